This design comes from an exercise in tuning for small area, a short achievable clock period and few clock cycles on the open sky130 flow, not from production work.
Where RTL was checked, it was by simulation tests only, not by an equivalence proof against the original.
Order is by start time. A run may have started before the one above it ended, and the first run may already hold edits.
Not every run is shown, and edits may drop behaviour that the tests do not exercise.
For runs 3 to 5, 8 and 13, only the layout was checked, not whether the RTL still works.
Power and IR drop assume default switching activity.

===== design.v =====
module fp8dot (
    input  wire        clk,
    input  wire        rst,           
    input  wire        in_valid,
    output wire        in_ready,
    input  wire        in_first,      
    input  wire        in_last,       
    input  wire [3:0]  in_mask,       
    input  wire        in_fmt_a,      
    input  wire        in_fmt_b,
    input  wire [31:0] in_a,          
    input  wire [31:0] in_b,
    input  wire [2:0]  in_out_fmt,    
    input  wire [10:0] in_scale,      
    output reg         out_valid,
    output reg  [31:0] out_data,      
    output reg         out_sat,       
    output wire [95:0] out_value,     
    output wire [2:0]  out_flags      
);
    reg  s1_first, s1_last;      
    reg  acc_done;               
    reg  xfer_d;                 
    wire xfer = acc_done & ~xfer_d;
    assign in_ready = ~(xfer & s1_last);
    wire beat = in_valid & in_ready & ~rst;
    wire [3:0] l_nan, l_inf, l_sgn;
    wire [7:0] l_prod [0:3];
    wire [5:0] l_exp  [0:3];
    genvar i;
    generate
        for (i = 0; i < 4; i = i + 1) begin : g_lane
            wire       sa, sb, za, zb, ia, ib, na, nb;
            wire [3:0] siga, sigb;
            wire [4:0] ea, eb;
            fp8dot_decode u_da (.fmt(in_fmt_a), .x(in_a[8*i +: 8]), .sign(sa), .sig(siga),
                                .exp(ea), .zero(za), .inf(ia), .nan(na));
            fp8dot_decode u_db (.fmt(in_fmt_b), .x(in_b[8*i +: 8]), .sign(sb), .sig(sigb),
                                .exp(eb), .zero(zb), .inf(ib), .nan(nb));
            assign l_prod[i] = siga * sigb;
            assign l_exp[i]  = {1'b0, ea} + {1'b0, eb};
            assign l_nan[i]  = na | nb | (ia & zb) | (za & ib);
            assign l_inf[i]  = ia | ib;
            assign l_sgn[i]  = sa ^ sb;
        end
    endgenerate
    wire [3:0] on     = in_mask & {4{beat}};
    wire       b_nan  = |(on & l_nan);
    wire       b_pinf = |(on & l_inf & ~l_nan & ~l_sgn);
    wire       b_ninf = |(on & l_inf & ~l_nan &  l_sgn);
    wire       b_flag = b_nan | b_pinf | b_ninf;
    reg        red_flag;
    wire       flagged = b_flag | (red_flag & ~in_first);
    always @(posedge clk)
        if (beat) red_flag <= flagged;
    wire [3:0] use_l = on & {4{~flagged}};
    reg [7:0]  s1_p [0:3];
    reg [5:0]  s1_e [0:3];
    reg [3:0]  s1_s;
    reg [2:0]  s1_flg;           
    reg [2:0]  s1_ofmt;
    reg [10:0] s1_scale;
    integer k;
    always @(posedge clk) begin
        for (k = 0; k < 4; k = k + 1) begin
            s1_p[k] <= use_l[k] ? l_prod[k] : 8'd0;
            s1_e[k] <= l_exp[k];
        end
        s1_s     <= use_l & l_sgn;
        s1_flg   <= {b_ninf, b_pinf, b_nan};
        s1_first <= beat & in_first;
        s1_last  <= beat & in_last;
        s1_ofmt  <= in_out_fmt;
        s1_scale <= in_scale;
    end
    reg  [88:0] acc;
    reg  [2:0]  acc_flg;
    reg  [2:0]  h_ofmt;
    reg  [10:0] h_scale;
    wire [88:0] term [0:3];
    generate
        for (i = 0; i < 4; i = i + 1) begin : g_term
            wire [2:0]  h = s1_e[i][5:3];
            wire [2:0]  l = s1_e[i][2:0];
            wire        s = s1_s[i];
            wire [14:0] c = ({7'd0, s1_p[i]} << l) ^ {15{s}};
            genvar j;
            for (j = 0; j < 89; j = j + 1) begin : g_bit
                wire lo = (h == (j >> 3));
                wire hi = ((j & 7) != 7) && ((j >> 3) >= 1) && (h == (j >> 3) - 1);
                if ((j >> 3) >= 1 && (j & 7) != 7)
                    assign term[i][j] = lo ? c[j & 7] : hi ? c[8 + (j & 7)] : s;
                else
                    assign term[i][j] = lo ? c[j & 7] : s;
            end
        end
    endgenerate
    wire        clr   = s1_first | (|s1_flg);
    wire [88:0] base  = clr ? 89'd0 : acc;
    wire [88:0] sa_ = term[0] ^ term[1] ^ term[2];
    wire [88:0] ca_ = {(term[0][87:0] & term[1][87:0]) | (term[0][87:0] & term[2][87:0]) |
                       (term[1][87:0] & term[2][87:0]), s1_s[0]};
    wire [88:0] sb_ = sa_ ^ ca_ ^ term[3];
    wire [88:0] cb_ = {(sa_[87:0] & ca_[87:0]) | (sa_[87:0] & term[3][87:0]) |
                       (ca_[87:0] & term[3][87:0]), s1_s[1]};
    wire [88:0] sc_ = sb_ ^ cb_ ^ base;
    wire [88:0] cc_ = {(sb_[87:0] & cb_[87:0]) | (sb_[87:0] & base[87:0]) |
                       (cb_[87:0] & base[87:0]), s1_s[2]};
    wire [88:0] acc_next = sc_ + cc_ + {88'd0, s1_s[3]};
    always @(posedge clk) begin
        acc     <= acc_next;
        acc_flg <= (s1_first ? 3'd0 : acc_flg) | s1_flg;
        if (s1_last) begin
            h_ofmt  <= s1_ofmt;
            h_scale <= s1_scale;
        end
        if (rst) begin
            acc_done <= 1'b0;
            xfer_d   <= 1'b0;
        end else begin
            acc_done <= s1_last | (acc_done & ~xfer);
            xfer_d   <= xfer;
        end
    end
    wire        v_neg = acc[88];
    wire [87:0] w     = acc[87:0] ^ {88{v_neg}};      
    wire [6:0]  w_msb;
    wire        w_any;
    fp8dot_msb u_msb (.x({40'd0, w}), .pos(w_msb), .any(w_any));
    wire [6:0]  v_tz;
    wire        v_any;
    fp8dot_lsb u_lsb (.x({39'd0, acc}), .pos(v_tz), .any(v_any));
    reg  [4:0]  mb;
    reg  [4:0]  m24;              
    reg  signed [11:0] emin32;    
    always @(*) begin
        case (h_ofmt)
            3'd1:    begin mb = 5'd7;  m24 = 5'd17; emin32 = -12'sd94; end
            3'd2:    begin mb = 5'd10; m24 = 5'd14; emin32 =  12'sd18; end
            3'd3:    begin mb = 5'd3;  m24 = 5'd21; emin32 =  12'sd26; end
            3'd4:    begin mb = 5'd2;  m24 = 5'd22; emin32 =  12'sd18; end
            default: begin mb = 5'd23; m24 = 5'd1;  emin32 = -12'sd94; end
        endcase
    end
    wire signed [11:0] thr    = emin32 - {h_scale[10], h_scale};
    wire signed [11:0] msbw   = w_any ? $signed({5'd0, w_msb}) : -12'sd1;
    wire               normal = (msbw >= thr);
    wire signed [11:0] top    = normal ? msbw : thr;
    wire signed [11:0] qv     = top + $signed({7'd0, m24});       
    wire        [6:0]  qs     = (qv > 12'sd127) ? 7'd127 : qv[6:0];
    wire signed [11:0] tz24   = $signed({5'd0, v_tz}) + 12'sd24;
    wire               r_ge   = (tz24 >= qv);                     
    wire               r_eq1  = (tz24 + 12'sd1 == qv);            
    wire signed [11:0] ebf_w  = normal ? (msbw - thr) : 12'sd0;
    wire        [8:0]  ebf    = (ebf_w > 12'sd511) ? 9'd511 : ebf_w[8:0];
    reg  [6:0]  r0_qs;
    reg         r0_ge, r0_eq1, r0_neg, r0_zero;
    reg  [8:0]  r0_ebf;
    reg  [2:0]  r0_fmt;
    always @(posedge clk) begin
        r0_qs   <= qs;
        r0_ge   <= r_ge;
        r0_eq1  <= r_eq1;
        r0_neg  <= v_neg;
        r0_zero <= ~v_any;
        r0_ebf  <= ebf;
        r0_fmt  <= h_ofmt;
    end
    reg  [88:0] ov;
    reg  [2:0]  oflg;
    always @(posedge clk)
        if (xfer) begin
            ov   <= acc;
            oflg <= acc_flg;
        end
    assign out_value = {{7{ov[88]}}, ov};
    assign out_flags = oflg;
    wire signed [113:0] vext = {ov, 25'd0};
    wire        [24:0]  shv  = vext >>> r0_qs;
    wire        [24:0]  mw   = shv ^ {25{r0_neg}};                
    wire                lt   = ~r0_ge & ~r0_eq1;                  
    wire                grd  = lt ? mw[0] : r0_eq1;
    wire                inc  = (r0_neg & r0_ge) | (grd & (lt | mw[1]));
    wire        [24:0]  mr   = {1'b0, mw[24:1]} + {24'd0, inc};
    reg  [1:0]  top2;
    always @(*) begin
        case (r0_fmt)
            3'd1:    top2 = mr[8:7];
            3'd2:    top2 = mr[11:10];
            3'd3:    top2 = mr[4:3];
            3'd4:    top2 = mr[3:2];
            default: top2 = mr[24:23];
        endcase
    end
    wire [9:0] ef = {1'b0, r0_ebf} + {8'd0, top2};
    reg        ovf;
    reg [30:0] body, maxb, infb, nanb;
    reg        is8;
    always @(*) begin
        case (r0_fmt)
            3'd1: begin
                ovf  = (ef >= 10'd255);
                body = {16'd0, ef[7:0], mr[6:0]};
                maxb = 31'h7F7F; infb = 31'h7F80; nanb = 31'h7FC0; is8 = 1'b0;
            end
            3'd2: begin
                ovf  = (ef >= 10'd31);
                body = {16'd0, ef[4:0], mr[9:0]};
                maxb = 31'h7BFF; infb = 31'h7C00; nanb = 31'h7E00; is8 = 1'b0;
            end
            3'd3: begin
                ovf  = (ef > 10'd15) | ((ef == 10'd15) & (mr[2:0] == 3'd7));
                body = {24'd0, ef[3:0], mr[2:0]};
                maxb = 31'h7E; infb = 31'h7E; nanb = 31'h7F; is8 = 1'b1;
            end
            3'd4: begin
                ovf  = (ef >= 10'd31);
                body = {24'd0, ef[4:0], mr[1:0]};
                maxb = 31'h7B; infb = 31'h7C; nanb = 31'h7E; is8 = 1'b1;
            end
            default: begin
                ovf  = (ef >= 10'd255);
                body = {ef[7:0], mr[22:0]};
                maxb = 31'h7F7FFFFF; infb = 31'h7F800000; nanb = 31'h7FC00000; is8 = 1'b0;
            end
        endcase
    end
    wire f_nan = oflg[0] | (oflg[1] & oflg[2]);
    wire f_inf = oflg[1] | oflg[2];
    reg [30:0] rb;
    reg        rs, rsat;
    always @(*) begin
        rsat = 1'b0;
        rs   = r0_neg;
        if (f_nan) begin
            rb = nanb; rs = 1'b0;
        end else if (f_inf) begin
            rb = infb; rs = oflg[2]; rsat = (r0_fmt == 3'd3);
        end else if (r0_zero) begin
            rb = 31'd0; rs = 1'b0;
        end else if (ovf) begin
            rb = is8 ? maxb : infb; rsat = is8;
        end else begin
            rb = body;
        end
    end
    reg [31:0] rd;
    always @(*) begin
        case (r0_fmt)
            3'd1, 3'd2: rd = {16'd0, rs, rb[14:0]};
            3'd3, 3'd4: rd = {24'd0, rs, rb[6:0]};
            default:    rd = {rs, rb};
        endcase
    end
    always @(posedge clk) begin
        out_data  <= rd;
        out_sat   <= rsat;
        out_valid <= ~rst & xfer_d;
    end
endmodule
module fp8dot_decode (
    input  wire       fmt,    
    input  wire [7:0] x,
    output wire       sign,
    output wire [3:0] sig,
    output wire [4:0] exp,
    output wire       zero,
    output wire       inf,
    output wire       nan
);
    wire [3:0] e4 = x[6:3];
    wire [2:0] m4 = x[2:0];
    wire [4:0] e5 = x[6:2];
    wire [1:0] m5 = x[1:0];
    assign sign = x[7];
    assign sig  = fmt ? {1'b0, e5 != 5'd0, m5} : {e4 != 4'd0, m4};
    assign exp  = fmt ? ((e5 == 5'd0) ? 5'd0 : e5 - 5'd1)
                      : ((e4 == 4'd0) ? 5'd7 : {1'b0, e4} + 5'd6);
    assign zero = (x[6:0] == 7'd0);
    assign inf  = fmt & (e5 == 5'd31) & (m5 == 2'd0);
    assign nan  = fmt ? ((e5 == 5'd31) & (m5 != 2'd0)) : (x[6:0] == 7'h7F);
endmodule
module fp8dot_msb (
    input  wire [127:0] x,
    output wire [6:0]   pos,
    output wire         any
);
    wire [127:0] a0 = x;
    wire [63:0]  a1;  wire [63:0]  p1;
    wire [31:0]  a2;  wire [63:0]  p2;
    wire [15:0]  a3;  wire [47:0]  p3;
    wire [7:0]   a4;  wire [31:0]  p4;
    wire [3:0]   a5;  wire [19:0]  p5;
    wire [1:0]   a6;  wire [11:0]  p6;
    genvar n;
    generate
        for (n = 0; n < 64; n = n + 1) begin : l1
            assign a1[n] = a0[2*n+1] | a0[2*n];
            assign p1[n] = a0[2*n+1];
        end
        for (n = 0; n < 32; n = n + 1) begin : l2
            assign a2[n] = a1[2*n+1] | a1[2*n];
            assign p2[2*n +: 2] = a1[2*n+1] ? {1'b1, p1[2*n+1]} : {1'b0, p1[2*n]};
        end
        for (n = 0; n < 16; n = n + 1) begin : l3
            assign a3[n] = a2[2*n+1] | a2[2*n];
            assign p3[3*n +: 3] = a2[2*n+1] ? {1'b1, p2[2*(2*n+1) +: 2]} : {1'b0, p2[2*(2*n) +: 2]};
        end
        for (n = 0; n < 8; n = n + 1) begin : l4
            assign a4[n] = a3[2*n+1] | a3[2*n];
            assign p4[4*n +: 4] = a3[2*n+1] ? {1'b1, p3[3*(2*n+1) +: 3]} : {1'b0, p3[3*(2*n) +: 3]};
        end
        for (n = 0; n < 4; n = n + 1) begin : l5
            assign a5[n] = a4[2*n+1] | a4[2*n];
            assign p5[5*n +: 5] = a4[2*n+1] ? {1'b1, p4[4*(2*n+1) +: 4]} : {1'b0, p4[4*(2*n) +: 4]};
        end
        for (n = 0; n < 2; n = n + 1) begin : l6
            assign a6[n] = a5[2*n+1] | a5[2*n];
            assign p6[6*n +: 6] = a5[2*n+1] ? {1'b1, p5[5*(2*n+1) +: 5]} : {1'b0, p5[5*(2*n) +: 5]};
        end
    endgenerate
    assign any = a6[1] | a6[0];
    assign pos = a6[1] ? {1'b1, p6[11:6]} : {1'b0, p6[5:0]};
endmodule
module fp8dot_lsb (
    input  wire [127:0] x,
    output wire [6:0]   pos,
    output wire         any
);
    wire [127:0] a0 = x;
    wire [63:0]  a1;  wire [63:0]  p1;
    wire [31:0]  a2;  wire [63:0]  p2;
    wire [15:0]  a3;  wire [47:0]  p3;
    wire [7:0]   a4;  wire [31:0]  p4;
    wire [3:0]   a5;  wire [19:0]  p5;
    wire [1:0]   a6;  wire [11:0]  p6;
    genvar n;
    generate
        for (n = 0; n < 64; n = n + 1) begin : l1
            assign a1[n] = a0[2*n+1] | a0[2*n];
            assign p1[n] = ~a0[2*n];
        end
        for (n = 0; n < 32; n = n + 1) begin : l2
            assign a2[n] = a1[2*n+1] | a1[2*n];
            assign p2[2*n +: 2] = a1[2*n] ? {1'b0, p1[2*n]} : {1'b1, p1[2*n+1]};
        end
        for (n = 0; n < 16; n = n + 1) begin : l3
            assign a3[n] = a2[2*n+1] | a2[2*n];
            assign p3[3*n +: 3] = a2[2*n] ? {1'b0, p2[2*(2*n) +: 2]} : {1'b1, p2[2*(2*n+1) +: 2]};
        end
        for (n = 0; n < 8; n = n + 1) begin : l4
            assign a4[n] = a3[2*n+1] | a3[2*n];
            assign p4[4*n +: 4] = a3[2*n] ? {1'b0, p3[3*(2*n) +: 3]} : {1'b1, p3[3*(2*n+1) +: 3]};
        end
        for (n = 0; n < 4; n = n + 1) begin : l5
            assign a5[n] = a4[2*n+1] | a4[2*n];
            assign p5[5*n +: 5] = a4[2*n] ? {1'b0, p4[4*(2*n) +: 4]} : {1'b1, p4[4*(2*n+1) +: 4]};
        end
        for (n = 0; n < 2; n = n + 1) begin : l6
            assign a6[n] = a5[2*n+1] | a5[2*n];
            assign p6[6*n +: 6] = a5[2*n] ? {1'b0, p5[5*(2*n) +: 5]} : {1'b1, p5[5*(2*n+1) +: 5]};
        end
    endgenerate
    assign any = a6[1] | a6[0];
    assign pos = a6[0] ? {1'b0, p6[5:0]} : {1'b1, p6[11:6]};
endmodule

===== constraint.sdc =====
create_clock -name core_clock -period 22.0 [get_ports {clk}]
set_input_delay 4.4000 -clock core_clock [delete_from_list [all_inputs] [get_ports {clk}]]
set_output_delay 4.4000 -clock core_clock [all_outputs]
set_load 0.01 [all_outputs]

===== config.mk =====
export PLATFORM = sky130hd
export DESIGN_NAME = fp8dot
export DESIGN_NICKNAME = fp8dot
export VERILOG_FILES = /design/flow/design.v
export SDC_FILE = /design/flow/constraint.sdc
export NUM_CORES = 4
export LEC_CHECK = 0
export CAP_MARGIN = 35
export CORE_MARGIN = 2
export CORE_UTILIZATION = 40
export SLEW_MARGIN = 35
export SETUP_SLACK_MARGIN = 14

===== flow/run.sh =====
#!/bin/bash
set -e
cat standard.sh > flow_standard_copy.log 2>&1 || true
cat config.mk > config_orig.log
echo "export SETUP_SLACK_MARGIN = 14" >> config.mk
bash standard.sh > standard.log 2>&1

===== standard.sh =====
#!/bin/bash
# synth_recipe.tcl (not shown) runs the flow's synth.tcl, then flattens the netlist and writes it again
# the make line also repeats each setting of config.mk as NAME=value (left out here)
make -C /OpenROAD-flow-scripts/flow DESIGN_CONFIG=/design/flow/config.mk WORK_HOME=/design/flow/orfs CLKGATE_MAP_FILE= SYNTH_SCRIPT=/design/flow/synth_recipe.tcl "${@:-finish}"

==> flow_summary.ini, run 1 <==
[placement]
io_buffers = 222
post-dp-hpwl_um = 140000
routabilityCongestion = 1.02
dp_cells = 6976

[cts]
clock_latency_ps = 640
ctsRootBufferMaster = clkbuf_16
clkTransAtPathRegs_ps = 60
clock_sinks = 337
cts_tree = done
htree_levels = 2
clock_tree.buffer_depth = 3
cts_buffers = 43

[global_route]
track_usage_pct = 30.0
antenna_found_initial = 2
grt_pass1_wl_um = 267000
grt_pass1_vias = 42533
grt_max_degree = 68
overflow = 0

[pwr]
power.total_mw = 9.47
ir_worst_vdd_v = 0.000238
powerDensity_mw_per_mm2 = 185
power_leakage_nw = 21.0

[sta]
final.setup.tns_ps = 0
slew_headroom_pct = 29.7
clock.fmax_ghz = 0.129
rsz0062_at_grt = no
finClkSkew_ps = 38.4
worst_slew_pin_slew_ps = 1040
min_period_ps = 7750
slew_violations = 0
setup_violations = 0
hold_viol_final = 0
post-route-period-util_pct = 35.2

[drt]
drc = 0
viasPerCell = 6.19
wirelength_um = 180000
detailroute.via_count = 43877
wl_per_cell_um = 25.4
first_pass_iters = 9
antenna_left = 0
drt_iter0_drc = 4815

[critical_path]
critPathMaxFanout = 30
start_kind = register
cpMostUsedCell = buf_4
required_ps = 22530
cp.arrival_ps = 8280
worst-path-buf-inv = 5
crit_family = simple AND/OR/NAND/NOR gates
cp_slowest_stage_delay_ps = 570
critical_path_class = reg -> reg
cp_slowest_cell = nor4_1
endpoint_kind = register

[job]
cap_violations = 0

[synth]
avgSynthCellArea_um2 = 8.25
synth_cell_types = 111
synth.net_count = 6046
synth_edf_count = 107
yosysWarnings = 3
ys_ff_latch = 337
ys.flop_type = dfxtp_1
synthTopCellsByArea = fa_1 11%, dfxtp_1 10%, mux4_2 7.3%, edfxtp_1 7.1%, ha_1 6.7%
synth_seq_area_share_pct = 17.4
syn_inst = 5459
synth_top_cell_by_area = fa_1
syn_area_mm2 = 0.0450
async_flop_share_pct = 0
synth_top_area_share_pct = 11.5

[layout]
most-common-layout-cells = 505 x inv_1, 493 x nand2_1, 420 x o21ai_0
num_antenna_cells = 0
nets = 6145
syn_to_final_growth_pct = 13.6
layout_commonest_cell = inv_1
drive_gt1_share_pct = 11.1
fin_cells = 7093
fin_util_pct = 45.6

[die]
start_util_pct = 40.2
die-width_um = 339
dieArea_mm2 = 0.115
die_height_um = 339
pin_count = 223
core_area_mm2 = 0.112
rows = 123

[hold_path]
min_path_type = reg -> reg

[run_status]
status = timing/DRC/antenna clean
==> layer usage <==
layer  vias up  part of all wire [%]  track usage [%]
li1      19954                     -                -
met1     21013                    39             37.3
met2      2330                    46             49.7
met3       580                   7.9             4.58
met4         0                   6.8             16.7
met5         -                     0                0
==> sequential cells by signal (all words and copies together), names as in the netlist, 4 cells and up <==
register / cells
out_data: 32
s1_p: 32
ov: 89
s1_scale: 11
s1_s: 4
acc: 89
h_scale: 11
s1_e: 24
r0_ebf: 9
r0_qs: 7
==> through the flow <==
| stage | instance area, µm² | hold slack [ps] | setup WS [ps] |
|---|---|---|---|
| floorplan | 45000 | 345 | 14200 |
| global placement | 48600 | 386 | 12010 |
| detailed placement | 48700 | 389 | 12290 |
| CTS | 50500 | 404 | 14010 |
| global route | 51100 | 409 | 13950 |
| finish | 51100 | 402 | 14250 |
==> cell type report <==
class | instances | area (µm²)
sequential | 337 | 7850
fill | 11164 | 60900
timing repair buffer | 376 | 3760
inverter | 513 | 1940
clock buffer | 54 | 1200
tap | 1500 | 1880
clock inverter | 26 | 213
multi-input combinational | 4287 | 34300
==> kinds of logic (layout without fill, tap and decap cells) <==
group                      Yosys count  count (layout)  synth area share, %
buffers and inverters              835             969                 7.47
AOI/OAI and AO/OA                 1618            1618                 23.2
xor gates and xnor gates           256             256                 4.98
DFF                                337             337                 17.4
muxes                              344             344                 12.1
adders and majority gates          498             498                 18.1
and+or+nand+nor                   1571            1571                 16.8
==> repair_timing <==
| action | 4_1_cts | 5_1_grt |
|---|---|---|
| setup endpoints to repair | 53 | 59 |
| hold buffers | 0 | 0 |
| setup buffers | 4 | 26 |
| pin swaps | 3 | 15 |
| resized for setup | 59 | 76 |
| cloned | 4 | 3 |
==> worst paths after layout <==
check | end | slack, ps | start | cells past startpoint
worst max-delay path | out_data[14] | 14250 | r0_qs[5] | 28
worst min register to register | h_scale[4] | 400 | s1_scale[4] | 0
worst min-delay path | h_scale[4] | 400 | s1_scale[4] | 0
worst max register to register | out_data[14] | 14250 | r0_qs[5] | 28
==> power breakdown <==
part | internal [mW] | leakage, nW | switching (mW)
Clock | 0.394 | 0.695 | 0.310
Combinational | 2.96 | 17.4 | 4.58
Sequential | 0.886 | 2.89 | 0.332
==> cells in the mapped netlist (63+ instances only) <==
library cell    n
mux4_2        145
a21oi_1       400
dfxtp_1       230
nor2b_1        71
mux2i_1       109
o21ai_0       438
nor3_1         95
mux2_2         76
nand3_1       111
a221oi_1       65
nor2_1        398
inv_1         507
nand2_1       494
clkbuf_1      224
nand2b_1       68
xor2_1         68
ha_1          240
a21o_1        109
xnor2_1       188
o22ai_1        63
edfxtp_1      107
and2_1         78
fa_1          258
Testbench counts, summed over its fixed seeds: cycles 60,988.
==> inputs of run 2 (changes only) <==
==> run.sh (new file) <==
#!/bin/bash
# synth_recipe.tcl (not shown) runs the flow's synth.tcl, then flattens the netlist and writes it again
# the make line also repeats each setting of config.mk as NAME=value (left out here)
make -C /OpenROAD-flow-scripts/flow DESIGN_CONFIG=/design/flow/config.mk WORK_HOME=/design/flow/orfs CLKGATE_MAP_FILE= SYNTH_SCRIPT=/design/flow/synth_recipe.tcl finish
--- a/config.mk
+++ b/config.mk
@@ -11,2 +11 @@
 export SLEW_MARGIN = 35
-export SETUP_SLACK_MARGIN = 14
removed: flow/run.sh
removed: standard.sh
==> run 2 against run 1 <==
Compared with the run above: critical path type unchanged; first-iteration DRC count up 3.4%; clock-buffer cell count up 2; sequential cell count unchanged.
==> flow_summary.ini, run 2 <==
[run_status]
status = timing/DRC/antenna clean

[cts]
cts_buffers = 41
clkTransAtPathRegs_ps = 60
cts_tree = done
cts_setup_buffers = 0
htree_levels = 2
cts_resized = 0
clock_tree.buffer_depth = 3
cts_hold_buf = 0
ctsRootBufferMaster = clkbuf_16
clock_latency_ps = 630
clock_sinks = 337

[critical_path]
cp_slowest_stage_delay_ps = 830
cpMostUsedCell = a21oi_1
cp.arrival_ps = 10480
critPathMaxFanout = 66
critical_path_class = reg -> reg
required_ps = 22490
start_kind = register
cp_slowest_cell = a211oi_2
endpoint_kind = register

[pwr]
power_leakage_nw = 20.4
seqPwrFrac_pct = 13.2
switchingPower_mw = 5.18
power_frac_clock_pct = 7.6
ir_worst_vdd_v = 0.000258
p_int_mw = 4.17
pwr-share-comb_pct = 79.2
swShare_pct = 55.4
powerDensity_mw_per_mm2 = 187

[layout]
nets = 6094
drive_gt1_share_pct = 9.04
n_fill_cell = 11244
syn_to_final_growth_pct = 11.1
multiInputGateArea_mm2 = 0.0339
most-common-layout-cells = 506 x inv_1, 494 x nand2_1, 424 x o21ai_0
top_regs = acc x89, ov x89
layout_commonest_cell = inv_1
fin_cells = 7041
ff_latch_area_mm2 = 0.00784

[placement]
dp_cells = 6963
post-dp-hpwl_um = 137000
routabilityCongestion = 1.07
io_buffers = 222

[synth]
synth_edf_count = 107
synthTopCellsByCount = 507 x inv_1, 494 x nand2_1, 438 x o21ai_0
ys.flop_type = dfxtp_1
synthTopCellsByArea = fa_1 11%, dfxtp_1 10%, mux4_2 7.3%, edfxtp_1 7.1%, ha_1 6.7%
yosysWarnings = 3
synth_xor_area_share_pct = 4.98
synth_top_area_share_pct = 11.5
synth_compound_area_share_pct = 23.2
synth_adder_area_share_pct = 18.1
ys_ff_latch = 337
synth_comb_area_leader = compound AO/OA/AOI/OAI gates
avgSynthCellArea_um2 = 8.25
syn_area_mm2 = 0.0450
synth_cell_types = 111
yosys.area_share.simple_pct = 16.8
synth.net_count = 6046
syn_inst = 5459
yosysMostFrequentCell = inv_1
synth.area.mux_share_pct = 12.1
synth_seq_area_share_pct = 17.4
async_flop_share_pct = 0
synth_top_cell_by_area = fa_1

[die]
die_height_um = 339
pin_count = 223
die-width_um = 339
core_area_mm2 = 0.112
rows = 123
dieArea_mm2 = 0.115
start_util_pct = 40.2

[global_route]
grt_busiest_layer = met2
overflow = 0
grtUsageMet1_pct = 36.4
grt_pass1_vias = 42155
track_usage_pct = 29.3
grt_pass1_wl_um = 261000
grt_max_degree = 81
use_met3_pct = 5.96
antenna_found_initial = 2
use_met2_pct = 47.3

[drt]
drc = 0
viasPerCell = 6.21
first_pass_iters = 8
drt_iter0_drc = 4979
antenna_left = 0
wl_per_cell_um = 24.8
wirelength_um = 174000
detailroute.via_count = 43723

[sta]
finClkSkew_ps = 26.5
setup_violations = 0
clock.fmax_ghz = 0.100
final.setup.tns_ps = 0
post-route-period-util_pct = 45.4
slew_violations = 0
min_period_ps = 9980
rsz0062_at_grt = no
hold_viol_final = 0
worst_slew_pin_slew_ps = 1010
slew_headroom_pct = 32.4

[hold_path]
min_path_type = reg -> reg

[job]
cap_violations = 0
## run 2: metrics by stage
step	area, µm²	utilization [%]	setup slack [ps]	hold WS (ps)	power, mW
final	50000	44.7	12020	402	9.35
after global routing	50000	44.7	11520	405	10.1
after CTS	50000	44.6	12090	402	9.21
after detailed placement	48600	43.4	12150	389	8.46
after global placement	48500	43.3	11460	390	8.40
after floorplan	45000	-	12490	345	6.51
## run 2: worst paths after layout
check | from | endpoint | slack [ps] | cells past startpoint
worst min-delay path | s1_scale[2] | h_scale[2] | 400 | 0
worst min register to register | s1_scale[2] | h_scale[2] | 400 | 0
worst max-delay path | r0_qs[0] | out_data[5] | 12020 | 33
worst max register to register | r0_qs[0] | out_data[5] | 12020 | 33
## run 2: power groups by stage
stage,Combinational [mW],Sequential [mW],Clock [mW]
after floorplan,5.49,1.02,0
after global placement,7.17,1.23,0
after detailed placement,7.22,1.24,0
after CTS,7.26,1.22,0.731
after global routing,8.13,1.27,0.753
final,7.40,1.24,0.713
## run 2: worst max-delay path: cells and delay by family (launching register included)
family	cells	cell delay (ps)
compound gates	15	3780
xor+xnor	3	950
fa+ha+maj	4	1140
buf+inv	5	1730
flops	1	670
mux	2	940
simple gates	4	550
## run 2: cell families (layout without fill, tap and decap cells)
kind of cell             after synthesis  after routing
multiplexers                         344            344
buffers and inverters                835            915
XOR/XNOR                             256            256
adder cells (fa/ha/maj)              498            498
flip-flops                           337            337
AND/OR/NAND/NOR                     1571           1571
AO/OA/AOI/OAI                       1618           1618
other                                  0              2
## run 2: cell type report
cell class,count,area share [%]
antenna,2,0.0100
clock buffer,56,2.30
clock inverter,19,0.520
inverter,513,3.85
multi-input combinational,4287,67.8
sequential,337,15.7
tap,1500,3.75
timing repair buffer,327,6.07
## run 2: layer usage
layer	vias up	wire, µm
li1	19821	-
met1	20823	67700
met2	2468	79000
met3	605	15800
met4	6	11700
met5	-	36
==> inputs of run 3 (changes only) <==
--- a/design.v
+++ b/design.v
@@ -21,9 +21,24 @@
     reg  s1_first, s1_last;      
+    reg  s2_first, s2_last;      
     reg  acc_done;               
     reg  xfer_d;                 
+    reg  rdy;                    
     wire xfer = acc_done & ~xfer_d;
-    assign in_ready = ~(xfer & s1_last);
-    wire beat = in_valid & in_ready & ~rst;
+    assign in_ready = rdy;
+    wire beat = in_valid & rdy & ~rst;
+    wire s1_last_n  = beat & in_last;
+    wire acc_done_n = ~rst & (s2_last | (acc_done & ~xfer));
+    wire xfer_d_n   = ~rst & xfer;
+    wire xfer_n     = acc_done_n & ~xfer_d_n;
+    wire acc_done_nn = s1_last | (acc_done_n & ~xfer_n);
+    wire xfer_nn    = acc_done_nn & ~xfer_n;
+    always @(posedge clk) begin
+        acc_done <= acc_done_n;
+        xfer_d   <= xfer_d_n;
+        rdy      <= rst | ~(xfer_nn & s1_last_n);
+        out_valid <= ~rst & xfer_d;
+    end
     wire [3:0] l_nan, l_inf, l_sgn;
-    wire [7:0] l_prod [0:3];
+    wire [3:0] l_siga [0:3];
+    wire [3:0] l_sigb [0:3];
     wire [5:0] l_exp  [0:3];
@@ -33,9 +48,7 @@
             wire       sa, sb, za, zb, ia, ib, na, nb;
-            wire [3:0] siga, sigb;
             wire [4:0] ea, eb;
-            fp8dot_decode u_da (.fmt(in_fmt_a), .x(in_a[8*i +: 8]), .sign(sa), .sig(siga),
+            fp8dot_decode u_da (.fmt(in_fmt_a), .x(in_a[8*i +: 8]), .sign(sa), .sig(l_siga[i]),
                                 .exp(ea), .zero(za), .inf(ia), .nan(na));
-            fp8dot_decode u_db (.fmt(in_fmt_b), .x(in_b[8*i +: 8]), .sign(sb), .sig(sigb),
+            fp8dot_decode u_db (.fmt(in_fmt_b), .x(in_b[8*i +: 8]), .sign(sb), .sig(l_sigb[i]),
                                 .exp(eb), .zero(zb), .inf(ib), .nan(nb));
-            assign l_prod[i] = siga * sigb;
             assign l_exp[i]  = {1'b0, ea} + {1'b0, eb};
@@ -43,3 +56,3 @@
             assign l_inf[i]  = ia | ib;
-            assign l_sgn[i]  = sa ^ sb;
+            assign l_sgn[i]  = (sa ^ sb) & ~za & ~zb;
         end
@@ -56,4 +69,5 @@
     wire [3:0] use_l = on & {4{~flagged}};
-    reg [7:0]  s1_p [0:3];
-    reg [5:0]  s1_e [0:3];
+    reg [3:0]  s1_sa [0:3];
+    reg [3:0]  s1_sb [0:3];
+    reg [5:0]  s1_e  [0:3];
     reg [3:0]  s1_s;
@@ -65,4 +79,5 @@
         for (k = 0; k < 4; k = k + 1) begin
-            s1_p[k] <= use_l[k] ? l_prod[k] : 8'd0;
-            s1_e[k] <= l_exp[k];
+            s1_sa[k] <= use_l[k] ? l_siga[k] : 4'd0;
+            s1_sb[k] <= l_sigb[k];
+            s1_e[k]  <= l_exp[k];
         end
@@ -71,3 +86,3 @@
         s1_first <= beat & in_first;
-        s1_last  <= beat & in_last;
+        s1_last  <= s1_last_n;
         s1_ofmt  <= in_out_fmt;
@@ -75,2 +90,27 @@
     end
+    reg [14:0] s2_c [0:3];
+    reg [2:0]  s2_h [0:3];
+    reg [3:0]  s2_s;
+    reg [2:0]  s2_flg;
+    reg [2:0]  s2_ofmt;
+    reg [10:0] s2_scale;
+    generate
+        for (i = 0; i < 4; i = i + 1) begin : g_mul
+            wire [7:0]  p = s1_sa[i] * s1_sb[i];
+            wire [2:0]  l = s1_e[i][2:0];
+            wire [14:0] c = ({7'd0, p} << l) ^ {15{s1_s[i]}};
+            always @(posedge clk) begin
+                s2_c[i] <= c;
+                s2_h[i] <= s1_e[i][5:3];
+            end
+        end
+    endgenerate
+    always @(posedge clk) begin
+        s2_s     <= s1_s;
+        s2_flg   <= s1_flg;
+        s2_first <= s1_first & ~rst;
+        s2_last  <= s1_last & ~rst;
+        s2_ofmt  <= s1_ofmt;
+        s2_scale <= s1_scale;
+    end
     reg  [88:0] acc;
@@ -82,14 +122,12 @@
         for (i = 0; i < 4; i = i + 1) begin : g_term
-            wire [2:0]  h = s1_e[i][5:3];
-            wire [2:0]  l = s1_e[i][2:0];
-            wire        s = s1_s[i];
-            wire [14:0] c = ({7'd0, s1_p[i]} << l) ^ {15{s}};
+            wire [7:0]  oh = 8'd1 << s2_h[i];
+            wire        s  = s2_s[i];
+            wire [14:0] c  = s2_c[i];
             genvar j;
             for (j = 0; j < 89; j = j + 1) begin : g_bit
-                wire lo = (h == (j >> 3));
-                wire hi = ((j & 7) != 7) && ((j >> 3) >= 1) && (h == (j >> 3) - 1);
-                if ((j >> 3) >= 1 && (j & 7) != 7)
-                    assign term[i][j] = lo ? c[j & 7] : hi ? c[8 + (j & 7)] : s;
-                else
-                    assign term[i][j] = lo ? c[j & 7] : s;
+                localparam integer G = j >> 3;
+                localparam integer R = j & 7;
+                wire lo = (G <= 7) ? oh[G & 7] : 1'b0;
+                wire hi = (G >= 1 && G <= 8 && R != 7) ? oh[(G - 1) & 7] : 1'b0;
+                assign term[i][j] = (lo & c[R]) | (hi & c[(8 + R) % 15]) | (s & ~lo & ~hi);
             end
@@ -97,3 +135,3 @@
     endgenerate
-    wire        clr   = s1_first | (|s1_flg);
+    wire        clr   = s2_first | (|s2_flg);
     wire [88:0] base  = clr ? 89'd0 : acc;
@@ -101,23 +139,17 @@
     wire [88:0] ca_ = {(term[0][87:0] & term[1][87:0]) | (term[0][87:0] & term[2][87:0]) |
-                       (term[1][87:0] & term[2][87:0]), s1_s[0]};
+                       (term[1][87:0] & term[2][87:0]), s2_s[0]};
     wire [88:0] sb_ = sa_ ^ ca_ ^ term[3];
     wire [88:0] cb_ = {(sa_[87:0] & ca_[87:0]) | (sa_[87:0] & term[3][87:0]) |
-                       (ca_[87:0] & term[3][87:0]), s1_s[1]};
+                       (ca_[87:0] & term[3][87:0]), s2_s[1]};
     wire [88:0] sc_ = sb_ ^ cb_ ^ base;
     wire [88:0] cc_ = {(sb_[87:0] & cb_[87:0]) | (sb_[87:0] & base[87:0]) |
-                       (cb_[87:0] & base[87:0]), s1_s[2]};
-    wire [88:0] acc_next = sc_ + cc_ + {88'd0, s1_s[3]};
+                       (cb_[87:0] & base[87:0]), s2_s[2]};
+    wire [88:0] acc_next;
+    fp8dot_add #(.N(89)) u_add (.a(sc_), .b(cc_), .cin(s2_s[3]), .s(acc_next));
     always @(posedge clk) begin
         acc     <= acc_next;
-        acc_flg <= (s1_first ? 3'd0 : acc_flg) | s1_flg;
-        if (s1_last) begin
-            h_ofmt  <= s1_ofmt;
-            h_scale <= s1_scale;
-        end
-        if (rst) begin
-            acc_done <= 1'b0;
-            xfer_d   <= 1'b0;
-        end else begin
-            acc_done <= s1_last | (acc_done & ~xfer);
-            xfer_d   <= xfer;
+        acc_flg <= (s2_first ? 3'd0 : acc_flg) | s2_flg;
+        if (s2_last) begin
+            h_ofmt  <= s2_ofmt;
+            h_scale <= s2_scale;
         end
@@ -125,6 +157,6 @@
     wire        v_neg = acc[88];
-    wire [87:0] w     = acc[87:0] ^ {88{v_neg}};      
+    wire [87:0] lsd   = acc[88:1] ^ acc[87:0];
     wire [6:0]  w_msb;
     wire        w_any;
-    fp8dot_msb u_msb (.x({40'd0, w}), .pos(w_msb), .any(w_any));
+    fp8dot_msb u_msb (.x({40'd0, lsd}), .pos(w_msb), .any(w_any));
     wire [6:0]  v_tz;
@@ -133,11 +165,10 @@
     reg  [4:0]  mb;
-    reg  [4:0]  m24;              
-    reg  signed [11:0] emin32;    
+    reg  signed [11:0] emin32;
     always @(*) begin
         case (h_ofmt)
-            3'd1:    begin mb = 5'd7;  m24 = 5'd17; emin32 = -12'sd94; end
-            3'd2:    begin mb = 5'd10; m24 = 5'd14; emin32 =  12'sd18; end
-            3'd3:    begin mb = 5'd3;  m24 = 5'd21; emin32 =  12'sd26; end
-            3'd4:    begin mb = 5'd2;  m24 = 5'd22; emin32 =  12'sd18; end
-            default: begin mb = 5'd23; m24 = 5'd1;  emin32 = -12'sd94; end
+            3'd1:    begin mb = 5'd7;  emin32 = -12'sd94; end
+            3'd2:    begin mb = 5'd10; emin32 =  12'sd18; end
+            3'd3:    begin mb = 5'd3;  emin32 =  12'sd26; end
+            3'd4:    begin mb = 5'd2;  emin32 =  12'sd18; end
+            default: begin mb = 5'd23; emin32 = -12'sd94; end
         endcase
@@ -145,12 +176,19 @@
     wire signed [11:0] thr    = emin32 - {h_scale[10], h_scale};
+    wire signed [11:0] tq     = thr - $signed({7'd0, mb});        
     wire signed [11:0] msbw   = w_any ? $signed({5'd0, w_msb}) : -12'sd1;
-    wire               normal = (msbw >= thr);
-    wire signed [11:0] top    = normal ? msbw : thr;
-    wire signed [11:0] qv     = top + $signed({7'd0, m24});       
-    wire        [6:0]  qs     = (qv > 12'sd127) ? 7'd127 : qv[6:0];
-    wire signed [11:0] tz24   = $signed({5'd0, v_tz}) + 12'sd24;
-    wire               r_ge   = (tz24 >= qv);                     
-    wire               r_eq1  = (tz24 + 12'sd1 == qv);            
-    wire signed [11:0] ebf_w  = normal ? (msbw - thr) : 12'sd0;
-    wire        [8:0]  ebf    = (ebf_w > 12'sd511) ? 9'd511 : ebf_w[8:0];
+    wire signed [11:0] diff   = msbw - thr;
+    wire               normal = ~diff[11];
+    wire signed [11:0] qv_n   = msbw + 12'sd24 - $signed({7'd0, mb});
+    wire signed [11:0] qv_s   = tq + 12'sd24;
+    wire        [6:0]  qs_s   = (qv_s > 12'sd127) ? 7'd127 : qv_s[6:0];
+    wire        [6:0]  qs     = normal ? qv_n[6:0] : qs_s;
+    wire signed [11:0] tzs    = $signed({5'd0, v_tz});
+    wire signed [11:0] dn     = msbw - tzs;                       
+    wire               ge_n   = (dn <= $signed({7'd0, mb}));
+    wire               eq_n   = (dn == $signed({7'd0, mb}) + 12'sd1);
+    wire               ge_s   = (tzs >= tq);
+    wire               eq_s   = (tzs + 12'sd1 == tq);
+    wire               r_ge   = normal ? ge_n : ge_s;
+    wire               r_eq1  = normal ? eq_n : eq_s;
+    wire        [8:0]  ebf    = ~normal ? 9'd0 : (diff > 12'sd511) ? 9'd511 : diff[8:0];
     reg  [6:0]  r0_qs;
@@ -177,9 +215,10 @@
     assign out_flags = oflg;
-    wire signed [113:0] vext = {ov, 25'd0};
-    wire        [24:0]  shv  = vext >>> r0_qs;
-    wire        [24:0]  mw   = shv ^ {25{r0_neg}};                
-    wire                lt   = ~r0_ge & ~r0_eq1;                  
-    wire                grd  = lt ? mw[0] : r0_eq1;
-    wire                inc  = (r0_neg & r0_ge) | (grd & (lt | mw[1]));
-    wire        [24:0]  mr   = {1'b0, mw[24:1]} + {24'd0, inc};
+    wire [24:0] shv;
+    fp8dot_shr u_shr (.x({ov, 25'd0}), .sh(r0_qs), .y(shv));
+    wire [24:0] mw   = shv ^ {25{r0_neg}};               
+    wire [23:0] mant = mw[24:1];
+    wire        lt   = ~r0_ge & ~r0_eq1;                 
+    wire        grd  = lt ? mw[0] : r0_eq1;
+    wire        inc  = (r0_neg & r0_ge) | (grd & (lt | mant[0]));
+    wire [24:0] mr   = {1'b0, mant} + {24'd0, inc};
     reg  [1:0]  top2;
@@ -187,7 +226,7 @@
         case (r0_fmt)
-            3'd1:    top2 = mr[8:7];
-            3'd2:    top2 = mr[11:10];
-            3'd3:    top2 = mr[4:3];
-            3'd4:    top2 = mr[3:2];
-            default: top2 = mr[24:23];
+            3'd1:    top2 = {1'b0, mant[7]}  + {1'b0, inc & (&mant[6:0])};
+            3'd2:    top2 = {1'b0, mant[10]} + {1'b0, inc & (&mant[9:0])};
+            3'd3:    top2 = {1'b0, mant[3]}  + {1'b0, inc & (&mant[2:0])};
+            3'd4:    top2 = {1'b0, mant[2]}  + {1'b0, inc & (&mant[1:0])};
+            default: top2 = {1'b0, mant[23]} + {1'b0, inc & (&mant[22:0])};
         endcase
@@ -257,3 +296,2 @@
         out_sat   <= rsat;
-        out_valid <= ~rst & xfer_d;
     end
@@ -282,2 +320,71 @@
 endmodule
+module fp8dot_add #(parameter integer N = 89) (
+    input  wire [N-1:0] a,
+    input  wire [N-1:0] b,
+    input  wire         cin,
+    output wire [N-1:0] s
+);
+    localparam integer M  = N + 1;           
+    localparam integer LV = $clog2(M);
+    wire [M*(LV+1)-1:0] g, p;
+    assign g[M-1:0] = {a & b, cin};
+    assign p[M-1:0] = {a ^ b, 1'b0};
+    genvar l, n;
+    generate
+        for (l = 0; l < LV; l = l + 1) begin : lv
+            for (n = 0; n < M; n = n + 1) begin : bt
+                if (((n >> l) & 1) == 1) begin : cmb
+                    localparam integer J = ((n >> l) << l) - 1;
+                    assign g[(l+1)*M + n] = g[l*M + n] | (p[l*M + n] & g[l*M + J]);
+                    assign p[(l+1)*M + n] = p[l*M + n] & p[l*M + J];
+                end else begin : pas
+                    assign g[(l+1)*M + n] = g[l*M + n];
+                    assign p[(l+1)*M + n] = p[l*M + n];
+                end
+            end
+        end
+    endgenerate
+    assign s = p[M-1:1] ^ g[LV*M + M-2 : LV*M];
+endmodule
+module fp8dot_shr (
+    input  wire [113:0] x,
+    input  wire [6:0]   sh,
+    output wire [24:0]  y
+);
+    wire sx = x[113];
+    wire [87:0] a6;    
+    wire [55:0] a5;
+    wire [39:0] a4;
+    wire [31:0] a3;
+    wire [27:0] a2;
+    wire [25:0] a1;
+    genvar n;
+    generate
+        for (n = 0; n < 88; n = n + 1) begin : s6
+            if (n + 64 < 114) begin : in_r
+                assign a6[n] = sh[6] ? x[n + 64] : x[n];
+            end else begin : fill
+                assign a6[n] = sh[6] ? sx : x[n];
+            end
+        end
+        for (n = 0; n < 56; n = n + 1) begin : s5
+            assign a5[n] = sh[5] ? a6[n + 32] : a6[n];
+        end
+        for (n = 0; n < 40; n = n + 1) begin : s4
+            assign a4[n] = sh[4] ? a5[n + 16] : a5[n];
+        end
+        for (n = 0; n < 32; n = n + 1) begin : s3
+            assign a3[n] = sh[3] ? a4[n + 8] : a4[n];
+        end
+        for (n = 0; n < 28; n = n + 1) begin : s2
+            assign a2[n] = sh[2] ? a3[n + 4] : a3[n];
+        end
+        for (n = 0; n < 26; n = n + 1) begin : s1
+            assign a1[n] = sh[1] ? a2[n + 2] : a2[n];
+        end
+        for (n = 0; n < 25; n = n + 1) begin : s0
+            assign y[n] = sh[0] ? a1[n + 1] : a1[n];
+        end
+    endgenerate
+endmodule
 module fp8dot_msb (
==> flow/run.sh (new file) <==
#!/bin/bash
# The standard layout, with ORFS's timing repair aimed below the clock
# period (extra setup margin); the clock and constraints are unchanged.
set -e
echo "export SETUP_SLACK_MARGIN = 16" >> config.mk
bash standard.sh > standard.log 2>&1
==> standard.sh (new file) <==
#!/bin/bash
# synth_recipe.tcl (not shown) runs the flow's synth.tcl, then flattens the netlist and writes it again
# the make line also repeats each setting of config.mk as NAME=value (left out here)
make -C /OpenROAD-flow-scripts/flow DESIGN_CONFIG=/design/flow/config.mk WORK_HOME=/design/flow/orfs CLKGATE_MAP_FILE= SYNTH_SCRIPT=/design/flow/synth_recipe.tcl "${@:-finish}"
--- a/config.mk
+++ b/config.mk
@@ -11 +11,2 @@
 export SLEW_MARGIN = 35
+export SETUP_SLACK_MARGIN = 16
removed: run.sh
==> run 3 against run 2 <==
Compared with the run above: still clean on timing, DRC and antenna; worst hold slack lost 110 ps; synthesized area fell by 9.0%; register-to-register slack improved by 2400 ps; total power decreased by 13%; global-route usage shrank 1.3 points; sequential share of layout area is 3.6 points higher; via count shrank 15%; sequential cell count grew 96.
==> flow_summary.ini, run 3 <==
[synth]
synth_cell_types = 97
yosysWarnings = 11
async_flop_share_pct = 0
synthTopCellsByArea = dfxtp_1 16%, fa_1 13%, ha_1 9.4%, edfxtp_1 7.8%, o21ai_0 4.6%
syn_inst = 4664
synth_seq_area_share_pct = 23.8
ys_ff_latch = 433
syn_area_mm2 = 0.0409
avgSynthCellArea_um2 = 8.78
yosysMostFrequentCell = inv_1
synth_edf_count = 107
synthTopCellsByCount = 492 x inv_1, 376 x o21ai_0, 372 x nand2_1
synth_top_area_share_pct = 15.9
ys.flop_type = dfxtp_1
synth_top_cell_by_area = dfxtp_1
synth.net_count = 5323

[drt]
first_pass_iters = 7
wirelength_um = 150000
wl_per_cell_um = 23.1
antenna_left = 0
viasPerCell = 5.74
detailroute.via_count = 37221
drt_iter0_drc = 3356
drc = 0

[hold_path]
min_path_type = reg -> reg

[cts]
clock_latency_ps = 650
cts_tree = done
ctsRootBufferMaster = clkbuf_16
cts_buffers = 49
cts_hold_buf = 0
clock_tree.buffer_depth = 3
clkTransAtPathRegs_ps = 70
clock_sinks = 433
htree_levels = 2

[critical_path]
start_kind = register
cp_slowest_cell = or4_4
critical_path_class = reg -> reg
crit_family = compound AO/OA/AOI/OAI gates
cp_slowest_stage_delay_ps = 520
cp.arrival_ps = 8190
required_ps = 22570
endpoint_kind = register
critPathMaxFanout = 20
worst-path-buf-inv = 3

[global_route]
grt_pass1_wl_um = 221000
overflow = 0
antenna_found_initial = 5
grt_max_degree = 79
grt_pass1_vias = 35752
track_usage_pct = 28.0

[sta]
min_period_ps = 7620
rsz0062_at_grt = yes
hold_ws_ps = 291
hold_viol_final = 0
slew_violations = 0
worst_slack_ps = 14380
setup_violations = 0
clock.fmax_ghz = 0.131
post-route-period-util_pct = 34.7
slew_headroom_pct = 36.2
final.setup.tns_ps = 0
worst_slew_pin_slew_ps = 931
finClkSkew_ps = 38.8

[pwr]
switchingPower_mw = 3.99
power.total_mw = 8.18
seqPwrFrac_pct = 16.5
power_leakage_nw = 22.3
p_int_mw = 4.19
pwr-share-comb_pct = 72.7
swShare_pct = 48.8
power_frac_clock_pct = 10.8
powerDensity_mw_per_mm2 = 161
ir_worst_vdd_v = 0.000164

[run_status]
status = timing/DRC/antenna clean

[layout]
fin_util_pct = 50.0
most-common-layout-cells = 465 x inv_1, 349 x nand2_1, 320 x o21ai_0
layout_commonest_cell = inv_1
syn_to_final_growth_pct = 24.1
final_area_mm2 = 0.0508
fin_cells = 6479
drive_gt1_share_pct = 19.7
nets = 5728
top_regs = acc x89, ov x89, s2_c x60

[die]
die-width_um = 324
core_area_mm2 = 0.102
rows = 117
dieArea_mm2 = 0.105
start_util_pct = 40.3
pin_count = 223
die_height_um = 324

[placement]
io_buffers = 222
dp_cells = 6116
post-dp-hpwl_um = 114000
place_area_mm2 = 0.0448
place_ws_ps = 12630
routabilityCongestion = 1.08

[job]
cap_violations = 0
[run 3: cell types whose count changed after synthesis, sizes merged, moves of 39 or more]
cell,change
dfxtp,+96
a21oi,-171
a21o,-39
clkbuf,-102
nand2,-122
o21ai,-62
mux4,-116
buf,-43
xor2,+62
nor2,-136
nand3,-42
ha,+67
and2,+45
[run 3: per-layer routing]
| metal | wire length [µm] | GRT usage, % | vias to the layer above | part of all wire [%] |
|---|---|---|---|---|
| met5 | 0 | 0 | - | 0 |
| met4 | 10900 | 17.2 | 0 | 7.3 |
| met3 | 10700 | 4.54 | 483 | 7.1 |
| met2 | 68000 | 45.8 | 1690 | 45 |
| met1 | 60300 | 34.5 | 17744 | 40 |
| li1 | - | - | 17304 | - |
[run 3: what timing repair did]
action / CTS / global route
gates resized for setup: 712 / 238
pin swaps: 64 / 58
cloned: 13 / 5
setup buffers: 210 / 42
setup endpoints to repair: 236 / 142
[run 3: cell families (layout without fill, tap and decap cells)]
group           count (synthesis)  in the layout  share of synthesized area, %
compound gates               1227           1229                          19.6
xor+xnor                      305            305                          6.56
fa+ha+maj                     578            578                          22.4
buf+inv                       675           1119                          6.50
flops                         433            433                          23.8
mux                           209            209                          6.35
other cells                     0              1                             0
simple gates                 1237           1237                          14.8
[run 3: final cells by class]
type / count / area (µm²)
flip-flops and latches: 433 / 9780
well taps: 1368 / 1710
inverters: 498 / 1910
diodes: 1 / 2.50
fillers: 9627 / 50800
repair inverters: 1 / 5.00
clock inverters: 27 / 309
multi-input cells: 3558 / 30400
clock buffers: 65 / 1440
repair buffers: 528 / 5210
[run 3: final timing paths]
check | end | slack [ps] | start | depth (start not counted)
worst max register to register | out_data[9] | 14380 | r0_qs[6] | 28
worst max-delay path | out_data[9] | 14380 | r0_qs[6] | 28
worst min register to register | s2_scale[1] | 290 | s1_scale[1] | 0
worst min-delay path | s2_scale[1] | 290 | s1_scale[1] | 0
[run 3: power groups by stage]
stage                     Combinational, mW  Sequential [mW]  Clock, mW
after global placement                 5.29             1.35          0
after floorplan                        4.17             1.20          0
final                                  5.94             1.35      0.885
after CTS                              5.60             1.33      0.905
after detailed placement               5.35             1.35          0
after global routing                   6.58             1.37      0.934
[run 3: worst register-to-register path, delay by kind of cell, from the launching register on]
kind,cells,cell delay [ps]
compound gates,10,2160
mux,5,1840
simple gates,7,1770
fa+ha+maj,3,830
buf+inv,3,530
flops,1,440
==> inputs of run 4 (changes only) <==
--- a/design.v
+++ b/design.v
@@ -23,5 +23,5 @@
     reg  acc_done;               
-    reg  xfer_d;                 
+    reg  xfer_d1, xfer_d2;       
     reg  rdy;                    
-    wire xfer = acc_done & ~xfer_d;
+    wire xfer = acc_done & ~xfer_d1 & ~xfer_d2;
     assign in_ready = rdy;
@@ -29,12 +29,15 @@
     wire s1_last_n  = beat & in_last;
-    wire acc_done_n = ~rst & (s2_last | (acc_done & ~xfer));
-    wire xfer_d_n   = ~rst & xfer;
-    wire xfer_n     = acc_done_n & ~xfer_d_n;
-    wire acc_done_nn = s1_last | (acc_done_n & ~xfer_n);
-    wire xfer_nn    = acc_done_nn & ~xfer_n;
+    wire acc_done_1 = ~rst & (s2_last | (acc_done & ~xfer));
+    wire xd1_1      = ~rst & xfer;
+    wire xd2_1      = ~rst & xfer_d1;
+    wire xfer_1     = acc_done_1 & ~xd1_1 & ~xd2_1;
+    wire acc_done_2 = s1_last | (acc_done_1 & ~xfer_1);
+    wire xfer_2     = acc_done_2 & ~xfer_1 & ~xd1_1;
+    wire acc_done_3 = s1_last_n | (acc_done_2 & ~xfer_2);
+    wire blocked_3  = acc_done_3 & (xfer_2 | xfer_1);
     always @(posedge clk) begin
-        acc_done <= acc_done_n;
-        xfer_d   <= xfer_d_n;
-        rdy      <= rst | ~(xfer_nn & s1_last_n);
-        out_valid <= ~rst & xfer_d;
+        acc_done <= acc_done_1;
+        xfer_d1  <= xd1_1;
+        xfer_d2  <= xd2_1;
+        rdy      <= rst | ~blocked_3;
     end
@@ -63,8 +66,2 @@
     wire       b_ninf = |(on & l_inf & ~l_nan &  l_sgn);
-    wire       b_flag = b_nan | b_pinf | b_ninf;
-    reg        red_flag;
-    wire       flagged = b_flag | (red_flag & ~in_first);
-    always @(posedge clk)
-        if (beat) red_flag <= flagged;
-    wire [3:0] use_l = on & {4{~flagged}};
     reg [3:0]  s1_sa [0:3];
@@ -73,2 +70,3 @@
     reg [3:0]  s1_s;
+    reg        s1_beat;
     reg [2:0]  s1_flg;           
@@ -79,3 +77,3 @@
         for (k = 0; k < 4; k = k + 1) begin
-            s1_sa[k] <= use_l[k] ? l_siga[k] : 4'd0;
+            s1_sa[k] <= on[k] ? l_siga[k] : 4'd0;
             s1_sb[k] <= l_sigb[k];
@@ -83,3 +81,4 @@
         end
-        s1_s     <= use_l & l_sgn;
+        s1_s     <= on & l_sgn;
+        s1_beat  <= beat;
         s1_flg   <= {b_ninf, b_pinf, b_nan};
@@ -96,7 +95,12 @@
     reg [10:0] s2_scale;
+    reg        red_flag;
+    wire       flagged = (|s1_flg) | (red_flag & ~s1_first);
+    always @(posedge clk)
+        if (s1_beat) red_flag <= flagged;
+    wire [3:0] s1_use = s1_s & {4{~flagged}};
     generate
         for (i = 0; i < 4; i = i + 1) begin : g_mul
-            wire [7:0]  p = s1_sa[i] * s1_sb[i];
+            wire [7:0]  p = flagged ? 8'd0 : s1_sa[i] * s1_sb[i];
             wire [2:0]  l = s1_e[i][2:0];
-            wire [14:0] c = ({7'd0, p} << l) ^ {15{s1_s[i]}};
+            wire [14:0] c = ({7'd0, p} << l) ^ {15{s1_use[i]}};
             always @(posedge clk) begin
@@ -108,3 +112,3 @@
     always @(posedge clk) begin
-        s2_s     <= s1_s;
+        s2_s     <= s1_use;
         s2_flg   <= s1_flg;
@@ -218,6 +222,18 @@
     wire [24:0] mw   = shv ^ {25{r0_neg}};               
-    wire [23:0] mant = mw[24:1];
     wire        lt   = ~r0_ge & ~r0_eq1;                 
     wire        grd  = lt ? mw[0] : r0_eq1;
-    wire        inc  = (r0_neg & r0_ge) | (grd & (lt | mant[0]));
+    reg  [23:0] r1_mant;
+    reg         r1_inc, r1_neg, r1_zero;
+    reg  [8:0]  r1_ebf;
+    reg  [2:0]  r1_fmt;
+    always @(posedge clk) begin
+        r1_mant <= mw[24:1];
+        r1_inc  <= (r0_neg & r0_ge) | (grd & (lt | mw[1]));
+        r1_neg  <= r0_neg;
+        r1_zero <= r0_zero;
+        r1_ebf  <= r0_ebf;
+        r1_fmt  <= r0_fmt;
+    end
+    wire [23:0] mant = r1_mant;
+    wire        inc  = r1_inc;
     wire [24:0] mr   = {1'b0, mant} + {24'd0, inc};
@@ -225,3 +241,3 @@
     always @(*) begin
-        case (r0_fmt)
+        case (r1_fmt)
             3'd1:    top2 = {1'b0, mant[7]}  + {1'b0, inc & (&mant[6:0])};
@@ -233,3 +249,3 @@
     end
-    wire [9:0] ef = {1'b0, r0_ebf} + {8'd0, top2};
+    wire [9:0] ef = {1'b0, r1_ebf} + {8'd0, top2};
     reg        ovf;
@@ -238,3 +254,3 @@
     always @(*) begin
-        case (r0_fmt)
+        case (r1_fmt)
             3'd1: begin
@@ -272,3 +288,3 @@
         rsat = 1'b0;
-        rs   = r0_neg;
+        rs   = r1_neg;
         if (f_nan) begin
@@ -276,4 +292,4 @@
         end else if (f_inf) begin
-            rb = infb; rs = oflg[2]; rsat = (r0_fmt == 3'd3);
-        end else if (r0_zero) begin
+            rb = infb; rs = oflg[2]; rsat = (r1_fmt == 3'd3);
+        end else if (r1_zero) begin
             rb = 31'd0; rs = 1'b0;
@@ -287,3 +303,3 @@
     always @(*) begin
-        case (r0_fmt)
+        case (r1_fmt)
             3'd1, 3'd2: rd = {16'd0, rs, rb[14:0]};
@@ -296,2 +312,3 @@
         out_sat   <= rsat;
+        out_valid <= ~rst & xfer_d2;
     end
==> run 4 against run 3 <==
Compared with the run above: register-to-register slack gained 1800 ps; routed wire length shrank 15%; critical path depth decreased by 27; critical endpoint is now out_flags[0]; sequential share of layout area is 3.2 points higher; maximum frequency is 28% higher; still clean on timing, DRC and antenna; combinational power down 17%.
==> flow_summary.ini, run 4 <==
[critical_path]
path_cells = dlygate4sd2_1
required_ps = 17600
endpoint_kind = output port
critPathMaxFanout = 2
worst-path-buf-inv = 1
start_kind = register
crit_cells = 1
critPathLaunch = oflg[0]
r2r_start = s2_h[1][0]
critical_path_class = reg -> out
cp_slowest_stage_delay_ps = 540
crit_family = flip-flops
cp.arrival_ps = 1570
r2r_cells = 21
cp_slowest_cell = edfxtp_1

[placement]
post-dp-hpwl_um = 104000
dp_cells = 5951
routabilityCongestion = 1.04
io_buffers = 222
place_area_mm2 = 0.0440

[synth]
async_flop_share_pct = 0
syn_inst = 4566
synthTopCellsByArea = dfxtp_1 18%, fa_1 13%, ha_1 9.4%, edfxtp_1 7.9%, o21ai_0 5.0%
ys.flop_type = dfxtp_1
yosysMostFrequentCell = inv_1
yosysWarnings = 11
synth_edf_count = 107
synth.net_count = 5221
ys_ff_latch = 474
synth_seq_area_share_pct = 26.1
synthTopCellsByCount = 485 x inv_1, 420 x nand2_1, 407 x o21ai_0
synth_cell_types = 94
syn_area_mm2 = 0.0404
synth_top_cell_by_area = dfxtp_1
avgSynthCellArea_um2 = 8.86
synth_top_area_share_pct = 18.2

[sta]
worst_slew_pin_slew_ps = 913
clock.fmax_ghz = 0.167
finClkSkew_ps = 64.4
slew_violations = 0
setup_violations = 0
post-route-period-util_pct = 27.1
min_period_ps = 5970
slew_headroom_pct = 37.6
final.setup.tns_ps = 0
rsz0062_at_grt = yes
hold_viol_final = 0

[cts]
htree_levels = 2
clock_sinks = 474
clkTransAtPathRegs_ps = 60
ctsRootBufferMaster = clkbuf_16
clock_tree.buffer_depth = 3
clock_latency_ps = 690
cts_tree = done
cts_buffers = 55

[die]
die-width_um = 322
dieArea_mm2 = 0.104
die_height_um = 322
rows = 116
core_area_mm2 = 0.100
start_util_pct = 40.4
pin_count = 223

[layout]
syn_to_final_growth_pct = 16.6
num_antenna_cells = 0
top_regs = acc x89, ov x89, s2_c x60
final_area_mm2 = 0.0472
nets = 5457
fin_cells = 6145
drive_gt1_share_pct = 10.2
layout_commonest_cell = inv_1
most-common-layout-cells = 475 x inv_1, 410 x nand2_1, 374 x o21ai_0

[global_route]
grt_pass1_vias = 32789
antenna_found_initial = 3
track_usage_pct = 24.2
overflow = 0
grt_pass1_wl_um = 192000
grt_max_degree = 90

[pwr]
ir_worst_vdd_v = 0.000128
powerDensity_mw_per_mm2 = 157
power.total_mw = 7.40
power_leakage_nw = 21.0

[job]
cap_violations = 0

[drt]
wirelength_um = 128000
detailroute.via_count = 34198
first_pass_iters = 6
drc = 0
antenna_left = 0
wl_per_cell_um = 20.8
viasPerCell = 5.57
drt_iter0_drc = 2995

[run_status]
status = timing/DRC/antenna clean

[hold_path]
min_path_type = reg -> reg
hold_depth = 0
min_from = s1_scale[7]
-- run 4: cell types whose count changed after synthesis, moves of 19 or more --
cell      change
a221oi_1     -27
dfxtp_1      +41
a22o_1       +19
xnor2_1      +33
nand2b_1     -27
nand2_1      +48
mux2_2       -23
o21ai_0      +31
and2_1       -23
nand3_1      +31
a211oi_1     -27
a21boi_0     -20
a22oi_1      -20
-- run 4: cell type report --
type,instances,area [µm²]
inverters,496,1880
fillers,9652,53000
clock buffers,70,1550
well taps,1298,1620
repair inverters,1,5.00
clock inverters,32,437
multi-input cells,3434,28000
flip-flops and latches,474,10600
repair buffers,340,3060
-- run 4: logic make-up (layout without fill, tap and decap cells) --
family                     after synthesis  after routing  synth area share (%)
buffers and inverters                  658            939                  6.23
xor gates and xnor gates               323            323                  7.07
muxes                                  203            203                  6.27
AOI/OAI and AO/OA                     1123           1123                  17.6
DFF                                    474            474                  26.1
and+or+nand+nor                       1211           1211                  14.1
adders and majority gates              574            574                  22.6
-- run 4: layer usage --
layer | wire length [µm] | GRT usage (%) | share of wire, %
met1 | 53800 | 30.9 | 42
met2 | 58100 | 39.3 | 45
met3 | 7960 | 3.23 | 6.2
met4 | 7890 | 13.6 | 6.2
met5 | 13 | 0 | 0.010
-- run 4: timing repair --
item | 4_1_cts | 5_1_grt
endpoints found under the setup margin | 190 | 93
hold buffers | 0 | 0
pin swaps | 4 | 11
gates cloned | 1 | 1
resized for setup | 184 | 134
setup buffers | 75 | 15
-- run 4: worst register-to-register path, delay by kind of cell, from the launching register on --
kind / cells / cell delay, ps
adders and majority gates: 4 / 1860
and+or+nand+nor: 5 / 1080
xor gates and xnor gates: 1 / 130
buffers and inverters: 3 / 510
AOI/OAI and AO/OA: 8 / 1810
DFF: 1 / 350
-- run 4: worst paths after layout --
| check | to | slack, ps |
|---|---|---|
| min | s2_scale[7] | 310 |
| max | out_flags[0] | 16030 |
| min reg2reg | s2_scale[7] | 310 |
| max reg2reg | acc[87] | 16210 |
-- run 4: where the power goes --
part	internal [mW]	switching [mW]	leakage [nW]
combinational	2.06	2.86	16.0
sequential	1.17	0.333	4.03
clock	0.578	0.405	0.958
total	3.81	3.59	21.0
-- run 4: through the flow --
stage / setup slack (ps) / hold slack, ps / util, %
detailed placement: 15120 / 312 / 43.9
finish: 16030 / 306 / 47.1
floorplan: 15980 / 310 / -
CTS: 15940 / 296 / 46.5
global placement: 15090 / 310 / 43.9
global route: 15900 / 302 / 47.1
==> inputs of run 5 (changes only) <==
--- a/design.v
+++ b/design.v
@@ -165,5 +165,2 @@
     fp8dot_msb u_msb (.x({40'd0, lsd}), .pos(w_msb), .any(w_any));
-    wire [6:0]  v_tz;
-    wire        v_any;
-    fp8dot_lsb u_lsb (.x({39'd0, acc}), .pos(v_tz), .any(v_any));
     reg  [4:0]  mb;
@@ -188,13 +185,5 @@
     wire        [6:0]  qs     = normal ? qv_n[6:0] : qs_s;
-    wire signed [11:0] tzs    = $signed({5'd0, v_tz});
-    wire signed [11:0] dn     = msbw - tzs;                       
-    wire               ge_n   = (dn <= $signed({7'd0, mb}));
-    wire               eq_n   = (dn == $signed({7'd0, mb}) + 12'sd1);
-    wire               ge_s   = (tzs >= tq);
-    wire               eq_s   = (tzs + 12'sd1 == tq);
-    wire               r_ge   = normal ? ge_n : ge_s;
-    wire               r_eq1  = normal ? eq_n : eq_s;
     wire        [8:0]  ebf    = ~normal ? 9'd0 : (diff > 12'sd511) ? 9'd511 : diff[8:0];
     reg  [6:0]  r0_qs;
-    reg         r0_ge, r0_eq1, r0_neg, r0_zero;
+    reg         r0_neg, r0_zero;
     reg  [8:0]  r0_ebf;
@@ -203,6 +192,4 @@
         r0_qs   <= qs;
-        r0_ge   <= r_ge;
-        r0_eq1  <= r_eq1;
         r0_neg  <= v_neg;
-        r0_zero <= ~v_any;
+        r0_zero <= ~w_any & ~v_neg;
         r0_ebf  <= ebf;
@@ -220,6 +207,8 @@
     wire [24:0] shv;
-    fp8dot_shr u_shr (.x({ov, 25'd0}), .sh(r0_qs), .y(shv));
+    wire        stk;
+    fp8dot_shr u_shr (.x({ov, 25'd0}), .sh(r0_qs), .y(shv), .sticky(stk));
     wire [24:0] mw   = shv ^ {25{r0_neg}};               
-    wire        lt   = ~r0_ge & ~r0_eq1;                 
-    wire        grd  = lt ? mw[0] : r0_eq1;
+    wire        r_ge = ~stk & ~shv[0];                   
+    wire        lt   = stk;
+    wire        grd  = lt ? mw[0] : shv[0];
     reg  [23:0] r1_mant;
@@ -230,3 +219,3 @@
         r1_mant <= mw[24:1];
-        r1_inc  <= (r0_neg & r0_ge) | (grd & (lt | mw[1]));
+        r1_inc  <= (r0_neg & r_ge) | (grd & (lt | mw[1]));
         r1_neg  <= r0_neg;
@@ -368,3 +357,4 @@
     input  wire [6:0]   sh,
-    output wire [24:0]  y
+    output wire [24:0]  y,
+    output wire         sticky    
 );
@@ -405,2 +395,5 @@
     endgenerate
+    assign sticky = (sh[6] & (|x[63:0])) | (sh[5] & (|a6[31:0])) | (sh[4] & (|a5[15:0])) |
+                    (sh[3] & (|a4[7:0]))  | (sh[2] & (|a3[3:0]))  | (sh[1] & (|a2[1:0])) |
+                    (sh[0] & a1[0]);
 endmodule
@@ -448,43 +441 @@
 endmodule
-module fp8dot_lsb (
-    input  wire [127:0] x,
-    output wire [6:0]   pos,
-    output wire         any
-);
-    wire [127:0] a0 = x;
-    wire [63:0]  a1;  wire [63:0]  p1;
-    wire [31:0]  a2;  wire [63:0]  p2;
-    wire [15:0]  a3;  wire [47:0]  p3;
-    wire [7:0]   a4;  wire [31:0]  p4;
-    wire [3:0]   a5;  wire [19:0]  p5;
-    wire [1:0]   a6;  wire [11:0]  p6;
-    genvar n;
-    generate
-        for (n = 0; n < 64; n = n + 1) begin : l1
-            assign a1[n] = a0[2*n+1] | a0[2*n];
-            assign p1[n] = ~a0[2*n];
-        end
-        for (n = 0; n < 32; n = n + 1) begin : l2
-            assign a2[n] = a1[2*n+1] | a1[2*n];
-            assign p2[2*n +: 2] = a1[2*n] ? {1'b0, p1[2*n]} : {1'b1, p1[2*n+1]};
-        end
-        for (n = 0; n < 16; n = n + 1) begin : l3
-            assign a3[n] = a2[2*n+1] | a2[2*n];
-            assign p3[3*n +: 3] = a2[2*n] ? {1'b0, p2[2*(2*n) +: 2]} : {1'b1, p2[2*(2*n+1) +: 2]};
-        end
-        for (n = 0; n < 8; n = n + 1) begin : l4
-            assign a4[n] = a3[2*n+1] | a3[2*n];
-            assign p4[4*n +: 4] = a3[2*n] ? {1'b0, p3[3*(2*n) +: 3]} : {1'b1, p3[3*(2*n+1) +: 3]};
-        end
-        for (n = 0; n < 4; n = n + 1) begin : l5
-            assign a5[n] = a4[2*n+1] | a4[2*n];
-            assign p5[5*n +: 5] = a4[2*n] ? {1'b0, p4[4*(2*n) +: 4]} : {1'b1, p4[4*(2*n+1) +: 4]};
-        end
-        for (n = 0; n < 2; n = n + 1) begin : l6
-            assign a6[n] = a5[2*n+1] | a5[2*n];
-            assign p6[6*n +: 6] = a5[2*n] ? {1'b0, p5[5*(2*n) +: 5]} : {1'b1, p5[5*(2*n+1) +: 5]};
-        end
-    endgenerate
-    assign any = a6[1] | a6[0];
-    assign pos = a6[0] ? {1'b0, p6[5:0]} : {1'b1, p6[11:6]};
-endmodule
==> flow/run.sh (replaced) <==
#!/bin/bash
# The standard layout, with ORFS's timing repair aimed below the clock
# period (extra setup margin) and plain buffers on the ports; the clock and
# constraints are unchanged.
set -e
cat >> config.mk <<'EOS'
export SETUP_SLACK_MARGIN = 16.5
export BUFFER_PORTS_ARGS = -buffer_cell sky130_fd_sc_hd__buf_2
EOS
bash standard.sh > standard.log 2>&1
--- a/config.mk
+++ b/config.mk
@@ -9,4 +9,6 @@
 export CORE_MARGIN = 2
-export CORE_UTILIZATION = 40
+export CORE_UTILIZATION = 55
+export PLACE_DENSITY = 0.7
 export SLEW_MARGIN = 35
-export SETUP_SLACK_MARGIN = 16
+export SETUP_SLACK_MARGIN = 16.5
+export BUFFER_PORTS_ARGS = -buffer_cell sky130_fd_sc_hd__buf_2
==> run 5 against run 4 <==
Compared with the run above: highest routed layer unchanged; largest power group unchanged; sequential share of layout area is 0.20 points higher; global-route usage is 9.9 points higher; setup slack better by 110 ps; routed wire length hardly changed; design area is 0.88% lower; sequential cell count is 2 lower; sequential power hardly changed; synthesized cell count is 5.8% lower.
==> flow_summary.ini, run 5 <==
[synth]
synthTopCellsByArea = dfxtp_1 19%, fa_1 14%, edfxtp_1 8.3%, ha_1 8.0%, o21ai_0 5.1%
syn_inst = 4303
synth_top_area_share_pct = 19.0
avgSynthCellArea_um2 = 8.95
async_flop_share_pct = 0
synthTopCellsByCount = 395 x nand2_1, 390 x o21ai_0, 365 x dfxtp_1
yosysWarnings = 11
syn_area_mm2 = 0.0385
synth_cell_types = 100
synth.net_count = 4901
yosysMostFrequentCell = nand2_1
synth_edf_count = 107
synth_top_cell_by_area = dfxtp_1
synth_seq_area_share_pct = 27.3
ys_ff_latch = 472
ys.flop_type = dfxtp_1

[critical_path]
r2r_cells = 21
endpoint_kind = output port
required_ps = 17600
critPathMaxFanout = 2
crit_cells = 1
start_kind = register
worst-path-buf-inv = 1
cp_slowest_cell = edfxtp_1
endpoint = out_value[47]
crit_family = flip-flops
cp.arrival_ps = 1470
ff2ff_setup_slack_ps = 16440
regToRegEndpoint = acc[77]
r2r_start = s2_h[1][0]
critical_path_class = reg -> out
path_cells = buf_6
cp_slowest_stage_delay_ps = 620
critPathLaunch = ov[47]

[layout]
most-common-layout-cells = 358 x nand2_1, 344 x o21ai_0, 326 x dfxtp_1
drive_gt1_share_pct = 22.4
top_regs = acc x89, ov x89, s2_c x60
layout_commonest_cell = nand2_1
ff_latch_area_mm2 = 0.0106
multiInputGateArea_mm2 = 0.0276
nets = 5303
n_fill_cell = 5602
syn_to_final_growth_pct = 21.4

[pwr]
power.total_mw = 7.62
power_frac_clock_pct = 11.5
switchingPower_mw = 3.64
p_int_mw = 3.98
ir_worst_vdd_v = 0.000154
pwr-share-comb_pct = 68.4
powerDensity_mw_per_mm2 = 163
power_leakage_nw = 20.7
seqPwrFrac_pct = 20.1
swShare_pct = 47.7

[cts]
cts_tree = done
clock_sinks = 472
clkTransAtPathRegs_ps = 60
cts_hold_buf = 0
ctsRootBufferMaster = clkbuf_16
clock_latency_ps = 640
htree_levels = 2
clock_tree.buffer_depth = 3
cts_buffers = 50

[sta]
clock.fmax_ghz = 0.170
rsz0062_at_grt = yes
finClkSkew_ps = 36.6
min_period_ps = 5870
post-route-period-util_pct = 26.7
hold_viol_final = 0
final.setup.tns_ps = 0
worst_slew_pin_slew_ps = 953
slew_headroom_pct = 35.8
setup_violations = 0
slew_violations = 0

[die]
start_util_pct = 55.3
core_area_mm2 = 0.0697
pin_count = 223
rows = 97
die_height_um = 269
die-width_um = 269
dieArea_mm2 = 0.0722

[job]
cap_violations = 0

[drt]
drt_iter0_drc = 4013
first_pass_iters = 9
viasPerCell = 6.11
drc = 0
wirelength_um = 128000
wl_per_cell_um = 22.4
detailroute.via_count = 34738
antenna_left = 0

[global_route]
grt_pass1_vias = 32535
overflow = 0
grt_pass1_wl_um = 188000
grt_max_degree = 82
antenna_found_initial = 1
track_usage_pct = 34.0

[run_status]
status = timing/DRC/antenna clean

[placement]
io_buffers = 222
routabilityCongestion = 1.13
post-dp-hpwl_um = 93000

[hold_path]
min_path_type = reg -> reg
-- run 5: timing repair --
action,in CTS,in global routing
hold endpoints to repair,0,0
setup buffers,142,118
pin swaps,59,137
gates cloned,3,1
gates resized for setup,247,322
endpoints found under the setup margin,225,228
-- run 5: stage by stage --
| stage | hold WS, ps | instance area (µm²) | worst slack, ps | util, % | std cells |
|---|---|---|---|---|---|
| 6_report | 324 | 46700 | 16130 | 67.1 | 5687 |
| 5_1_grt | 330 | 46700 | 16120 | 67.1 | 5685 |
| 4_1_cts | 327 | 44500 | 16200 | 63.8 | 5565 |
| 3_5_place_dp | 313 | 40700 | 15310 | 58.4 | 5328 |
| 3_3_place_gp | 310 | 40700 | 15350 | 58.4 | 5328 |
| 2_1_floorplan | 310 | 39000 | 15970 | - | 4303 |
-- run 5: cell type report --
cell class	count	share of cell area, %
Timing Repair Buffer	519	8.78
Clock inverter	31	0.806
Tap cell	940	2.52
Clock buffer	61	2.87
Inverter	375	3.31
Antenna cell	2	0.0107
Sequential cell	472	22.7
Multi-Input combinational cell	3287	59.0
-- run 5: routing by layer --
metal	share of wire [%]	routed length, µm	GRT usage [%]
met3	9.9	12700	7.61
met5	0.013	17	0
met1	38	48700	42.9
met2	45	57900	54.8
met4	6.6	8370	17.6
-- run 5: cell families after synthesis --
kind of cell | count (synthesis) | share of synthesized area (%)
xor gates and xnor gates | 265 | 6.12
DFF | 472 | 27.3
AOI/OAI and AO/OA | 1130 | 18.6
muxes | 191 | 5.90
adders and majority gates | 517 | 21.9
buffers and inverters | 544 | 5.45
and+or+nand+nor | 1184 | 14.8
-- run 5: worst min path at each step --
stage,to,cells past startpoint,start
after floorplan,r1_ebf[0],0,r0_ebf[0]
after global placement,r1_ebf[2],0,r0_ebf[2]
after detailed placement,r1_fmt[1],0,r0_fmt[1]
after CTS,s2_h[3][1],0,s1_e[3][4]
after global routing,r1_ebf[2],0,r0_ebf[2]
final,r1_fmt[1],0,r0_fmt[1]
-- run 5: power groups by stage --
stage                     Sequential (mW)  Clock [mW]  Combinational, mW
final                                1.53       0.879               5.21
after global routing                 1.55       0.926               5.67
after CTS                            1.51       0.889               4.52
after detailed placement             1.53           0               4.23
after global placement               1.53           0               4.15
after floorplan                      1.33           0               3.34
==> inputs of run 6 (changes only) <==
--- a/design.v
+++ b/design.v
@@ -165,2 +165,5 @@
     fp8dot_msb u_msb (.x({40'd0, lsd}), .pos(w_msb), .any(w_any));
+    wire [6:0]  v_tz;
+    wire        v_any;
+    fp8dot_lsb u_lsb (.x({39'd0, acc}), .pos(v_tz), .any(v_any));
     reg  [4:0]  mb;
@@ -185,5 +188,13 @@
     wire        [6:0]  qs     = normal ? qv_n[6:0] : qs_s;
+    wire signed [11:0] tzs    = $signed({5'd0, v_tz});
+    wire signed [11:0] dn     = msbw - tzs;                       
+    wire               ge_n   = (dn <= $signed({7'd0, mb}));
+    wire               eq_n   = (dn == $signed({7'd0, mb}) + 12'sd1);
+    wire               ge_s   = (tzs >= tq);
+    wire               eq_s   = (tzs + 12'sd1 == tq);
+    wire               r_ge   = normal ? ge_n : ge_s;
+    wire               r_eq1  = normal ? eq_n : eq_s;
     wire        [8:0]  ebf    = ~normal ? 9'd0 : (diff > 12'sd511) ? 9'd511 : diff[8:0];
     reg  [6:0]  r0_qs;
-    reg         r0_neg, r0_zero;
+    reg         r0_ge, r0_eq1, r0_neg, r0_zero;
     reg  [8:0]  r0_ebf;
@@ -192,4 +203,6 @@
         r0_qs   <= qs;
+        r0_ge   <= r_ge;
+        r0_eq1  <= r_eq1;
         r0_neg  <= v_neg;
-        r0_zero <= ~w_any & ~v_neg;
+        r0_zero <= ~v_any;
         r0_ebf  <= ebf;
@@ -207,8 +220,6 @@
     wire [24:0] shv;
-    wire        stk;
-    fp8dot_shr u_shr (.x({ov, 25'd0}), .sh(r0_qs), .y(shv), .sticky(stk));
+    fp8dot_shr u_shr (.x({ov, 25'd0}), .sh(r0_qs), .y(shv));
     wire [24:0] mw   = shv ^ {25{r0_neg}};               
-    wire        r_ge = ~stk & ~shv[0];                   
-    wire        lt   = stk;
-    wire        grd  = lt ? mw[0] : shv[0];
+    wire        lt   = ~r0_ge & ~r0_eq1;                 
+    wire        grd  = lt ? mw[0] : r0_eq1;
     reg  [23:0] r1_mant;
@@ -219,3 +230,3 @@
         r1_mant <= mw[24:1];
-        r1_inc  <= (r0_neg & r_ge) | (grd & (lt | mw[1]));
+        r1_inc  <= (r0_neg & r0_ge) | (grd & (lt | mw[1]));
         r1_neg  <= r0_neg;
@@ -333,3 +344,3 @@
     localparam integer M  = N + 1;           
-    localparam integer LV = $clog2(M);
+    localparam integer LV = (M > 64) ? 7 : (M > 32) ? 6 : (M > 16) ? 5 : (M > 8) ? 4 : (M > 4) ? 3 : 2;
     wire [M*(LV+1)-1:0] g, p;
@@ -357,4 +368,3 @@
     input  wire [6:0]   sh,
-    output wire [24:0]  y,
-    output wire         sticky    
+    output wire [24:0]  y
 );
@@ -395,5 +405,2 @@
     endgenerate
-    assign sticky = (sh[6] & (|x[63:0])) | (sh[5] & (|a6[31:0])) | (sh[4] & (|a5[15:0])) |
-                    (sh[3] & (|a4[7:0]))  | (sh[2] & (|a3[3:0]))  | (sh[1] & (|a2[1:0])) |
-                    (sh[0] & a1[0]);
 endmodule
@@ -441 +448,43 @@
 endmodule
+module fp8dot_lsb (
+    input  wire [127:0] x,
+    output wire [6:0]   pos,
+    output wire         any
+);
+    wire [127:0] a0 = x;
+    wire [63:0]  a1;  wire [63:0]  p1;
+    wire [31:0]  a2;  wire [63:0]  p2;
+    wire [15:0]  a3;  wire [47:0]  p3;
+    wire [7:0]   a4;  wire [31:0]  p4;
+    wire [3:0]   a5;  wire [19:0]  p5;
+    wire [1:0]   a6;  wire [11:0]  p6;
+    genvar n;
+    generate
+        for (n = 0; n < 64; n = n + 1) begin : l1
+            assign a1[n] = a0[2*n+1] | a0[2*n];
+            assign p1[n] = ~a0[2*n];
+        end
+        for (n = 0; n < 32; n = n + 1) begin : l2
+            assign a2[n] = a1[2*n+1] | a1[2*n];
+            assign p2[2*n +: 2] = a1[2*n] ? {1'b0, p1[2*n]} : {1'b1, p1[2*n+1]};
+        end
+        for (n = 0; n < 16; n = n + 1) begin : l3
+            assign a3[n] = a2[2*n+1] | a2[2*n];
+            assign p3[3*n +: 3] = a2[2*n] ? {1'b0, p2[2*(2*n) +: 2]} : {1'b1, p2[2*(2*n+1) +: 2]};
+        end
+        for (n = 0; n < 8; n = n + 1) begin : l4
+            assign a4[n] = a3[2*n+1] | a3[2*n];
+            assign p4[4*n +: 4] = a3[2*n] ? {1'b0, p3[3*(2*n) +: 3]} : {1'b1, p3[3*(2*n+1) +: 3]};
+        end
+        for (n = 0; n < 4; n = n + 1) begin : l5
+            assign a5[n] = a4[2*n+1] | a4[2*n];
+            assign p5[5*n +: 5] = a4[2*n] ? {1'b0, p4[4*(2*n) +: 4]} : {1'b1, p4[4*(2*n+1) +: 4]};
+        end
+        for (n = 0; n < 2; n = n + 1) begin : l6
+            assign a6[n] = a5[2*n+1] | a5[2*n];
+            assign p6[6*n +: 6] = a5[2*n] ? {1'b0, p5[5*(2*n) +: 5]} : {1'b1, p5[5*(2*n+1) +: 5]};
+        end
+    endgenerate
+    assign any = a6[1] | a6[0];
+    assign pos = a6[0] ? {1'b0, p6[5:0]} : {1'b1, p6[11:6]};
+endmodule
==> flow/run.sh (replaced) <==
#!/bin/bash
# The standard layout, with ORFS's timing repair aimed below the clock
# period (extra setup margin); the clock and constraints are unchanged.
set -e
echo "export SETUP_SLACK_MARGIN = 16" >> config.mk
bash standard.sh > standard.log 2>&1
--- a/config.mk
+++ b/config.mk
@@ -9,6 +9,4 @@
 export CORE_MARGIN = 2
-export CORE_UTILIZATION = 55
-export PLACE_DENSITY = 0.7
+export CORE_UTILIZATION = 40
 export SLEW_MARGIN = 35
-export SETUP_SLACK_MARGIN = 16.5
-export BUFFER_PORTS_ARGS = -buffer_cell sky130_fd_sc_hd__buf_2
+export SETUP_SLACK_MARGIN = 16
==> run 6 against run 5 <==
Compared with the run above: still clean; die area rose by 44%; clock-buffer cell count increased by 9; synthesized area is 5.0% higher; sequential power hardly changed; design area is 0.89% higher; worst hold slack lost 18 ps; final cell count grew 8.1%; clock power up 12%; non-clock buffer count fell by 179; critical endpoint is now out_flags[0]; largest power group unchanged.
==> flow_summary.ini, run 6 <==
[cts]
clock_tree.buffer_depth = 3
clock_latency_ps = 690
clkTransAtPathRegs_ps = 60
cts_hold_buf = 0
cts_buffers = 55
clock_sinks = 474
cts_tree = done
ctsRootBufferMaster = clkbuf_16
htree_levels = 2

[layout]
layout_commonest_cell = inv_1
n_fill_cell = 9652
most-common-layout-cells = 475 x inv_1, 410 x nand2_1, 374 x o21ai_0
top_regs = acc x89, ov x89, s2_c x60
nets = 5457
num_antenna_cells = 0
syn_to_final_growth_pct = 16.6
drive_gt1_share_pct = 10.2

[synth]
yosysWarnings = 11
ys_ff_latch = 474
syn_inst = 4566
yosysMostFrequentCell = inv_1
synthTopCellsByCount = 485 x inv_1, 420 x nand2_1, 407 x o21ai_0
synth_seq_area_share_pct = 26.1
synth.net_count = 5221
async_flop_share_pct = 0
synth_edf_count = 107
synth_cell_types = 94
synth_top_area_share_pct = 18.2
ys.flop_type = dfxtp_1
avgSynthCellArea_um2 = 8.86
synthTopCellsByArea = dfxtp_1 18%, fa_1 13%, ha_1 9.4%, edfxtp_1 7.9%, o21ai_0 5.0%
syn_area_mm2 = 0.0404
synth_top_cell_by_area = dfxtp_1

[die]
start_util_pct = 40.4
die_height_um = 322
die-width_um = 322
rows = 116
dieArea_mm2 = 0.104
pin_count = 223
core_area_mm2 = 0.100

[critical_path]
endpoint_kind = output port
cp.arrival_ps = 1570
r2r_cells = 21
crit_family = flip-flops
start_kind = register
critPathMaxFanout = 2
cp_slowest_cell = edfxtp_1
crit_cells = 1
worst-path-buf-inv = 1
cp_slowest_stage_delay_ps = 540
path_cells = dlygate4sd2_1
required_ps = 17600
critical_path_class = reg -> out

[sta]
final.setup.tns_ps = 0
worst_slack_ps = 16030
finClkSkew_ps = 64.4
worst_slew_pin_slew_ps = 913
rsz0062_at_grt = yes
slew_headroom_pct = 37.6
min_period_ps = 5970
clock.fmax_ghz = 0.167
post-route-period-util_pct = 27.1
hold_viol_final = 0
setup_violations = 0
slew_violations = 0

[drt]
drt_iter0_drc = 2995
wl_per_cell_um = 20.8
antenna_left = 0
viasPerCell = 5.57
first_pass_iters = 6
detailroute.via_count = 34198
wirelength_um = 128000
drc = 0

[placement]
place_ws_ps = 15120
routabilityCongestion = 1.04
post-dp-hpwl_um = 104000
io_buffers = 222

[pwr]
power_leakage_nw = 21.0
powerDensity_mw_per_mm2 = 157
ir_worst_vdd_v = 0.000128

[global_route]
grt_pass1_wl_um = 192000
grt_pass1_vias = 32789
track_usage_pct = 24.2
grt_max_degree = 90
antenna_found_initial = 3
overflow = 0

[hold_path]
hold_depth = 0
min_path_type = reg -> reg

[run_status]
status = timing/DRC/antenna clean

[job]
cap_violations = 0
[run 6: layout make-up]
class / instances / area, µm² / share of cell area, %
Sequential cell: 474 / 10600 / 22.5
Multi-Input combinational cell: 3434 / 28000 / 59.4
Inverter: 496 / 1880 / 4.00
Clock inverter: 32 / 437 / 0.926
Tap cell: 1298 / 1620 / 3.44
Clock buffer: 70 / 1550 / 3.29
Timing Repair inverter: 1 / 5.00 / 0.0106
Timing Repair Buffer: 340 / 3060 / 6.48
[run 6: per-layer routing]
layer / share of wire [%] / vias up / track usage [%]
met5: 0.010 / - / 0
met4: 6.2 / 2 / 13.6
met3: 6.2 / 328 / 3.23
met2: 45 / 1347 / 39.3
met1: 42 / 16144 / 30.9
li1: - / 16377 / -
[run 6: timing repair]
item / 4_1_cts / 5_1_grt
cloned: 1 / 1
setup endpoints to repair: 190 / 93
pin swaps: 4 / 11
setup buffers: 75 / 15
gates resized for setup: 184 / 134
[run 6: stage by stage]
stage / cell area (µm²) / instances / hold WS, ps / power (mW) / utilization [%]
floorplan: 40600 / 4566 / 310 / 4.96 / -
detailed placement: 44000 / 5951 / 312 / 6.21 / 43.9
global route: 47200 / 6145 / 302 / 8.04 / 47.1
global placement: 44000 / 5951 / 310 / 6.15 / 43.9
finish: 47200 / 6145 / 306 / 7.40 / 47.1
CTS: 46600 / 6129 / 296 / 7.27 / 46.5
[run 6: final timing paths]
check | start | end | slack, ps
hold reg to reg | s1_scale[7] | s2_scale[7] | 310
setup reg to reg | s2_h[1][0] | acc[87] | 16210
setup / recovery | oflg[0] | out_flags[0] | 16030
hold / removal | s1_scale[7] | s2_scale[7] | 310
[run 6: cells by family (layout without fill, tap and decap cells)]
logic type                 count (synthesis)  in the layout  synth area share, %
and+or+nand+nor                         1211           1211                 14.1
AOI/OAI and AO/OA                       1123           1123                 17.6
muxes                                    203            203                 6.27
adders and majority gates                574            574                 22.6
xor gates and xnor gates                 323            323                 7.07
buffers and inverters                    658            939                 6.23
DFF                                      474            474                 26.1
[run 6: power breakdown]
part / switching [mW] / internal (mW) / leakage (nW)
clock: 0.405 / 0.578 / 0.958
combinational: 2.86 / 2.06 / 16.0
sequential: 0.333 / 1.17 / 4.03
total: 3.59 / 3.81 / 21.0
Testbench counts for the RTL of run 6, summed over its fixed seeds: cycles 61,386.
==> inputs of run 7 (changes only) <==
--- a/design.v
+++ b/design.v
@@ -165,5 +165,2 @@
     fp8dot_msb u_msb (.x({40'd0, lsd}), .pos(w_msb), .any(w_any));
-    wire [6:0]  v_tz;
-    wire        v_any;
-    fp8dot_lsb u_lsb (.x({39'd0, acc}), .pos(v_tz), .any(v_any));
     reg  [4:0]  mb;
@@ -188,13 +185,5 @@
     wire        [6:0]  qs     = normal ? qv_n[6:0] : qs_s;
-    wire signed [11:0] tzs    = $signed({5'd0, v_tz});
-    wire signed [11:0] dn     = msbw - tzs;                       
-    wire               ge_n   = (dn <= $signed({7'd0, mb}));
-    wire               eq_n   = (dn == $signed({7'd0, mb}) + 12'sd1);
-    wire               ge_s   = (tzs >= tq);
-    wire               eq_s   = (tzs + 12'sd1 == tq);
-    wire               r_ge   = normal ? ge_n : ge_s;
-    wire               r_eq1  = normal ? eq_n : eq_s;
     wire        [8:0]  ebf    = ~normal ? 9'd0 : (diff > 12'sd511) ? 9'd511 : diff[8:0];
     reg  [6:0]  r0_qs;
-    reg         r0_ge, r0_eq1, r0_neg, r0_zero;
+    reg         r0_neg, r0_zero;
     reg  [8:0]  r0_ebf;
@@ -203,6 +192,4 @@
         r0_qs   <= qs;
-        r0_ge   <= r_ge;
-        r0_eq1  <= r_eq1;
         r0_neg  <= v_neg;
-        r0_zero <= ~v_any;
+        r0_zero <= ~w_any & ~v_neg;
         r0_ebf  <= ebf;
@@ -220,6 +207,8 @@
     wire [24:0] shv;
-    fp8dot_shr u_shr (.x({ov, 25'd0}), .sh(r0_qs), .y(shv));
+    wire        stk;
+    fp8dot_shr u_shr (.x({ov, 25'd0}), .sh(r0_qs), .y(shv), .sticky(stk));
     wire [24:0] mw   = shv ^ {25{r0_neg}};               
-    wire        lt   = ~r0_ge & ~r0_eq1;                 
-    wire        grd  = lt ? mw[0] : r0_eq1;
+    wire        r_ge = ~stk & ~shv[0];                   
+    wire        lt   = stk;
+    wire        grd  = lt ? mw[0] : shv[0];
     reg  [23:0] r1_mant;
@@ -230,3 +219,3 @@
         r1_mant <= mw[24:1];
-        r1_inc  <= (r0_neg & r0_ge) | (grd & (lt | mw[1]));
+        r1_inc  <= (r0_neg & r_ge) | (grd & (lt | mw[1]));
         r1_neg  <= r0_neg;
@@ -368,3 +357,4 @@
     input  wire [6:0]   sh,
-    output wire [24:0]  y
+    output wire [24:0]  y,
+    output wire         sticky    
 );
@@ -405,2 +395,5 @@
     endgenerate
+    assign sticky = (sh[6] & (|x[63:0])) | (sh[5] & (|a6[31:0])) | (sh[4] & (|a5[15:0])) |
+                    (sh[3] & (|a4[7:0]))  | (sh[2] & (|a3[3:0]))  | (sh[1] & (|a2[1:0])) |
+                    (sh[0] & a1[0]);
 endmodule
@@ -448,43 +441 @@
 endmodule
-module fp8dot_lsb (
-    input  wire [127:0] x,
-    output wire [6:0]   pos,
-    output wire         any
-);
-    wire [127:0] a0 = x;
-    wire [63:0]  a1;  wire [63:0]  p1;
-    wire [31:0]  a2;  wire [63:0]  p2;
-    wire [15:0]  a3;  wire [47:0]  p3;
-    wire [7:0]   a4;  wire [31:0]  p4;
-    wire [3:0]   a5;  wire [19:0]  p5;
-    wire [1:0]   a6;  wire [11:0]  p6;
-    genvar n;
-    generate
-        for (n = 0; n < 64; n = n + 1) begin : l1
-            assign a1[n] = a0[2*n+1] | a0[2*n];
-            assign p1[n] = ~a0[2*n];
-        end
-        for (n = 0; n < 32; n = n + 1) begin : l2
-            assign a2[n] = a1[2*n+1] | a1[2*n];
-            assign p2[2*n +: 2] = a1[2*n] ? {1'b0, p1[2*n]} : {1'b1, p1[2*n+1]};
-        end
-        for (n = 0; n < 16; n = n + 1) begin : l3
-            assign a3[n] = a2[2*n+1] | a2[2*n];
-            assign p3[3*n +: 3] = a2[2*n] ? {1'b0, p2[2*(2*n) +: 2]} : {1'b1, p2[2*(2*n+1) +: 2]};
-        end
-        for (n = 0; n < 8; n = n + 1) begin : l4
-            assign a4[n] = a3[2*n+1] | a3[2*n];
-            assign p4[4*n +: 4] = a3[2*n] ? {1'b0, p3[3*(2*n) +: 3]} : {1'b1, p3[3*(2*n+1) +: 3]};
-        end
-        for (n = 0; n < 4; n = n + 1) begin : l5
-            assign a5[n] = a4[2*n+1] | a4[2*n];
-            assign p5[5*n +: 5] = a4[2*n] ? {1'b0, p4[4*(2*n) +: 4]} : {1'b1, p4[4*(2*n+1) +: 4]};
-        end
-        for (n = 0; n < 2; n = n + 1) begin : l6
-            assign a6[n] = a5[2*n+1] | a5[2*n];
-            assign p6[6*n +: 6] = a5[2*n] ? {1'b0, p5[5*(2*n) +: 5]} : {1'b1, p5[5*(2*n+1) +: 5]};
-        end
-    endgenerate
-    assign any = a6[1] | a6[0];
-    assign pos = a6[0] ? {1'b0, p6[5:0]} : {1'b1, p6[11:6]};
-endmodule
==> flow/run.sh (replaced) <==
#!/bin/bash
# The standard layout, with ORFS's timing repair aimed below the clock
# period (extra setup margin) and plain buffers on the ports; the clock and
# constraints are unchanged.
set -e
cat >> config.mk <<'EOS'
export SETUP_SLACK_MARGIN = 16
export BUFFER_PORTS_ARGS = -buffer_cell sky130_fd_sc_hd__buf_2
EOS
bash standard.sh > standard.log 2>&1
--- a/config.mk
+++ b/config.mk
@@ -9,4 +9,5 @@
 export CORE_MARGIN = 2
-export CORE_UTILIZATION = 40
+export CORE_UTILIZATION = 45
 export SLEW_MARGIN = 35
 export SETUP_SLACK_MARGIN = 16
+export BUFFER_PORTS_ARGS = -buffer_cell sky130_fd_sc_hd__buf_2
==> run 7 against run 6 <==
Compared with the run above: still clean on timing, DRC and antenna; first-iteration DRC count shrank 12%; via count fell by 5.2%; non-clock buffer count decreased by 73; clock power is 4.0% lower; synthesized area shrank 4.7%; clock skew fell by 41 ps; critical path depth rose by 17; largest cell class unchanged.
==> flow_summary.ini, run 7 <==
[placement]
dp_cells = 5534
post-dp-hpwl_um = 99200
place_ws_ps = 15310
routabilityCongestion = 1.03
io_buffers = 222

[sta]
post-route-period-util_pct = 26.8
clock.fmax_ghz = 0.170
slew_violations = 0
slew_headroom_pct = 39.7
hold_viol_final = 0
worst_slew_pin_slew_ps = 896
finClkSkew_ps = 23.0
worst_slack_ps = 16110
final.setup.tns_ps = 0
setup_violations = 0
hold_ws_ps = 323
rsz0062_at_grt = yes
min_period_ps = 5890

[layout]
top_regs = acc x89, ov x89, s2_c x60
syn_to_final_growth_pct = 12.1
most-common-layout-cells = 388 x nand2_1, 368 x o21ai_0, 356 x inv_1, 356 x dfxtp_1, 256 x fa_1
nets = 5055
fin_cells = 5646
drive_gt1_share_pct = 12.9
layout_commonest_cell = nand2_1
n_fill_cell = 8130

[global_route]
track_usage_pct = 27.9
grt_pass1_wl_um = 186000
grt_pass1_vias = 31221
grt_max_degree = 71
overflow = 0
antenna_found_initial = 0

[cts]
clock_latency_ps = 630
clkTransAtPathRegs_ps = 60
cts_hold_buf = 0
htree_levels = 2
clock_sinks = 472
ctsRootBufferMaster = clkbuf_16
cts_tree = done
cts_buffers = 53
clock_tree.buffer_depth = 3

[drt]
first_pass_iters = 6
wirelength_um = 124000
antenna_left = 0
wl_per_cell_um = 21.9
drc = 0
viasPerCell = 5.74
drt_iter0_drc = 2637
detailroute.via_count = 32406

[critical_path]
crit_family = compound AO/OA/AOI/OAI gates
required_ps = 22560
cp.arrival_ps = 6450
endpoint_kind = register
worst-path-buf-inv = 2
cp_slowest_stage_delay_ps = 740
critPathMaxFanout = 30
path_cells = buf_6 > o21ai_0 > o21ai_0 > fa_1 > fa_1 > fa_1 > inv_1 > ha_1 > a2111oi_1 > o21ai_1 > a221o_1 > a2bb2oi_1 > nor3_4 > o211a_4 > o21ai_2 > a221o_1 > a21oi_1 > xnor2_1
cpMostUsedCell = fa_1
cp_slowest_cell = o21ai_0
start_kind = register
critical_path_class = reg -> reg

[synth]
ys_ff_latch = 472
yosysMostFrequentCell = nand2_1
synth_top_area_share_pct = 19.0
avgSynthCellArea_um2 = 8.95
synth.net_count = 4901
syn_inst = 4303
synth_seq_area_share_pct = 27.3
syn_area_mm2 = 0.0385
synth_cell_types = 100
ys.flop_type = dfxtp_1
yosysWarnings = 11
synth_top_cell_by_area = dfxtp_1
synthTopCellsByCount = 395 x nand2_1, 390 x o21ai_0, 365 x dfxtp_1
async_flop_share_pct = 0
synthTopCellsByArea = dfxtp_1 19%, fa_1 14%, edfxtp_1 8.3%, ha_1 8.0%, o21ai_0 5.1%
synth_edf_count = 107

[hold_path]
min_path_type = reg -> reg

[pwr]
ir_worst_vdd_v = 0.000131
pwr-share-comb_pct = 64.5
powerDensity_mw_per_mm2 = 161
power.total_mw = 6.97
p_int_mw = 3.62
power_leakage_nw = 19.1
seqPwrFrac_pct = 21.9
switchingPower_mw = 3.35
power_frac_clock_pct = 13.5
swShare_pct = 48.0

[die]
die-width_um = 297
rows = 107
die_height_um = 297
dieArea_mm2 = 0.0879
start_util_pct = 45.3
pin_count = 223
core_area_mm2 = 0.0850

[run_status]
status = timing/DRC/antenna clean

[job]
cap_violations = 0
[run 7: cell types whose count changed after synthesis, moves of 18 or more]
cell	delta
a21oi_1	-18
and3_1	+22
ha_1	-56
inv_1	-124
nand2_1	-25
nand4_1	-19
nor2_1	-19
o21ai_1	+18
o221ai_1	-18
xor2_1	-46
[run 7: layout make-up]
| class | count | area, µm² | area share, % |
|---|---|---|---|
| Multi-Input combinational cell | 3287 | 26400 | 61.1 |
| Sequential cell | 472 | 10500 | 24.4 |
| Timing Repair Buffer | 267 | 1490 | 3.45 |
| Clock buffer | 63 | 1470 | 3.40 |
| Inverter | 375 | 1430 | 3.32 |
| Tap cell | 1144 | 1430 | 3.32 |
| Clock inverter | 36 | 408 | 0.945 |
| Timing Repair inverter | 1 | 5.00 | 0.0116 |
| Antenna cell | 1 | 2.50 | 0.00580 |
[run 7: cell families after synthesis]
| group | after synthesis | synth area share [%] |
|---|---|---|
| compound gates | 1130 | 18.6 |
| mux | 191 | 5.90 |
| buf+inv | 544 | 5.45 |
| flops | 472 | 27.3 |
| xor+xnor | 265 | 6.12 |
| fa+ha+maj | 517 | 21.9 |
| simple gates | 1184 | 14.8 |
[run 7: path summary, 6_finish.rpt]
kind	cells after the start	endpoint	slack (ps)	start
setup / recovery	18	acc[77]	16110	s2_h[1][0]
hold / removal	0	r1_fmt[1]	320	r0_fmt[1]
setup reg to reg	18	acc[77]	16110	s2_h[1][0]
hold reg to reg	0	r1_fmt[1]	320	r0_fmt[1]
[run 7: power groups by stage]
| stage | registers, mW | clock network [mW] | logic (mW) |
|---|---|---|---|
| finish | 1.53 | 0.944 | 4.50 |
| global route | 1.55 | 1.00 | 4.98 |
| CTS | 1.51 | 0.965 | 4.37 |
| detailed placement | 1.53 | 0 | 4.29 |
| global placement | 1.53 | 0 | 4.26 |
| floorplan | 1.33 | 0 | 3.34 |
[run 7: routing by layer]
metal  track usage [%]  vias up  part of all wire [%]
met5                 0        -                     0
met4              13.3        0                   5.6
met3              4.02      309                   6.8
met2              46.7     1253                    46
met1              35.4    15448                    41
li1                  -    15396                     -
[run 7: what timing repair did]
action / in CTS / in global routing
resized for setup: 44 / 55
setup endpoints to repair: 64 / 67
endpoints found under the hold margin: 0 / 0
setup buffers: 2 / 9
pin swaps: 2 / 6
gates cloned: 0 / 1
[run 7: metrics by stage]
step	util [%]	cell area [µm²]
floorplan	-	38800
global placement	48.0	40800
detailed placement	48.1	40900
CTS	50.4	42900
global route	50.8	43200
finish	50.8	43200
Testbench counts for the RTL of run 7, summed over its fixed seeds: cycles 61,386.
==> inputs of run 8 (changes only) <==
--- a/design.v
+++ b/design.v
@@ -44,5 +44,2 @@
     wire [3:0] l_nan, l_inf, l_sgn;
-    wire [3:0] l_siga [0:3];
-    wire [3:0] l_sigb [0:3];
-    wire [5:0] l_exp  [0:3];
     genvar i;
@@ -50,12 +47,13 @@
         for (i = 0; i < 4; i = i + 1) begin : g_lane
-            wire       sa, sb, za, zb, ia, ib, na, nb;
-            wire [4:0] ea, eb;
-            fp8dot_decode u_da (.fmt(in_fmt_a), .x(in_a[8*i +: 8]), .sign(sa), .sig(l_siga[i]),
-                                .exp(ea), .zero(za), .inf(ia), .nan(na));
-            fp8dot_decode u_db (.fmt(in_fmt_b), .x(in_b[8*i +: 8]), .sign(sb), .sig(l_sigb[i]),
-                                .exp(eb), .zero(zb), .inf(ib), .nan(nb));
-            assign l_exp[i]  = {1'b0, ea} + {1'b0, eb};
+            wire [7:0] xa = in_a[8*i +: 8];
+            wire [7:0] xb = in_b[8*i +: 8];
+            wire za = (xa[6:0] == 7'd0);
+            wire zb = (xb[6:0] == 7'd0);
+            wire ia = in_fmt_a & (xa[6:0] == 7'h7C);
+            wire ib = in_fmt_b & (xb[6:0] == 7'h7C);
+            wire na = in_fmt_a ? ((xa[6:2] == 5'd31) & (xa[1:0] != 2'd0)) : (xa[6:0] == 7'h7F);
+            wire nb = in_fmt_b ? ((xb[6:2] == 5'd31) & (xb[1:0] != 2'd0)) : (xb[6:0] == 7'h7F);
             assign l_nan[i]  = na | nb | (ia & zb) | (za & ib);
             assign l_inf[i]  = ia | ib;
-            assign l_sgn[i]  = (sa ^ sb) & ~za & ~zb;
+            assign l_sgn[i]  = (xa[7] ^ xb[7]) & ~za & ~zb;
         end
@@ -66,5 +64,5 @@
     wire       b_ninf = |(on & l_inf & ~l_nan &  l_sgn);
-    reg [3:0]  s1_sa [0:3];
-    reg [3:0]  s1_sb [0:3];
-    reg [5:0]  s1_e  [0:3];
+    reg [6:0]  s1_a [0:3];       
+    reg [6:0]  s1_b [0:3];
+    reg        s1_fa, s1_fb;
     reg [3:0]  s1_s;
@@ -77,6 +75,7 @@
         for (k = 0; k < 4; k = k + 1) begin
-            s1_sa[k] <= on[k] ? l_siga[k] : 4'd0;
-            s1_sb[k] <= l_sigb[k];
-            s1_e[k]  <= l_exp[k];
+            s1_a[k] <= on[k] ? in_a[8*k +: 7] : 7'd0;
+            s1_b[k] <= in_b[8*k +: 7];
         end
+        s1_fa    <= in_fmt_a;
+        s1_fb    <= in_fmt_b;
         s1_s     <= on & l_sgn;
@@ -102,4 +101,9 @@
         for (i = 0; i < 4; i = i + 1) begin : g_mul
-            wire [7:0]  p = flagged ? 8'd0 : s1_sa[i] * s1_sb[i];
-            wire [2:0]  l = s1_e[i][2:0];
+            wire [3:0]  siga, sigb;
+            wire [4:0]  ea, eb;
+            fp8dot_decode u_da (.fmt(s1_fa), .x(s1_a[i]), .sig(siga), .exp(ea));
+            fp8dot_decode u_db (.fmt(s1_fb), .x(s1_b[i]), .sig(sigb), .exp(eb));
+            wire [5:0]  e = {1'b0, ea} + {1'b0, eb};
+            wire [7:0]  p = flagged ? 8'd0 : siga * sigb;
+            wire [2:0]  l = e[2:0];
             wire [14:0] c = ({7'd0, p} << l) ^ {15{s1_use[i]}};
@@ -107,3 +111,3 @@
                 s2_c[i] <= c;
-                s2_h[i] <= s1_e[i][5:3];
+                s2_h[i] <= e[5:3];
             end
@@ -165,22 +169,22 @@
     fp8dot_msb u_msb (.x({40'd0, lsd}), .pos(w_msb), .any(w_any));
-    reg  [4:0]  mb;
-    reg  signed [11:0] emin32;
+    reg  [6:0]  m24;
+    reg  signed [11:0] nemin32, ksub;
     always @(*) begin
         case (h_ofmt)
-            3'd1:    begin mb = 5'd7;  emin32 = -12'sd94; end
-            3'd2:    begin mb = 5'd10; emin32 =  12'sd18; end
-            3'd3:    begin mb = 5'd3;  emin32 =  12'sd26; end
-            3'd4:    begin mb = 5'd2;  emin32 =  12'sd18; end
-            default: begin mb = 5'd23; emin32 = -12'sd94; end
+            3'd1:    begin m24 = 7'd17; nemin32 =  12'sd94; ksub = -12'sd77; end
+            3'd2:    begin m24 = 7'd14; nemin32 = -12'sd18; ksub =  12'sd32; end
+            3'd3:    begin m24 = 7'd21; nemin32 = -12'sd26; ksub =  12'sd47; end
+            3'd4:    begin m24 = 7'd22; nemin32 = -12'sd18; ksub =  12'sd40; end
+            default: begin m24 = 7'd1;  nemin32 =  12'sd94; ksub = -12'sd93; end
         endcase
     end
-    wire signed [11:0] thr    = emin32 - {h_scale[10], h_scale};
-    wire signed [11:0] tq     = thr - $signed({7'd0, mb});        
+    wire signed [11:0] sc     = {h_scale[10], h_scale};
+    wire signed [11:0] nthr   = sc + nemin32;        
+    wire signed [11:0] qv_s   = ksub - sc;           
     wire signed [11:0] msbw   = w_any ? $signed({5'd0, w_msb}) : -12'sd1;
-    wire signed [11:0] diff   = msbw - thr;
+    wire signed [11:0] diff   = msbw + nthr;         
     wire               normal = ~diff[11];
-    wire signed [11:0] qv_n   = msbw + 12'sd24 - $signed({7'd0, mb});
-    wire signed [11:0] qv_s   = tq + 12'sd24;
+    wire        [6:0]  qv_n   = w_any ? w_msb + m24 : m24 - 7'd1;
     wire        [6:0]  qs_s   = (qv_s > 12'sd127) ? 7'd127 : qv_s[6:0];
-    wire        [6:0]  qs     = normal ? qv_n[6:0] : qs_s;
+    wire        [6:0]  qs     = normal ? qv_n : qs_s;
     wire        [8:0]  ebf    = ~normal ? 9'd0 : (diff > 12'sd511) ? 9'd511 : diff[8:0];
@@ -306,9 +310,5 @@
     input  wire       fmt,    
-    input  wire [7:0] x,
-    output wire       sign,
+    input  wire [6:0] x,      
     output wire [3:0] sig,
-    output wire [4:0] exp,
-    output wire       zero,
-    output wire       inf,
-    output wire       nan
+    output wire [4:0] exp
 );
@@ -318,3 +318,2 @@
     wire [1:0] m5 = x[1:0];
-    assign sign = x[7];
     assign sig  = fmt ? {1'b0, e5 != 5'd0, m5} : {e4 != 4'd0, m4};
@@ -322,5 +321,2 @@
                       : ((e4 == 4'd0) ? 5'd7 : {1'b0, e4} + 5'd6);
-    assign zero = (x[6:0] == 7'd0);
-    assign inf  = fmt & (e5 == 5'd31) & (m5 == 2'd0);
-    assign nan  = fmt ? ((e5 == 5'd31) & (m5 != 2'd0)) : (x[6:0] == 7'h7F);
 endmodule
--- a/flow/run.sh
+++ b/flow/run.sh
@@ -6,3 +6,3 @@
 cat >> config.mk <<'EOS'
-export SETUP_SLACK_MARGIN = 16
+export SETUP_SLACK_MARGIN = 17
 export BUFFER_PORTS_ARGS = -buffer_cell sky130_fd_sc_hd__buf_2
--- a/config.mk
+++ b/config.mk
@@ -11,3 +11,4 @@
 export SLEW_MARGIN = 35
-export SETUP_SLACK_MARGIN = 16
+export TNS_END_PERCENT = 0
+export SETUP_SLACK_MARGIN = 17
 export BUFFER_PORTS_ARGS = -buffer_cell sky130_fd_sc_hd__buf_2
==> run 8 against run 7 <==
Compared with the run above: sequential share of layout area is 0.057 points lower; routed wire length is 2.6% higher; maximum frequency is 0.50% lower; register-to-register slack worse by 30 ps; worst hold slack hardly changed; combinational power is 14% lower; via count is 2.1% higher; non-clock buffer count is 65 higher; setup slack worse by 30 ps; sequential power is 4% lower; sequential cell count is 2 higher; largest power group unchanged.
==> flow_summary.ini, run 8 <==
[layout]
top_regs = acc x89, ov x89, s2_c x60
final_area_mm2 = 0.0436
fin_cells = 5739
layout_commonest_cell = o21ai_0
drive_gt1_share_pct = 14.4
multiInputGateArea_mm2 = 0.0261
ff_latch_area_mm2 = 0.0106
num_antenna_cells = 0
fin_util_pct = 51.9
syn_to_final_growth_pct = 13.9
n_fill_cell = 7861
most-common-layout-cells = 396 x o21ai_0, 392 x nand2_1, 357 x inv_1
nets = 5129

[placement]
place_area_mm2 = 0.0406
routabilityCongestion = 1.03
place_ws_ps = 14950
post-dp-hpwl_um = 100000
io_buffers = 222
dp_cells = 5574

[cts]
cts_tree = done
clock_sinks = 474
cts_buffers = 54
clock_tree.buffer_depth = 3
clkTransAtPathRegs_ps = 60
cts_hold_buf = 0
htree_levels = 2
clock_latency_ps = 630
ctsRootBufferMaster = clkbuf_16

[synth]
synth_edf_count = 107
syn_inst = 4331
synth.net_count = 4900
synth_cell_types = 90
synthTopCellsByArea = dfxtp_1 19%, fa_1 14%, edfxtp_1 8.4%, ha_1 6.8%, o21ai_0 5.5%
synth_seq_area_share_pct = 27.6
ys_ff_latch = 474
yosysWarnings = 9
synth_top_area_share_pct = 19.2
avgSynthCellArea_um2 = 8.84
synthTopCellsByCount = 423 x o21ai_0, 405 x nand2_1, 367 x dfxtp_1
syn_area_mm2 = 0.0383
ys.flop_type = dfxtp_1
synth_top_cell_by_area = dfxtp_1
yosysMostFrequentCell = o21ai_0
async_flop_share_pct = 0

[sta]
final.setup.tns_ps = 0
slew_headroom_pct = 40.4
rsz0062_at_grt = yes
slew_violations = 0
clock.fmax_ghz = 0.169
finClkSkew_ps = 15.1
worst_slew_pin_slew_ps = 889
post-route-period-util_pct = 26.9
min_period_ps = 5920
setup_violations = 0
hold_ws_ps = 323
worst_slack_ps = 16080
hold_viol_final = 0

[critical_path]
required_ps = 22570
ff2ff_setup_slack_ps = 16080
cp_slowest_stage_delay_ps = 570
start_kind = register
critPathMaxFanout = 9
path_cells = buf_4 > o21ai_0 > buf_4 > o21ai_0 > fa_1 > fa_1 > fa_1 > inv_1 > ha_1 > nand2_1 > a21oi_1 > a221oi_2 > buf_4 > nand4_1 > a311oi_4 > buf_6 > o31ai_4 > a22o_4 > a221o_1 > or4_1 > nand3_1
cp_slowest_cell = o21ai_0
endpoint_kind = register
critical_path_class = reg -> reg
cp.arrival_ps = 6480

[drt]
drc = 0
viasPerCell = 5.76
detailroute.via_count = 33071
first_pass_iters = 6
antenna_left = 0
wirelength_um = 127000
wl_per_cell_um = 22.1
drt_iter0_drc = 2865

[job]
cap_violations = 0

[global_route]
grt_pass1_vias = 31468
grt_pass1_wl_um = 191000
track_usage_pct = 28.6
antenna_found_initial = 1
overflow = 0
grt_max_degree = 69

[die]
dieArea_mm2 = 0.0874
pin_count = 223
core_area_mm2 = 0.0840
die-width_um = 296
start_util_pct = 45.6
rows = 106
die_height_um = 296

[pwr]
power_leakage_nw = 19.0
powerDensity_mw_per_mm2 = 145
ir_worst_vdd_v = 0.000155
power.total_mw = 6.31

[run_status]
status = timing/DRC/antenna clean

[hold_path]
min_path_type = reg -> reg
## run 8: cell count changes in the layout (fill, tap and decap cells not counted), moves of 12 or more
cell / change
o211ai_1: -12
a21oi_1: +46
o21ai_1: -19
o21a_1: +19
a31oi_1: -14
nor2_1: +48
o21ai_0: +28
nand4_1: +13
dfxtp_1: -14
buf_4: +59
clkinv_1: -13
a21o_1: -33
fa_1: +14
ha_1: -27
## run 8: final timing paths
path | startpoint | end | cells after the start
max | s2_h[1][0] | acc[88] | 21
min | r0_ebf[5] | r1_ebf[5] | 0
max reg2reg | s2_h[1][0] | acc[88] | 21
min reg2reg | r0_ebf[5] | r1_ebf[5] | 0
## run 8: critical path, delay by kind of cell (launching register included)
kind                     cells  cell delay, ps
AO/OA/AOI/OAI                8            1950
AND/OR/NAND/NOR              4             810
buffers and inverters        5             820
flip-flops                   1             380
adder cells (fa/ha/maj)      4            1890
## run 8: power by group
part	switching (mW)	internal, mW	leakage (nW)
Sequential	0.324	1.14	4.03
Combinational	2.21	1.64	14.0
Clock	0.393	0.605	0.959
Total	2.92	3.39	19.0
## run 8: cell type report
| type | instances | area share, % |
|---|---|---|
| Clock inverter | 34 | 1.12 |
| Clock buffer | 67 | 3.44 |
| Inverter | 369 | 3.23 |
| Tap cell | 1134 | 3.25 |
| Sequential cell | 474 | 24.4 |
| Multi-Input combinational cell | 3329 | 59.9 |
| Timing Repair Buffer | 332 | 4.74 |
## run 8: repair_timing
item | CTS | global route
hold endpoints to repair | 0 | 0
pin swaps | 11 | 10
gates cloned | 2 | 2
resized for setup | 94 | 63
endpoints found under the setup margin | 235 | 262
setup buffers | 32 | 28
## run 8: cells by family (layout without fill, tap and decap cells)
group | after synthesis | count (layout) | synth area share, %
muxes | 197 | 197 | 6.15
AOI/OAI and AO/OA | 1145 | 1145 | 18.8
adders and majority gates | 480 | 480 | 21.0
and+or+nand+nor | 1262 | 1262 | 15.6
DFF | 474 | 474 | 27.6
buffers and inverters | 528 | 802 | 5.26
xor gates and xnor gates | 245 | 245 | 5.61
## run 8: layer usage
layer / part of all wire (%) / routed length, µm / vias to the layer above / global-route usage, %
met5: 0.012 / 15 / - / 0
met4: 5.2 / 6650 / 2 / 12.7
met3: 8.3 / 10500 / 329 / 5.89
met2: 45 / 57500 / 1434 / 46.1
met1: 41 / 52200 / 15645 / 37.1
li1: - / - / 15661 / -
==> inputs of run 9 (changes only) <==
==> design.v: back to that of run 7 <==
==> run 9 against run 8 <==
Compared with the run above: routed wire length decreased by 2.7%; die area rose by 0.63%; sequential power up 4%; global-route usage fell by 0.87 points; critical path depth down 20; still clean; largest cell class unchanged.
==> flow_summary.ini, run 9 <==
[run_status]
status = timing/DRC/antenna clean

[placement]
io_buffers = 222
post-dp-hpwl_um = 98400
routabilityCongestion = 1.03

[synth]
syn_inst = 4303
synth.net_count = 4901
yosysWarnings = 11
yosysMostFrequentCell = nand2_1
synthTopCellsByCount = 395 x nand2_1, 390 x o21ai_0, 365 x dfxtp_1
async_flop_share_pct = 0
synth_seq_area_share_pct = 27.3
ys_ff_latch = 472
ys.flop_type = dfxtp_1
synth_top_area_share_pct = 19.0
avgSynthCellArea_um2 = 8.95
syn_area_mm2 = 0.0385
synth_edf_count = 107
synth_cell_types = 100
synthTopCellsByArea = dfxtp_1 19%, fa_1 14%, edfxtp_1 8.3%, ha_1 8.0%, o21ai_0 5.1%
synth_top_cell_by_area = dfxtp_1

[layout]
layout_commonest_cell = nand2_1
num_antenna_cells = 0
n_fill_cell = 8127
drive_gt1_share_pct = 14.0
ff_latch_area_mm2 = 0.0105
fin_util_pct = 51.2
syn_to_final_growth_pct = 13.1
top_regs = acc x89, ov x89, s2_c x60
nets = 5071
most-common-layout-cells = 379 x nand2_1, 362 x o21ai_0, 356 x inv_1, 356 x dfxtp_1, 256 x fa_1
multiInputGateArea_mm2 = 0.0266

[drt]
antenna_left = 0
viasPerCell = 5.73
detailroute.via_count = 32430
first_pass_iters = 6
drc = 0
wirelength_um = 123000
drt_iter0_drc = 2433
wl_per_cell_um = 21.8

[pwr]
power_leakage_nw = 19.2
powerDensity_mw_per_mm2 = 161
ir_worst_vdd_v = 0.000148
power.total_mw = 7.01

[cts]
clock_tree.buffer_depth = 3
clkTransAtPathRegs_ps = 60
cts_tree = done
cts_buffers = 53
clock_latency_ps = 630
cts_hold_buf = 0
clock_sinks = 472
htree_levels = 2
ctsRootBufferMaster = clkbuf_16

[job]
cap_violations = 0

[die]
dieArea_mm2 = 0.0879
pin_count = 223
rows = 107
core_area_mm2 = 0.0850
start_util_pct = 45.3
die_height_um = 297
die-width_um = 297

[hold_path]
hold_depth = 0
min_from = s1_scale[0]
min_path_type = reg -> reg

[critical_path]
required_ps = 17600
path_cells = buf_2
cp_slowest_stage_delay_ps = 570
endpoint_kind = output port
critical_path_class = reg -> out
r2r_start = s2_h[2][0]
start_kind = register
critPathLaunch = ov[19]
cp.arrival_ps = 1390
r2r_cells = 19
crit_cells = 1
crit_family = flip-flops
worst-path-buf-inv = 1
critPathMaxFanout = 4
cp_slowest_cell = edfxtp_1

[global_route]
track_usage_pct = 27.7
grt_max_degree = 82
grt_pass1_wl_um = 185000
grt_pass1_vias = 31016
overflow = 0
antenna_found_initial = 0

[sta]
worst_slew_pin_slew_ps = 920
min_period_ps = 5790
final.setup.tns_ps = 0
clock.fmax_ghz = 0.173
finClkSkew_ps = 22.4
setup_violations = 0
slew_headroom_pct = 38.0
hold_viol_final = 0
slew_violations = 0
post-route-period-util_pct = 26.3
rsz0062_at_grt = yes
hold_ws_ps = 327
## run 9: changes by cell type in the layout (fill, tap and decap cells not counted), sizes merged, moves of 19 or more
cell	change
ha	+38
buf	-48
o21a	-19
nor2	-52
a21oi	-46
a21o	+29
## run 9: kinds of logic (layout without fill, tap and decap cells)
family                     Yosys count  after routing  share of synthesized area [%]
DFF                                472            472                           27.3
and+or+nand+nor                   1184           1184                           14.8
adders and majority gates          517            517                           21.9
xor gates and xnor gates           265            265                           6.12
muxes                              191            191                           5.90
buffers and inverters              544            759                           5.45
AOI/OAI and AO/OA                 1130           1130                           18.6
## run 9: per-layer routing
metal / routed length [µm] / part of all wire, % / up-vias / global-route usage, %
met3: 7920 / 6.4 / 299 / 3.91
met4: 6370 / 5.2 / 0 / 12.5
met2: 57900 / 47 / 1217 / 46.6
li1: - / - / 15458 / -
met5: 0 / 0 / - / 0
met1: 51300 / 42 / 15456 / 35.4
## run 9: metrics by stage
step / worst slack (ps) / cells / cell area, µm²
after detailed placement: 15340 / 5532 / 40800
after global placement: 15390 / 5532 / 40800
after CTS: 16210 / 5648 / 43000
after global routing: 16160 / 5662 / 43600
after floorplan: 15970 / 4303 / 38800
final: 16210 / 5662 / 43600
## run 9: worst paths after layout
kind	endpoint	slack, ps
worst min-delay path	s2_scale[0]	330
worst max-delay path	out_value[19]	16210
worst min register to register	s2_scale[0]	330
worst max register to register	acc[86]	16270
## run 9: timing repair
item,CTS,global route
pin swaps,8,17
setup buffers,15,14
cloned,1,0
gates resized for setup,74,101
endpoints found under the setup margin,284,294
## run 9: cell type report
cell class | instances | area share (%)
inverter | 375 | 3.32
timing repair buffer | 284 | 3.89
multi-input combinational | 3287 | 61.1
tap | 1144 | 3.29
clock buffer | 68 | 3.38
clock inverter | 32 | 0.830
sequential | 472 | 24.2
## run 9: power by group
group	switching, mW	total, mW	internal, mW
registers	0.357	1.53	1.17
logic	2.62	4.57	1.94
clock network	0.381	0.918	0.537
total	3.36	7.01	3.65
Testbench counts for the RTL of run 9, summed over its fixed seeds: cycles 61,386.
==> inputs of run 10 (changes only) <==
==> flow/run.sh (replaced) <==
#!/bin/bash
# The standard layout (standard.sh) with different settings: ORFS's
# timing repair aimed below the clock period (extra setup margin, worst
# path only), plain buf_1 port buffers and larger clock-tree sink
# clusters. The clock, constraints and synthesis are unchanged.
set -e
cat >> config.mk <<'EOS'
export SETUP_SLACK_MARGIN = 17
export BUFFER_PORTS_ARGS = -buffer_cell sky130_fd_sc_hd__buf_1
EOS
bash standard.sh > standard.log 2>&1
--- a/config.mk
+++ b/config.mk
@@ -9,3 +9,5 @@
 export CORE_MARGIN = 2
-export CORE_UTILIZATION = 45
+export CORE_UTILIZATION = 50
+export CTS_CLUSTER_DIAMETER = 100
+export CTS_CLUSTER_SIZE = 20
 export SLEW_MARGIN = 35
@@ -13,2 +15,2 @@
 export SETUP_SLACK_MARGIN = 17
-export BUFFER_PORTS_ARGS = -buffer_cell sky130_fd_sc_hd__buf_2
+export BUFFER_PORTS_ARGS = -buffer_cell sky130_fd_sc_hd__buf_1
==> run 10 against run 9 <==
Compared with the run above: clock-buffer cell count is 24 lower; core utilization up 5.1 points; maximum frequency up 0.29%; synthesized area unchanged; combinational power rose by 4%.
==> flow_summary.ini, run 10 <==
[global_route]
grt_pass1_vias = 30978
track_usage_pct = 30.6
overflow = 0
grt_max_degree = 77
grt_pass1_wl_um = 185000
antenna_found_initial = 0

[cts]
ctsRootBufferMaster = clkbuf_16
clock_sinks = 472
clock_latency_ps = 660
cts_hold_buf = 0
clkTransAtPathRegs_ps = 90
cts_buffers = 31
cts_tree = done
clock_tree.buffer_depth = 3
htree_levels = 1

[drt]
drc = 0
drt_iter0_drc = 2911
viasPerCell = 5.84
wirelength_um = 123000
antenna_left = 0
wl_per_cell_um = 22.2
detailroute.via_count = 32317
first_pass_iters = 7

[critical_path]
crit_family = flip-flops
worst-path-buf-inv = 1
cp_slowest_stage_delay_ps = 530
path_cells = buf_1
critical_path_class = reg -> out
critPathMaxFanout = 3
endpoint_kind = output port
cp.arrival_ps = 1370
ff2ff_setup_slack_ps = 16290
cp_slowest_cell = edfxtp_1
required_ps = 17600
start_kind = register

[synth]
synth_compound_area_share_pct = 18.6
synth_top_area_share_pct = 19.0
async_flop_share_pct = 0
synth_edf_count = 107
synth_adder_area_share_pct = 21.9
avgSynthCellArea_um2 = 8.95
synth_cell_types = 100
synthTopCellsByArea = dfxtp_1 19%, fa_1 14%, edfxtp_1 8.3%, ha_1 8.0%, o21ai_0 5.1%
yosysMostFrequentCell = nand2_1
synth_seq_area_share_pct = 27.3
yosysWarnings = 11
synth_comb_area_leader = adder cells
yosys.area_share.simple_pct = 14.8
synth_top_cell_by_area = dfxtp_1
synth.net_count = 4901
synthTopCellsByCount = 395 x nand2_1, 390 x o21ai_0, 365 x dfxtp_1
syn_area_mm2 = 0.0385
synth.area.mux_share_pct = 5.90
synth_xor_area_share_pct = 6.12
ys.flop_type = dfxtp_1
ys_ff_latch = 472
syn_inst = 4303

[die]
start_util_pct = 50.6
die-width_um = 282
dieArea_mm2 = 0.0793
pin_count = 223
rows = 101
core_area_mm2 = 0.0761
die_height_um = 282

[sta]
worst_slew_pin_slew_ps = 898
finClkSkew_ps = 37.6
rsz0062_at_grt = yes
slew_headroom_pct = 39.7
hold_ws_ps = 328
post-route-period-util_pct = 26.2
final.setup.tns_ps = 0
setup_violations = 0
min_period_ps = 5770
hold_viol_final = 0
slew_violations = 0
clock.fmax_ghz = 0.173
worst_slack_ps = 16230

[pwr]
pwr-share-comb_pct = 68.6
p_int_mw = 3.51
switchingPower_mw = 3.40
seqPwrFrac_pct = 22.4
power.total_mw = 6.91
power_frac_clock_pct = 9.0
powerDensity_mw_per_mm2 = 161
power_leakage_nw = 18.4
swShare_pct = 49.2
ir_worst_vdd_v = 0.000167

[layout]
most-common-layout-cells = 373 x nand2_1, 354 x inv_1, 344 x o21ai_0, 344 x dfxtp_1, 251 x fa_1
top_regs = acc x89, ov x89, s2_c x60
nets = 5086
num_antenna_cells = 0
fin_util_pct = 56.4
syn_to_final_growth_pct = 11.3
final_area_mm2 = 0.0429
layout_commonest_cell = nand2_1
fin_cells = 5538
drive_gt1_share_pct = 10.6

[placement]
post-dp-hpwl_um = 98600
routabilityCongestion = 1.01
io_buffers = 222
place_ws_ps = 15270
dp_cells = 5421
place_area_mm2 = 0.0404

[job]
cap_violations = 0

[run_status]
status = timing/DRC/antenna clean

[hold_path]
min_path_type = reg -> reg
run 10: cell counts after synthesis:
Identical to the previous run, type by type.
run 10: per-layer routing:
layer | global-route usage (%) | routed length, µm | up-vias
met5 | 0 | 0 | -
met4 | 11.6 | 5490 | 0
met3 | 5.23 | 8900 | 270
met2 | 51.4 | 57600 | 1242
met1 | 39.3 | 51000 | 15399
li1 | - | - | 15406
run 10: timing repair:
item | in CTS | in global routing
gates cloned | 0 | 1
resized for setup | 97 | 188
endpoints found under the setup margin | 286 | 297
pin swaps | 13 | 42
setup buffers | 30 | 33
run 10: path summary, 6_finish.rpt:
path         cells past startpoint        start       endpoint
max                              1       ov[35]  out_value[35]
min                              0  s1_scale[1]    s2_scale[1]
max reg2reg                     21   s2_c[0][9]        acc[88]
min reg2reg                      0  s1_scale[1]    s2_scale[1]
run 10: cells by family (layout without fill, tap and decap cells):
| family | after synthesis | after routing |
|---|---|---|
| fa+ha+maj | 517 | 517 |
| flops | 472 | 472 |
| mux | 191 | 191 |
| compound gates | 1130 | 1130 |
| simple gates | 1184 | 1184 |
| xor+xnor | 265 | 265 |
| buf+inv | 544 | 749 |
run 10: area by class of cell:
cell class	count	area [µm²]
fillers	7128	33200
multi-input cells	3287	26800
flip-flops and latches	472	10600
repair buffers	321	1770
inverters	375	1440
well taps	1030	1290
clock buffers	44	877
clock inverters	9	144
run 10: power by group through the flow:
stage	logic, mW	clock network (mW)	registers (mW)
detailed placement	4.26	0	1.55
global placement	4.26	0	1.55
CTS	4.51	0.643	1.53
finish	4.74	0.624	1.55
global route	5.23	0.671	1.57
floorplan	3.33	0	1.33
==> inputs of run 11 (changes only) <==
==> flow/run.sh (replaced) <==
#!/bin/bash
# The standard layout, with ORFS's timing repair aimed below the clock
# period (extra setup margin) and plain buffers on the ports; the clock and
# constraints are unchanged.
set -e
cat >> config.mk <<'EOS'
export SETUP_SLACK_MARGIN = 17
export BUFFER_PORTS_ARGS = -buffer_cell sky130_fd_sc_hd__buf_2
EOS
bash standard.sh > standard.log 2>&1
--- a/config.mk
+++ b/config.mk
@@ -9,3 +9,3 @@
 export CORE_MARGIN = 2
-export CORE_UTILIZATION = 50
+export CORE_UTILIZATION = 45
 export CTS_CLUSTER_DIAMETER = 100
@@ -15,2 +15,2 @@
 export SETUP_SLACK_MARGIN = 17
-export BUFFER_PORTS_ARGS = -buffer_cell sky130_fd_sc_hd__buf_1
+export BUFFER_PORTS_ARGS = -buffer_cell sky130_fd_sc_hd__buf_2
==> run 11 against run 10 <==
Compared with the run above: still clean on timing, DRC and antenna; clock-buffer cell count shrank 7; design area fell by 0.40%; combinational power fell by 3%; first-iteration DRC count shrank 22%; maximum frequency fell by 0.32%; critical path type unchanged.
==> flow_summary.ini, run 11 <==
[pwr]
power_leakage_nw = 18.8
powerDensity_mw_per_mm2 = 156
power.total_mw = 6.68
ir_worst_vdd_v = 0.000141

[placement]
post-dp-hpwl_um = 98400
io_buffers = 222
routabilityCongestion = 1.03
place_area_mm2 = 0.0408

[sta]
post-route-period-util_pct = 26.3
slew_violations = 0
rsz0062_at_grt = yes
hold_viol_final = 0
slew_headroom_pct = 35.4
final.setup.tns_ps = 0
finClkSkew_ps = 20.0
clock.fmax_ghz = 0.173
worst_slew_pin_slew_ps = 959
min_period_ps = 5790
setup_violations = 0

[drt]
wirelength_um = 122000
drc = 0
first_pass_iters = 7
drt_iter0_drc = 2269
antenna_left = 0
wl_per_cell_um = 21.8
viasPerCell = 5.73
detailroute.via_count = 32233

[critical_path]
endpoint_kind = output port
critPathMaxFanout = 4
critical_path_class = reg -> out
worst-path-buf-inv = 1
start_kind = register
regToRegEndpoint = acc[86]
cp_slowest_cell = edfxtp_1
critPathLaunch = ov[8]
crit_cells = 1
cp.arrival_ps = 1390
r2r_start = s2_h[1][0]
ff2ff_setup_slack_ps = 16340
cp_slowest_stage_delay_ps = 540
r2r_cells = 20
path_cells = buf_2
crit_family = flip-flops
required_ps = 17600
endpoint = out_value[8]

[synth]
avgSynthCellArea_um2 = 8.95
yosysMostFrequentCell = nand2_1
synth_top_area_share_pct = 19.0
synthTopCellsByCount = 395 x nand2_1, 390 x o21ai_0, 365 x dfxtp_1
syn_inst = 4303
async_flop_share_pct = 0
synth_seq_area_share_pct = 27.3
synth.net_count = 4901
yosysWarnings = 11
synth_cell_types = 100
ys.flop_type = dfxtp_1
synthTopCellsByArea = dfxtp_1 19%, fa_1 14%, edfxtp_1 8.3%, ha_1 8.0%, o21ai_0 5.1%
synth_edf_count = 107
syn_area_mm2 = 0.0385
synth_top_cell_by_area = dfxtp_1
ys_ff_latch = 472

[global_route]
track_usage_pct = 27.5
grt_max_degree = 82
grtUsageMet1_pct = 35.5
antenna_found_initial = 0
grt_pass1_wl_um = 184000
use_met3_pct = 3.37
use_met2_pct = 46.2
overflow = 0
grt_pass1_vias = 30805
grt_busiest_layer = met2

[cts]
clock_sinks = 472
ctsRootBufferMaster = clkbuf_16
cts_buffers = 29
cts_hold_buf = 0
clock_latency_ps = 640
clkTransAtPathRegs_ps = 90
cts_tree = done
htree_levels = 1
clock_tree.buffer_depth = 3

[die]
dieArea_mm2 = 0.0879
pin_count = 223
rows = 107
die_height_um = 297
die-width_um = 297
start_util_pct = 45.3
core_area_mm2 = 0.0850

[layout]
syn_to_final_growth_pct = 10.9
layout_commonest_cell = nand2_1
multiInputGateArea_mm2 = 0.0266
top_regs = acc x89, ov x89, s2_c x60
final_area_mm2 = 0.0427
ff_latch_area_mm2 = 0.0105
drive_gt1_share_pct = 13.5
n_fill_cell = 8222
num_antenna_cells = 0
nets = 5064
most-common-layout-cells = 376 x nand2_1, 361 x o21ai_0, 356 x inv_1, 356 x dfxtp_1, 256 x fa_1

[run_status]
status = timing/DRC/antenna clean

[job]
cap_violations = 0

[hold_path]
min_path_type = reg -> reg
run 11: cell types whose count changed in the layout (fill, tap and decap cells not counted), moves of 5 or more:
| cell | previous run | this run |
|---|---|---|
| fa_1 | 251 | 256 |
| buf_4 | 84 | 69 |
| buf_2 | 4 | 218 |
| ha_1 | 221 | 231 |
| buf_1 | 195 | 0 |
| ha_2 | 20 | 12 |
| dfxtp_1 | 344 | 356 |
| o21ai_1 | 57 | 40 |
| dfxtp_2 | 17 | 5 |
| fa_2 | 11 | 6 |
| clkbuf_2 | 18 | 0 |
| o21ai_0 | 344 | 361 |
| clkbuf_16 | 34 | 29 |
run 11: through the flow:
stage	util, %	instances	hold slack [ps]	worst slack, ps
6_report	50.2	5626	329	16210
5_1_grt	50.2	5626	333	16180
4_1_cts	49.5	5599	332	16200
3_5_place_dp	48.0	5532	312	15340
3_3_place_gp	48.0	5532	311	15390
2_1_floorplan	-	4303	310	15970
run 11: timing repair:
action	CTS	global route
gates cloned	1	0
setup endpoints to repair	281	295
setup buffers	19	27
hold endpoints to repair	0	0
gates resized for setup	78	102
pin swaps	7	22
run 11: cells by family after synthesis:
group	after synthesis	synth area share (%)
simple gates	1184	14.8
compound gates	1130	18.6
xor+xnor	265	6.12
buf+inv	544	5.45
mux	191	5.90
flops	472	27.3
fa+ha+maj	517	21.9
run 11: how the worst min path moves through the flow:
stage / to / cells after the start / slack (ps) / start
after floorplan: r1_ebf[0] / 0 / 310 / r0_ebf[0]
after global placement: s2_ofmt[0] / 0 / 310 / s1_ofmt[0]
after detailed placement: r1_zero / 0 / 310 / r0_zero
after CTS: s2_scale[0] / 0 / 330 / s1_scale[0]
after global routing: s2_h[3][0] / 0 / 330 / s1_e[3][3]
final: r1_fmt[2] / 0 / 330 / r0_fmt[2]
run 11: power breakdown:
group / internal, mW / switching (mW) / total (mW)
registers: 1.17 / 0.355 / 1.52
logic: 1.97 / 2.64 / 4.61
clock network: 0.247 / 0.308 / 0.554
run 11: final cells by class:
type | instances | share of cell area, %
clock inverter | 10 | 0.208
tap | 1144 | 3.35
clock buffer | 37 | 1.77
timing repair buffer | 301 | 4.25
sequential | 472 | 24.7
multi-input combinational | 3287 | 62.4
inverter | 375 | 3.38
run 11: metal layers:
layer	share of wire [%]	up-vias	routed length, µm
met2	47	1193	57400
li1	-	15408	-
met4	5.3	0	6480
met3	6.4	293	7890
met1	41	15339	50700
met5	0	-	0
==> inputs of run 12 (changes only) <==
--- a/design.v
+++ b/design.v
@@ -70,3 +70,2 @@
     reg [3:0]  s1_s;
-    reg        s1_beat;
     reg [2:0]  s1_flg;           
@@ -82,3 +81,2 @@
         s1_s     <= on & l_sgn;
-        s1_beat  <= beat;
         s1_flg   <= {b_ninf, b_pinf, b_nan};
@@ -98,3 +96,3 @@
     always @(posedge clk)
-        if (s1_beat) red_flag <= flagged;
+        red_flag <= flagged;
     wire [3:0] s1_use = s1_s & {4{~flagged}};
@@ -185,6 +183,6 @@
     wire        [6:0]  qs     = normal ? qv_n[6:0] : qs_s;
-    wire        [8:0]  ebf    = ~normal ? 9'd0 : (diff > 12'sd511) ? 9'd511 : diff[8:0];
+    wire        [7:0]  ebf    = ~normal ? 8'd0 : (diff > 12'sd255) ? 8'd255 : diff[7:0];
     reg  [6:0]  r0_qs;
     reg         r0_neg, r0_zero;
-    reg  [8:0]  r0_ebf;
+    reg  [7:0]  r0_ebf;
     reg  [2:0]  r0_fmt;
@@ -215,3 +213,3 @@
     reg         r1_inc, r1_neg, r1_zero;
-    reg  [8:0]  r1_ebf;
+    reg  [7:0]  r1_ebf;
     reg  [2:0]  r1_fmt;
@@ -238,3 +236,3 @@
     end
-    wire [9:0] ef = {1'b0, r1_ebf} + {8'd0, top2};
+    wire [9:0] ef = {2'b0, r1_ebf} + {8'd0, top2};
     reg        ovf;
==> flow/run.sh (replaced) <==
#!/bin/bash
# The standard layout (standard.sh) with different settings: ORFS's
# timing repair aimed below the clock period (extra setup margin, worst
# path only), plain buf_1 port buffers and larger clock-tree sink
# clusters. The clock, constraints and synthesis are unchanged.
set -e
cat >> config.mk <<'EOS'
export SETUP_SLACK_MARGIN = 17
export BUFFER_PORTS_ARGS = -buffer_cell sky130_fd_sc_hd__buf_1
EOS
bash standard.sh > standard.log 2>&1
--- a/config.mk
+++ b/config.mk
@@ -9,3 +9,3 @@
 export CORE_MARGIN = 2
-export CORE_UTILIZATION = 45
+export CORE_UTILIZATION = 50
 export CTS_CLUSTER_DIAMETER = 100
@@ -15,2 +15,2 @@
 export SETUP_SLACK_MARGIN = 17
-export BUFFER_PORTS_ARGS = -buffer_cell sky130_fd_sc_hd__buf_2
+export BUFFER_PORTS_ARGS = -buffer_cell sky130_fd_sc_hd__buf_1
==> run 12 against run 11 <==
Compared with the run above: still clean on timing, DRC and antenna; critical path depth is the same; first-iteration DRC count increased by 36%; maximum frequency about the same; final cell count decreased by 1.4%; global-route usage increased by 3.7 points; via count up 2.6%; combinational power is 5.9% higher; non-clock buffer count grew 2; critical path type unchanged.
==> flow_summary.ini, run 12 <==
[sta]
finClkSkew_ps = 60.2
worst_slew_pin_slew_ps = 851
min_period_ps = 5800
slew_violations = 0
rsz0062_at_grt = yes
worst_slack_ps = 16200
clock.fmax_ghz = 0.173
final.setup.tns_ps = 0
slew_headroom_pct = 42.9
hold_viol_final = 0
setup_violations = 0
post-route-period-util_pct = 26.3

[drt]
wl_met3_um = 9430
viasPerCell = 5.97
drt_iter0_drc = 3095
antenna_left = 0
dr_wl_met2_um = 57600
wl_per_cell_um = 22.4
maxUsedRoutingLayer = met4
drc = 0
wirelength_um = 124000
detailroute.via_count = 33079
wl_met1_um = 50800
first_pass_iters = 7

[die]
core_area_mm2 = 0.0761
dieArea_mm2 = 0.0792
die_height_um = 281
rows = 101
start_util_pct = 50.6
pin_count = 223
die-width_um = 281

[cts]
ctsRootBufferMaster = clkbuf_16
clock_sinks = 469
clkTransAtPathRegs_ps = 80
clock_tree.buffer_depth = 3
htree_levels = 1
cts_tree = done
cts_buffers = 30
clock_latency_ps = 660

[global_route]
track_usage_pct = 31.2
grt_pass1_vias = 31837
grt_max_degree = 82
grt_pass1_wl_um = 189000
overflow = 0
antenna_found_initial = 3

[synth]
synth_edf_count = 106
ys_ff_latch = 469
async_flop_share_pct = 0
synthTopCellsByCount = 401 x nand2_1, 389 x o21ai_0, 368 x inv_1
synth_adder_area_share_pct = 21.9
synth_cell_types = 88
synth_seq_area_share_pct = 27.2
avgSynthCellArea_um2 = 8.87
synth_top_area_share_pct = 18.9
synth_top_cell_by_area = dfxtp_1
synth.area.mux_share_pct = 5.66
synth.net_count = 4937
yosysMostFrequentCell = nand2_1
ys.flop_type = dfxtp_1
yosysWarnings = 11
yosys.area_share.simple_pct = 14.9
synth_comb_area_leader = adder cells
syn_area_mm2 = 0.0385
synth_xor_area_share_pct = 6.08
syn_inst = 4339
synth_compound_area_share_pct = 18.8
synthTopCellsByArea = dfxtp_1 19%, fa_1 14%, edfxtp_1 8.3%, ha_1 8.0%, o21ai_0 5.1%

[critical_path]
path_cells = buf_1
cp.arrival_ps = 1400
crit_family = flip-flops
cp_slowest_cell = edfxtp_1
critPathMaxFanout = 3
worst-path-buf-inv = 1
cp_slowest_stage_delay_ps = 580
critical_path_class = reg -> out
endpoint_kind = output port
start_kind = register
required_ps = 17600

[layout]
fin_cells = 5545
top_regs = acc x89, ov x89, s2_c x60
ff_latch_area_mm2 = 0.0105
n_fill_cell = 7270
syn_to_final_growth_pct = 10.1
drive_gt1_share_pct = 8.69
nets = 5095
layout_commonest_cell = nand2_1
most-common-layout-cells = 394 x nand2_1, 362 x inv_1, 358 x o21ai_0
multiInputGateArea_mm2 = 0.0267

[pwr]
power_leakage_nw = 18.1
powerDensity_mw_per_mm2 = 166
ir_worst_vdd_v = 0.000144

[placement]
place_ws_ps = 14930
routabilityCongestion = 1.05
io_buffers = 222
dp_cells = 5439
post-dp-hpwl_um = 99200

[hold_path]
min_path_type = reg -> reg

[job]
cap_violations = 0

[run_status]
status = timing/DRC/antenna clean
## run 12: path summary, 6_finish.rpt
kind / start / end / slack [ps] / cells past startpoint
max: ov[72] / out_value[72] / 16200 / 1
min: s1_scale[2] / s2_scale[2] / 330 / 0
max reg2reg: s2_c[0][11] / acc[42] / 16300 / 18
min reg2reg: s1_scale[2] / s2_scale[2] / 330 / 0
## run 12: area by class of cell
class                   count  share of cell area [%]
clock inverters            10                   0.266
diodes                      3                  0.0177
clock buffers              37                    1.88
well taps                1030                    3.04
flip-flops and latches    469                    24.8
repair buffers            303                    3.76
inverters                 376                    3.38
multi-input cells        3317                    62.9
## run 12: worst reg2reg max path, cell delays in order (launching register included)
cell and delay [ps]:
dfxtp_1 480, inv_1 130, o21ai_1 560, o21ai_0 220, fa_1 450, fa_1 510, fa_1 490, inv_1 40
ha_1 320, a21o_1 180, a21o_1 200, a221oi_4 360, a21oi_2 160, or3_4 370, a31o_2 290, and4_1 220
a211o_1 290, a21oi_1 180, xnor2_1 130
## run 12: where the power goes
group / leakage [nW] / internal, mW / switching (mW)
combinational: 13.7 / 2.08 / 2.80
clock: 0.436 / 0.263 / 0.315
sequential: 4.00 / 1.17 / 0.389
total: 18.1 / 3.52 / 3.50
## run 12: repair_timing
| action | 4_1_cts | 5_1_grt |
|---|---|---|
| gates cloned | 1 | 0 |
| gates resized for setup | 85 | 106 |
| hold buffers | 0 | 0 |
| pin swaps | 8 | 14 |
| endpoints found under the setup margin | 290 | 295 |
| setup buffers | 27 | 28 |
## run 12: cell families after synthesis
kind of cell / Yosys count
AND/OR/NAND/NOR: 1208
AO/OA/AOI/OAI: 1146
buffers and inverters: 553
adder cells (fa/ha/maj): 518
flip-flops: 469
XOR/XNOR: 265
multiplexers: 180
## run 12: layer usage
metal  up-vias  GRT usage (%)
met3       319           4.92
li1      15531              -
met4         0           13.0
met2      1337           51.8
met5         -              0
met1     15892           40.5
## run 12: stage by stage
step / hold WS (ps) / utilization (%) / instance area [µm²] / total power, mW
6_report: 327 / 55.7 / 42400 / 7.02
5_1_grt: 338 / 55.7 / 42400 / 7.63
4_1_cts: 331 / 54.9 / 41800 / 6.81
3_3_place_gp: 310 / 53.0 / 40300 / 6.10
3_5_place_dp: 312 / 53.1 / 40400 / 6.13
2_1_floorplan: 310 / - / 38800 / 4.90
Testbench counts for the RTL of run 12, summed over its fixed seeds: cycles 61,386.
==> inputs of run 13 (changes only) <==
--- a/design.v
+++ b/design.v
@@ -44,5 +44,2 @@
     wire [3:0] l_nan, l_inf, l_sgn;
-    wire [3:0] l_siga [0:3];
-    wire [3:0] l_sigb [0:3];
-    wire [5:0] l_exp  [0:3];
     genvar i;
@@ -50,12 +47,13 @@
         for (i = 0; i < 4; i = i + 1) begin : g_lane
-            wire       sa, sb, za, zb, ia, ib, na, nb;
-            wire [4:0] ea, eb;
-            fp8dot_decode u_da (.fmt(in_fmt_a), .x(in_a[8*i +: 8]), .sign(sa), .sig(l_siga[i]),
-                                .exp(ea), .zero(za), .inf(ia), .nan(na));
-            fp8dot_decode u_db (.fmt(in_fmt_b), .x(in_b[8*i +: 8]), .sign(sb), .sig(l_sigb[i]),
-                                .exp(eb), .zero(zb), .inf(ib), .nan(nb));
-            assign l_exp[i]  = {1'b0, ea} + {1'b0, eb};
+            wire [7:0] xa = in_a[8*i +: 8];
+            wire [7:0] xb = in_b[8*i +: 8];
+            wire za = (xa[6:0] == 7'd0);
+            wire zb = (xb[6:0] == 7'd0);
+            wire ia = in_fmt_a & (xa[6:0] == 7'h7C);
+            wire ib = in_fmt_b & (xb[6:0] == 7'h7C);
+            wire na = in_fmt_a ? ((xa[6:2] == 5'd31) & (xa[1:0] != 2'd0)) : (xa[6:0] == 7'h7F);
+            wire nb = in_fmt_b ? ((xb[6:2] == 5'd31) & (xb[1:0] != 2'd0)) : (xb[6:0] == 7'h7F);
             assign l_nan[i]  = na | nb | (ia & zb) | (za & ib);
             assign l_inf[i]  = ia | ib;
-            assign l_sgn[i]  = (sa ^ sb) & ~za & ~zb;
+            assign l_sgn[i]  = (xa[7] ^ xb[7]) & ~za & ~zb;
         end
@@ -66,5 +64,5 @@
     wire       b_ninf = |(on & l_inf & ~l_nan &  l_sgn);
-    reg [3:0]  s1_sa [0:3];
-    reg [3:0]  s1_sb [0:3];
-    reg [5:0]  s1_e  [0:3];
+    reg [6:0]  s1_a [0:3];       
+    reg [6:0]  s1_b [0:3];
+    reg        s1_fa, s1_fb;
     reg [3:0]  s1_s;
@@ -76,6 +74,7 @@
         for (k = 0; k < 4; k = k + 1) begin
-            s1_sa[k] <= on[k] ? l_siga[k] : 4'd0;
-            s1_sb[k] <= l_sigb[k];
-            s1_e[k]  <= l_exp[k];
+            s1_a[k] <= on[k] ? in_a[8*k +: 7] : 7'd0;
+            s1_b[k] <= in_b[8*k +: 7];
         end
+        s1_fa    <= in_fmt_a;
+        s1_fb    <= in_fmt_b;
         s1_s     <= on & l_sgn;
@@ -100,4 +99,9 @@
         for (i = 0; i < 4; i = i + 1) begin : g_mul
-            wire [7:0]  p = flagged ? 8'd0 : s1_sa[i] * s1_sb[i];
-            wire [2:0]  l = s1_e[i][2:0];
+            wire [3:0]  siga, sigb;
+            wire [4:0]  ea, eb;
+            fp8dot_decode u_da (.fmt(s1_fa), .x(s1_a[i]), .sig(siga), .exp(ea));
+            fp8dot_decode u_db (.fmt(s1_fb), .x(s1_b[i]), .sig(sigb), .exp(eb));
+            wire [5:0]  e = {1'b0, ea} + {1'b0, eb};
+            wire [7:0]  p = flagged ? 8'd0 : siga * sigb;
+            wire [2:0]  l = e[2:0];
             wire [14:0] c = ({7'd0, p} << l) ^ {15{s1_use[i]}};
@@ -105,3 +109,3 @@
                 s2_c[i] <= c;
-                s2_h[i] <= s1_e[i][5:3];
+                s2_h[i] <= e[5:3];
             end
@@ -163,22 +167,22 @@
     fp8dot_msb u_msb (.x({40'd0, lsd}), .pos(w_msb), .any(w_any));
-    reg  [4:0]  mb;
-    reg  signed [11:0] emin32;
+    reg  [6:0]  m24;
+    reg  signed [11:0] nemin32, ksub;
     always @(*) begin
         case (h_ofmt)
-            3'd1:    begin mb = 5'd7;  emin32 = -12'sd94; end
-            3'd2:    begin mb = 5'd10; emin32 =  12'sd18; end
-            3'd3:    begin mb = 5'd3;  emin32 =  12'sd26; end
-            3'd4:    begin mb = 5'd2;  emin32 =  12'sd18; end
-            default: begin mb = 5'd23; emin32 = -12'sd94; end
+            3'd1:    begin m24 = 7'd17; nemin32 =  12'sd94; ksub = -12'sd77; end
+            3'd2:    begin m24 = 7'd14; nemin32 = -12'sd18; ksub =  12'sd32; end
+            3'd3:    begin m24 = 7'd21; nemin32 = -12'sd26; ksub =  12'sd47; end
+            3'd4:    begin m24 = 7'd22; nemin32 = -12'sd18; ksub =  12'sd40; end
+            default: begin m24 = 7'd1;  nemin32 =  12'sd94; ksub = -12'sd93; end
         endcase
     end
-    wire signed [11:0] thr    = emin32 - {h_scale[10], h_scale};
-    wire signed [11:0] tq     = thr - $signed({7'd0, mb});        
+    wire signed [11:0] sc     = {h_scale[10], h_scale};
+    wire signed [11:0] nthr   = sc + nemin32;        
+    wire signed [11:0] qv_s   = ksub - sc;           
     wire signed [11:0] msbw   = w_any ? $signed({5'd0, w_msb}) : -12'sd1;
-    wire signed [11:0] diff   = msbw - thr;
+    wire signed [11:0] diff   = msbw + nthr;         
     wire               normal = ~diff[11];
-    wire signed [11:0] qv_n   = msbw + 12'sd24 - $signed({7'd0, mb});
-    wire signed [11:0] qv_s   = tq + 12'sd24;
+    wire        [6:0]  qv_n   = w_any ? w_msb + m24 : m24 - 7'd1;
     wire        [6:0]  qs_s   = (qv_s > 12'sd127) ? 7'd127 : qv_s[6:0];
-    wire        [6:0]  qs     = normal ? qv_n[6:0] : qs_s;
+    wire        [6:0]  qs     = normal ? qv_n : qs_s;
     wire        [7:0]  ebf    = ~normal ? 8'd0 : (diff > 12'sd255) ? 8'd255 : diff[7:0];
@@ -304,9 +308,5 @@
     input  wire       fmt,    
-    input  wire [7:0] x,
-    output wire       sign,
+    input  wire [6:0] x,      
     output wire [3:0] sig,
-    output wire [4:0] exp,
-    output wire       zero,
-    output wire       inf,
-    output wire       nan
+    output wire [4:0] exp
 );
@@ -316,3 +316,2 @@
     wire [1:0] m5 = x[1:0];
-    assign sign = x[7];
     assign sig  = fmt ? {1'b0, e5 != 5'd0, m5} : {e4 != 4'd0, m4};
@@ -320,5 +319,2 @@
                       : ((e4 == 4'd0) ? 5'd7 : {1'b0, e4} + 5'd6);
-    assign zero = (x[6:0] == 7'd0);
-    assign inf  = fmt & (e5 == 5'd31) & (m5 == 2'd0);
-    assign nan  = fmt ? ((e5 == 5'd31) & (m5 != 2'd0)) : (x[6:0] == 7'h7F);
 endmodule
==> run 13 against run 12 <==
Compared with the run above: still clean on timing, DRC and antenna; worst hold slack lost 12 ps; sequential power barely moved; combinational power shrank 7.0%; design area hardly changed; total power decreased by 4.9%; clock power grew 3%; critical path depth did not move; critical path type unchanged; critical endpoint is now out_value[30].
==> flow_summary.ini, run 13 <==
[run_status]
status = timing/DRC/antenna clean

[drt]
viasPerCell = 6.03
wirelength_um = 134000
antenna_left = 0
first_pass_iters = 8
drc = 0
drt_iter0_drc = 3113
wl_per_cell_um = 24.3
detailroute.via_count = 33347

[sta]
rsz0062_at_grt = yes
finClkSkew_ps = 27.4
min_period_ps = 5810
slew_violations = 0
clock.fmax_ghz = 0.172
post-route-period-util_pct = 26.4
worst_slew_pin_slew_ps = 886
final.setup.tns_ps = 0
slew_headroom_pct = 39.2
hold_ws_ps = 316
hold_viol_final = 0
setup_violations = 0

[critical_path]
critPathMaxFanout = 4
cp_slowest_stage_delay_ps = 540
worst-path-buf-inv = 1
crit_family = flip-flops
cp.arrival_ps = 1410
required_ps = 17600
path_cells = buf_1
cp_slowest_cell = edfxtp_1
endpoint_kind = output port
start_kind = register
critical_path_class = reg -> out

[synth]
ys_ff_latch = 471
yosysMostFrequentCell = nand2_1
async_flop_share_pct = 0
synth_cell_types = 86
synth.net_count = 4907
synth_top_area_share_pct = 19.1
yosysWarnings = 9
synth_edf_count = 106
syn_area_mm2 = 0.0382
synth_seq_area_share_pct = 27.4
ys.flop_type = dfxtp_1
synthTopCellsByArea = dfxtp_1 19%, fa_1 14%, edfxtp_1 8.3%, ha_1 6.8%, o21ai_0 5.1%
avgSynthCellArea_um2 = 8.81
synthTopCellsByCount = 399 x nand2_1, 388 x o21ai_0, 365 x dfxtp_1
synth_top_cell_by_area = dfxtp_1
syn_inst = 4338

[cts]
clkTransAtPathRegs_ps = 90
clock_latency_ps = 650
clock_tree.buffer_depth = 3
ctsRootBufferMaster = clkbuf_16
cts_tree = done
htree_levels = 1
clock_sinks = 471
cts_buffers = 30

[die]
start_util_pct = 50.4
core_area_mm2 = 0.0758
die_height_um = 281
rows = 101
die-width_um = 281
dieArea_mm2 = 0.0787
pin_count = 223

[global_route]
track_usage_pct = 33.4
grt_max_degree = 67
overflow = 0
antenna_found_initial = 1
grt_busiest_layer = met2
grt_pass1_wl_um = 197000
use_met2_pct = 53.3
use_met3_pct = 6.84
grt_pass1_vias = 31265
grtUsageMet1_pct = 43.7

[pwr]
power_leakage_nw = 17.8
ir_worst_vdd_v = 0.000173
powerDensity_mw_per_mm2 = 157

[layout]
most-common-layout-cells = 387 x nand2_1, 355 x inv_1, 347 x o21ai_0
final_area_mm2 = 0.0424
fin_util_pct = 55.9
layout_commonest_cell = nand2_1
fin_cells = 5530
nets = 5103
num_antenna_cells = 0
drive_gt1_share_pct = 9.45
top_regs = acc x89, ov x89, s2_c x60
syn_to_final_growth_pct = 10.8

[placement]
place_area_mm2 = 0.0399
io_buffers = 222
dp_cells = 5405
post-dp-hpwl_um = 107000
routabilityCongestion = 1.05

[hold_path]
min_path_type = reg -> reg

[job]
cap_violations = 0
-- run 13: changes by cell type in the layout (fill, tap and decap cells not counted), moves of 13 or more --
cell and change:
a2bb2oi_1 -19, a21oi_1 +20, buf_1 +17, ha_1 -29, clkbuf_2 -13, nor2_1 +28
mux2_2 +13, a21o_1 -22, o21ai_1 +33, and3_1 +18, buf_4 +18
-- run 13: worst paths after layout --
path / from / to / slack, ps / depth (start not counted)
setup / recovery: ov[30] / out_value[30] / 16190 / 1
hold / removal: s1_scale[9] / s2_scale[9] / 320 / 0
hold reg to reg: s1_scale[9] / s2_scale[9] / 320 / 0
setup reg to reg: s2_h[2][2] / acc[73] / 16300 / 20
-- run 13: layer usage --
metal  up-vias  share of wire (%)
met5         -                  0
met4         0                5.5
met3       342                8.1
met2      1380                 45
met1     16044                 41
li1      15581                  -
-- run 13: what timing repair did --
item	CTS	global route
gates cloned	1	2
setup buffers	21	49
endpoints found under the setup margin	257	269
gates resized for setup	85	163
hold buffers	0	0
pin swaps	7	35
-- run 13: cells by family after synthesis --
group / Yosys count / share of synthesized area (%)
buf+inv: 535 / 5.37
flops: 471 / 27.4
simple gates: 1261 / 15.6
mux: 191 / 6.00
fa+ha+maj: 480 / 21.0
compound gates: 1148 / 18.7
xor+xnor: 252 / 5.77
-- run 13: final cells by class --
class                   instances  area (µm²)
flip-flops and latches        471       10500
fillers                      7117       33500
inverters                     368        1410
multi-input cells            3333       26500
clock inverters                10         135
well taps                     978        1220
repair buffers                330        1790
clock buffers                  40         810
-- run 13: through the flow --
| step | power, mW | setup WS, ps |
|---|---|---|
| finish | 6.67 | 16190 |
| global route | 7.20 | 16130 |
| CTS | 6.35 | 16180 |
| floorplan | 4.47 | 16550 |
| global placement | 5.69 | 15350 |
| detailed placement | 5.70 | 15280 |
-- run 13: power breakdown --
group,internal (mW),switching (mW),leakage (nW)
Sequential,1.16,0.374,4.01
Clock,0.276,0.317,0.455
Combinational,1.88,2.66,13.3
==> inputs of run 14 (changes only) <==
--- a/design.v
+++ b/design.v
@@ -87,3 +87,3 @@
     reg [14:0] s2_c [0:3];
-    reg [2:0]  s2_h [0:3];
+    reg [7:0]  s2_oh [0:3];      
     reg [3:0]  s2_s;
@@ -109,3 +109,3 @@
                 s2_c[i] <= c;
-                s2_h[i] <= e[5:3];
+                s2_oh[i] <= 8'd1 << e[5:3];
             end
@@ -128,3 +128,3 @@
         for (i = 0; i < 4; i = i + 1) begin : g_term
-            wire [7:0]  oh = 8'd1 << s2_h[i];
+            wire [7:0]  oh = s2_oh[i];
             wire        s  = s2_s[i];
==> run 14 against run 13 <==
Compared with the run above: largest power group unchanged; synthesized area rose by 0.97%; critical path depth did not move; sequential power rose by 7%; sequential cell count rose by 20; synthesized cell count fell by 2.8%; largest cell class unchanged; core utilization fell by 1.2 points; global-route usage fell by 3.7 points.
==> flow_summary.ini, run 14 <==
[critical_path]
critPathMaxFanout = 4
cp_slowest_stage_delay_ps = 580
path_cells = buf_1
critical_path_class = reg -> out
cp.arrival_ps = 1350
crit_family = flip-flops
start_kind = register
ff2ff_setup_slack_ps = 16450
worst-path-buf-inv = 1
cp_slowest_cell = edfxtp_1
r2r_cells = 19
endpoint_kind = output port
required_ps = 17600
r2r_start = s2_s[2]
regToRegEndpoint = acc[70]

[die]
die-width_um = 282
die_height_um = 282
start_util_pct = 50.6
pin_count = 223
dieArea_mm2 = 0.0794
core_area_mm2 = 0.0762
rows = 101

[synth]
synth.net_count = 4786
syn_area_mm2 = 0.0386
avgSynthCellArea_um2 = 9.15
synth_edf_count = 106
synth_top_area_share_pct = 20.0
yosysWarnings = 9
synth_top_cell_by_area = dfxtp_1
synth_seq_area_share_pct = 28.2
yosysMostFrequentCell = dfxtp_1
synth_cell_types = 93
ys_ff_latch = 491
syn_inst = 4217
synthTopCellsByCount = 385 x dfxtp_1, 319 x nand2_1, 318 x inv_1
synthTopCellsByArea = dfxtp_1 20%, fa_1 14%, edfxtp_1 8.2%, ha_1 6.8%, xnor2_1 4.6%
ys.flop_type = dfxtp_1
async_flop_share_pct = 0

[layout]
num_antenna_cells = 0
syn_to_final_growth_pct = 7.85
top_regs = acc x89, ov x89, s2_c x60
most-common-layout-cells = 356 x dfxtp_1, 319 x nand2_1, 316 x inv_1
nets = 4860
layout_commonest_cell = dfxtp_1
ff_latch_area_mm2 = 0.0109
n_fill_cell = 7143
drive_gt1_share_pct = 6.58
multiInputGateArea_mm2 = 0.0258

[drt]
wirelength_um = 119000
antenna_left = 0
drt_iter0_drc = 3292
wl_per_cell_um = 22.3
first_pass_iters = 6
viasPerCell = 5.97
detailroute.via_count = 31925
drc = 0

[global_route]
antenna_found_initial = 1
grt_pass1_wl_um = 180000
grt_pass1_vias = 30207
track_usage_pct = 29.7
overflow = 0
grt_max_degree = 76

[sta]
slew_headroom_pct = 41.0
post-route-period-util_pct = 26.2
hold_ws_ps = 320
slew_violations = 0
worst_slew_pin_slew_ps = 884
min_period_ps = 5750
hold_viol_final = 0
final.setup.tns_ps = 0
rsz0062_at_grt = yes
setup_violations = 0
finClkSkew_ps = 49.8
clock.fmax_ghz = 0.174

[cts]
ctsRootBufferMaster = clkbuf_16
clock_tree.buffer_depth = 3
htree_levels = 2
cts_hold_buf = 0
clock_latency_ps = 600
cts_tree = done
cts_buffers = 34
clock_sinks = 491
clkTransAtPathRegs_ps = 90

[hold_path]
min_from = s1_scale[10]
min_path_type = reg -> reg
hold_end = s2_scale[10]
hold_depth = 0

[pwr]
power_leakage_nw = 17.8
powerDensity_mw_per_mm2 = 120
ir_worst_vdd_v = 0.000103

[placement]
routabilityCongestion = 1.01
io_buffers = 222
post-dp-hpwl_um = 94900

[run_status]
status = timing/DRC/antenna clean

[job]
cap_violations = 0
run 14: cell types whose count changed in the layout (fill, tap and decap cells not counted), sizes merged, moves of 37 or more:
| cell | before | now |
|---|---|---|
| a221oi | 12 | 131 |
| nand2 | 399 | 319 |
| o21ai | 423 | 193 |
| buf | 325 | 263 |
| inv | 363 | 326 |
| a221o | 24 | 70 |
run 14: how the worst max path moves through the flow:
stage          slack [ps]  cells past startpoint            end  startpoint
2_1_floorplan       16470                      9      s1_flg[1]    in_b[11]
3_3_place_gp        15140                     24       r0_qs[3]     acc[24]
3_5_place_dp        15200                     24       r0_qs[3]     acc[24]
4_1_cts             16240                      2  out_value[95]      ov[88]
5_1_grt             16200                      2  out_value[95]      ov[88]
6_report            16250                      1  out_value[19]      ov[19]
run 14: cell type report:
cell class,instances,area share (%)
flip-flops and latches,491,26.3
clock inverters,13,0.526
inverters,325,2.94
clock buffers,46,2.20
repair buffers,264,2.91
well taps,1030,3.10
multi-input cells,3175,62.1
run 14: cells by family after synthesis:
family          synth area share (%)
compound gates                  18.2
xor+xnor                        5.74
fa+ha+maj                       20.8
buf+inv                         5.55
flops                           28.2
mux                             5.90
simple gates                    15.6
run 14: per-layer routing:
metal / vias up / routed length [µm] / track usage, %
met2: 1399 / 55800 / 49.2
met3: 341 / 8360 / 4.77
met5: - / 0 / 0
li1: 15074 / - / -
met1: 15111 / 49300 / 38.4
met4: 0 / 5760 / 12.8
run 14: per-stage QoR:
stage / instance area, µm² / total power [mW] / setup WS [ps] / std cells / utilization, %
after global placement: 40000 / 4.18 / 15140 / 5263 / 52.5
after floorplan: 38600 / 3.45 / 16470 / 4217 / -
after detailed placement: 40000 / 4.20 / 15200 / 5264 / 52.5
final: 41600 / 4.98 / 16250 / 5344 / 54.6
after CTS: 41400 / 4.92 / 16240 / 5332 / 54.3
after global routing: 41600 / 5.37 / 16200 / 5344 / 54.6
run 14: power breakdown:
group / switching, mW / internal, mW / leakage [nW]
Combinational: 1.51 / 1.17 / 13.1
Clock: 0.344 / 0.330 / 0.544
Sequential: 0.460 / 1.17 / 4.18
Total: 2.31 / 2.67 / 17.8
run 14: what timing repair did:
action                                  in CTS  in global routing
resized for setup                           32                 50
gates cloned                                 1                  0
setup buffers                                8                 12
endpoints found under the setup margin     260                266
pin swaps                                    4                  4
Testbench counts for the RTL of run 14, summed over its fixed seeds: cycles 61,386.
==> inputs of run 15 (changes only) <==
--- a/config.mk
+++ b/config.mk
@@ -9,3 +9,3 @@
 export CORE_MARGIN = 2
-export CORE_UTILIZATION = 50
+export CORE_UTILIZATION = 45
 export CTS_CLUSTER_DIAMETER = 100
==> run 15 against run 14 <==
Compared with the run above: critical path depth increased by 1; first-iteration DRC count decreased by 16%; global-route usage decreased by 4.0 points; maximum frequency decreased by 0.49%; total power decreased by 0.12%.
==> flow_summary.ini, run 15 <==
[critical_path]
crit_family = flip-flops
cp_slowest_stage_delay_ps = 440
cp_slowest_cell = edfxtp_1
ff2ff_setup_slack_ps = 16460
cp.arrival_ps = 1380
critPathMaxFanout = 10
r2r_cells = 20
endpoint_kind = output port
path_cells = buf_12 > buf_1
r2r_start = s2_s[1]
required_ps = 17600
regToRegEndpoint = acc[53]
worst-path-buf-inv = 2
start_kind = register
critical_path_class = reg -> out

[die]
die_height_um = 297
core_area_mm2 = 0.0851
rows = 107
die-width_um = 297
start_util_pct = 45.3
pin_count = 223
dieArea_mm2 = 0.0881

[pwr]
swShare_pct = 45.7
power_leakage_nw = 17.8
ir_worst_vdd_v = 0.0000838
pwr-share-comb_pct = 53.4
power_frac_clock_pct = 14.7
seqPwrFrac_pct = 31.9
p_int_mw = 2.70
switchingPower_mw = 2.28
powerDensity_mw_per_mm2 = 119

[cts]
cts_buffers = 37
htree_levels = 2
clock_tree.buffer_depth = 3
clkTransAtPathRegs_ps = 80
ctsRootBufferMaster = clkbuf_16
clock_sinks = 491
clock_latency_ps = 620
cts_tree = done
cts_hold_buf = 0

[run_status]
status = timing/DRC/antenna clean

[synth]
synth_top_cell_by_area = dfxtp_1
synth.net_count = 4786
yosysWarnings = 9
synth_edf_count = 106
avgSynthCellArea_um2 = 9.15
syn_inst = 4217
synth_top_area_share_pct = 20.0
yosysMostFrequentCell = dfxtp_1
syn_area_mm2 = 0.0386
synthTopCellsByCount = 385 x dfxtp_1, 319 x nand2_1, 318 x inv_1
ys.flop_type = dfxtp_1
synth_cell_types = 93
synth_seq_area_share_pct = 28.2
synthTopCellsByArea = dfxtp_1 20%, fa_1 14%, edfxtp_1 8.2%, ha_1 6.8%, xnor2_1 4.6%
async_flop_share_pct = 0
ys_ff_latch = 491

[global_route]
grt_pass1_wl_um = 178000
overflow = 0
antenna_found_initial = 1
grt_max_degree = 90
grt_pass1_vias = 30132
track_usage_pct = 25.7

[sta]
slew_violations = 0
worst_slack_ps = 16220
final.setup.tns_ps = 0
worst_slew_pin_slew_ps = 901
post-route-period-util_pct = 26.3
min_period_ps = 5780
hold_viol_final = 0
setup_violations = 0
rsz0062_at_grt = yes
clock.fmax_ghz = 0.173
finClkSkew_ps = 54.6
slew_headroom_pct = 39.9

[drt]
detailroute.via_count = 31341
wirelength_um = 116000
viasPerCell = 5.74
first_pass_iters = 6
antenna_left = 0
wl_per_cell_um = 21.2
drc = 0
drt_iter0_drc = 2781

[layout]
top_regs = acc x89, ov x89, s2_c x60
layout_commonest_cell = dfxtp_1
syn_to_final_growth_pct = 8.32
n_fill_cell = 8143
most-common-layout-cells = 359 x dfxtp_1, 319 x nand2_1, 315 x inv_1
nets = 4856
drive_gt1_share_pct = 6.56

[hold_path]
min_from = r0_ebf[0]
min_path_type = reg -> reg
hold_depth = 0
hold_end = r1_ebf[0]

[placement]
post-dp-hpwl_um = 93400
routabilityCongestion = 1.01
place_ws_ps = 15090
io_buffers = 222

[job]
cap_violations = 0
[run 15: cell counts after synthesis]
Identical to the previous run, type by type.
[run 15: worst max-delay path by stage]
| stage | startpoint | slack [ps] | endpoint | cells past startpoint |
|---|---|---|---|---|
| detailed placement | acc[24] | 15090 | r0_qs[3] | 24 |
| global route | ov[88] | 16170 | out_value[88] | 2 |
| CTS | ov[88] | 16190 | out_value[95] | 2 |
| global placement | acc[24] | 15110 | r0_qs[5] | 24 |
| finish | ov[88] | 16220 | out_value[95] | 2 |
| floorplan | in_b[11] | 16470 | s1_flg[1] | 9 |
[run 15: routing by layer]
| metal | part of all wire (%) | track usage [%] | wire length, µm |
|---|---|---|---|
| met5 | 0 | 0 | 0 |
| met4 | 4.3 | 10.1 | 5000 |
| met2 | 46 | 42.1 | 52800 |
| met1 | 43 | 34.4 | 50100 |
| met3 | 6.9 | 3.34 | 8000 |
[run 15: stage by stage]
step / hold slack (ps) / cells / utilization [%] / power, mW / area, µm²
CTS: 331 / 5450 / 48.8 / 4.93 / 41600
floorplan: 310 / 4217 / - / 3.45 / 38600
detailed placement: 312 / 5378 / 47.1 / 4.16 / 40100
global placement: 310 / 5378 / 47.1 / 4.14 / 40100
global route: 335 / 5458 / 49.1 / 5.38 / 41800
finish: 328 / 5459 / 49.1 / 4.97 / 41800
[run 15: area by class of cell]
cell class                      instances  area, µm²  share of cell area, %
Multi-Input combinational cell       3175      25800                   61.7
Clock inverter                         20        290                  0.694
Antenna cell                            2       5.00                 0.0120
Sequential cell                       491      10900                   26.1
Timing Repair Buffer                  257       1150                   2.75
Tap cell                             1144       1430                   3.42
Inverter                              325       1230                   2.94
Clock buffer                           45        998                   2.39
[run 15: power groups by stage]
stage	combinational (mW)	sequential, mW	clock, mW
finish	2.66	1.59	0.732
global route	2.99	1.61	0.783
CTS	2.62	1.56	0.754
detailed placement	2.58	1.58	0
global placement	2.56	1.58	0
floorplan	2.13	1.32	0
[run 15: logic make-up (layout without fill, tap and decap cells)]
family | after synthesis | count (layout) | share of synthesized area, %
AO/OA/AOI/OAI | 1017 | 1017 | 18.2
AND/OR/NAND/NOR | 1235 | 1235 | 15.6
XOR/XNOR | 253 | 253 | 5.74
adder cells (fa/ha/maj) | 480 | 480 | 20.8
buffers and inverters | 551 | 647 | 5.55
flip-flops | 491 | 491 | 28.2
other | 0 | 2 | 0
multiplexers | 190 | 190 | 5.90
[run 15: what timing repair did]
action	CTS	global route
resized for setup	21	53
pin swaps	2	8
setup endpoints to repair	257	273
setup buffers	6	7
gates cloned	1	0
==> inputs of run 16 (changes only) <==
==> flow/run.sh (replaced) <==
#!/bin/bash
# The standard layout (standard.sh) with different settings: ORFS's
# timing repair aimed below the clock period (extra setup margin, worst
# path only), plain buf_2 port buffers and larger clock-tree sink
# clusters. The clock, constraints and synthesis are unchanged.
set -e
cat >> config.mk <<'EOS'
export SETUP_SLACK_MARGIN = 17
export BUFFER_PORTS_ARGS = -buffer_cell sky130_fd_sc_hd__buf_2
EOS
bash standard.sh > standard.log 2>&1
--- a/config.mk
+++ b/config.mk
@@ -9,3 +9,3 @@
 export CORE_MARGIN = 2
-export CORE_UTILIZATION = 45
+export CORE_UTILIZATION = 50
 export CTS_CLUSTER_DIAMETER = 100
@@ -15,2 +15,2 @@
 export SETUP_SLACK_MARGIN = 17
-export BUFFER_PORTS_ARGS = -buffer_cell sky130_fd_sc_hd__buf_1
+export BUFFER_PORTS_ARGS = -buffer_cell sky130_fd_sc_hd__buf_2
==> run 16 against run 15 <==
Compared with the run above: global-route usage is 4.4 points higher; highest routed layer unchanged; non-clock buffer count grew 5; still clean on timing, DRC and antenna; critical endpoint is now out_value[19]; routed wire length grew 4.5%; register-to-register slack worse by 90 ps; sequential power barely moved; design area decreased by 0.39%; setup slack worse by 70 ps; core utilization rose by 5.6 points; largest cell class unchanged.
==> flow_summary.ini, run 16 <==
[run_status]
status = timing/DRC/antenna clean

[die]
die-width_um = 282
dieArea_mm2 = 0.0794
core_area_mm2 = 0.0762
die_height_um = 282
start_util_pct = 50.6
rows = 101
pin_count = 223

[synth]
synthTopCellsByArea = dfxtp_1 20%, fa_1 14%, edfxtp_1 8.2%, ha_1 6.8%, xnor2_1 4.6%
yosysMostFrequentCell = dfxtp_1
synth_adder_area_share_pct = 20.8
async_flop_share_pct = 0
yosys.area_share.simple_pct = 15.6
synthTopCellsByCount = 385 x dfxtp_1, 319 x nand2_1, 318 x inv_1
syn_area_mm2 = 0.0386
synth_seq_area_share_pct = 28.2
synth.net_count = 4786
avgSynthCellArea_um2 = 9.15
synth_compound_area_share_pct = 18.2
synth_top_cell_by_area = dfxtp_1
synth_comb_area_leader = adder cells
synth_edf_count = 106
synth.area.mux_share_pct = 5.90
yosysWarnings = 9
synth_top_area_share_pct = 20.0
ys_ff_latch = 491
syn_inst = 4217
ys.flop_type = dfxtp_1
synth_xor_area_share_pct = 5.74
synth_cell_types = 93

[critical_path]
endpoint_kind = output port
cp_slowest_cell = edfxtp_1
critPathMaxFanout = 4
cp_slowest_stage_delay_ps = 600
worst-path-buf-inv = 1
critical_path_class = reg -> out
crit_family = flip-flops
cp.arrival_ps = 1450
regToRegEndpoint = acc[64]
r2r_cells = 17
required_ps = 17600
r2r_start = s2_s[0]
start_kind = register
ff2ff_setup_slack_ps = 16370
path_cells = buf_2

[drt]
drt_iter0_drc = 2994
wirelength_um = 121000
dr_wl_met2_um = 57500
antenna_left = 0
wl_met1_um = 51000
wl_met3_um = 7390
viasPerCell = 5.97
wl_per_cell_um = 22.7
first_pass_iters = 8
maxUsedRoutingLayer = met4
detailroute.via_count = 31886
drc = 0

[layout]
final_area_mm2 = 0.0416
layout_commonest_cell = dfxtp_1
drive_gt1_share_pct = 11.4
ff_latch_area_mm2 = 0.0109
multiInputGateArea_mm2 = 0.0258
syn_to_final_growth_pct = 7.90
n_fill_cell = 7129
most-common-layout-cells = 361 x dfxtp_1, 318 x nand2_1, 316 x inv_1
top_regs = acc x89, ov x89, s2_c x60
nets = 4855

[sta]
min_period_ps = 5850
clock.fmax_ghz = 0.171
slew_violations = 0
final.setup.tns_ps = 0
setup_violations = 0
post-route-period-util_pct = 26.6
hold_viol_final = 0
worst_slew_pin_slew_ps = 881
rsz0062_at_grt = yes
slew_headroom_pct = 40.8
finClkSkew_ps = 24.8

[hold_path]
hold_depth = 0
min_from = s1_scale[0]
min_path_type = reg -> reg
hold_end = s2_scale[0]

[pwr]
ir_worst_vdd_v = 0.000100
powerDensity_mw_per_mm2 = 118
power_leakage_nw = 18.3

[global_route]
overflow = 0
grt_pass1_vias = 30731
antenna_found_initial = 0
track_usage_pct = 30.1
grt_max_degree = 90
grt_pass1_wl_um = 183000

[cts]
cts_hold_buf = 0
cts_buffers = 31
htree_levels = 1
clock_latency_ps = 650
clkTransAtPathRegs_ps = 80
clock_tree.buffer_depth = 3
ctsRootBufferMaster = clkbuf_16
clock_sinks = 491
cts_tree = done

[placement]
io_buffers = 222
routabilityCongestion = 1.01
post-dp-hpwl_um = 97000
place_area_mm2 = 0.0403

[job]
cap_violations = 0
==> run 16: cell counts after synthesis <==
Identical to the previous run, type by type.
==> run 16: where the power goes <==
group	switching, mW	internal [mW]	leakage, nW
Clock	0.331	0.269	0.461
Combinational	1.52	1.17	13.7
Sequential	0.456	1.17	4.18
==> run 16: through the flow <==
stage / util [%] / hold WS [ps] / worst slack, ps / std cells / total power, mW
after detailed placement: 52.8 / 312 / 15220 / 5264 / 4.22
after CTS: 54.4 / 326 / 16160 / 5329 / 4.88
after global placement: 52.8 / 310 / 15220 / 5264 / 4.22
final: 54.7 / 325 / 16150 / 5337 / 4.91
after floorplan: - / 310 / 16470 / 4217 / 3.45
after global routing: 54.6 / 337 / 16140 / 5336 / 5.30
==> run 16: worst max-delay path by stage <==
stage	startpoint	end	slack (ps)	cells after the start
global placement	acc[24]	r0_qs[3]	15220	24
finish	ov[19]	out_value[19]	16150	1
detailed placement	acc[24]	r0_qs[2]	15220	24
global route	ov[88]	out_value[95]	16140	2
floorplan	in_b[11]	s1_flg[1]	16470	9
CTS	ov[88]	out_value[93]	16160	2
==> run 16: area by class of cell <==
cell class	count	area share (%)
Clock inverter	12	0.267
Antenna cell	1	0.00601
Clock buffer	41	1.98
Sequential cell	491	26.2
Timing Repair Buffer	262	3.53
Inverter	325	2.95
Tap cell	1030	3.09
Multi-Input combinational cell	3175	61.9
==> run 16: kinds of logic after synthesis <==
logic type,count (synthesis)
AOI/OAI and AO/OA,1017
buffers and inverters,551
adders and majority gates,480
DFF,491
muxes,190
xor gates and xnor gates,253
and+or+nand+nor,1235
==> run 16: layer usage <==
| metal | up-vias | GRT usage, % |
|---|---|---|
| met4 | 0 | 11.3 |
| met2 | 1260 | 50.8 |
| li1 | 15072 | - |
| met5 | - | 0 |
| met1 | 15246 | 39.4 |
| met3 | 308 | 3.55 |
==> run 16: what timing repair did <==
item,in CTS,in global routing
gates cloned,1,0
endpoints found under the setup margin,259,268
setup buffers,11,6
pin swaps,3,3
gates resized for setup,22,51

-- static timing again, ports no longer ideal --
In the flow no input, the clock included, has a driving cell. The finished layouts below were timed again as built, in two steps. Step 1, drivers: a clkbuf_16 drives clk and a buf_2 each remaining input, both assumed. Step 2 times the ports against the registers' clock, not the clock port: input delays grow and output delays shrink by t, the midpoint of the rising clock arrivals with the driver on. Slacks: no drivers / after step 1 / after step 2; pairs: no drivers / after step 1.
run | t, ns | setup WS [ns] | hold slack, ns | clock arrival spread, ns | worst register clock-pin slew, ns
run 1 | 0.699 | 14.247 / 14.247 / 13.639 | 0.402 / 0.402 / 0.402 | 0.039 / 0.039 | 0.07 / 0.07
run 2 | 0.689 | 12.017 / 12.017 / 12.017 | 0.402 / 0.402 / 0.402 | 0.027 / 0.027 | 0.07 / 0.07
run 3 | 0.697 | 14.376 / 14.376 / 14.376 | 0.291 / 0.291 / 0.291 | 0.040 / 0.041 | 0.07 / 0.07
run 4 | 0.738 | 16.027 / 15.949 / 15.386 | 0.306 / 0.306 / 0.306 | 0.070 / 0.071 | 0.07 / 0.07
run 5 | 0.691 | 16.133 / 16.065 / 15.694 | 0.324 / 0.324 / 0.324 | 0.036 / 0.037 | 0.07 / 0.07
run 6 | 0.738 | 16.027 / 15.949 / 15.386 | 0.306 / 0.306 / 0.306 | 0.070 / 0.071 | 0.07 / 0.07
run 7 | 0.692 | 16.113 / 16.084 / 15.513 | 0.323 / 0.323 / 0.323 | 0.024 / 0.024 | 0.07 / 0.07
run 8 | 0.690 | 16.084 / 16.084 / 16.041 | 0.323 / 0.323 / 0.323 | 0.015 / 0.015 | 0.07 / 0.07
run 9 | 0.679 | 16.211 / 16.147 / 15.612 | 0.327 / 0.327 / 0.327 | 0.023 / 0.023 | 0.06 / 0.06
run 10 | 0.709 | 16.227 / 16.160 / 15.633 | 0.328 / 0.328 / 0.328 | 0.037 / 0.038 | 0.09 / 0.09
run 11 | 0.700 | 16.209 / 16.142 / 15.618 | 0.329 / 0.329 / 0.329 | 0.022 / 0.022 | 0.09 / 0.09
run 12 | 0.696 | 16.205 / 16.135 / 15.622 | 0.327 / 0.327 / 0.327 | 0.060 / 0.060 | 0.09 / 0.09
run 13 | 0.704 | 16.191 / 16.123 / 15.824 | 0.316 / 0.316 / 0.316 | 0.027 / 0.027 | 0.09 / 0.09
run 14 | 0.645 | 16.246 / 16.180 / 16.083 | 0.320 / 0.320 / 0.320 | 0.051 / 0.052 | 0.09 / 0.09
run 15 | 0.655 | 16.217 / 16.156 / 16.076 | 0.328 / 0.328 / 0.328 | 0.057 / 0.057 | 0.08 / 0.08
run 16 | 0.702 | 16.148 / 16.079 / 16.123 | 0.325 / 0.325 / 0.325 | 0.025 / 0.025 | 0.09 / 0.09
After both steps every run listed still meets setup and hold.
